This is an optimization exercise on Yosys and OpenROAD, whose aim is small area and a short achievable clock period, not a production implementation. At most, simulation tests tie the RTL to the original design; equivalence was not proved. Order is by start time. A run may have started before the one above it ended, and the first run may already hold edits. The series may have gaps, and a smaller design here may also do less where the tests do not look. No functional check of the RTL was part of runs 4 to 7.

### flow/config.mk
export PLATFORM = sky130hd
export DESIGN_NAME = le_xu
export DESIGN_NICKNAME = le_xu
export VERILOG_FILES = /design/flow/design.v
export SDC_FILE = /design/flow/constraint.sdc
export NUM_CORES = 4
export LEC_CHECK = 0
export ABC_CLOCK_PERIOD_IN_PS = 13000
export CAP_MARGIN = 20
export CORE_MARGIN = 2
export CORE_UTILIZATION = 30
export SETUP_SLACK_MARGIN = 0.3
export SLEW_MARGIN = 20
### flow/constraint.sdc
create_clock -name core_clock -period 16.0 [get_ports {clk}]
set_input_delay 3.2000 -clock core_clock [delete_from_list [all_inputs] [get_ports {clk}]]
set_output_delay 3.2000 -clock core_clock [all_outputs]
set_load 0.01 [all_outputs]
### flow/design.v
module le_xu_decode (
    input  wire [31:0] insn,
    output reg         legal,
    output reg         wen,       
    output reg         is_branch
);
    wire [5:0] op    = insn[31:26];
    wire [4:0] f_rd  = insn[25:21];
    wire [4:0] f_ra  = insn[20:16];
    wire [4:0] f_rb  = insn[15:11];
    wire [4:0] f_rc  = insn[10:6];
    wire [5:0] func  = insn[5:0];
    wire [3:0] afunc = insn[3:0];
    wire [2:0] cond  = insn[15:13];
    wire rd0 = (f_rd == 5'd0);
    wire ra0 = (f_ra == 5'd0);
    wire rb0 = (f_rb == 5'd0);
    wire rc0 = (f_rc == 5'd0);
    always @(*) begin
        legal     = 1'b0;
        wen       = 1'b0;
        is_branch = 1'b0;
        case (op)
            6'h01: begin
                wen = 1'b1;
                case (func)
                    6'h00, 6'h01, 6'h02, 6'h03, 6'h04, 6'h05,
                    6'h08, 6'h09, 6'h0A, 6'h0B,
                    6'h10, 6'h11, 6'h12, 6'h13,
                    6'h16, 6'h17, 6'h18, 6'h19:
                        legal = rc0;                        
                    6'h06, 6'h14, 6'h15, 6'h1A, 6'h1B:
                        legal = rb0 && rc0;                 
                    6'h07: begin
                        legal = rd0 && ra0 && rb0 && rc0;   
                        wen   = 1'b0;
                    end
                    6'h0C, 6'h0D, 6'h0E, 6'h0F:
                        legal = rb0;                        
                    default:
                        legal = 1'b0;
                endcase
            end
            6'h02: begin
                wen   = 1'b1;
                legal = (func <= 6'h04) && rc0;
            end
            6'h03: begin
                case (afunc)
                    4'h0, 4'h1, 4'h2, 4'h3:
                        legal = rd0 && rc0;                 
                    4'h4:
                        legal = rd0 && ra0 && rb0 && rc0;   
                    4'h5:
                        legal = rd0 && rb0;                 
                    4'h6, 4'h7: begin
                        legal = ra0 && rb0;                 
                        wen   = 1'b1;
                    end
                    4'h8: begin
                        legal = ra0 && rb0 && rc0;          
                        wen   = 1'b1;
                    end
                    default:
                        legal = 1'b0;
                endcase
            end
            6'h05, 6'h06, 6'h07, 6'h08: begin
                legal = 1'b1;
                wen   = 1'b1;
            end
            6'h09, 6'h0A: begin
                legal = ra0;                                
                wen   = 1'b1;
            end
            6'h0B: begin
                legal     = 1'b1;
                is_branch = 1'b1;
            end
            6'h0C: begin
                legal     = (cond != 3'b110) && (cond != 3'b111);
                is_branch = 1'b1;
            end
            default: begin
                legal = 1'b0;
            end
        endcase
        if (!legal) begin
            wen       = 1'b0;
            is_branch = 1'b0;
        end
    end
endmodule
module le_xu_alu (
    input  wire [5:0]  func,
    input  wire [31:0] a,
    input  wire [31:0] b,
    input  wire [4:0]  sh,
    output reg  [31:0] y
);
    wire signed [31:0] sa = a;
    wire signed [31:0] sb = b;
    wire signed [32:0] sum33  = {a[31], a} + {b[31], b};
    wire signed [32:0] diff33 = {a[31], a} - {b[31], b};
    wire [31:0] adds = (sum33[32] != sum33[31])  ? (sum33[32]  ? 32'h8000_0000 : 32'h7FFF_FFFF) : sum33[31:0];
    wire [31:0] subs = (diff33[32] != diff33[31]) ? (diff33[32] ? 32'h8000_0000 : 32'h7FFF_FFFF) : diff33[31:0];
    wire signed [16:0] sum17  = {a[15], a[15:0]} + {b[15], b[15:0]};
    wire signed [16:0] diff17 = {a[15], a[15:0]} - {b[15], b[15:0]};
    wire [15:0] adds15 = (sum17[16] != sum17[15])   ? (sum17[16]  ? 16'h8000 : 16'h7FFF) : sum17[15:0];
    wire [15:0] subs15 = (diff17[16] != diff17[15]) ? (diff17[16] ? 16'h8000 : 16'h7FFF) : diff17[15:0];
    reg [15:0] sat15;
    always @(*) begin
        if (sa > 32'sd32767)
            sat15 = 16'h7FFF;
        else if (sa < -32'sd32768)
            sat15 = 16'h8000;
        else
            sat15 = a[15:0];
    end
    reg [5:0] clz;
    integer i;
    always @(*) begin
        clz = 6'd32;
        for (i = 0; i < 32; i = i + 1)
            if (a[i])
                clz = 6'd31 - i[5:0];
    end
    wire [4:0]  rsh = b[4:0];
    wire [63:0] rot_r = {a, a} >> rsh;
    wire [63:0] rot_i = {a, a} >> sh;
    always @(*) begin
        case (func)
            6'h00: y = a + b;
            6'h01: y = a - b;
            6'h02: y = a & b;
            6'h03: y = a | b;
            6'h04: y = a ^ b;
            6'h05: y = a & ~b;
            6'h06: y = a;
            6'h07: y = a;
            6'h08: y = a << rsh;
            6'h09: y = a >> rsh;
            6'h0A: y = sa >>> rsh;
            6'h0B: y = rot_r[31:0];
            6'h0C: y = a << sh;
            6'h0D: y = a >> sh;
            6'h0E: y = sa >>> sh;
            6'h0F: y = rot_i[31:0];
            6'h10: y = (sa < sb) ? a : b;
            6'h11: y = (sa > sb) ? a : b;
            6'h12: y = (a < b) ? a : b;
            6'h13: y = (a > b) ? a : b;
            6'h14: y = (a == 32'h8000_0000) ? 32'h7FFF_FFFF : (a[31] ? -a : a);
            6'h15: y = -a;
            6'h16: y = adds;
            6'h17: y = subs;
            6'h18: y = {{16{adds15[15]}}, adds15};
            6'h19: y = {{16{subs15[15]}}, subs15};
            6'h1A: y = {{16{sat15[15]}}, sat15};
            6'h1B: y = {26'd0, clz};
            default: y = 32'd0;
        endcase
    end
endmodule
module le_xu (
    input  wire        clk,
    input  wire        rst,         
    input  wire        in_valid,
    input  wire [31:0] in_insn,
    input  wire [31:0] in_a,        
    input  wire [31:0] in_b,        
    output reg         out_valid,
    output reg         out_fault,   
    output reg         out_wen,     
    output reg  [4:0]  out_rd,
    output reg  [31:0] out_data,
    output reg         out_taken    
);
    wire [5:0]  op    = in_insn[31:26];
    wire [4:0]  f_rd  = in_insn[25:21];
    wire [4:0]  f_sh  = in_insn[10:6];
    wire [5:0]  func  = in_insn[5:0];
    wire [3:0]  afunc = in_insn[3:0];
    wire [1:0]  f_acc = in_insn[5:4];
    wire [15:0] imm16 = in_insn[15:0];
    wire [2:0]  cond  = in_insn[15:13];
    wire [4:0]  simm5 = in_insn[20:16];
    wire legal, wen, is_branch;
    le_xu_decode u_dec (
        .insn     (in_insn),
        .legal    (legal),
        .wen      (wen),
        .is_branch(is_branch)
    );
    wire [31:0] alu_y;
    le_xu_alu u_alu (
        .func(func),
        .a   (in_a),
        .b   (in_b),
        .sh  (f_sh),
        .y   (alu_y)
    );
    wire signed [63:0] prod_s  = $signed(in_a) * $signed(in_b);
    wire        [63:0] prod_u  = in_a * in_b;
    wire        [31:0] prod_lo = in_a * in_b;
    wire signed [31:0] prod_15 = $signed(in_a[15:0]) * $signed(in_b[15:0]);
    wire signed [31:0] q15_r = (prod_15 + 32'sh4000) >>> 15;
    wire        [15:0] q15_s = (q15_r > 32'sd32767)  ? 16'h7FFF :
                               (q15_r < -32'sd32768) ? 16'h8000 : q15_r[15:0];
    wire signed [63:0] q31_r = (prod_s + 64'sh4000_0000) >>> 31;
    wire        [31:0] q31_s = (q31_r > 64'sh7FFF_FFFF)     ? 32'h7FFF_FFFF :
                               (q31_r < -64'sh8000_0000)    ? 32'h8000_0000 : q31_r[31:0];
    reg [31:0] mul_y;
    always @(*) begin
        case (func[2:0])
            3'd0:    mul_y = prod_lo;
            3'd1:    mul_y = prod_s[63:32];
            3'd2:    mul_y = prod_u[63:32];
            3'd3:    mul_y = {{16{q15_s[15]}}, q15_s};
            default: mul_y = q31_s;
        endcase
    end
    reg [63:0] acc0, acc1, acc2, acc3;
    reg [63:0] acc_cur;
    always @(*) begin
        case (f_acc)
            2'd0:    acc_cur = acc0;
            2'd1:    acc_cur = acc1;
            2'd2:    acc_cur = acc2;
            default: acc_cur = acc3;
        endcase
    end
    wire signed [64:0] mac_t = afunc[0] ? ({acc_cur[63], acc_cur} - {prod_s[63], prod_s})
                                        : ({acc_cur[63], acc_cur} + {prod_s[63], prod_s});
    wire [63:0] mac_sat = (mac_t[64] != mac_t[63]) ? (mac_t[64] ? 64'h8000_0000_0000_0000
                                                                : 64'h7FFF_FFFF_FFFF_FFFF)
                                                   : mac_t[63:0];
    wire [63:0] mac_new = afunc[1] ? mac_sat : mac_t[63:0];
    wire [63:0] ald_v = {{32{in_a[31]}}, in_a} << f_sh;
    wire signed [64:0] ard_half = (f_sh == 5'd0) ? 65'sd0 : (65'sd1 <<< (f_sh - 5'd1));
    wire signed [64:0] ard_r    = ($signed({acc_cur[63], acc_cur}) + ard_half) >>> f_sh;
    wire        [31:0] ard_y    = (ard_r > 65'sh7FFF_FFFF)  ? 32'h7FFF_FFFF :
                                  (ard_r < -65'sh8000_0000) ? 32'h8000_0000 : ard_r[31:0];
    wire signed [63:0] ardl_r = $signed(acc_cur) >>> f_sh;
    reg [31:0] acc_y;
    always @(*) begin
        case (afunc)
            4'h6:    acc_y = ard_y;
            4'h7:    acc_y = ardl_r[31:0];
            default: acc_y = acc_cur[63:32];
        endcase
    end
    reg [31:0] imm_y;
    always @(*) begin
        case (op)
            6'h05:   imm_y = in_a + {{16{imm16[15]}}, imm16};
            6'h06:   imm_y = in_a & {16'd0, imm16};
            6'h07:   imm_y = in_a | {16'd0, imm16};
            6'h08:   imm_y = in_a ^ {16'd0, imm16};
            6'h09:   imm_y = {{16{imm16[15]}}, imm16};
            default: imm_y = {imm16, 16'd0};
        endcase
    end
    wire [31:0] cmp_b = (op == 6'h0C) ? {{27{simm5[4]}}, simm5} : in_b;
    wire a_nan = (in_a[30:23] == 8'hFF) && (in_a[22:0] != 23'd0);
    wire b_nan = (cmp_b[30:23] == 8'hFF) && (cmp_b[22:0] != 23'd0);
    wire [30:0] a_mag = (in_a[30:23] == 8'd0)  ? 31'd0 : in_a[30:0];
    wire [30:0] b_mag = (cmp_b[30:23] == 8'd0) ? 31'd0 : cmp_b[30:0];
    wire signed [31:0] a_key = in_a[31]  ? -$signed({1'b0, a_mag}) : $signed({1'b0, a_mag});
    wire signed [31:0] b_key = cmp_b[31] ? -$signed({1'b0, b_mag}) : $signed({1'b0, b_mag});
    reg taken;
    always @(*) begin
        case (cond)
            3'b000: taken = (in_a == cmp_b);
            3'b001: taken = (in_a != cmp_b);
            3'b010: taken = ($signed(in_a) < $signed(cmp_b));
            3'b011: taken = ($signed(in_a) >= $signed(cmp_b));
            3'b100: taken = (in_a < cmp_b);
            3'b101: taken = (in_a >= cmp_b);
            3'b110: taken = !a_nan && !b_nan && (a_key < b_key);
            default: taken = !a_nan && !b_nan && (a_key >= b_key);
        endcase
    end
    reg [31:0] result;
    always @(*) begin
        case (op)
            6'h01:   result = alu_y;
            6'h02:   result = mul_y;
            6'h03:   result = acc_y;
            default: result = imm_y;
        endcase
    end
    wire fire = in_valid && !rst;
    reg [63:0] acc_next;
    reg        acc_we;
    always @(*) begin
        acc_next = 64'd0;
        acc_we   = in_valid && legal && (op == 6'h03);
        case (afunc)
            4'h0, 4'h1, 4'h2, 4'h3: acc_next = mac_new;
            4'h4:                   acc_next = 64'd0;
            4'h5:                   acc_next = ald_v;
            default:                acc_we   = 1'b0;
        endcase
    end
    always @(posedge clk) begin
        if (rst) begin
            acc0 <= 64'd0;
            acc1 <= 64'd0;
            acc2 <= 64'd0;
            acc3 <= 64'd0;
        end else if (acc_we) begin
            case (f_acc)
                2'd0:    acc0 <= acc_next;
                2'd1:    acc1 <= acc_next;
                2'd2:    acc2 <= acc_next;
                default: acc3 <= acc_next;
            endcase
        end
    end
    always @(posedge clk) begin
        if (rst)
            out_valid <= 1'b0;
        else
            out_valid <= in_valid;
    end
    always @(posedge clk) begin
        if (fire) begin
            out_fault <= !legal;
            out_wen   <= wen;
            out_rd    <= f_rd;
            out_data  <= result;
            out_taken <= is_branch && taken;
        end
    end
endmodule
### flow/run.sh
#!/bin/bash
# synth_recipe.tcl (not shown) runs the flow's synth.tcl, then flattens the netlist and writes it again
# the make line also repeats each setting of config.mk as NAME=value (left out here)
make -C /OpenROAD-flow-scripts/flow DESIGN_CONFIG=/design/flow/config.mk WORK_HOME=/design/flow/orfs CLKGATE_MAP_FILE= SYNTH_SCRIPT=/design/flow/synth_recipe.tcl finish
==> results of run 1 <==
[worst max-delay path: cells and delay by family]
kind	cells	cell delay (ps)
fa+ha+maj	10	4210
compound gates	13	3850
xor+xnor	3	630
simple gates	10	1850
buf+inv	14	2090
[cells in the mapped netlist (38+ instances only)]
cell type / number / area, sq um
nor4_1: 70 / 438
nor3_1: 235 / 1180
or3_1: 63 / 394
or2_2: 44 / 275
nand2_1: 1604 / 6020
and2_1: 93 / 582
o211ai_1: 143 / 1070
xor2_1: 118 / 1030
and3_1: 84 / 526
nand2b_1: 92 / 576
a31oi_1: 138 / 863
clkbuf_1: 676 / 2540
a221oi_1: 71 / 622
edfxtp_1: 40 / 1200
dfxtp_1: 257 / 5140
o21bai_1: 67 / 503
mux2i_1: 428 / 4280
a21oi_1: 745 / 3730
o221ai_1: 39 / 342
nand3_1: 245 / 1230
o31ai_1: 58 / 435
a21o_1: 190 / 1430
o21a_1: 70 / 526
ha_1: 783 / 9800
nand4_1: 123 / 769
buf_2: 38 / 190
buf_1: 187 / 702
o21ai_0: 651 / 3260
nor2_1: 1518 / 5700
a211oi_1: 399 / 3000
mux4_2: 127 / 2860
xnor2_1: 316 / 2770
fa_1: 1735 / 34700
o22ai_1: 60 / 375
nor2b_1: 68 / 425
inv_1: 2027 / 7610
a22oi_1: 59 / 443
[cells in the final DEF, fill, tap and decap left out, types with 39 or more instances in the layout]
cell / n
a22oi_1: 58
clkdlybuf4s50_1: 72
xnor2_1: 307
nor2_1: 1488
a31oi_1: 133
ha_1: 773
buf_4: 1358
nor4_1: 65
o22ai_1: 60
inv_1: 2012
diode_2: 70
buf_2: 50
o211ai_1: 143
fa_1: 1728
mux2i_1: 408
a211oi_2: 47
xor2_1: 115
o31ai_1: 54
nor2b_1: 66
nand2_1: 1600
dfxtp_1: 257
a211oi_1: 383
and3_1: 81
a221oi_1: 70
a21o_1: 189
or3_1: 61
o21a_1: 69
o21bai_1: 67
nand4_1: 123
and2_1: 92
o221ai_1: 39
nand3_1: 243
mux4_2: 127
or2_2: 44
nor3_1: 215
nand2b_1: 91
edfxtp_1: 40
buf_12: 97
a21oi_1: 733
o21ai_0: 636
[worst max-delay path by stage]
stage	start	end	cells past startpoint
global placement	in_a[14]	acc3[61]	48
detailed placement	in_a[14]	acc3[44]	48
CTS	in_a[14]	acc1[44]	46
floorplan	in_a[31]	acc3[4]	52
finish	in_a[5]	acc3[7]	50
global route	in_a[5]	acc3[7]	49
[timing repair]
action / CTS / global route
pin swaps: 0 / 27
setup buffers: 0 / 24
endpoints found under the setup margin: 248 / 256
gates resized for setup: 2 / 158
gates cloned: 0 / 2
[flip-flops by register name, summed over array words and instances, names as in the netlist]
| signal | count |
|---|---|
| acc1 | 64 |
| out_fault | 1 |
| acc3 | 64 |
| out_taken | 1 |
| out_rd | 5 |
| acc2 | 64 |
| out_data | 32 |
| out_valid | 1 |
| out_wen | 1 |
| acc0 | 64 |
[routing by layer]
layer	vias to the layer above	GRT usage, %	wire length, microns
met5	-	0.136	296
met4	40	25.6	62400
met3	1826	9.22	72100
met2	7082	51.9	292000
met1	59374	43.3	266000
li1	50087	-	-
[final cells by class]
type | count | area (sq um)
fillers | 40520 | 248000
multi-input cells | 11134 | 98200
repair buffers | 1596 | 13400
inverters | 2058 | 7780
flip-flops and latches | 297 | 6350
well taps | 5038 | 6300
clock buffers | 51 | 1020
diodes | 70 | 175
clock inverters | 11 | 121
[metrics by stage]
stage	util, %	TNS (ps)
floorplan	-	0
global placement	34.3	-117030
detailed placement	34.3	-113040
CTS	34.6	0
global route	34.9	0
finish	34.9	0
[logic make-up after synthesis]
kind of cell / Yosys count
multiplexers: 598
buffers and inverters: 3005
AO/OA/AOI/OAI: 3200
other: 1
XOR/XNOR: 434
adder cells (fa/ha/maj): 2518
flip-flops: 297
AND/OR/NAND/NOR: 4383
==> reports/metrics.yaml, run 1 <==
status:
  status: "complete, no violations"
clock_network:
  hold_buffers: 0
  numCtsBuffers: 35
  cts.path.max_buffers: 3
  cts.sinks: 297
  clk-insertion-delay-late_ps: 610
  cts-root-buf: "clkbuf_16"
  cts_tree: "built"
  clk_pin_slew_ps: 70
  htree_levels: 2
placement:
  place_area_sq_um: 131000
  dpl.hpwl_mm: 573
  port_buffers: 139
  dp_cells: 20096
  place_congestion: 1.10
  place_worst_setup_slack_ps: -567
die:
  die_w_microns: 623
  start_util_pct: 30.1
  die_h_microns: 623
  core_area_sq_um: 382000
  row_count: 227
  top_level_ports: 140
  die_area_sq_um: 388000
worst_setup_path:
  crit_required_ps: 16430
  regToRegStartpoint: "acc3[0]"
  worst_r2r_path_depth: 20
  crit_fanout: 15
  worst_setup_path_start_kind: "primary input"
  endpoint_kind: "flip-flop"
  rrSetupSlack_ps: 7380
  critPathKind: "in2reg"
  reg2reg_to: "out_data[0]"
  slowest_stage: "o31ai_2"
  arrival_ps: 15920
  crit_path_max_incr_delay_ps: 910
sta:
  rsz0062_at_grt: "no"
  worstMarginPinSlew_ps: 1370
  holdWs_ps: 482
  finalSetupViolCount: 0
  hold_violations: 0
  fmax_ghz: 0.0646
  skew_ps: 36.7
  post-route-period-util_pct: 96.8
  slew_headroom_pct: 8.17
  finalCriticalPeriod_ps: 15480
  drv_slew: 0
  setup_ws_ps: 518
min_path:
  hold_end: "acc2[39]"
  hp-class: "reg2reg"
  holdPathStages: 2
  min_from: "acc2[39]"
synth:
  yosysWarnings: 3
  netlist_area_sq_um: 115000
  synth_edf_count: 40
  yosysUniqueCellTypes: 136
  ys_ff_latch: 297
  synthArstFlopShare_pct: 0
  synth_mux_area_share_pct: 6.69
  avgSynthCellArea_sq_um: 7.96
  yosys.area_share.simple_pct: 16.9
  ys.flop_type: "dfxtp_1"
  yosysSeqAreaShare_pct: 5.52
  syn-num-nets: 17053
  synthAdderAreaFrac_pct: 38.8
  synth_compound_area_share_pct: 18.7
  netlist_instances: 14436
  synth_xor_xnor_area_share_pct: 3.31
  synth_comb_area_leader: "adder cells"
global_route:
  first_global_vias: 117183
  antenna_found_initial: 85
  grt_max_degree: 97
  grt_pass1_wl_mm: 952
  grt_usage_pct: 34.8
  grt_overflow: 0
routing:
  ant_nets: 0
  drc: 0
  dr_total_vias: 118409
  wirelength_mm: 692
  via_per_inst: 5.85
  drt_first_pass_iters: 7
  drt_iter0_markers: 14853
  route.detailed.wl_per_inst_microns: 34.2
finish:
  design_area_sq_um: 133000
  final_layout_size_suffix_gt1_share_pct: 14.1
  layout.nets: 17739
  layoutNonFillerInstCount: 20255
  area_growth_pct: 16.0
job:
  maxCapViolCount: 0
Power of run 1 is not shown: default switching activity piles up to over one toggle a cycle in this logic, so the estimate is an artifact.
--- run 2: outline of the changes from run 1 ---
flow/design.v: 336 -> 2186 lines; modules unchanged: 1
  le_xu_alu: edited, 71 -> 152 lines
  le_xu_mu: new, 1826 lines, shown in part
  le_xu: edited, 172 -> 115 lines
==> module le_xu_alu as of run 2 <==
module le_xu_alu (
    input  wire [31:0] insn,
    input  wire [31:0] a,
    input  wire [31:0] b,
    input  wire [63:0] acc,      
    input  wire [31:0] mul_y,
    output reg  [31:0] y,
    output reg         taken
);
    wire [5:0]  op    = insn[31:26];
    wire [4:0]  sh    = insn[10:6];
    wire [5:0]  func  = insn[5:0];
    wire [3:0]  afunc = insn[3:0];
    wire [15:0] imm16 = insn[15:0];
    wire [2:0]  cond  = insn[15:13];
    wire [4:0]  simm5 = insn[20:16];
    wire op_alu = (op == 6'h01);
    wire op_acc = (op == 6'h03);
    wire negop = op_alu && (func == 6'h14 || func == 6'h15);          
    wire sub   = op_alu ? !(func == 6'h00 || func == 6'h16 || func == 6'h18) : (op != 6'h05);
    wire [31:0] ax = negop ? 32'd0 : a;
    wire [31:0] by = negop             ? a :
                     op_alu            ? b :
                     (op == 6'h0C)     ? {{27{simm5[4]}}, simm5} :
                     (op == 6'h0B)     ? b :
                                         {{16{imm16[15]}}, imm16};
    wire [31:0] byx = by ^ {32{sub}};
    wire [32:0] sum33 = {1'b0, ax} + {1'b0, byx} + {32'd0, sub};
    wire [31:0] sum   = sum33[31:0];
    wire        c32   = sum33[32];
    wire [31:0] cin   = ax ^ byx ^ sum;                  
    wire        c31   = cin[31];
    wire        c16   = cin[16];
    wire        c15   = cin[15];
    wire lt_u = ~c32;                                    
    wire lt_s = (a[31] ^ by[31]) ? a[31] : ~c32;         
    wire        ovf32  = c32 ^ c31;
    wire        ovf16  = c16 ^ c15;
    wire [31:0] sat32  = ovf32 ? {~sum[31], {31{sum[31]}}} : sum;
    wire [15:0] sat16  = ovf16 ? {~sum[15], {15{sum[15]}}} : sum[15:0];
    wire sh_ard = op_acc;
    wire sh_l   = (func[1:0] == 2'd0);                   
    wire sh_sar = (func[1:0] == 2'd2);
    wire sh_ror = (func[1:0] == 2'd3);
    wire [4:0] amt_r = func[2] ? sh : b[4:0];
    wire [4:0] amt   = sh_ard ? sh : (sh_l ? ~amt_r : amt_r);
    wire       fill  = sh_sar & a[31];
    reg [63:0] wv;
    integer k;
    always @(*) begin
        for (k = 0; k < 64; k = k + 1) begin
            if (sh_ard)
                wv[k] = (k == 0) ? 1'b0 : acc[k-1];
            else if (sh_l)
                wv[k] = (k < 31) ? 1'b0 : a[(k-31) & 31];
            else if (k < 32)
                wv[k] = a[k];
            else if (sh_ror)
                wv[k] = a[k-32];
            else
                wv[k] = fill;
        end
    end
    wire [63:0] fsh = wv >> amt;
    wire [32:0] F   = fsh[32:0];
    wire [31:0] adif  = acc[62:31] ^ {32{acc[63]}};
    wire [31:0] amsk  = 32'hFFFF_FFFF << sh;
    wire        a_out = |(adif & amsk);                   
    wire [31:0] rinc  = F[32:1] + {31'd0, F[0]};
    wire        a_sat = a_out | (~acc[63] & rinc[31]);
    wire [31:0] ard_y = a_sat ? {acc[63], {31{~acc[63]}}} : rinc;
    wire [31:0] lb = op_alu ? b : {16'd0, imm16};
    reg  [31:0] logic_y;
    always @(*) begin
        case (op_alu ? func[1:0] : op[1:0])                 
            2'd2:    logic_y = a & lb;                       
            2'd3:    logic_y = a | lb;                       
            2'd0:    logic_y = a ^ lb;                       
            default: logic_y = a & ~b;                       
        endcase
    end
    reg [5:0] clz;
    integer i;
    always @(*) begin
        clz = 6'd32;
        for (i = 0; i < 32; i = i + 1)
            if (a[i])
                clz = 6'd31 - i[5:0];
    end
    wire        s15_in = (a[31:15] == 17'd0) || (a[31:15] == 17'h1FFFF);
    wire [15:0] sat15  = s15_in ? a[15:0] : {a[31], {15{~a[31]}}};
    reg [31:0] alu_y;
    always @(*) begin
        case (func)
            6'h00, 6'h01: alu_y = sum;
            6'h02, 6'h03, 6'h04, 6'h05: alu_y = logic_y;
            6'h08, 6'h09, 6'h0A, 6'h0B,
            6'h0C, 6'h0D, 6'h0E, 6'h0F: alu_y = F[31:0];
            6'h10, 6'h12: alu_y = (func[1] ? lt_u : lt_s) ? a : b;
            6'h11, 6'h13: alu_y = (func[1] ? lt_u : lt_s) ? b : a;
            6'h14:   alu_y = ~a[31] ? a : (sum[31] ? 32'h7FFF_FFFF : sum);
            6'h15:   alu_y = sum;
            6'h16, 6'h17: alu_y = sat32;
            6'h18, 6'h19: alu_y = {{16{sat16[15]}}, sat16};
            6'h1A:   alu_y = {{16{sat15[15]}}, sat15};
            6'h1B:   alu_y = {26'd0, clz};
            default: alu_y = a;                          
        endcase
    end
    reg [31:0] acc_y;
    always @(*) begin
        case (afunc)
            4'h6:    acc_y = ard_y;
            4'h7:    acc_y = F[32:1];
            default: acc_y = acc[63:32];
        endcase
    end
    always @(*) begin
        case (op)
            6'h01:   y = alu_y;
            6'h02:   y = mul_y;
            6'h03:   y = acc_y;
            6'h05:   y = sum;
            6'h06, 6'h07, 6'h08: y = logic_y;
            6'h09:   y = {{16{imm16[15]}}, imm16};
            default: y = {imm16, 16'd0};
        endcase
    end
    wire eq = (a == by);
    wire a_zero = (a[30:23] == 8'd0);
    wire b_zero = (by[30:23] == 8'd0);
    wire a_nan  = (a[30:23] == 8'hFF) && (a[22:0] != 23'd0);
    wire b_nan  = (by[30:23] == 8'hFF) && (by[22:0] != 23'd0);
    wire m_eq   = (a[30:0] == by[30:0]);
    wire m_lt   = a_zero ? ~b_zero : (b_zero ? 1'b0 : ~c31);     
    wire m_gt   = b_zero ? ~a_zero : (a_zero ? 1'b0 : (c31 & ~m_eq));
    wire f_lt   = (a[31] & by[31]) ? m_gt :
                  (a[31] & ~by[31]) ? ~(a_zero & b_zero) :
                  (~a[31] & ~by[31]) ? m_lt : 1'b0;
    always @(*) begin
        case (cond)
            3'b000:  taken = eq;
            3'b001:  taken = ~eq;
            3'b010:  taken = lt_s;
            3'b011:  taken = ~lt_s;
            3'b100:  taken = lt_u;
            3'b101:  taken = ~lt_u;
            3'b110:  taken = ~a_nan & ~b_nan & f_lt;
            default: taken = ~a_nan & ~b_nan & ~f_lt;
        endcase
    end
endmodule
==> module le_xu_mu as of run 2, first 7 of 1826 lines <==
module le_xu_mu (
    input  wire [32:0] X,
    input  wire [33:0] Y,
    input  wire [63:0] Z,
    input  wire        negp,
    output wire [64:0] S
);
==> module le_xu as of run 2 <==
module le_xu (
    input  wire        clk,
    input  wire        rst,         
    input  wire        in_valid,
    input  wire [31:0] in_insn,
    input  wire [31:0] in_a,        
    input  wire [31:0] in_b,        
    output reg         out_valid,
    output reg         out_fault,   
    output reg         out_wen,     
    output reg  [4:0]  out_rd,
    output reg  [31:0] out_data,
    output reg         out_taken    
);
    wire [5:0]  op    = in_insn[31:26];
    wire [4:0]  f_sh  = in_insn[10:6];
    wire [5:0]  func  = in_insn[5:0];
    wire [3:0]  afunc = in_insn[3:0];
    wire [1:0]  f_acc = in_insn[5:4];
    wire legal, wen, is_branch;
    le_xu_decode u_dec (
        .insn     (in_insn),
        .legal    (legal),
        .wen      (wen),
        .is_branch(is_branch)
    );
    wire op_mul = (op == 6'h02);
    wire op_acc = (op == 6'h03);
    reg [63:0] acc0, acc1, acc2, acc3;
    reg [63:0] acc_cur;
    always @(*) begin
        case (f_acc)
            2'd0:    acc_cur = acc0;
            2'd1:    acc_cur = acc1;
            2'd2:    acc_cur = acc2;
            default: acc_cur = acc3;
        endcase
    end
    wire m_q15  = op_mul && (func[2:0] == 3'd3);
    wire m_q31  = op_mul && func[2];
    wire m_uns  = op_mul && (func[2:0] == 3'd2);           
    wire m_mac  = op_acc && (afunc[3:2] == 2'b00);         
    wire m_ald  = op_acc && (afunc == 4'h5);
    wire [32:0] mx = m_q15 ? {{17{in_a[15]}}, in_a[15:0]}
                           : {in_a[31] & ~m_uns, in_a};
    wire [31:0] sh_dec = 32'd1 << f_sh;
    wire [33:0] my = m_ald ? {2'b00, sh_dec} :
                     m_q15 ? {{18{in_b[15]}}, in_b[15:0]}
                           : {{2{in_b[31] & ~m_uns}}, in_b};
    wire [63:0] mz = m_mac ? acc_cur :
                     {33'd0, m_q31, 15'd0, m_q15, 14'd0};
    wire [64:0] ms;
    le_xu_mu u_mu (
        .X   (mx),
        .Y   (my),
        .Z   (mz),
        .negp(m_mac & afunc[0]),
        .S   (ms)
    );
    wire [15:0] q15_s = (ms[31] != ms[30]) ? {ms[31], {15{~ms[31]}}} : ms[30:15];
    wire [31:0] q31_s = (ms[63] != ms[62]) ? {ms[63], {31{~ms[63]}}} : ms[62:31];
    reg [31:0] mul_y;
    always @(*) begin
        case (func[2:0])
            3'd0:    mul_y = ms[31:0];
            3'd1:    mul_y = ms[63:32];
            3'd2:    mul_y = ms[63:32];
            3'd3:    mul_y = {{16{q15_s[15]}}, q15_s};
            default: mul_y = q31_s;
        endcase
    end
    wire mac_ovf = afunc[1] && (ms[64] != ms[63]);
    wire [63:0] mac_new = mac_ovf ? {ms[64], {63{~ms[64]}}} : ms[63:0];
    wire [63:0] acc_next = (afunc == 4'h4) ? 64'd0 : mac_new;
    wire        acc_we   = in_valid && legal && op_acc && (afunc[3:1] != 3'b011) && !afunc[3];
    wire [31:0] alu_y;
    wire        taken;
    le_xu_alu u_alu (
        .insn   (in_insn),
        .a      (in_a),
        .b      (in_b),
        .acc    (acc_cur),
        .mul_y  (mul_y),
        .y      (alu_y),
        .taken  (taken)
    );
    always @(posedge clk) begin
        if (rst) begin
            acc0 <= 64'd0;
            acc1 <= 64'd0;
            acc2 <= 64'd0;
            acc3 <= 64'd0;
        end else if (acc_we) begin
            case (f_acc)
                2'd0:    acc0 <= acc_next;
                2'd1:    acc1 <= acc_next;
                2'd2:    acc2 <= acc_next;
                default: acc3 <= acc_next;
            endcase
        end
    end
    always @(posedge clk) begin
        if (rst)
            out_valid <= 1'b0;
        else
            out_valid <= in_valid;
    end
    always @(posedge clk) begin
        out_fault <= !legal;
        out_wen   <= wen;
        out_rd    <= in_insn[25:21];
        out_data  <= alu_y;
        out_taken <= is_branch && taken;
    end
endmodule
==> run 2 against run 1 <==
Compared with the run above: via count is 44% lower; fmax is 1.9% higher; critical path type unchanged; clock skew grew 29 ps; first-iteration DRC count decreased by 30%; hold slack worse by 31 ps; global-route usage grew 0.33 points; critical path depth shrank 15; critical endpoint is now out_data[27]; routed wire length down 47%.
==> reports/metrics.yaml, run 2 <==
sta:
  hold_violations: 0  # unchanged
  drv_slew: 0  # unchanged
  post-route-period-util_pct: 95.0  # -1.8 points
  slew_headroom_pct: 11.4  # +3.2 points
  fmax_ghz: 0.0658  # +1.9%
  fin_setup_tns_ps: 0  # unchanged
  worstMarginPinSlew_ps: 1310  # -57.9 ps
  finalCriticalPeriod_ps: 15200  # -281 ps
  rsz0062_at_grt: "no"
  skew_ps: 65.5  # +28.8 ps
  finalSetupViolCount: 0  # unchanged
global_route:
  first_global_vias: 62239  # -47%
  grt_pass1_wl_mm: 509  # -47%
  grt_max_degree: 61  # -37%
  antenna_found_initial: 37  # -56%
  grt_overflow: 0  # unchanged
  grt_usage_pct: 35.2  # +0.33 points
worst_setup_path:
  endpoint_kind: "flip-flop"
  critPathTopFamily: "compound AO/OA/AOI/OAI gates"
  arrival_ps: 15800  # -120 ps
  crit_required_ps: 16600  # +170 ps
  crit_top_cell: "fa_1"
  worst_setup_path_start_kind: "primary input"
  slowest_stage: "nor3_1"
  crit_fanout: 24  # +9
  path_buf_inv: 6  # -8
  critPathKind: "in2reg"
  crit_path_max_incr_delay_ps: 970  # +60 ps
synth:
  synthArstFlopShare_pct: 0  # unchanged
  netlist_instances: 7678  # -47%
  yosysUniqueCellTypes: 122  # -10%
  synth_top_area_share_pct: 17.8  # -12 points
  synth_most_common_cell: "nand2_1"
  yosys-top-cells-count: "672 x nand2_1, 623 x inv_1, 544 x xnor2_1, 534 x clkbuf_1, 528 x fa_1"
  syn-num-nets: 8506  # -50%
  synth_top_area_cell: "fa_1"
  avgSynthCellArea_sq_um: 7.74  # -2.7%
  yosysWarnings: 3  # unchanged
  yosysSeqAreaShare_pct: 10.0  # +4.5 points
  ys_ff_latch: 297  # unchanged
  synth_edf_count: 0  # -100%
  netlist_area_sq_um: 59500  # -48%
  ys.flop_type: "dfxtp_1"
  synth_area_leaders: "fa_1 18%, dfxtp_1 10%, xnor2_1 8.0%, a22oi_1 4.8%, nand2_1 4.2%"
routing:
  drt_iter0_markers: 10452  # -30%
  route.detailed.wl_per_inst_microns: 36.2  # +5.8%
  via_per_inst: 6.45  # +10%
  drt_first_pass_iters: 9  # +2
  wirelength_mm: 370  # -47%
  dr_total_vias: 65980  # -44%
  drc: 0  # unchanged
  ant_nets: 0  # unchanged
die:
  start_util_pct: 30.1  # +0.046 points
  top_level_ports: 140  # unchanged
  die_w_microns: 449  # -28%
  die_area_sq_um: 202000  # -48%
  die_h_microns: 449  # -28%
  core_area_sq_um: 197000  # -48%
  row_count: 163  # -28%
finish:
  n_fill_cell: 20868  # -48%
  final_layout_size_suffix_gt1_share_pct: 9.68  # -4.4 points
  final_cell_mix: "670 x nand2_1, 623 x inv_1, 528 x fa_1"
  layout.nets: 8389  # -53%
  layout_commonest_cell: "nand2_1"
  area_growth_pct: 10.4
clock_network:
  cts-root-buf: "clkbuf_16"
  numCtsBuffers: 31  # -11%
  hold_buffers: 0  # unchanged
  postCtsResizedCells: 0  # -2
  cts_tree: "built"
  htree_levels: 1  # -1
  post-cts-setup-buffers: 0  # unchanged
  clk_pin_slew_ps: 80  # about the same
  clk-insertion-delay-late_ps: 660  # +50 ps
  cts.sinks: 297  # unchanged
  cts.path.max_buffers: 3  # unchanged
placement:
  dpl.hpwl_mm: 285  # -50%
  place_congestion: 1.07  # -3.0%
  port_buffers: 139  # unchanged
status:
  status: "complete, no violations"
job:
  maxCapViolCount: 0  # unchanged
min_path:
  hp-class: "reg2reg"
==> run 2: final timing paths <==
| kind | from | to | slack [ps] | depth (start not counted) |
|---|---|---|---|---|
| max | in_insn[27] | out_data[27] | 800 | 35 |
| min | acc0[34] | acc0[34] | 450 | 2 |
| max reg2reg | acc3[30] | out_data[27] | 5870 | 27 |
| min reg2reg | acc0[34] | acc0[34] | 450 | 2 |
==> run 2: worst min-delay path, stage by stage (launching register included) <==
cell	delay (ps)
dfxtp_1	320
nand2_1	40
o21ai_0	60
==> run 2: kinds of logic (layout without fill, tap and decap cells) <==
group                      Yosys count  count (layout)  synth area share, %
AOI/OAI and AO/OA                 2467            2467                 27.5
xor gates and xnor gates           749             749                 11.0
adders and majority gates          732             732                 22.1
buffers and inverters             1324            1226                 8.86
DFF                                297             297                 10.0
muxes                              278             278                 6.44
other                                0              14                    0
and+or+nand+nor                   1831            1831                 14.1
==> run 2: per-layer routing <==
layer	share of wire [%]	global-route usage, %	vias to the layer above
met4	8.0	22.9	24
met2	40	49.3	5101
li1	-	-	27005
met1	39	45.6	32746
met3	13	11.9	1104
met5	0.045	0	-
==> run 2: area by class of cell <==
class                           instances  area (sq um)  area share, %
Multi-Input combinational cell       6057         48700           74.2
Sequential cell                       297          5950           9.06
Timing Repair Buffer                  534          4300           6.55
Tap cell                             2640          3300           5.03
Inverter                              640          2400           3.66
Clock buffer                           40           840           1.28
Clock inverter                         12           140          0.213
Antenna cell                           14          35.0         0.0534
==> run 2: stage by stage <==
step / setup WS, ps / hold slack [ps] / util [%] / area, sq um / cells
after floorplan: 2390 / 417 / - / 59500 / 7678
after global placement: 627 / 426 / 32.7 / 64600 / 10166
after detailed placement: 575 / 439 / 32.8 / 64600 / 10167
after CTS: 1220 / 453 / 33.3 / 65600 / 10219
after global routing: 531 / 470 / 33.3 / 65600 / 10222
final: 799 / 452 / 33.3 / 65700 / 10234
Power of run 2 is left out for the same reason.
==> run 3, diff against run 2 <==
--- a/flow/config.mk
+++ b/flow/config.mk
@@ -7,2 +7,3 @@
 export LEC_CHECK = 0
+export ABC_AREA = 1
 export ABC_CLOCK_PERIOD_IN_PS = 13000
@@ -10,3 +11,3 @@
 export CORE_MARGIN = 2
-export CORE_UTILIZATION = 30
+export CORE_UTILIZATION = 50
 export SETUP_SLACK_MARGIN = 0.3
==> run 3 against run 2 <==
Compared with the run above: flip-flop and latch count unchanged; count of clock-buffer cells in the layout unchanged; still clean on timing, DRC and antenna; critical endpoint is now out_data[23]; worst setup slack better by 170 ps; die area down 40%; final area down 5.1%; global-route usage up 19 points; critical path depth up 5; sequential share of layout area up 0.49 points; routed wire length down 8.5%.
==> reports/metrics.yaml, run 3 <==
synth:
  yosys-top-cells-count: "1559 x nand2_1, 1013 x inv_1, 801 x o21ai_0, 658 x nand3_1, 644 x xor2_1"
  yosysUniqueCellTypes: 69  # -43%
  syn-num-nets: 9688  # +14%
  synthArstFlopShare_pct: 0  # unchanged
  synth_top_area_cell: "fa_1"
  ys_ff_latch: 297  # unchanged
  avgSynthCellArea_sq_um: 6.63  # -14%
  synth_most_common_cell: "nand2_1"
  synth_top_area_share_pct: 18.0  # +0.22 points
  synth_edf_count: 0  # unchanged
  synth_area_leaders: "fa_1 18%, dfxtp_1 10%, nand2_1 10%, xor2_1 9.6%, o21ai_0 6.8%"
  netlist_instances: 8860  # +15%
  ys.flop_type: "dfxtp_1"
  yosysWarnings: 3  # unchanged
  netlist_area_sq_um: 58700  # -1.2%
  yosysSeqAreaShare_pct: 10.1  # +0.12 points
worst_setup_path:
  crit_fanout: 34  # +42%
  worst_r2r_path_depth: 32  # +19%
  arrival_ps: 15540  # -260 ps
  slowest_stage: "clkdlybuf4s50_1"
  crit_required_ps: 16500  # -100 ps
  crit_top_cell: "fa_1"
  regToRegStartpoint: "acc1[24]"
  crit_path_max_incr_delay_ps: 890  # -80 ps
  critPathKind: "in2reg"
  rrSetupSlack_ps: 6890  # +1020 ps
  endpoint_kind: "flip-flop"
  worst_setup_path_start_kind: "primary input"
  reg2reg_to: "out_data[23]"
routing:
  dr_total_vias: 70023  # +6.1%
  drc: 0  # unchanged
  drt_iter0_markers: 12451  # +19%
  wirelength_mm: 339  # -8.5%
  drt_first_pass_iters: 10  # +1
  ant_nets: 0  # unchanged
  via_per_inst: 6.88  # +6.8%
  route.detailed.wl_per_inst_microns: 33.3  # -8.0%
sta:
  setup_ws_ps: 967  # +167 ps
  hold_violations: 0  # unchanged
  finalSetupViolCount: 0  # unchanged
  drv_slew: 0  # unchanged
  rsz0062_at_grt: "no"
  skew_ps: 32.9  # -32.6 ps
  fmax_ghz: 0.0665  # +1.1%
  fin_setup_tns_ps: 0  # unchanged
  post-route-period-util_pct: 94.0  # -1.0 points
  worstMarginPinSlew_ps: 1370  # +59.0 ps
  slew_headroom_pct: 7.45  # -4.0 points
  finalCriticalPeriod_ps: 15030  # -167 ps
finish:
  final_layout_size_suffix_gt1_share_pct: 5.99  # -3.7 points
  final_cell_mix: "1558 x nand2_1, 999 x inv_1, 799 x o21ai_0"
  area_growth_pct: 6.08
  design_area_sq_um: 62300  # -5.1%
  layout.nets: 9434  # +12%
  layout_commonest_cell: "nand2_1"
global_route:
  first_global_vias: 65072  # +4.6%
  grt_overflow: 0  # unchanged
  grt_usage_pct: 54.3  # +19 points
  grt_pass1_wl_mm: 474  # -6.8%
  grt_max_degree: 132  # +120%
  antenna_found_initial: 34  # -8.1%
clock_network:
  cts.path.max_buffers: 3  # unchanged
  cts.sinks: 297  # unchanged
  htree_levels: 1  # unchanged
  post-cts-setup-buffers: 0  # unchanged
  cts_tree: "built"
  postCtsResizedCells: 0  # unchanged
  clk_pin_slew_ps: 70  # about the same
  clk-insertion-delay-late_ps: 630  # -30 ps
  hold_buffers: 0  # unchanged
  cts-root-buf: "clkbuf_16"
  numCtsBuffers: 28  # -9.7%
placement:
  dpl.hpwl_mm: 254  # -11%
  place_congestion: 1.13  # +5.8%
  port_buffers: 139  # unchanged
  place_worst_setup_slack_ps: 1080  # +505 ps
  place_area_sq_um: 61300  # -5.2%
status:
  status: "complete, no violations"
min_path:
  min_from: "acc1[3]"
  holdPathStages: 2  # unchanged
  hp-class: "reg2reg"
  hold_end: "acc1[3]"
die:
  top_level_ports: 140  # unchanged
  die_h_microns: 347  # -23%
  start_util_pct: 50.5  # +20 points
  die_area_sq_um: 120000  # -40%
  die_w_microns: 347  # -23%
  core_area_sq_um: 116000  # -41%
  row_count: 125  # -23%
job:
  maxCapViolCount: 0  # unchanged
[run 3: cell types whose count changed after synthesis, sizes merged, moves of 97 or more]
cell / previous run / this run
o21ai: 524 / 927
mux2i: 164 / 0
xor2: 205 / 648
inv: 630 / 1053
clkbuf: 534 / 426
buf: 150 / 247
a22oi: 386 / 16
o22ai: 263 / 535
a21oi: 481 / 626
xnor2: 544 / 77
nand3: 156 / 665
nand2: 674 / 1587
[run 3: metrics by stage]
stage / hold slack (ps) / cells / util (%)
3_5_place_dp: 516 / 10098 / 52.6
2_1_floorplan: 497 / 8860 / -
3_3_place_gp: 511 / 10098 / 52.6
5_1_grt: 561 / 10152 / 53.5
4_1_cts: 537 / 10148 / 53.5
6_report: 538 / 10174 / 53.5
[run 3: logic make-up (layout without fill, tap and decap cells)]
kind of cell	after synthesis	count (layout)	share of synthesized area (%)
compound gates	2396	2396	23.1
xor+xnor	725	725	10.9
fa+ha+maj	729	729	22.3
buf+inv	1751	1517	12.0
flops	297	297	10.1
mux	1	1	0.0192
other cells	0	24	0
simple gates	2961	2961	21.6
[run 3: how the worst max path moves through the flow]
stage | to | slack [ps] | start
after CTS | acc1[13] | 1660 | in_insn[0]
final | out_data[23] | 970 | in_insn[0]
after global placement | out_data[23] | 1040 | in_insn[0]
after detailed placement | acc3[13] | 1080 | in_insn[0]
after global routing | acc2[9] | 850 | in_insn[0]
after floorplan | out_data[10] | 4650 | in_insn[29]
[run 3: per-layer routing]
metal / share of wire, % / track usage [%] / up-vias
met1: 35 / 67.2 / 32870
met3: 18 / 28.4 / 1716
met2: 37 / 71.3 / 6479
li1: - / - / 28932
met4: 9.4 / 38.2 / 26
met5: 0.048 / 0 / -
[run 3: worst max-delay path: cells and delay by family]
family / cells / cell delay, ps
fa+ha+maj: 7 / 3440
buf+inv: 9 / 2390
simple gates: 11 / 2710
xor+xnor: 2 / 860
compound gates: 11 / 2890
[run 3: area by class of cell]
type,instances,area (sq um)
clock inverters,10,154
inverters,1077,4060
well taps,1524,1910
fillers,11670,54100
diodes,24,60.1
repair buffers,390,3280
multi-input cells,6812,46100
clock buffers,40,816
flip-flops and latches,297,5950
Power of run 3 is left out for the same reason.
--- run 4: outline of the changes from run 3 ---
flow/design.v: 2186 -> 2701 lines; modules unchanged: 1
  le_xu_alu: edited, 152 -> 143 lines
  le_xu_mu: edited, 1826 -> 2216 lines, shown in part
  le_xu_add32: new, 136 lines
  le_xu: edited, 115 -> 113 lines
==> module le_xu_alu as of run 4 <==
module le_xu_alu (
    input  wire [31:0] insn,
    input  wire [31:0] a,
    input  wire [31:0] b,
    input  wire [63:0] acc,      
    input  wire [64:0] ms,
    output wire [31:0] y,
    output reg         taken
);
    wire [5:0]  op    = insn[31:26];
    wire [4:0]  sh    = insn[10:6];
    wire [5:0]  func  = insn[5:0];
    wire [3:0]  afunc = insn[3:0];
    wire [15:0] imm16 = insn[15:0];
    wire [2:0]  cond  = insn[15:13];
    wire [4:0]  simm5 = insn[20:16];
    wire op_alu = (op == 6'h01);
    wire op_mul = (op == 6'h02);
    wire op_acc = (op == 6'h03);
    wire [63:0] fw = {acc[62:0], 1'b0};
    wire [47:0] f1 = sh[4] ? fw[63:16] : fw[47:0];
    wire [39:0] f2 = sh[3] ? f1[47:8]  : f1[39:0];
    wire [35:0] f3 = sh[2] ? f2[39:4]  : f2[35:0];
    wire [33:0] f4 = sh[1] ? f3[35:2]  : f3[33:0];
    wire [32:0] F  = sh[0] ? f4[33:1]  : f4[32:0];
    wire negop = op_alu && func[4] && func[2] && !func[1];           
    wire sub   = op_alu ? !(func == 6'h00 || func == 6'h16 || func == 6'h18) : (op != 6'h05);
    wire [31:0] by = negop             ? a :
                     op_alu            ? b :
                     (op == 6'h0C)     ? {{27{simm5[4]}}, simm5} :
                     (op == 6'h0B)     ? b :
                                         {{16{imm16[15]}}, imm16};
    wire [31:0] ax  = op_acc ? F[32:1] : (negop ? 32'd0 : a);
    wire [31:0] byx = op_acc ? 32'd0 : (by ^ {32{sub}});
    wire        ci  = op_acc ? F[0] : sub;
    wire [32:0] sum33;
    le_xu_add32 u_add (.a(ax), .b(byx), .ci(ci), .s(sum33));
    wire [31:0] sum   = sum33[31:0];
    wire        c32   = sum33[32];
    wire [31:0] cin   = ax ^ byx ^ sum;                  
    wire        c31   = cin[31];
    wire        c16   = cin[16];
    wire        c15   = cin[15];
    wire lt_u = ~c32;                                    
    wire lt_s = (a[31] ^ by[31]) ? a[31] : ~c32;         
    wire        ovf32  = c32 ^ c31;
    wire        ovf16  = c16 ^ c15;
    wire [31:0] sat32  = ovf32 ? {~sum[31], {31{sum[31]}}} : sum;
    wire [15:0] sat16  = ovf16 ? {~sum[15], {15{sum[15]}}} : sum[15:0];
    wire [31:0] adif  = acc[62:31] ^ {32{acc[63]}};
    wire [31:0] amsk  = 32'hFFFF_FFFF << sh;
    wire        a_out = |(adif & amsk);                   
    wire        a_sat = a_out | (~acc[63] & sum[31]);
    wire [31:0] ard_y = a_sat ? {acc[63], {31{~acc[63]}}} : sum;
    wire [15:0] q15_s = (ms[31] != ms[30]) ? {ms[31], {15{~ms[31]}}} : ms[30:15];
    wire [31:0] q31_s = (ms[63] != ms[62]) ? {ms[63], {31{~ms[63]}}} : ms[62:31];
    wire [31:0] lb = op_alu ? b : {16'd0, imm16};
    reg  [31:0] logic_y;
    always @(*) begin
        case (op_alu ? func[1:0] : op[1:0])                  
            2'd2:    logic_y = a & lb;                       
            2'd3:    logic_y = a | lb;                       
            2'd0:    logic_y = a ^ lb;                       
            default: logic_y = a & ~b;                       
        endcase
    end
    reg [5:0] clz;
    integer i;
    always @(*) begin
        clz = 6'd32;
        for (i = 0; i < 32; i = i + 1)
            if (a[i])
                clz = 6'd31 - i[5:0];
    end
    wire        s15_in = (a[31:15] == 17'd0) || (a[31:15] == 17'h1FFFF);
    wire [15:0] sat15  = s15_in ? a[15:0] : {a[31], {15{~a[31]}}};
    wire shf    = op_alu && (func[5:3] == 3'b001);
    wire sel_lo = (op_mul && func[2:0] == 3'd0) || (shf && (func[1:0] == 2'd0 || func[1:0] == 2'd3));
    wire sel_hi = (op_mul && (func[1] ^ func[0])) || (shf && func[1:0] != 2'd0);
    wire sel_15 = op_mul && (func[1:0] == 2'd3);
    wire sel_31 = op_mul && func[2];
    wire sel_o  = !(op_mul || shf);
    reg [31:0] oth;
    always @(*) begin
        oth = a;                                             
        case (op)
            6'h01: begin
                case (func)
                    6'h00, 6'h01: oth = sum;
                    6'h02, 6'h03, 6'h04, 6'h05: oth = logic_y;
                    6'h10, 6'h12: oth = (func[1] ? lt_u : lt_s) ? a : b;
                    6'h11, 6'h13: oth = (func[1] ? lt_u : lt_s) ? b : a;
                    6'h14:   oth = ~a[31] ? a : (sum[31] ? 32'h7FFF_FFFF : sum);
                    6'h15:   oth = sum;
                    6'h16, 6'h17: oth = sat32;
                    6'h18, 6'h19: oth = {{16{sat16[15]}}, sat16};
                    6'h1A:   oth = {{16{sat15[15]}}, sat15};
                    6'h1B:   oth = {26'd0, clz};
                    default: oth = a;
                endcase
            end
            6'h03: begin
                case (afunc)
                    4'h6:    oth = ard_y;
                    4'h7:    oth = F[32:1];
                    default: oth = acc[63:32];
                endcase
            end
            6'h05:   oth = sum;
            6'h06, 6'h07, 6'h08: oth = logic_y;
            6'h09:   oth = {{16{imm16[15]}}, imm16};
            default: oth = {imm16, 16'd0};
        endcase
    end
    assign y = ({32{sel_lo}} & ms[31:0])
             | ({32{sel_hi}} & ms[63:32])
             | ({32{sel_15}} & {{16{q15_s[15]}}, q15_s})
             | ({32{sel_31}} & q31_s)
             | ({32{sel_o}}  & oth);
    wire eq = (a == by);
    wire a_zero = (a[30:23] == 8'd0);
    wire b_zero = (by[30:23] == 8'd0);
    wire a_nan  = (a[30:23] == 8'hFF) && (a[22:0] != 23'd0);
    wire b_nan  = (by[30:23] == 8'hFF) && (by[22:0] != 23'd0);
    wire m_eq   = (a[30:0] == by[30:0]);
    wire m_lt   = a_zero ? ~b_zero : (b_zero ? 1'b0 : ~c31);     
    wire m_gt   = b_zero ? ~a_zero : (a_zero ? 1'b0 : (c31 & ~m_eq));
    wire f_lt   = (a[31] & by[31]) ? m_gt :
                  (a[31] & ~by[31]) ? ~(a_zero & b_zero) :
                  (~a[31] & ~by[31]) ? m_lt : 1'b0;
    always @(*) begin
        case (cond)
            3'b000:  taken = eq;
            3'b001:  taken = ~eq;
            3'b010:  taken = lt_s;
            3'b011:  taken = ~lt_s;
            3'b100:  taken = lt_u;
            3'b101:  taken = ~lt_u;
            3'b110:  taken = ~a_nan & ~b_nan & f_lt;
            default: taken = ~a_nan & ~b_nan & ~f_lt;
        endcase
    end
endmodule
==> module le_xu_mu as of run 4, first 7 of 2216 lines <==
module le_xu_mu (
    input  wire [32:0] X,
    input  wire [33:0] Y,
    input  wire [63:0] Z,
    input  wire        negp,
    output wire [64:0] S
);
==> module le_xu_add32 as of run 4 <==
module le_xu_add32 (
    input  wire [31:0] a,
    input  wire [31:0] b,
    input  wire        ci,
    output wire [32:0] s
);
    wire [33:0] xa = {1'b0, a, 1'b1};
    wire [33:0] xb = {1'b0, b, ci};
    wire [33:0] xs;
    wire [33:0] rp0 = xa ^ xb;
    wire [33:0] rg0 = xa & xb;
    wire rg_1, rp_1, rg_2, rp_2, rg_3, rp_3, rg_4, rp_4, rg_5, rp_5, rg_6, rp_6, rg_7, rp_7, rg_8, rp_8, rg_9, rp_9, rg_10, rp_10, rg_11, rp_11, rg_12, rp_12, rg_13, rp_13, rg_14, rp_14, rg_15, rp_15, rg_16, rp_16, rg_17, rp_17, rg_18, rp_18, rg_19, rp_19, rg_20, rp_20, rg_21, rp_21, rg_22, rp_22, rg_23, rp_23, rg_24, rp_24, rg_25, rp_25, rg_26, rp_26, rg_27, rp_27, rg_28, rp_28, rg_29, rp_29, rg_30, rp_30, rg_31, rp_31, rg_32, rp_32, rg_33, rp_33, rg_34, rp_34, rg_35, rp_35, rg_36, rp_36, rg_37, rp_37, rg_38, rp_38, rg_39, rp_39, rg_40, rp_40, rg_41, rp_41, rg_42, rp_42, rg_43, rp_43, rg_44, rp_44, rg_45, rp_45, rg_46, rp_46, rg_47, rp_47, rg_48, rp_48, rg_49, rp_49, rg_50, rp_50, rg_51, rp_51, rg_52, rp_52, rg_53, rp_53, rg_54, rp_54, rg_55, rp_55, rg_56, rp_56, rg_57, rp_57, rg_58, rp_58, rg_59, rp_59, rg_60, rp_60;
    assign rg_1 = rg0[1] | (rp0[1] & rg0[0]);
    assign rp_1 = rp0[1] & rp0[0];
    assign rg_2 = rg0[3] | (rp0[3] & rg0[2]);
    assign rp_2 = rp0[3] & rp0[2];
    assign rg_3 = rg0[5] | (rp0[5] & rg0[4]);
    assign rp_3 = rp0[5] & rp0[4];
    assign rg_4 = rg0[7] | (rp0[7] & rg0[6]);
    assign rp_4 = rp0[7] & rp0[6];
    assign rg_5 = rg0[9] | (rp0[9] & rg0[8]);
    assign rp_5 = rp0[9] & rp0[8];
    assign rg_6 = rg0[11] | (rp0[11] & rg0[10]);
    assign rp_6 = rp0[11] & rp0[10];
    assign rg_7 = rg0[13] | (rp0[13] & rg0[12]);
    assign rp_7 = rp0[13] & rp0[12];
    assign rg_8 = rg0[15] | (rp0[15] & rg0[14]);
    assign rp_8 = rp0[15] & rp0[14];
    assign rg_9 = rg0[17] | (rp0[17] & rg0[16]);
    assign rp_9 = rp0[17] & rp0[16];
    assign rg_10 = rg0[19] | (rp0[19] & rg0[18]);
    assign rp_10 = rp0[19] & rp0[18];
    assign rg_11 = rg0[21] | (rp0[21] & rg0[20]);
    assign rp_11 = rp0[21] & rp0[20];
    assign rg_12 = rg0[23] | (rp0[23] & rg0[22]);
    assign rp_12 = rp0[23] & rp0[22];
    assign rg_13 = rg0[25] | (rp0[25] & rg0[24]);
    assign rp_13 = rp0[25] & rp0[24];
    assign rg_14 = rg0[27] | (rp0[27] & rg0[26]);
    assign rp_14 = rp0[27] & rp0[26];
    assign rg_15 = rg0[29] | (rp0[29] & rg0[28]);
    assign rp_15 = rp0[29] & rp0[28];
    assign rg_16 = rg0[31] | (rp0[31] & rg0[30]);
    assign rp_16 = rp0[31] & rp0[30];
    assign rg_17 = rg0[33] | (rp0[33] & rg0[32]);
    assign rp_17 = rp0[33] & rp0[32];
    assign rg_18 = rg_2 | (rp_2 & rg_1);
    assign rp_18 = rp_2 & rp_1;
    assign rg_19 = rg_4 | (rp_4 & rg_3);
    assign rp_19 = rp_4 & rp_3;
    assign rg_20 = rg_6 | (rp_6 & rg_5);
    assign rp_20 = rp_6 & rp_5;
    assign rg_21 = rg_8 | (rp_8 & rg_7);
    assign rp_21 = rp_8 & rp_7;
    assign rg_22 = rg_10 | (rp_10 & rg_9);
    assign rp_22 = rp_10 & rp_9;
    assign rg_23 = rg_12 | (rp_12 & rg_11);
    assign rp_23 = rp_12 & rp_11;
    assign rg_24 = rg_14 | (rp_14 & rg_13);
    assign rp_24 = rp_14 & rp_13;
    assign rg_25 = rg_16 | (rp_16 & rg_15);
    assign rp_25 = rp_16 & rp_15;
    assign rg_26 = rg_19 | (rp_19 & rg_18);
    assign rp_26 = rp_19 & rp_18;
    assign rg_27 = rg_21 | (rp_21 & rg_20);
    assign rp_27 = rp_21 & rp_20;
    assign rg_28 = rg_23 | (rp_23 & rg_22);
    assign rp_28 = rp_23 & rp_22;
    assign rg_29 = rg_25 | (rp_25 & rg_24);
    assign rp_29 = rp_25 & rp_24;
    assign rg_30 = rg_27 | (rp_27 & rg_26);
    assign rp_30 = rp_27 & rp_26;
    assign rg_31 = rg_29 | (rp_29 & rg_28);
    assign rp_31 = rp_29 & rp_28;
    assign rg_32 = rg_31 | (rp_31 & rg_30);
    assign rp_32 = rp_31 & rp_30;
    assign rg_33 = rg_28 | (rp_28 & rg_30);
    assign rp_33 = rp_28 & rp_30;
    assign rg_34 = rg_20 | (rp_20 & rg_26);
    assign rp_34 = rp_20 & rp_26;
    assign rg_35 = rg_22 | (rp_22 & rg_30);
    assign rp_35 = rp_22 & rp_30;
    assign rg_36 = rg_24 | (rp_24 & rg_33);
    assign rp_36 = rp_24 & rp_33;
    assign rg_37 = rg_3 | (rp_3 & rg_18);
    assign rp_37 = rp_3 & rp_18;
    assign rg_38 = rg_5 | (rp_5 & rg_26);
    assign rp_38 = rp_5 & rp_26;
    assign rg_39 = rg_7 | (rp_7 & rg_34);
    assign rp_39 = rp_7 & rp_34;
    assign rg_40 = rg_9 | (rp_9 & rg_30);
    assign rp_40 = rp_9 & rp_30;
    assign rg_41 = rg_11 | (rp_11 & rg_35);
    assign rp_41 = rp_11 & rp_35;
    assign rg_42 = rg_13 | (rp_13 & rg_33);
    assign rp_42 = rp_13 & rp_33;
    assign rg_43 = rg_15 | (rp_15 & rg_36);
    assign rp_43 = rp_15 & rp_36;
    assign rg_44 = rg_17 | (rp_17 & rg_32);
    assign rp_44 = rp_17 & rp_32;
    assign rg_45 = rg0[2] | (rp0[2] & rg_1);
    assign rp_45 = rp0[2] & rp_1;
    assign rg_46 = rg0[4] | (rp0[4] & rg_18);
    assign rp_46 = rp0[4] & rp_18;
    assign rg_47 = rg0[6] | (rp0[6] & rg_37);
    assign rp_47 = rp0[6] & rp_37;
    assign rg_48 = rg0[8] | (rp0[8] & rg_26);
    assign rp_48 = rp0[8] & rp_26;
    assign rg_49 = rg0[10] | (rp0[10] & rg_38);
    assign rp_49 = rp0[10] & rp_38;
    assign rg_50 = rg0[12] | (rp0[12] & rg_34);
    assign rp_50 = rp0[12] & rp_34;
    assign rg_51 = rg0[14] | (rp0[14] & rg_39);
    assign rp_51 = rp0[14] & rp_39;
    assign rg_52 = rg0[16] | (rp0[16] & rg_30);
    assign rp_52 = rp0[16] & rp_30;
    assign rg_53 = rg0[18] | (rp0[18] & rg_40);
    assign rp_53 = rp0[18] & rp_40;
    assign rg_54 = rg0[20] | (rp0[20] & rg_35);
    assign rp_54 = rp0[20] & rp_35;
    assign rg_55 = rg0[22] | (rp0[22] & rg_41);
    assign rp_55 = rp0[22] & rp_41;
    assign rg_56 = rg0[24] | (rp0[24] & rg_33);
    assign rp_56 = rp0[24] & rp_33;
    assign rg_57 = rg0[26] | (rp0[26] & rg_42);
    assign rp_57 = rp0[26] & rp_42;
    assign rg_58 = rg0[28] | (rp0[28] & rg_36);
    assign rp_58 = rp0[28] & rp_36;
    assign rg_59 = rg0[30] | (rp0[30] & rg_43);
    assign rp_59 = rp0[30] & rp_43;
    assign rg_60 = rg0[32] | (rp0[32] & rg_32);
    assign rp_60 = rp0[32] & rp_32;
    assign xs[0] = rp0[0];
    assign xs[33:1] = rp0[33:1] ^ {rg_60, rg_32, rg_59, rg_43, rg_58, rg_36, rg_57, rg_42, rg_56, rg_33, rg_55, rg_41, rg_54, rg_35, rg_53, rg_40, rg_52, rg_30, rg_51, rg_39, rg_50, rg_34, rg_49, rg_38, rg_48, rg_26, rg_47, rg_37, rg_46, rg_18, rg_45, rg_1, rg0[0]};
    assign s = xs[33:1];
endmodule
==> module le_xu as of run 4 <==
module le_xu (
    input  wire        clk,
    input  wire        rst,         
    input  wire        in_valid,
    input  wire [31:0] in_insn,
    input  wire [31:0] in_a,        
    input  wire [31:0] in_b,        
    output reg         out_valid,
    output reg         out_fault,   
    output reg         out_wen,     
    output reg  [4:0]  out_rd,
    output reg  [31:0] out_data,
    output reg         out_taken    
);
    wire [5:0]  op    = in_insn[31:26];
    wire [4:0]  f_sh  = in_insn[10:6];
    wire [5:0]  func  = in_insn[5:0];
    wire [3:0]  afunc = in_insn[3:0];
    wire [1:0]  f_acc = in_insn[5:4];
    wire legal, wen, is_branch;
    le_xu_decode u_dec (
        .insn     (in_insn),
        .legal    (legal),
        .wen      (wen),
        .is_branch(is_branch)
    );
    wire op_alu = (op == 6'h01);
    wire op_mul = (op == 6'h02);
    wire op_acc = (op == 6'h03);
    reg [63:0] acc0, acc1, acc2, acc3;
    reg [63:0] acc_cur;
    always @(*) begin
        case (f_acc)
            2'd0:    acc_cur = acc0;
            2'd1:    acc_cur = acc1;
            2'd2:    acc_cur = acc2;
            default: acc_cur = acc3;
        endcase
    end
    wire m_q15  = op_mul && (func[1:0] == 2'd3);                  
    wire m_q31  = op_mul && func[2];                              
    wire m_uns  = op_mul && (func[1:0] == 2'd2);                  
    wire m_mac  = op_acc && (afunc[3:2] == 2'b00);                
    wire m_ald  = op_acc && (afunc[2:0] == 3'd5);                 
    wire m_shf  = op_alu && (func[5:3] == 3'b001);                
    wire m_shl  = m_shf && (func[1:0] == 2'd0);                   
    wire m_shr  = m_shf && (func[1:0] != 2'd0);                   
    wire m_zx   = m_uns || (m_shf && func[0]);                    
    wire [4:0]  s_amt = (op_alu && !func[2]) ? in_b[4:0] : f_sh;
    wire [31:0] dec_l = 32'd1 << s_amt;                           
    reg  [32:0] dec_r;                                            
    integer j;
    always @(*) begin
        dec_r[0] = 1'b0;
        for (j = 1; j < 33; j = j + 1)
            dec_r[j] = (s_amt == 32 - j);
    end
    wire y_lsh = m_ald || m_shl;
    wire y_b   = !(y_lsh || m_shr);
    wire [32:0] mx = m_q15 ? {{17{in_a[15]}}, in_a[15:0]}
                           : {in_a[31] & ~m_zx, in_a};
    wire [33:0] yb = m_q15 ? {{18{in_b[15]}}, in_b[15:0]}
                           : {{2{in_b[31] & ~m_uns}}, in_b};
    wire [33:0] my = ({34{y_b}}   & yb)
                   | ({34{y_lsh}} & {2'b00, dec_l})
                   | ({34{m_shr}} & {1'b0, dec_r});
    wire [63:0] mz = m_mac ? acc_cur :
                     {33'd0, m_q31, 15'd0, m_q15, 14'd0};
    wire [64:0] ms;
    le_xu_mu u_mu (
        .X   (mx),
        .Y   (my),
        .Z   (mz),
        .negp(m_mac & afunc[0]),
        .S   (ms)
    );
    wire mac_ovf = afunc[1] && (ms[64] != ms[63]);
    wire [63:0] acc_next = (afunc[2:0] == 3'd4) ? 64'd0 :
                           mac_ovf ? {ms[64], {63{~ms[64]}}} : ms[63:0];
    wire        acc_we   = in_valid && legal && op_acc && !afunc[3] && (afunc[2:1] != 2'b11);
    wire [31:0] res;
    wire        taken;
    le_xu_alu u_alu (
        .insn   (in_insn),
        .a      (in_a),
        .b      (in_b),
        .acc    (acc_cur),
        .ms     (ms),
        .y      (res),
        .taken  (taken)
    );
    wire [63:0] acc_d = rst ? 64'd0 : acc_next;
    wire [3:0]  acc_en = {4{rst}} | ({4{acc_we}} & (4'b0001 << f_acc));
    always @(posedge clk) begin
        if (acc_en[0]) acc0 <= acc_d;
        if (acc_en[1]) acc1 <= acc_d;
        if (acc_en[2]) acc2 <= acc_d;
        if (acc_en[3]) acc3 <= acc_d;
    end
    always @(posedge clk) begin
        if (rst)
            out_valid <= 1'b0;
        else
            out_valid <= in_valid;
    end
    always @(posedge clk) begin
        out_fault <= !legal;
        out_wen   <= wen;
        out_rd    <= in_insn[25:21];
        out_data  <= res;
        out_taken <= is_branch && taken;
    end
endmodule
--- a/flow/config.mk
+++ b/flow/config.mk
@@ -11,4 +11,4 @@
 export CORE_MARGIN = 2
-export CORE_UTILIZATION = 50
-export SETUP_SLACK_MARGIN = 0.3
+export CORE_UTILIZATION = 40
+export SETUP_SLACK_MARGIN = 4
 export SLEW_MARGIN = 20
==> run 4 against run 3 <==
Compared with the run above: sequential share of layout area grew 3.9 points; global-route usage shrank 11 points; hold slack gained 570 ps; still clean on timing, DRC and antenna; flip-flop and latch count is the same; highest routed layer unchanged; first-iteration DRC count shrank 27%; fmax grew 25%; via count shrank 18%; clock skew shrank 5.7 ps; worst setup slack gained 3000 ps; count of clock-buffer cells in the layout shrank 4; largest cell class unchanged; non-clock buffer count grew 335; critical endpoint is now out_data[12].
==> reports/metrics.yaml, run 4 <==
synth:
  synthArstFlopShare_pct: 0  # unchanged
  syn-num-nets: 7645  # -21%
  netlist_area_sq_um: 51900  # -12%
  synth_top_area_cell: "fa_1"
  synth_top_area_share_pct: 21.4  # +3.4 points
  yosysUniqueCellTypes: 62  # -10%
  yosys-top-cells-count: "933 x inv_1, 933 x nand2_1, 624 x o21ai_0, 620 x o22ai_1, 555 x fa_1"
  ys_ff_latch: 297  # unchanged
  synth_edf_count: 256  # +256
  synth_area_leaders: "fa_1 21%, edfxtp_1 15%, xor2_1 9.2%, o22ai_1 7.5%, inv_1 6.7%"
  yosysWarnings: 3  # unchanged
  avgSynthCellArea_sq_um: 7.64  # +15%
  netlist_instances: 6795  # -23%
  ys.flop_type: "edfxtp_1"
  yosysSeqAreaShare_pct: 16.4  # +6.3 points
clock_network:
  numCtsBuffers: 29  # +3.6%
  cts.path.max_buffers: 3  # unchanged
  htree_levels: 1  # unchanged
  clk-insertion-delay-late_ps: 570  # -60 ps
  hold_buffers: 0  # unchanged
  cts.sinks: 297  # unchanged
  cts-root-buf: "clkbuf_16"
  cts_tree: "built"
  clk_pin_slew_ps: 70  # about the same
die:
  top_level_ports: 140  # unchanged
  start_util_pct: 40.2  # -10 points
  die_area_sq_um: 133000  # +10%
  row_count: 132  # +5.6%
  die_h_microns: 364  # +5.1%
  core_area_sq_um: 129000  # +11%
  die_w_microns: 364  # +5.1%
finish:
  area_growth_pct: 21.8
  final_cell_mix: "881 x inv_1, 877 x nand2_1, 602 x o22ai_1"
  design_area_sq_um: 63300  # +1.6%
  n_fill_cell: 12653  # +8.4%
  final_layout_size_suffix_gt1_share_pct: 16.1  # +10 points
  utilization_pct: 49.0  # -4.5 points
  layout.nets: 7880  # -16%
  layout_commonest_cell: "inv_1"
routing:
  via_per_inst: 6.51  # -5.3%
  wirelength_mm: 301  # -11%
  dr_total_vias: 57408  # -18%
  route.detailed.wl_per_inst_microns: 34.2  # +2.6%
  drt_iter0_markers: 9067  # -27%
  drc: 0  # unchanged
  drt_first_pass_iters: 8  # -2
  ant_nets: 0  # unchanged
global_route:
  antenna_found_initial: 20  # -41%
  grt_max_degree: 75  # -43%
  first_global_vias: 54423  # -16%
  grt_overflow: 0  # unchanged
  grt_usage_pct: 43.5  # -11 points
  grt_pass1_wl_mm: 412  # -13%
worst_setup_path:
  critPathKind: "in2reg"
  endpoint_kind: "flip-flop"
  crit_cells: 48  # +20%
  slowest_stage: "fa_1"
  path_buf_inv: 15  # +6
  critPathTopFamily: "adder cells"
  crit_fanout: 18  # -47%
  worst_setup_path_start_kind: "primary input"
  crit_required_ps: 16440  # -60 ps
  crit_top_cell: "fa_1"
  worst_r2r_path_depth: 45  # +41%
  arrival_ps: 12460  # -3080 ps
  crit_path_max_incr_delay_ps: 560  # -330 ps
min_path:
  holdPathStages: 7  # +5
  hp-class: "reg2reg"
sta:
  worstMarginPinSlew_ps: 1250  # -126 ps
  drv_slew: 0  # unchanged
  finalSetupViolCount: 0  # unchanged
  fin_setup_tns_ps: 0  # unchanged
  hold_violations: 0  # unchanged
  finalCriticalPeriod_ps: 12020  # -3010 ps
  slew_headroom_pct: 16.7  # +9.3 points
  post-route-period-util_pct: 75.1  # -19 points
  holdWs_ps: 1110  # +571 ps
  fmax_ghz: 0.0832  # +25%
  rsz0062_at_grt: "yes"
  skew_ps: 27.2  # -5.68 ps
placement:
  dpl.hpwl_mm: 215  # -15%
  place_congestion: 1.04  # -8.5%
  place_area_sq_um: 56200  # -8.3%
  port_buffers: 139  # unchanged
job:
  maxCapViolCount: 0  # unchanged
status:
  status: "complete, no violations"
-- run 4: changes by cell type in the layout (fill, tap and decap cells not counted), sizes merged, moves of 39 or more --
cell,before,now
a21oi,626,370
buf,253,575
dfxtp,297,41
edfxtp,0,256
inv,1048,940
mux2i,0,39
nand2,1587,938
nand3,665,230
nand4,74,29
nor2,500,341
o21ai,927,657
o22ai,535,620
xor2,648,552
-- run 4: cells by family (layout without fill, tap and decap cells) --
logic type                 count (synthesis)  in the layout  synth area share, %
muxes                                     39             39                0.752
and+or+nand+nor                         1614           1618                 12.8
AOI/OAI and AO/OA                       1969           1971                 22.4
DFF                                      297            297                 16.4
adders and majority gates                751            751                 26.1
buffers and inverters                   1503           1754                 11.0
other                                      0             18                    0
xor gates and xnor gates                 622            622                 10.6
-- run 4: stage by stage --
step / std cells / worst slack (ps)
finish: 8812 / 3980
global route: 8794 / 3840
CTS: 8671 / 4000
detailed placement: 8434 / 941
global placement: 8434 / 1020
floorplan: 6795 / 4000
-- run 4: worst paths after layout --
kind | from | endpoint | slack [ps]
max | in_insn[1] | out_data[12] | 3980
min | acc3[32] | out_data[0] | 1110
max reg2reg | acc1[23] | out_data[26] | 7210
min reg2reg | acc3[32] | out_data[0] | 1110
-- run 4: area by class of cell --
class	count	area (sq um)	area share (%)
timing repair buffer	725	7470	11.8
tap	1742	2180	3.44
antenna	18	45.0	0.0712
clock inverter	17	144	0.227
clock buffer	36	772	1.22
sequential	297	8510	13.4
inverter	975	3810	6.02
timing repair inverter	1	7.51	0.0119
multi-input combinational	5001	40300	63.8
-- run 4: metal layers --
| metal | routed length [microns] | global-route usage [%] | up-vias |
|---|---|---|---|
| met5 | 166 | 0 | - |
| met4 | 29300 | 31.5 | 22 |
| met3 | 39900 | 13.8 | 1395 |
| met2 | 124000 | 64.2 | 4784 |
| met1 | 107000 | 53.6 | 27774 |
| li1 | - | - | 23433 |
-- run 4: worst register-to-register path, delay by kind of cell, from the launching register on --
family	cells	cell delay [ps]
multiplexers	1	220
AO/OA/AOI/OAI	20	4000
buffers and inverters	4	1080
AND/OR/NAND/NOR	18	2210
flip-flops	1	350
adder cells (fa/ha/maj)	2	860
-- run 4: repair_timing --
| action | 4_1_cts | 5_1_grt |
|---|---|---|
| setup buffers | 164 | 112 |
| pin swaps | 66 | 124 |
| gates cloned | 20 | 10 |
| gates resized for setup | 425 | 351 |
| setup endpoints to repair | 289 | 288 |
Power of run 4 is left out for the same reason.
==> run 5, diff against run 4 <==
--- a/flow/design.v
+++ b/flow/design.v
@@ -2636,13 +2636,20 @@
     wire m_zx   = m_uns || (m_shf && func[0]);                    
-    wire [4:0]  s_amt = (op_alu && !func[2]) ? in_b[4:0] : f_sh;
-    wire [31:0] dec_l = 32'd1 << s_amt;                           
-    reg  [32:0] dec_r;                                            
+    wire [31:0] dl_b = 32'd1 << in_b[4:0];
+    wire [31:0] dl_s = 32'd1 << f_sh;
+    reg  [32:0] dr_b, dr_s;
     integer j;
     always @(*) begin
-        dec_r[0] = 1'b0;
-        for (j = 1; j < 33; j = j + 1)
-            dec_r[j] = (s_amt == 32 - j);
+        dr_b[0] = 1'b0;
+        dr_s[0] = 1'b0;
+        for (j = 1; j < 33; j = j + 1) begin
+            dr_b[j] = (in_b[4:0] == 32 - j);
+            dr_s[j] = (f_sh == 32 - j);
+        end
     end
-    wire y_lsh = m_ald || m_shl;
-    wire y_b   = !(y_lsh || m_shr);
+    wire sh_b  = m_shf && !func[2];                               
+    wire y_lb  = m_shl && !func[2];                               
+    wire y_ls  = (m_shl && func[2]) || m_ald;                     
+    wire y_rb  = m_shr && !func[2];                               
+    wire y_rs  = m_shr && func[2];                                
+    wire y_b   = !(m_shf || m_ald);
     wire [32:0] mx = m_q15 ? {{17{in_a[15]}}, in_a[15:0]}
@@ -2651,5 +2658,7 @@
                            : {{2{in_b[31] & ~m_uns}}, in_b};
-    wire [33:0] my = ({34{y_b}}   & yb)
-                   | ({34{y_lsh}} & {2'b00, dec_l})
-                   | ({34{m_shr}} & {1'b0, dec_r});
+    wire [33:0] my = ({34{y_b}}  & yb)
+                   | ({34{y_lb}} & {2'b00, dl_b})
+                   | ({34{y_ls}} & {2'b00, dl_s})
+                   | ({34{y_rb}} & {1'b0, dr_b})
+                   | ({34{y_rs}} & {1'b0, dr_s});
     wire [63:0] mz = m_mac ? acc_cur :
--- a/flow/config.mk
+++ b/flow/config.mk
@@ -11,4 +11,4 @@
 export CORE_MARGIN = 2
-export CORE_UTILIZATION = 40
-export SETUP_SLACK_MARGIN = 4
+export CORE_UTILIZATION = 30
+export SETUP_SLACK_MARGIN = 5
 export SLEW_MARGIN = 20
==> run 5 against run 4 <==
Compared with the run above: clock skew decreased by 13 ps; critical path depth decreased by 2; count of clock-buffer cells in the layout increased by 9; flip-flop and latch count unchanged; critical endpoint is now out_data[26]; final cell count increased by 7.5%; still clean; global-route usage decreased by 11 points; hold slack got worse by 180 ps; via count decreased by 0.15%; synthesized area increased by 1.6%; core utilization decreased by 12 points.
==> reports/metrics.yaml, run 5 <==
status:
  status: "complete, no violations"
sta:
  post-route-period-util_pct: 74.2  # -0.93 points
  fin_setup_tns_ps: 0  # unchanged
  rsz0062_at_grt: "yes"
  setup_ws_ps: 4130  # +149 ps
  finalCriticalPeriod_ps: 11870  # -149 ps
  fmax_ghz: 0.0842  # +1.3%
  slew_headroom_pct: 19.4  # +2.7 points
  drv_slew: 0  # unchanged
  skew_ps: 14.2  # -13.0 ps
  hold_violations: 0  # unchanged
  worstMarginPinSlew_ps: 1200  # -51.1 ps
  finalSetupViolCount: 0  # unchanged
job:
  maxCapViolCount: 0  # unchanged
worst_setup_path:
  critPathKind: "in2reg"
  endpoint: "out_data[26]"
  crit_fanout: 10  # -8
  crit_required_ps: 16430  # about the same
  slowest_stage: "clkdlybuf4s50_1"
  critPathTopFamily: "buffers and inverters"
  path_buf_inv: 13  # -2
  endpoint_kind: "flip-flop"
  critPathLaunch: "in_b[15]"
  rrSetupSlack_ps: 7290  # +80 ps
  worst_setup_path_start_kind: "primary input"
  crit_path_max_incr_delay_ps: 940  # +380 ps
  worst_r2r_path_depth: 50  # +11%
  arrival_ps: 12300  # -160 ps
  crit_cells: 46  # -4.2%
  regToRegStartpoint: "acc1[30]"
  reg2reg_to: "out_data[6]"
finish:
  layout.nets: 7969  # +1.1%
  final_cell_mix: "919 x nand2_1, 856 x inv_1, 587 x o22ai_1"
  area_growth_pct: 22.7
  final_layout_size_suffix_gt1_share_pct: 16.7  # +0.60 points
  design_area_sq_um: 64800  # +2.4%
  layout_commonest_cell: "nand2_1"
  n_fill_cell: 17971  # +42%
routing:
  dr_total_vias: 57323  # -0.15%
  ant_nets: 0  # unchanged
  drc: 0  # unchanged
  via_per_inst: 6.05  # -7.1%
  drt_first_pass_iters: 9  # +1
  wirelength_mm: 300  # -0.25%
  drt_iter0_markers: 8054  # -11%
  route.detailed.wl_per_inst_microns: 31.7  # -7.2%
clock_network:
  cts-root-buf: "clkbuf_16"
  cts_tree: "built"
  clk_pin_slew_ps: 60  # about the same
  cts.path.max_buffers: 3  # unchanged
  clk-insertion-delay-late_ps: 570  # about the same
  hold_buffers: 0  # unchanged
  cts.sinks: 297  # unchanged
  numCtsBuffers: 31  # +6.9%
  htree_levels: 1  # unchanged
placement:
  place_area_sq_um: 57800  # +2.8%
  dpl.hpwl_mm: 210  # -2.2%
  place_congestion: 1.05  # +1.0%
  port_buffers: 139  # unchanged
  place_worst_setup_slack_ps: 864  # -76.5 ps
synth:
  yosysWarnings: 3  # unchanged
  synth_area_leaders: "fa_1 21%, edfxtp_1 15%, xor2_1 9.8%, o22ai_1 7.3%, nand2_1 7.2%"
  synth_edf_count: 256  # unchanged
  ys.flop_type: "edfxtp_1"
  yosysUniqueCellTypes: 69  # +11%
  syn-num-nets: 7804  # +2.1%
  synth_most_common_cell: "nand2_1"
  avgSynthCellArea_sq_um: 7.59  # -0.73%
  yosysSeqAreaShare_pct: 16.1  # -0.26 points
  yosys-top-cells-count: "1007 x nand2_1, 925 x inv_1, 616 x o22ai_1, 598 x o21ai_0, 592 x xor2_1"
  ys_ff_latch: 297  # unchanged
  netlist_area_sq_um: 52800  # +1.6%
  synthArstFlopShare_pct: 0  # unchanged
  netlist_instances: 6954  # +2.3%
  synth_top_area_share_pct: 21.1  # -0.34 points
  synth_top_area_cell: "fa_1"
die:
  top_level_ports: 140  # unchanged
  die_area_sq_um: 179000  # +35%
  die_w_microns: 423  # +16%
  die_h_microns: 423  # +16%
  core_area_sq_um: 174000  # +35%
  row_count: 153  # +16%
  start_util_pct: 30.3  # -10 points
global_route:
  grt_usage_pct: 32.2  # -11 points
  grt_max_degree: 56  # -25%
  grt_overflow: 0  # unchanged
  antenna_found_initial: 18  # -10%
  grt_pass1_wl_mm: 419  # +1.6%
  first_global_vias: 55303  # +1.6%
min_path:
  hp-class: "reg2reg"
  min_from: "acc3[51]"
-- run 5: cell count changes after synthesis, sizes merged, moves of 33 or more --
cell	change
o21ai	-36
nor2	+34
xnor2	-33
nand2	+75
nor3	+55
xor2	+47
-- run 5: worst min-delay path by stage --
stage                               to  slack (ps)  depth (start not counted)
after global placement    out_data[19]         890                          4
after floorplan           out_data[19]         710                          4
after detailed placement  out_data[19]         920                          4
after global routing      out_data[19]         960                          4
after CTS                 out_data[19]         910                          4
final                     out_data[19]         930                          4
-- run 5: cells by family after synthesis --
group / share of synthesized area [%]
AO/OA/AOI/OAI: 21.4
XOR/XNOR: 10.7
adder cells (fa/ha/maj): 25.7
buffers and inverters: 10.9
flip-flops: 16.1
multiplexers: 0.695
AND/OR/NAND/NOR: 14.6
-- run 5: area by class of cell --
cell class              instances  area, sq um  share of cell area [%]
repair inverters                3         41.3                  0.0637
flip-flops and latches        297         8510                    13.1
inverters                     979         3890                    6.01
repair buffers                645         6750                    10.4
well taps                    2325         2910                    4.49
diodes                          7         17.5                  0.0270
multi-input cells            5162        41600                    64.2
clock inverters                10          176                   0.272
clock buffers                  45          878                    1.36
-- run 5: per-layer routing --
layer  wire length [microns]  global-route usage [%]
met1                  112000                    41.3
met2                  123000                    46.3
met3                   39200                    9.46
met4                   26100                    22.1
met5                      80                       0
-- run 5: worst reg2reg max path: cells and delay by family (launching register included) --
family / cells / cell delay, ps
and+or+nand+nor: 31 / 3790
AOI/OAI and AO/OA: 12 / 2590
adders and majority gates: 2 / 950
buffers and inverters: 5 / 900
DFF: 1 / 350
-- run 5: what timing repair did --
action                                  CTS  global route
setup buffers                           175            37
endpoints found under the setup margin  289           289
pin swaps                               131            78
resized for setup                       702           191
cloned                                   29             7
-- run 5: per-stage QoR --
step,hold WS (ps),std cells,util (%)
floorplan,714,6954,-
global placement,894,9160,33.1
detailed placement,915,9160,33.1
CTS,905,9419,36.4
global route,964,9466,37.1
finish,925,9473,37.1
Power of run 5 is left out for the same reason.
==> run 6, diff against run 5 <==
--- a/flow/design.v
+++ b/flow/design.v
@@ -175,34 +175,55 @@
     wire sel_o  = !(op_mul || shf);
-    reg [31:0] oth;
+    wire f_adds  = (func[4:1] == 4'b1011);                
+    wire f_add15 = (func[4:1] == 4'b1100);                
+    wire f_abs   = (func[4:0] == 5'h14);                  
+    reg         s_sat;                                    
+    reg         s_sgn;                                    
+    reg         s_16;                                     
     always @(*) begin
-        oth = a;                                             
-        case (op)
-            6'h01: begin
-                case (func)
-                    6'h00, 6'h01: oth = sum;
-                    6'h02, 6'h03, 6'h04, 6'h05: oth = logic_y;
-                    6'h10, 6'h12: oth = (func[1] ? lt_u : lt_s) ? a : b;
-                    6'h11, 6'h13: oth = (func[1] ? lt_u : lt_s) ? b : a;
-                    6'h14:   oth = ~a[31] ? a : (sum[31] ? 32'h7FFF_FFFF : sum);
-                    6'h15:   oth = sum;
-                    6'h16, 6'h17: oth = sat32;
-                    6'h18, 6'h19: oth = {{16{sat16[15]}}, sat16};
-                    6'h1A:   oth = {{16{sat15[15]}}, sat15};
-                    6'h1B:   oth = {26'd0, clz};
-                    default: oth = a;
-                endcase
+        s_sat = 1'b0;
+        s_sgn = 1'b0;
+        s_16  = 1'b0;
+        if (op_acc) begin                                 
+            s_sat = a_sat;
+            s_sgn = acc[63];
+        end else if (op_alu && func[4]) begin
+            if (f_add15) begin
+                s_16  = 1'b1;
+                s_sat = ovf16;
+                s_sgn = ~sum[15];
+            end else if (f_adds) begin
+                s_sat = ovf32;
+                s_sgn = ~sum[31];
+            end else if (f_abs) begin
+                s_sat = sum[31];
+                s_sgn = 1'b0;
             end
-            6'h03: begin
-                case (afunc)
-                    4'h6:    oth = ard_y;
-                    4'h7:    oth = F[32:1];
-                    default: oth = acc[63:32];
-                endcase
-            end
-            6'h05:   oth = sum;
-            6'h06, 6'h07, 6'h08: oth = logic_y;
-            6'h09:   oth = {{16{imm16[15]}}, imm16};
-            default: oth = {imm16, 16'd0};
-        endcase
+        end
     end
+    wire [15:0] sres_lo = s_sat ? {s_16 ? s_sgn : ~s_sgn, {15{~s_sgn}}} : sum[15:0];
+    wire [15:0] sres_hi = s_16 ? {16{sres_lo[15]}} : (s_sat ? {s_sgn, {15{~s_sgn}}} : sum[31:16]);
+    wire [31:0] sres    = {sres_hi, sres_lo};
+    wire lt    = func[1] ? lt_u : lt_s;
+    wire mm    = op_alu && (func[5:2] == 4'b0100);        
+    wire t_sum = (op_alu && (func[5:1] == 5'd0 || func == 6'h15 || f_adds || f_add15 || (f_abs && a[31])))
+              || (op == 6'h05) || (op_acc && afunc == 4'h6);
+    wire t_a   = op_alu && (func == 6'h06 || (func == 6'h14 && !a[31]) || (mm && (lt ^ func[0])));
+    wire t_b   = mm && !(lt ^ func[0]);
+    wire t_lg  = (op_alu && (func[5:1] == 5'b00001 || func[5:1] == 5'b00010)) || (op[5:1] == 5'b00011) || (op == 6'h08);
+    wire t_s15 = op_alu && (func == 6'h1A);
+    wire t_clz = op_alu && (func == 6'h1B);
+    wire t_ardl = op_acc && afunc == 4'h7;
+    wire t_ardh = op_acc && afunc[3];
+    wire t_movi = op == 6'h09;
+    wire t_movh = op == 6'h0A;
+    wire [31:0] oth = ({32{t_sum}}  & sres)
+                    | ({32{t_a}}    & a)
+                    | ({32{t_b}}    & b)
+                    | ({32{t_lg}}   & logic_y)
+                    | ({32{t_s15}}  & {{16{sat15[15]}}, sat15})
+                    | ({32{t_clz}}  & {26'd0, clz})
+                    | ({32{t_ardl}} & F[32:1])
+                    | ({32{t_ardh}} & acc[63:32])
+                    | ({32{t_movi}} & {{16{imm16[15]}}, imm16})
+                    | ({32{t_movh}} & {imm16, 16'd0});
     assign y = ({32{sel_lo}} & ms[31:0])
@@ -212,3 +233,3 @@
              | ({32{sel_o}}  & oth);
-    wire eq = (a == by);
+    wire eq = (sum == 32'd0);                             
     wire a_zero = (a[30:23] == 8'd0);
@@ -217,3 +238,3 @@
     wire b_nan  = (by[30:23] == 8'hFF) && (by[22:0] != 23'd0);
-    wire m_eq   = (a[30:0] == by[30:0]);
+    wire m_eq   = (sum[30:0] == 31'd0);
     wire m_lt   = a_zero ? ~b_zero : (b_zero ? 1'b0 : ~c31);     
==> run 6 against run 5 <==
Compared with the run above: global-route usage fell by 0.21 points; synthesized area shrank 3.0%; flip-flop and latch count did not move; routed wire length down 1.9%; highest routed layer unchanged; core utilization is 1.6 points higher; critical path depth is 8 lower; die area decreased by 3.0%; sequential share of layout area decreased by 0.17 points; clock skew up 67 ps.
==> reports/metrics.yaml, run 6 <==
die:
  row_count: 151  # -1.3%
  die_area_sq_um: 174000  # -3.0%
  core_area_sq_um: 169000  # -2.8%
  start_util_pct: 30.2  # -0.063 points
  die_h_microns: 417  # -1.5%
  top_level_ports: 140  # unchanged
  die_w_microns: 417  # -1.5%
finish:
  final_cell_mix: "883 x inv_1, 790 x nand2_1, 577 x xor2_1"
  design_area_sq_um: 65600  # +1.3%
  n_fill_cell: 17206  # -4.3%
  multiInputGateArea_sq_um: 41100  # -1.3%
  seq_area_sq_um: 8510  # unchanged
  layout.nets: 7864  # -1.3%
  area_growth_pct: 28.2
  final_layout_size_suffix_gt1_share_pct: 20.8  # +4.0 points
  layout_commonest_cell: "inv_1"
worst_setup_path:
  endpoint_kind: "flip-flop"
  critPathKind: "in2reg"
  arrival_ps: 12130  # -170 ps
  worst_setup_path_start_kind: "primary input"
  crit_cells: 38  # -17%
  slowest_stage: "fa_1"
  crit_path_max_incr_delay_ps: 550  # -390 ps
  crit_required_ps: 16440  # about the same
  worst_r2r_path_depth: 38  # -24%
  critPathTopFamily: "adder cells"
  path_buf_inv: 9  # -4
  crit_fanout: 19  # +9
sta:
  slew_headroom_pct: 12.8  # -6.6 points
  finalSetupViolCount: 0  # unchanged
  fin_setup_tns_ps: 0  # unchanged
  finalCriticalPeriod_ps: 11690  # -185 ps
  holdWs_ps: 1230  # +302 ps
  skew_ps: 81.3  # +67.1 ps
  worstMarginPinSlew_ps: 1290  # +98.3 ps
  drv_slew: 0  # unchanged
  hold_violations: 0  # unchanged
  post-route-period-util_pct: 73.0  # -1.2 points
  fmax_ghz: 0.0856  # +1.6%
  rsz0062_at_grt: "yes"
  setup_ws_ps: 4310  # +185 ps
clock_network:
  htree_levels: 2  # +1
  clk-insertion-delay-late_ps: 600  # +30 ps
  cts-root-buf: "clkbuf_16"
  hold_buffers: 0  # unchanged
  cts.path.max_buffers: 3  # unchanged
  numCtsBuffers: 34  # +9.7%
  clk_pin_slew_ps: 60  # about the same
  cts.sinks: 297  # unchanged
  cts_tree: "built"
routing:
  via_per_inst: 5.94  # -1.9%
  ant_nets: 0  # unchanged
  dr_total_vias: 54989  # -4.1%
  drc: 0  # unchanged
  route.detailed.wl_per_inst_microns: 31.8  # +0.36%
  drt_iter0_markers: 8565  # +6.3%
  drt_first_pass_iters: 6  # -3
  wirelength_mm: 295  # -1.9%
synth:
  synth_top_area_share_pct: 21.7  # +0.62 points
  yosys-top-cells-count: "984 x inv_1, 911 x nand2_1, 600 x xor2_1, 558 x o22ai_1, 554 x fa_1"
  yosysSeqAreaShare_pct: 16.6  # +0.50 points
  ys_ff_latch: 297  # unchanged
  yosysWarnings: 3  # unchanged
  yosysUniqueCellTypes: 72  # +4.3%
  synth_area_leaders: "fa_1 22%, edfxtp_1 15%, xor2_1 10%, inv_1 7.2%, o22ai_1 6.8%"
  netlist_instances: 6680  # -3.9%
  synth_most_common_cell: "inv_1"
  ys.flop_type: "edfxtp_1"
  syn-num-nets: 7529  # -3.5%
  synth_edf_count: 256  # unchanged
  synth_top_area_cell: "fa_1"
  netlist_area_sq_um: 51200  # -3.0%
  synthArstFlopShare_pct: 0  # unchanged
  avgSynthCellArea_sq_um: 7.66  # +0.95%
global_route:
  first_global_vias: 51722  # -6.5%
  grt_max_degree: 75  # +34%
  grt_usage_pct: 32.0  # -0.21 points
  antenna_found_initial: 12  # -6
  grt_overflow: 0  # unchanged
  grt_pass1_wl_mm: 400  # -4.6%
min_path:
  hp-class: "reg2reg"
  holdPathStages: 7  # +3
placement:
  port_buffers: 139  # unchanged
  dpl.hpwl_mm: 213  # +1.1%
  place_worst_setup_slack_ps: 1130  # +262 ps
  place_area_sq_um: 56000  # -3.0%
  place_congestion: 1.06  # +1.2%
status:
  status: "complete, no violations"
job:
  maxCapViolCount: 0  # unchanged
## run 6: cell count changes after synthesis, sizes merged, moves of 17 or more
cell,previous run,this run
clkbuf,395,338
mux2i,31,14
o2111ai,36,13
a21oi,344,286
buf,132,156
nand3,248,290
a221oi,43,14
inv,966,1011
o22ai,616,558
nor2,374,404
nand2,1011,914
o31ai,37,12
o21ai,621,546
## run 6: cell type report
type,instances,area share [%]
repair buffers,770,12.3
diodes,3,0.0114
flip-flops and latches,297,13.0
clock inverters,14,0.227
clock buffers,45,1.39
repair inverters,9,0.153
inverters,1023,6.14
well taps,2218,4.23
multi-input cells,4880,62.6
## run 6: metrics by stage
step	utilization, %	cells
2_1_floorplan	-	6680
3_3_place_gp	33.0	8808
3_5_place_dp	33.1	8809
4_1_cts	36.8	9134
5_1_grt	38.7	9257
6_report	38.7	9259
## run 6: tightest hold or removal path, delay by kind of cell, from the launching register on
kind,cells,cell delay [ps]
and+or+nand+nor,3,350
AOI/OAI and AO/OA,3,360
buffers and inverters,1,190
DFF,1,320
## run 6: what timing repair did
item | in CTS | in global routing
gates cloned | 29 | 22
pin swaps | 157 | 176
setup endpoints to repair | 289 | 289
setup buffers | 237 | 100
resized for setup | 689 | 501
## run 6: per-layer routing
| metal | GRT usage [%] | share of wire [%] | vias to the layer above | routed length (microns) |
|---|---|---|---|---|
| met1 | 44.2 | 39 | 27202 | 116000 |
| met3 | 9.25 | 13 | 871 | 39600 |
| met4 | 14.9 | 6.2 | 12 | 18300 |
| li1 | - | - | 22883 | - |
| met2 | 45.7 | 41 | 4021 | 120000 |
| met5 | 0 | 0.027 | - | 79 |
## run 6: final timing paths
kind	start	to	slack, ps
worst min register to register	acc3[50]	out_data[18]	1230
worst min-delay path	acc3[50]	out_data[18]	1230
worst max-delay path	in_insn[9]	out_data[16]	4310
worst max register to register	acc1[20]	out_data[26]	7740
## run 6: logic make-up after synthesis
logic type | count (synthesis) | share of synthesized area (%)
xor+xnor | 639 | 11.1
simple gates | 1826 | 15.2
fa+ha+maj | 750 | 26.5
mux | 16 | 0.318
buf+inv | 1517 | 11.4
compound gates | 1635 | 18.9
flops | 297 | 16.6
Power of run 6 is left out for the same reason.
==> run 7, diff against run 6 <==
--- a/flow/design.v
+++ b/flow/design.v
@@ -147,4 +147,2 @@
     wire [31:0] ard_y = a_sat ? {acc[63], {31{~acc[63]}}} : sum;
-    wire [15:0] q15_s = (ms[31] != ms[30]) ? {ms[31], {15{~ms[31]}}} : ms[30:15];
-    wire [31:0] q31_s = (ms[63] != ms[62]) ? {ms[63], {31{~ms[63]}}} : ms[62:31];
     wire [31:0] lb = op_alu ? b : {16'd0, imm16};
@@ -228,7 +226,10 @@
                     | ({32{t_movh}} & {imm16, 16'd0});
-    assign y = ({32{sel_lo}} & ms[31:0])
-             | ({32{sel_hi}} & ms[63:32])
-             | ({32{sel_15}} & {{16{q15_s[15]}}, q15_s})
-             | ({32{sel_31}} & q31_s)
-             | ({32{sel_o}}  & oth);
+    wire        q_ovf = (sel_15 | sel_31) & (ms[63] ^ ms[62]);
+    wire [31:0] q_sat = sel_15 ? {{17{ms[63]}}, {15{~ms[63]}}} : {ms[63], {31{~ms[63]}}};
+    wire [31:0] y_n   = ({32{sel_lo}} & ms[31:0])
+                      | ({32{sel_hi}} & ms[63:32])
+                      | ({32{sel_15}} & {{16{ms[62]}}, ms[62:47]})
+                      | ({32{sel_31}} & ms[62:31])
+                      | ({32{sel_o}}  & oth);
+    assign y = q_ovf ? q_sat : y_n;
     wire eq = (sum == 32'd0);                             
@@ -259,5 +260,6 @@
     input  wire [32:0] X,
-    input  wire [33:0] Y,
+    input  wire [16:0] ONE,      
+    input  wire [16:0] TWO,      
+    input  wire [16:0] NEG,      
     input  wire [63:0] Z,
-    input  wire        negp,
     output wire [64:0] S
@@ -265,5 +267,5 @@
     wire s1, c2, s3, c4, s5, c6, s7, c8, s9, c10, s11, c12, s13, c14, s15, c16, s17, c18, s19, c20, s21, c22, s23, c24, s25, c26, s27, c28, s29, c30, s31, c32, s33, c34, s35, c36, s37, c38, s39, c40, s41, c42, s43, c44, s45, c46, s47, c48, s49, c50, s51, c52, s53, c54, s55, c56, s57, c58, s59, c60, s61, c62, s63, c64, s65, c66, s67, c68, s69, c70, s71, c72, s73, c74, s75, c76, s77, c78, s79, c80, s81, c82, s83, c84, s85, c86, s87, c88, s89, c90, s91, c92, s93, c94, s95, c96, s97, c98, s99, c100, s101, c102, s103, c104, s105, c106, s107, c108, s109, c110, s111, c112, s113, c114, s115, c116, s117, c118, s119, c120, s121, c122, s123, c124, s125, c126, s127, c128, s129, c130, s131, c132, s133, c134, s135, c136, s137, c138, s139, c140, s141, c142, s143, c144, s145, c146, s147, c148, s149, c150, s151, c152, s153, c154, s155, c156, s157, c158, s159, c160, s161, c162, s163, c164, s165, c166, s167, c168, s169, c170, s171, c172, s173, c174, s175, c176, s177, c178, s179, c180, s181, c182, s183, c184, s185, c186, s187, c188, s189, c190, s191, c192, s193, c194, s195, c196, s197, c198, s199, c200, s201, c202, s203, c204, s205, c206, s207, c208, s209, c210, s211, c212, s213, c214, s215, c216, s217, c218, s219, c220, s221, c222, s223, c224, s225, c226, s227, c228, s229, c230, s231, c232, s233, c234, s235, c236, s237, c238, s239, c240, s241, c242, s243, c244, s245, c246, s247, c248, s249, c250, s251, c252, s253, c254, s255, c256, s257, c258, s259, c260, s261, c262, s263, c264, s265, c266, s267, c268, s269, c270, s271, c272, s273, c274, s275, c276, s277, c278, s279, c280, s281, c282, s283, c284, s285, c286, s287, c288, s289, c290, s291, c292, s293, c294, s295, c296, s297, c298, s299, c300, s301, c302, s303, c304, s305, c306, s307, c308, s309, c310, s311, c312, s313, c314, s315, c316, s317, c318, s319, c320, s321, c322, s323, c324, s325, c326, s327, c328, s329, c330, s331, c332, s333, c334, s335, c336, s337, c338, s339, c340, s341, c342, s343, c344, s345, c346, s347, c348, s349, c350, s351, c352, s353, c354, s355, c356, s357, c358, s359, c360, s361, c362, s363, c364, s365, c366, s367, c368, s369, c370, s371, c372, s373, c374, s375, c376, s377, c378, s379, c380, s381, c382, s383, c384, s385, c386, s387, c388, s389, c390, s391, c392, s393, c394, s395, c396, s397, c398, s399, c400, s401, c402, s403, c404, s405, c406, s407, c408, s409, c410, s411, c412, s413, c414, s415, c416, s417, c418, s419, c420, s421, c422, s423, c424, s425, c426, s427, c428, s429, c430, s431, c432, s433, c434, s435, c436, s437, c438, s439, c440, s441, c442, s443, c444, s445, c446, s447, c448, s449, c450, s451, c452, s453, c454, s455, c456, s457, c458, s459, c460, s461, c462, s463, c464, s465, c466, s467, c468, s469, c470, s471, c472, s473, c474, s475, c476, s477, c478, s479, c480, s481, c482, s483, c484, s485, c486, s487, c488, s489, c490, s491, c492, s493, c494, s495, c496, s497, c498, s499, c500, s501, c502, s503, c504, s505, c506, s507, c508, s509, c510, s511, c512, s513, c514, s515, c516, s517, c518, s519, c520, s521, c522, s523, c524, s525, c526, s527, c528, s529, c530, s531, c532, s533, c534, s535, c536, s537, c538, s539, c540, s541, c542, s543, c544, s545, c546, s547, c548, s549, c550, s551, c552, s553, c554, s555, c556, s557, c558, s559, c560, s561, c562, s563, c564, s565, c566, s567, c568, s569, c570, s571, c572, s573, c574, s575, c576, s577, c578, s579, c580, s581, c582, s583, c584, s585, c586, s587, c588, s589, c590, s591, c592, s593, c594, s595, c596, s597, c598, s599, c600, s601, c602, s603, c604, s605, c606, s607, c608, s609, c610, s611, c612, s613, c614, s615, c616, s617, c618, s619, c620, s621, c622, s623, c624, s625, c626, s627, c628, s629, c630, s631, c632, s633, c634, s635, c636, s637, c638, s639, c640, s641, c642, s643, c644, s645, c646, s647, c648, s649, c650, s651, c652, s653, c654, s655, c656, s657, c658, s659, c660, s661, c662, s663, c664, s665, c666, s667, c668, s669, c670, s671, c672, s673, c674, s675, c676, s677, c678, s679, c680, s681, c682, s683, c684, s685, c686, s687, c688, s689, c690, s691, c692, s693, c694, s695, c696, s697, c698, s699, c700, s701, c702, s703, c704, s705, c706, s707, c708, s709, c710, s711, c712, s713, c714, s715, c716, s717, c718, s719, c720, s721, c722, s723, c724, s725, c726, s727, c728, s729, c730, s731, c732, s733, c734, s735, c736, s737, c738, s739, c740, s741, c742, s743, c744, s745, c746, s747, c748, s749, c750, s751, c752, s753, c754, s755, c756, s757, c758, s759, c760, s761, c762, s763, c764, s765, c766, s767, c768, s769, c770, s771, c772, s773, c774, s775, c776, s777, c778, s779, c780, s781, c782, s783, c784, s785, c786, s787, c788, s789, c790, s791, c792, s793, c794, s795, c796, s797, c798, s799, c800, s801, c802, s803, c804, s805, c806, s807, c808, s809, c810, s811, c812, s813, c814, s815, c816, s817, c818, s819, c820, s821, c822, s823, c824, s825, c826, s827, c828, s829, c830, s831, c832, s833, c834, s835, c836, s837, c838, s839, c840, s841, c842, s843, c844, s845, c846, s847, c848, s849, c850, s851, c852, s853, c854, s855, c856, s857, c858, s859, c860, s861, c862, s863, c864, s865, c866, s867, c868, s869, c870, s871, c872, s873, c874, s875, c876, s877, c878, s879, c880, s881, c882, s883, c884, s885, c886, s887, c888, s889, c890, s891, c892, s893, c894, s895, c896, s897, c898, s899, c900, s901, c902, s903, c904, s905, c906, s907, c908, s909, c910, s911, c912, s913, c914, s915, c916, s917, c918, s919, c920, s921, c922, s923, c924, s925, c926, s927, c928, s929, c930, s931, c932, s933, c934, s935, c936, s937, c938, s939, c940, s941, c942, s943, c944, s945, c946, s947, c948, s949, c950, s951, c952, s953, c954, s955, c956, s957, c958, s959, c960, s961, c962, s963, c964, s965, c966, s967, c968, s969, c970, s971, c972, s973, c974, s975, c976, s977, c978, s979, c980, s981, c982, s983, c984, s985, c986, s987, c988, s989, c990, s991, c992, s993, c994, s995, c996, s997, c998, s999, c1000, s1001, c1002, s1003, c1004, s1005, c1006, s1007, c1008, s1009, c1010, s1011, c1012, s1013, c1014, s1015, c1016, s1017, c1018, s1019, c1020, s1021, c1022, s1023, c1024, s1025, c1026, s1027, c1028, s1029, c1030, s1031, c1032, s1033, c1034, s1035, c1036, s1037, c1038, s1039, c1040, s1041, c1042, s1043, c1044, s1045, c1046, s1047, c1048, s1049, c1050, s1051, c1052, s1053, c1054, s1055, c1056, s1057, c1058, s1059, c1060, s1061, c1062, s1063, c1064, s1065, c1066, s1067, c1068, s1069, c1070, s1071, c1072, s1073, c1074, s1075, c1076, s1077, c1078, s1079, c1080, s1081, c1082, s1083, c1084, s1085, c1086, s1087, c1088, s1089, c1090, s1091, c1092, s1093, c1094, s1095, c1096, s1097, c1098, s1099, c1100, s1101, c1102, s1103, c1104, s1105, c1106, s1107, c1108, s1109, c1110, s1111, c1112, s1113, c1114, s1115, c1116, s1117, c1118, s1119, c1120, s1121, c1122, s1123, c1124, s1125, c1126, s1127, c1128, s1129, c1130, s1131, c1132, s1133, c1134, s1135, c1136, s1137, c1138, s1139, c1140, s1141, c1142, s1143, c1144, s1145, c1146, s1147, c1148, s1149, c1150, s1151, c1152, s1153, c1154, s1155, c1156, s1157, c1158, s1159, c1160, s1161, c1162, s1163, c1164, s1165, c1166, s1167, c1168, s1169, c1170, s1171, c1172, s1173, c1174, s1175, c1176, s1177, c1178, s1179, c1180, s1181, c1182, s1183, c1184, s1185, c1186;
-    wire one0 = Y[0] ^ 1'b0;
-    wire two0 = (Y[1] & ~Y[0] & ~1'b0) | (~Y[1] & Y[0] & 1'b0);
-    wire neg0 = Y[1] ^ negp;
+    wire one0 = ONE[0];
+    wire two0 = TWO[0];
+    wire neg0 = NEG[0];
     wire pp0_0 = (one0 & X[0]) ^ neg0;
@@ -302,5 +304,5 @@
     wire pp0_33 = ~(((one0 & X[32]) | (two0 & X[32])) ^ neg0);
-    wire one1 = Y[2] ^ Y[1];
-    wire two1 = (Y[3] & ~Y[2] & ~Y[1]) | (~Y[3] & Y[2] & Y[1]);
-    wire neg1 = Y[3] ^ negp;
+    wire one1 = ONE[1];
+    wire two1 = TWO[1];
+    wire neg1 = NEG[1];
     wire pp1_0 = (one1 & X[0]) ^ neg1;
@@ -339,5 +341,5 @@
     wire pp1_33 = ~(((one1 & X[32]) | (two1 & X[32])) ^ neg1);
-    wire one2 = Y[4] ^ Y[3];
-    wire two2 = (Y[5] & ~Y[4] & ~Y[3]) | (~Y[5] & Y[4] & Y[3]);
-    wire neg2 = Y[5] ^ negp;
+    wire one2 = ONE[2];
+    wire two2 = TWO[2];
+    wire neg2 = NEG[2];
     wire pp2_0 = (one2 & X[0]) ^ neg2;
@@ -376,5 +378,5 @@
     wire pp2_33 = ~(((one2 & X[32]) | (two2 & X[32])) ^ neg2);
-    wire one3 = Y[6] ^ Y[5];
-    wire two3 = (Y[7] & ~Y[6] & ~Y[5]) | (~Y[7] & Y[6] & Y[5]);
-    wire neg3 = Y[7] ^ negp;
+    wire one3 = ONE[3];
+    wire two3 = TWO[3];
+    wire neg3 = NEG[3];
     wire pp3_0 = (one3 & X[0]) ^ neg3;
@@ -413,5 +415,5 @@
     wire pp3_33 = ~(((one3 & X[32]) | (two3 & X[32])) ^ neg3);
-    wire one4 = Y[8] ^ Y[7];
-    wire two4 = (Y[9] & ~Y[8] & ~Y[7]) | (~Y[9] & Y[8] & Y[7]);
-    wire neg4 = Y[9] ^ negp;
+    wire one4 = ONE[4];
+    wire two4 = TWO[4];
+    wire neg4 = NEG[4];
     wire pp4_0 = (one4 & X[0]) ^ neg4;
@@ -450,5 +452,5 @@
     wire pp4_33 = ~(((one4 & X[32]) | (two4 & X[32])) ^ neg4);
-    wire one5 = Y[10] ^ Y[9];
-    wire two5 = (Y[11] & ~Y[10] & ~Y[9]) | (~Y[11] & Y[10] & Y[9]);
-    wire neg5 = Y[11] ^ negp;
+    wire one5 = ONE[5];
+    wire two5 = TWO[5];
+    wire neg5 = NEG[5];
     wire pp5_0 = (one5 & X[0]) ^ neg5;
@@ -487,5 +489,5 @@
     wire pp5_33 = ~(((one5 & X[32]) | (two5 & X[32])) ^ neg5);
-    wire one6 = Y[12] ^ Y[11];
-    wire two6 = (Y[13] & ~Y[12] & ~Y[11]) | (~Y[13] & Y[12] & Y[11]);
-    wire neg6 = Y[13] ^ negp;
+    wire one6 = ONE[6];
+    wire two6 = TWO[6];
+    wire neg6 = NEG[6];
     wire pp6_0 = (one6 & X[0]) ^ neg6;
@@ -524,5 +526,5 @@
     wire pp6_33 = ~(((one6 & X[32]) | (two6 & X[32])) ^ neg6);
-    wire one7 = Y[14] ^ Y[13];
-    wire two7 = (Y[15] & ~Y[14] & ~Y[13]) | (~Y[15] & Y[14] & Y[13]);
-    wire neg7 = Y[15] ^ negp;
+    wire one7 = ONE[7];
+    wire two7 = TWO[7];
+    wire neg7 = NEG[7];
     wire pp7_0 = (one7 & X[0]) ^ neg7;
@@ -561,5 +563,5 @@
     wire pp7_33 = ~(((one7 & X[32]) | (two7 & X[32])) ^ neg7);
-    wire one8 = Y[16] ^ Y[15];
-    wire two8 = (Y[17] & ~Y[16] & ~Y[15]) | (~Y[17] & Y[16] & Y[15]);
-    wire neg8 = Y[17] ^ negp;
+    wire one8 = ONE[8];
+    wire two8 = TWO[8];
+    wire neg8 = NEG[8];
     wire pp8_0 = (one8 & X[0]) ^ neg8;
@@ -598,5 +600,5 @@
     wire pp8_33 = ~(((one8 & X[32]) | (two8 & X[32])) ^ neg8);
-    wire one9 = Y[18] ^ Y[17];
-    wire two9 = (Y[19] & ~Y[18] & ~Y[17]) | (~Y[19] & Y[18] & Y[17]);
-    wire neg9 = Y[19] ^ negp;
+    wire one9 = ONE[9];
+    wire two9 = TWO[9];
+    wire neg9 = NEG[9];
     wire pp9_0 = (one9 & X[0]) ^ neg9;
@@ -635,5 +637,5 @@
     wire pp9_33 = ~(((one9 & X[32]) | (two9 & X[32])) ^ neg9);
-    wire one10 = Y[20] ^ Y[19];
-    wire two10 = (Y[21] & ~Y[20] & ~Y[19]) | (~Y[21] & Y[20] & Y[19]);
-    wire neg10 = Y[21] ^ negp;
+    wire one10 = ONE[10];
+    wire two10 = TWO[10];
+    wire neg10 = NEG[10];
     wire pp10_0 = (one10 & X[0]) ^ neg10;
@@ -672,5 +674,5 @@
     wire pp10_33 = ~(((one10 & X[32]) | (two10 & X[32])) ^ neg10);
-    wire one11 = Y[22] ^ Y[21];
-    wire two11 = (Y[23] & ~Y[22] & ~Y[21]) | (~Y[23] & Y[22] & Y[21]);
-    wire neg11 = Y[23] ^ negp;
+    wire one11 = ONE[11];
+    wire two11 = TWO[11];
+    wire neg11 = NEG[11];
     wire pp11_0 = (one11 & X[0]) ^ neg11;
@@ -709,5 +711,5 @@
     wire pp11_33 = ~(((one11 & X[32]) | (two11 & X[32])) ^ neg11);
-    wire one12 = Y[24] ^ Y[23];
-    wire two12 = (Y[25] & ~Y[24] & ~Y[23]) | (~Y[25] & Y[24] & Y[23]);
-    wire neg12 = Y[25] ^ negp;
+    wire one12 = ONE[12];
+    wire two12 = TWO[12];
+    wire neg12 = NEG[12];
     wire pp12_0 = (one12 & X[0]) ^ neg12;
@@ -746,5 +748,5 @@
     wire pp12_33 = ~(((one12 & X[32]) | (two12 & X[32])) ^ neg12);
-    wire one13 = Y[26] ^ Y[25];
-    wire two13 = (Y[27] & ~Y[26] & ~Y[25]) | (~Y[27] & Y[26] & Y[25]);
-    wire neg13 = Y[27] ^ negp;
+    wire one13 = ONE[13];
+    wire two13 = TWO[13];
+    wire neg13 = NEG[13];
     wire pp13_0 = (one13 & X[0]) ^ neg13;
@@ -783,5 +785,5 @@
     wire pp13_33 = ~(((one13 & X[32]) | (two13 & X[32])) ^ neg13);
-    wire one14 = Y[28] ^ Y[27];
-    wire two14 = (Y[29] & ~Y[28] & ~Y[27]) | (~Y[29] & Y[28] & Y[27]);
-    wire neg14 = Y[29] ^ negp;
+    wire one14 = ONE[14];
+    wire two14 = TWO[14];
+    wire neg14 = NEG[14];
     wire pp14_0 = (one14 & X[0]) ^ neg14;
@@ -820,5 +822,5 @@
     wire pp14_33 = ~(((one14 & X[32]) | (two14 & X[32])) ^ neg14);
-    wire one15 = Y[30] ^ Y[29];
-    wire two15 = (Y[31] & ~Y[30] & ~Y[29]) | (~Y[31] & Y[30] & Y[29]);
-    wire neg15 = Y[31] ^ negp;
+    wire one15 = ONE[15];
+    wire two15 = TWO[15];
+    wire neg15 = NEG[15];
     wire pp15_0 = (one15 & X[0]) ^ neg15;
@@ -857,5 +859,5 @@
     wire pp15_33 = ~(((one15 & X[32]) | (two15 & X[32])) ^ neg15);
-    wire one16 = Y[32] ^ Y[31];
-    wire two16 = (Y[33] & ~Y[32] & ~Y[31]) | (~Y[33] & Y[32] & Y[31]);
-    wire neg16 = Y[33] ^ negp;
+    wire one16 = ONE[16];
+    wire two16 = TWO[16];
+    wire neg16 = NEG[16];
     wire pp16_0 = (one16 & X[0]) ^ neg16;
@@ -2648,8 +2650,11 @@
     end
-    wire m_q15  = op_mul && (func[1:0] == 2'd3);                  
-    wire m_q31  = op_mul && func[2];                              
-    wire m_uns  = op_mul && (func[1:0] == 2'd2);                  
-    wire m_mac  = op_acc && (afunc[3:2] == 2'b00);                
-    wire m_ald  = op_acc && (afunc[2:0] == 3'd5);                 
-    wire m_shf  = op_alu && (func[5:3] == 3'b001);                
+    wire k_alu  = (op[1:0] == 2'b01);
+    wire k_mul  = (op[1:0] == 2'b10);
+    wire k_acc  = (op[1:0] == 2'b11);
+    wire m_q15  = k_mul && (func[1:0] == 2'd3);                   
+    wire m_q31  = k_mul && func[2];                               
+    wire m_uns  = k_mul && (func[1:0] == 2'd2);                   
+    wire m_mac  = k_acc && (afunc[3:2] == 2'b00);                 
+    wire m_ald  = k_acc && (afunc[2:0] == 3'd5);                  
+    wire m_shf  = k_alu && (func[4:3] == 2'b01);                  
     wire m_shl  = m_shf && (func[1:0] == 2'd0);                   
@@ -2657,9 +2662,21 @@
     wire m_zx   = m_uns || (m_shf && func[0]);                    
-    wire [31:0] dl_b = 32'd1 << in_b[4:0];
-    wire [31:0] dl_s = 32'd1 << f_sh;
-    reg  [32:0] dr_b, dr_s;
+    wire        yb_s = in_b[31] & ~m_uns;
+    wire [34:0] ybe  = {yb_s, yb_s, in_b, 1'b0};                  
+    wire [16:0] b_one, b_two, b_neg;
+    genvar gi;
+    generate
+        for (gi = 0; gi < 17; gi = gi + 1) begin : g_benc
+            assign b_one[gi] = ybe[2*gi+1] ^ ybe[2*gi];
+            assign b_two[gi] = (ybe[2*gi+2] & ~ybe[2*gi+1] & ~ybe[2*gi]) |
+                               (~ybe[2*gi+2] & ybe[2*gi+1] & ybe[2*gi]);
+            assign b_neg[gi] = ybe[2*gi+2];
+        end
+    endgenerate
+    wire [33:0] dl_b = {2'b00, 32'd1 << in_b[4:0]};               
+    wire [33:0] dl_s = {2'b00, 32'd1 << f_sh};
+    reg  [33:0] dr_b, dr_s;                                       
     integer j;
     always @(*) begin
-        dr_b[0] = 1'b0;
-        dr_s[0] = 1'b0;
+        dr_b = 34'd0;
+        dr_s = 34'd0;
         for (j = 1; j < 33; j = j + 1) begin
@@ -2669,3 +2686,2 @@
     end
-    wire sh_b  = m_shf && !func[2];                               
     wire y_lb  = m_shl && !func[2];                               
@@ -2674,14 +2690,21 @@
     wire y_rs  = m_shr && func[2];                                
-    wire y_b   = !(m_shf || m_ald);
-    wire [32:0] mx = m_q15 ? {{17{in_a[15]}}, in_a[15:0]}
+    wire y_b   = !(m_shf || m_ald || m_q15);
+    wire negp  = m_mac & afunc[0];                                
+    wire [16:0] q_one = {1'b0, b_one[7:0], 8'd0};
+    wire [16:0] q_two = {1'b0, b_two[7:0], 8'd0};
+    wire [16:0] q_neg = {1'b0, b_neg[7:0], 8'd0};
+    wire [16:0] pw_one, pw_two;
+    generate
+        for (gi = 0; gi < 17; gi = gi + 1) begin : g_pw
+            assign pw_one[gi] = (y_lb & dl_b[2*gi])   | (y_ls & dl_s[2*gi])   | (y_rb & dr_b[2*gi])   | (y_rs & dr_s[2*gi]);
+            assign pw_two[gi] = (y_lb & dl_b[2*gi+1]) | (y_ls & dl_s[2*gi+1]) | (y_rb & dr_b[2*gi+1]) | (y_rs & dr_s[2*gi+1]);
+        end
+    endgenerate
+    wire [16:0] m_one = ({17{y_b}} & b_one) | ({17{m_q15}} & q_one) | pw_one;
+    wire [16:0] m_two = ({17{y_b}} & b_two) | ({17{m_q15}} & q_two) | pw_two;
+    wire [16:0] m_neg = (({17{y_b}} & b_neg) | ({17{m_q15}} & q_neg)) ^ {17{negp}};
+    wire [32:0] mx = m_q15 ? {in_a[15], in_a[15:0], 16'd0}
                            : {in_a[31] & ~m_zx, in_a};
-    wire [33:0] yb = m_q15 ? {{18{in_b[15]}}, in_b[15:0]}
-                           : {{2{in_b[31] & ~m_uns}}, in_b};
-    wire [33:0] my = ({34{y_b}}  & yb)
-                   | ({34{y_lb}} & {2'b00, dl_b})
-                   | ({34{y_ls}} & {2'b00, dl_s})
-                   | ({34{y_rb}} & {1'b0, dr_b})
-                   | ({34{y_rs}} & {1'b0, dr_s});
     wire [63:0] mz = m_mac ? acc_cur :
-                     {33'd0, m_q31, 15'd0, m_q15, 14'd0};
+                     {17'd0, m_q15, 15'd0, m_q31, 30'd0};         
     wire [64:0] ms;
@@ -2689,5 +2712,6 @@
         .X   (mx),
-        .Y   (my),
+        .ONE (m_one),
+        .TWO (m_two),
+        .NEG (m_neg),
         .Z   (mz),
-        .negp(m_mac & afunc[0]),
         .S   (ms)
==> flow/flow/run.sh (new file) <==
#!/bin/bash
# Layout flow: the standard flow (standard.sh) with two changes.
#  1. Synthesis skips the abc pass inside Yosys's synth command (SYNTH_ARGS
#     -noabc), so that the multiplier's full and half adders are extracted
#     with their own polarity instead of with inverters between them. The
#     registers then get the instance names the standard synthesis gives
#     them (flow/rename_regs.py, matched by the net each drives); if that
#     does not give the same names and cell types, the standard synthesis
#     is used as it is.
#  2. The port buffers are sky130_fd_sc_hd__buf_2 cells.
# Each step's output goes to a log file of its own in this folder.
set -uo pipefail
export BUFFER_PORTS_ARGS="-buffer_cell sky130_fd_sc_hd__buf_2"
R=orfs/results/sky130hd/le_xu/base
L=orfs/logs/sky130hd/le_xu/base

bash standard.sh synth > synth_standard.log 2>&1 || exit 1
cp $R/1_2_yosys.v netlist_standard.v
cp $L/1_2_yosys.log yosys_standard.log

rm -f $R/1_2_yosys.v $R/1_2_yosys.sdc $R/1_synth.odb $R/1_synth.sdc
if SYNTH_ARGS=-noabc bash standard.sh synth > synth_noabc.log 2>&1 &&
   python3 flow/rename_regs.py netlist_standard.v $R/1_2_yosys.v > rename_regs.log 2>&1; then
    echo "using the -noabc synthesis" >> rename_regs.log
else
    echo "using the standard synthesis" >> rename_regs.log
    cp netlist_standard.v $R/1_2_yosys.v
fi
rm -f $R/1_synth.odb $R/1_synth.sdc
bash standard.sh > standard.log 2>&1
==> flow/flow/rename_regs.py (new file) <==
#!/usr/bin/env python3
"""Give each register of a netlist the instance name the standard synthesis
gave the register that drives the same net.

usage: rename_regs.py REF.v NEW.v   (NEW.v is rewritten in place)
Exits with status 1, leaving NEW.v as it was, unless afterwards every register
of NEW.v has the name and cell type of one of REF.v's and the counts agree.
"""
import re
import sys

HEAD = re.compile(r'^(\s*)(sky130_fd_sc_hd__\S+)\s+(\S+)\s*\(\s*$')
SEQ = re.compile(r'__(e?dfx|dfr|dfs|dfb|sdf|edf|dlx|dlr)')


def regs(lines):
    out = {}
    i = 0
    while i < len(lines):
        m = HEAD.match(lines[i])
        if m and SEQ.search(m.group(2)):
            j = i + 1
            q = None
            while not lines[j].strip().startswith(');'):
                mq = re.match(r'\s*\.Q\((.*)\),?\s*$', lines[j])
                if mq:
                    q = mq.group(1).strip()
                j += 1
            out[q] = (m.group(3), m.group(2), i)
            i = j
        i += 1
    return out


ref_lines = open(sys.argv[1]).read().split('\n')
new_lines = open(sys.argv[2]).read().split('\n')
ref = regs(ref_lines)
new = regs(new_lines)
if None in ref or None in new or sorted(ref) != sorted(new):
    sys.exit("the registers drive different nets")
n = 0
for q, (name, typ, i) in new.items():
    rname, rtyp = ref[q][0], ref[q][1]
    if re.sub(r'_\d+$', '', rtyp) != re.sub(r'_\d+$', '', typ):
        sys.exit("register on %s: cell %s, standard synthesis %s" % (q, typ, rtyp))
    if rname != name:
        m = HEAD.match(new_lines[i])
        new_lines[i] = "%s%s %s (" % (m.group(1), typ, rname)
        n += 1
chk = regs(new_lines)
if sorted((v[0], v[1]) for v in chk.values()) != sorted((v[0], v[1]) for v in ref.values()):
    sys.exit("renaming did not give the standard synthesis's register names")
open(sys.argv[2], 'w').write('\n'.join(new_lines))
print("renamed %d of %d registers" % (n, len(new)))
==> flow/standard.sh (new file) <==
#!/bin/bash
# synth_recipe.tcl (not shown) runs the flow's synth.tcl, then flattens the netlist and writes it again
# the make line also repeats each setting of config.mk as NAME=value (left out here)
make -C /OpenROAD-flow-scripts/flow DESIGN_CONFIG=/design/flow/config.mk WORK_HOME=/design/flow/orfs CLKGATE_MAP_FILE= SYNTH_SCRIPT=/design/flow/synth_recipe.tcl "${@:-finish}"
removed: flow/run.sh
==> run 7 against run 6 <==
Compared with the run above: still clean; synthesized cell count shrank 7.4%; non-clock buffer count shrank 41; die area is 2.9% lower; global-route usage down 0.19 points; critical path depth increased by 4; routed wire length fell by 3.1%.
==> reports/metrics.yaml, run 7 <==
sta:
  worstMarginPinSlew_ps: 1390  # +92.7 ps
  finalCriticalPeriod_ps: 11240  # -445 ps
  skew_ps: 26.2  # -55.1 ps
  drv_slew: 0  # unchanged
  fin_setup_tns_ps: 0  # unchanged
  post-route-period-util_pct: 70.3  # -2.8 points
  rsz0062_at_grt: "yes"
  hold_violations: 0  # unchanged
  fmax_ghz: 0.0890  # +4.0%
  finalSetupViolCount: 0  # unchanged
  slew_headroom_pct: 7.49  # -5.3 points
synth:
  synthArstFlopShare_pct: 0  # unchanged
  ys.flop_type: "edfxtp_1"
  yosys-top-cells-count: "1085 x nand2_1, 628 x xor2_1, 581 x o22ai_1, 554 x fa_1, 450 x o21ai_0"
  netlist_instances: 6189  # -7.4%
  syn-num-nets: 7040  # -6.5%
  netlist_area_sq_um: 49700  # -2.9%
  yosysSeqAreaShare_pct: 17.1  # +0.50 points
  synth_top_area_cell: "fa_1"
  synth_top_area_share_pct: 22.3  # +0.66 points
  yosysWarnings: 3  # unchanged
  yosysUniqueCellTypes: 81  # +13%
  synth_edf_count: 256  # unchanged
  synth_most_common_cell: "nand2_1"
  synth_area_leaders: "fa_1 22%, edfxtp_1 15%, xor2_1 11%, nand2_1 8.2%, o22ai_1 7.3%"
  avgSynthCellArea_sq_um: 8.03  # +4.8%
  ys_ff_latch: 297  # unchanged
global_route:
  first_global_vias: 50290  # -2.8%
  grt_max_degree: 65  # -13%
  antenna_found_initial: 9  # -3
  grt_usage_pct: 31.8  # -0.19 points
  grt_overflow: 0  # unchanged
  grt_pass1_wl_mm: 386  # -3.4%
job:
  maxCapViolCount: 0  # unchanged
finish:
  final_layout_size_suffix_gt1_share_pct: 21.9  # +1.2 points
  layout.nets: 7306  # -7.1%
  final_cell_mix: "1001 x nand2_1, 584 x xor2_1, 512 x o22ai_1"
  layoutNonFillerInstCount: 8671  # -6.4%
  n_fill_cell: 16408  # -4.6%
  layout_commonest_cell: "nand2_1"
  area_growth_pct: 26.0
die:
  core_area_sq_um: 165000  # -2.9%
  die_w_microns: 411  # -1.5%
  start_util_pct: 30.2  # about the same
  die_h_microns: 411  # -1.5%
  top_level_ports: 140  # unchanged
  row_count: 149  # -1.3%
  die_area_sq_um: 169000  # -2.9%
min_path:
  hp-class: "reg2reg"
worst_setup_path:
  arrival_ps: 11690  # -440 ps
  worst_setup_path_start_kind: "primary input"
  slowest_stage: "fa_1"
  critPathKind: "in2reg"
  crit_path_max_incr_delay_ps: 590  # +40 ps
  endpoint_kind: "flip-flop"
  crit_required_ps: 16450  # about the same
  crit_fanout: 10  # -9
routing:
  via_per_inst: 6.23  # +4.9%
  drc: 0  # unchanged
  drt_first_pass_iters: 9  # +3
  wirelength_mm: 285  # -3.1%
  dr_total_vias: 54017  # -1.8%
  wl_met2_mm: 119  # -1.3%
  route.detailed.wl_per_inst_microns: 32.9  # +3.5%
  wl_met1_mm: 98.6  # -15%
  drt_iter0_markers: 8351  # -2.5%
  highest_layer: "met5"
  wl_met3_mm: 38.1  # -3.9%
  ant_nets: 0  # unchanged
clock_network:
  numCtsBuffers: 28  # -18%
  cts.path.max_buffers: 3  # unchanged
  clk-insertion-delay-late_ps: 590  # about the same
  clk_pin_slew_ps: 70  # about the same
  hold_buffers: 0  # unchanged
  cts_tree: "built"
  cts.sinks: 297  # unchanged
  htree_levels: 1  # -1
  cts-root-buf: "clkbuf_16"
placement:
  dpl.hpwl_mm: 203  # -4.6%
  port_buffers: 139  # unchanged
  place_congestion: 1.14  # +7.6%
  dp_cells: 8263  # -6.2%
status:
  status: "complete, no violations"
run 7: changes by cell type after synthesis, sizes merged, moves of 25 or more:
cell and delta:
a22o +38, buf -38, clkbuf +46, inv -573, nand2 +176, nand3 -65
nor2 -67, nor3 -30, o21ai -69, or2 -25
run 7: path summary, 6_finish.rpt:
path	startpoint	endpoint	slack, ps	cells past startpoint
max	in_b[1]	out_data[27]	4760	42
min	acc3[0]	acc3[0]	1510	6
max reg2reg	acc2[49]	out_data[10]	8110	32
min reg2reg	acc3[0]	acc3[0]	1510	6
run 7: repair_timing:
action | in CTS | in global routing
endpoints found under the hold margin | 0 | 0
endpoints found under the setup margin | 289 | 288
pin swaps | 111 | 161
setup buffers | 185 | 122
resized for setup | 522 | 395
cloned | 20 | 23
run 7: final cells by class:
cell class              count  area, sq um  share of cell area (%)
repair inverters            3         38.8                  0.0620
clock inverters            19          159                   0.254
diodes                      6         15.0                  0.0240
inverters                 451         1860                    2.96
multi-input cells        4945        41300                    66.0
clock buffers              32          716                    1.14
well taps                2189         2740                    4.38
flip-flops and latches    297         8510                    13.6
repair buffers            729         7270                    11.6
run 7: logic make-up (layout without fill, tap and decap cells):
family                   Yosys count  count (layout)  synth area share, %
AO/OA/AOI/OAI                   1707            1708                 21.0
XOR/XNOR                         648             649                 11.5
adder cells (fa/ha/maj)          752             752                 27.3
buffers and inverters            953            1234                 7.52
flip-flops                       297             297                 17.1
multiplexers                      26              26                0.524
other                              0               6                    0
AND/OR/NAND/NOR                 1806            1810                 15.0
run 7: worst max-delay path, delay by kind of cell:
family	cells	cell delay, ps
fa+ha+maj	7	3140
buf+inv	13	1850
compound gates	12	1530
simple gates	7	1350
xor+xnor	3	580
run 7: metal layers:
metal / GRT usage [%] / vias up
met2: 47.0 / 4485
met1: 38.8 / 26275
li1: - / 21942
met3: 9.38 / 1307
met5: 0 / -
met4: 24.6 / 8
run 7: per-stage QoR:
| step | cell area, sq um | worst slack, ps | hold slack, ps | utilization [%] |
|---|---|---|---|---|
| final | 62600 | 4760 | 1510 | 38.0 |
| after global routing | 62600 | 4630 | 1490 | 38.0 |
| after CTS | 59300 | 4990 | 1420 | 36.0 |
| after detailed placement | 54000 | 2060 | 1450 | 32.8 |
| after global placement | 53900 | 2140 | 1440 | 32.8 |
| after floorplan | 50100 | 5010 | 850 | - |
Power of run 7 is left out for the same reason.
==> run 8, diff against run 7 <==
--- a/flow/design.v
+++ b/flow/design.v
@@ -147,2 +147,3 @@
     wire [31:0] ard_y = a_sat ? {acc[63], {31{~acc[63]}}} : sum;
+    wire [31:0] q31_s = (ms[63] != ms[62]) ? {ms[63], {31{~ms[63]}}} : ms[62:31];
     wire [31:0] lb = op_alu ? b : {16'd0, imm16};
@@ -226,10 +227,7 @@
                     | ({32{t_movh}} & {imm16, 16'd0});
-    wire        q_ovf = (sel_15 | sel_31) & (ms[63] ^ ms[62]);
-    wire [31:0] q_sat = sel_15 ? {{17{ms[63]}}, {15{~ms[63]}}} : {ms[63], {31{~ms[63]}}};
-    wire [31:0] y_n   = ({32{sel_lo}} & ms[31:0])
-                      | ({32{sel_hi}} & ms[63:32])
-                      | ({32{sel_15}} & {{16{ms[62]}}, ms[62:47]})
-                      | ({32{sel_31}} & ms[62:31])
-                      | ({32{sel_o}}  & oth);
-    assign y = q_ovf ? q_sat : y_n;
+    assign y = ({32{sel_lo}} & ms[31:0])
+             | ({32{sel_hi}} & ms[63:32])
+             | ({32{sel_15}} & {{16{q31_s[31]}}, q31_s[31:16]})
+             | ({32{sel_31}} & q31_s)
+             | ({32{sel_o}}  & oth);
     wire eq = (sum == 32'd0);                             
==> run 8 against run 7 <==
Compared with the run above: worst setup slack improved by 76 ps; flip-flop and latch count did not move; register-to-register slack barely moved; count of clock-buffer cells in the layout rose by 3; routed wire length rose by 1.1%; critical path depth fell by 2; clock skew rose by 6.9 ps; critical endpoint is now acc1[36]; highest routed layer unchanged.
==> reports/metrics.yaml, run 8 <==
worst_setup_path:
  regToRegStartpoint: "acc1[5]"
  worst_setup_path_start_kind: "primary input"
  worst_r2r_path_depth: 44  # +38%
  critPathLaunch: "in_insn[1]"
  crit_fanout: 11  # +1
  critPathTopFamily: "adder cells"
  endpoint_kind: "flip-flop"
  crit_path_max_incr_delay_ps: 580  # about the same
  reg2reg_to: "out_data[1]"
  rrSetupSlack_ps: 8120  # about the same
  path_buf_inv: 11  # -2
  crit_top_cell: "a21oi_2"
  critPathKind: "in2reg"
  arrival_ps: 11460  # -230 ps
  crit_required_ps: 16300  # -150 ps
  slowest_stage: "fa_2"
synth:
  synth_area_leaders: "fa_1 23%, edfxtp_1 16%, xor2_1 11%, nand2_1 8.2%, o22ai_1 7.3%"
  synth_most_common_cell: "nand2_1"
  synth_top_area_cell: "fa_1"
  netlist_instances: 6132  # -0.92%
  ys_ff_latch: 297  # unchanged
  avgSynthCellArea_sq_um: 8.03  # about the same
  yosys-top-cells-count: "1070 x nand2_1, 623 x xor2_1, 577 x o22ai_1, 554 x fa_1, 446 x o21ai_0"
  yosysUniqueCellTypes: 77  # -4.9%
  synthArstFlopShare_pct: 0  # unchanged
  syn-num-nets: 6983  # -0.81%
  netlist_area_sq_um: 49300  # -0.84%
  synth_top_area_share_pct: 22.5  # +0.19 points
  ys.flop_type: "edfxtp_1"
  yosysSeqAreaShare_pct: 17.3  # +0.14 points
  synth_edf_count: 256  # unchanged
  yosysWarnings: 3  # unchanged
sta:
  skew_ps: 33.1  # +6.89 ps
  post-route-period-util_pct: 69.8  # -0.47 points
  hold_violations: 0  # unchanged
  finalSetupViolCount: 0  # unchanged
  fmax_ghz: 0.0896  # +0.68%
  fin_setup_tns_ps: 0  # unchanged
  drv_slew: 0  # unchanged
  rsz0062_at_grt: "yes"
  slew_headroom_pct: 14.8  # +7.3 points
  worstMarginPinSlew_ps: 1270  # -114 ps
  finalCriticalPeriod_ps: 11170  # -75.9 ps
clock_network:
  cts_tree: "built"
  clk_pin_slew_ps: 100  # +30 ps
  clk-insertion-delay-late_ps: 620  # +30 ps
  cts.path.max_buffers: 3  # unchanged
  htree_levels: 1  # unchanged
  cts-root-buf: "clkbuf_16"
  numCtsBuffers: 29  # +3.6%
  hold_buffers: 0  # unchanged
  cts.sinks: 297  # unchanged
min_path:
  hold_end: "out_data[18]"
  min_from: "acc3[50]"
  holdPathStages: 8  # +2
  hp-class: "reg2reg"
finish:
  layout_commonest_cell: "nand2_1"
  seq_area_sq_um: 8510  # unchanged
  multiInputGateArea_sq_um: 41100  # -0.44%
  design_area_sq_um: 62100  # -0.83%
  layout.nets: 7261  # -0.62%
  utilization_pct: 38.1  # +0.070 points
  n_fill_cell: 16467  # +0.36%
  area_growth_pct: 26.0  # about the same
  final_cell_mix: "1013 x nand2_1, 587 x xor2_1, 521 x o22ai_1"
  final_layout_size_suffix_gt1_share_pct: 22.1  # +0.19 points
global_route:
  grt_usage_pct: 32.6  # +0.81 points
  first_global_vias: 50696  # +0.81%
  grt_overflow: 0  # unchanged
  grt_pass1_wl_mm: 393  # +1.7%
  grt_max_degree: 73  # +12%
  antenna_found_initial: 24  # +15
routing:
  drc: 0  # unchanged
  route.detailed.wl_per_inst_microns: 33.5  # +1.7%
  wirelength_mm: 289  # +1.1%
  via_per_inst: 6.26  # +0.42%
  drt_first_pass_iters: 6  # -3
  dr_total_vias: 53926  # -0.17%
  ant_nets: 0  # unchanged
  drt_iter0_markers: 8837  # +5.8%
die:
  die_area_sq_um: 167000  # -0.83%
  die_h_microns: 409  # -0.41%
  core_area_sq_um: 163000  # -1.0%
  die_w_microns: 409  # -0.41%
  start_util_pct: 30.2  # +0.053 points
  row_count: 148  # -0.67%
  top_level_ports: 140  # unchanged
placement:
  port_buffers: 139  # unchanged
  dpl.hpwl_mm: 207  # +2.3%
  place_area_sq_um: 53900  # -0.10%
  place_congestion: 1.11  # -2.6%
job:
  maxCapViolCount: 0  # unchanged
status:
  status: "complete, no violations"
run 8: cell types whose count changed after synthesis, sizes merged, moves of 18 or more:
cell    change
nand3      -32
clkbuf     +20
a21oi      +24
nor2       +18
buf        -28
inv        -27
run 8: per-layer routing:
metal	track usage [%]	up-vias	wire length, microns
met5	0.144	-	119
met4	26.4	20	30600
met3	7.83	1151	35200
met2	48.5	4454	121000
met1	40.1	26510	102000
li1	-	21791	-
run 8: worst reg2reg max path: cells and delay by family, from the launching register on:
kind,cells,cell delay [ps]
XOR/XNOR,1,190
AO/OA/AOI/OAI,18,3720
flip-flops,1,360
adder cells (fa/ha/maj),2,800
AND/OR/NAND/NOR,21,2290
buffers and inverters,2,390
run 8: per-stage QoR:
| step | hold WS [ps] | cells | setup WS, ps |
|---|---|---|---|
| final | 1270 | 8620 | 4830 |
| after global routing | 1270 | 8609 | 4710 |
| after CTS | 1260 | 8514 | 4990 |
| after detailed placement | 1260 | 8241 | 1600 |
| after global placement | 1260 | 8238 | 1610 |
| after floorplan | 810 | 6132 | 5020 |
run 8: worst max path at each step:
stage	endpoint	slack, ps	cells after the start
finish	acc1[36]	4830	40
global route	acc1[57]	4710	40
CTS	acc3[56]	4990	40
detailed placement	acc0[49]	1600	34
global placement	acc0[40]	1610	37
floorplan	acc0[54]	5020	32
run 8: layout make-up:
cell class | instances | area share, %
clock buffers | 35 | 1.27
flip-flops and latches | 297 | 13.7
repair buffers | 734 | 11.1
clock inverters | 19 | 0.377
well taps | 2175 | 4.38
inverters | 422 | 2.85
multi-input cells | 4922 | 66.2
repair inverters | 4 | 0.0625
diodes | 12 | 0.0484
run 8: cells by family (layout without fill, tap and decap cells):
logic type	after synthesis	after routing	synth area share [%]
and+or+nand+nor	1784	1787	14.9
AOI/OAI and AO/OA	1720	1720	21.2
buffers and inverters	916	1214	7.18
adders and majority gates	752	752	27.5
xor gates and xnor gates	645	645	11.5
DFF	297	297	17.3
muxes	18	18	0.366
other	0	12	0
run 8: what timing repair did:
| action | in CTS | in global routing |
|---|---|---|
| endpoints found under the setup margin | 289 | 288 |
| cloned | 19 | 13 |
| gates resized for setup | 554 | 316 |
| pin swaps | 188 | 161 |
| setup buffers | 200 | 80 |
Power of run 8 is left out for the same reason.
==> run 9, diff against run 8 <==
--- a/flow/config.mk
+++ b/flow/config.mk
@@ -14 +14,2 @@
 export SLEW_MARGIN = 20
+export TNS_END_PERCENT = 5
==> run 9 against run 8 <==
Compared with the run above: register-to-register slack lost 80 ps; synthesized cell count is the same; still clean; largest cell class unchanged; routed wire length shrank 0.31%; fmax is essentially flat; final area is essentially flat; sequential share of layout area is essentially flat; worst setup slack gained 9.3 ps; critical path depth is the same; non-clock buffer count grew 2; first-iteration DRC count shrank 2.4%; synthesized area is the same.
==> reports/metrics.yaml, run 9 <==
worst_setup_path:
  crit_path_max_incr_delay_ps: 620  # +40 ps
  critPathKind: "in2reg"
  worst_r2r_path_depth: 44  # unchanged
  arrival_ps: 11450  # about the same
  endpoint: "acc1[49]"
  path_buf_inv: 10  # -1
  crit_cells: 40  # unchanged
  crit_top_cell: "fa_1"
  critPathLaunch: "in_insn[1]"
  crit_required_ps: 16290  # about the same
  slowest_stage: "fa_1"
  worst_setup_path_start_kind: "primary input"
  crit_fanout: 8  # -3
  reg2reg_to: "out_data[16]"
  critPathTopFamily: "adder cells"
  rrSetupSlack_ps: 8040  # -80 ps
  regToRegStartpoint: "acc2[35]"
  endpoint_kind: "flip-flop"
synth:
  yosysWarnings: 3  # unchanged
  synth_xor_xnor_area_share_pct: 11.5  # unchanged
  yosys.area_share.simple_pct: 14.9  # unchanged
  synthAdderAreaFrac_pct: 27.5  # unchanged
  synth_area_leaders: "fa_1 23%, edfxtp_1 16%, xor2_1 11%, nand2_1 8.2%, o22ai_1 7.3%"
  ys.flop_type: "edfxtp_1"
  yosysSeqAreaShare_pct: 17.3  # unchanged
  netlist_instances: 6132  # unchanged
  synth_top_area_share_pct: 22.5  # unchanged
  yosys-top-cells-count: "1070 x nand2_1, 623 x xor2_1, 577 x o22ai_1, 554 x fa_1, 446 x o21ai_0"
  synth_compound_area_share_pct: 21.2  # unchanged
  synthArstFlopShare_pct: 0  # unchanged
  synth_mux_area_share_pct: 0.366  # unchanged
  avgSynthCellArea_sq_um: 8.03  # unchanged
  yosysUniqueCellTypes: 77  # unchanged
  synth_top_area_cell: "fa_1"
  synth_comb_area_leader: "adder cells"
  synth_most_common_cell: "nand2_1"
  synth_edf_count: 256  # unchanged
  netlist_area_sq_um: 49300  # unchanged
  syn-num-nets: 6983  # unchanged
  ys_ff_latch: 297  # unchanged
job:
  maxCapViolCount: 0  # unchanged
sta:
  rsz0062_at_grt: "yes"
  post-route-period-util_pct: 69.7  # about the same
  skew_ps: 28.5  # -4.59 ps
  hold_violations: 0  # unchanged
  fin_setup_tns_ps: 0  # unchanged
  finalSetupViolCount: 0  # unchanged
  slew_headroom_pct: 8.71  # -6.1 points
  drv_slew: 0  # unchanged
  worstMarginPinSlew_ps: 1360  # +86.3 ps
  fmax_ghz: 0.0896  # about the same
  finalCriticalPeriod_ps: 11160  # -9.27 ps
finish:
  n_fill_cell: 16475  # +0.049%
  layout.nets: 7265  # +0.055%
  final_layout_size_suffix_gt1_share_pct: 21.9  # -0.25 points
  layout_commonest_cell: "nand2_1"
  final_cell_mix: "1029 x nand2_1, 583 x xor2_1, 511 x o22ai_1"
  area_growth_pct: 25.9  # about the same
clock_network:
  cts.path.max_buffers: 3  # unchanged
  clk-insertion-delay-late_ps: 620  # about the same
  cts.sinks: 297  # unchanged
  htree_levels: 1  # unchanged
  cts-root-buf: "clkbuf_16"
  numCtsBuffers: 29  # unchanged
  clk_pin_slew_ps: 90  # about the same
  cts_tree: "built"
die:
  core_area_sq_um: 163000  # unchanged
  die_h_microns: 409  # unchanged
  top_level_ports: 140  # unchanged
  die_w_microns: 409  # unchanged
  start_util_pct: 30.2  # unchanged
  die_area_sq_um: 167000  # unchanged
  row_count: 148  # unchanged
routing:
  drt_first_pass_iters: 6  # unchanged
  drc: 0  # unchanged
  drt_iter0_markers: 8629  # -2.4%
  ant_nets: 0  # unchanged
  via_per_inst: 6.23  # -0.34%
  route.detailed.wl_per_inst_microns: 33.4  # -0.28%
  dr_total_vias: 53728  # -0.37%
  wirelength_mm: 288  # -0.31%
global_route:
  met1_usage_pct: 40.3  # +0.17 points
  grt_max_degree: 73  # unchanged
  antenna_found_initial: 18  # -25%
  grt_usage_pct: 32.7  # +0.055 points
  grt_pass1_wl_mm: 393  # about the same
  first_global_vias: 50671  # -0.049%
  grt-busiest-layer: "met2"
  use_met3_pct: 8.33  # +0.50 points
  gr-usage-met2_pct: 48.8  # +0.28 points
  grt_overflow: 0  # unchanged
placement:
  port_buffers: 139  # unchanged
  dpl.hpwl_mm: 207  # unchanged
  place_congestion: 1.11  # unchanged
status:
  status: "complete, no violations"
min_path:
  hp-class: "reg2reg"
run 9: worst min path at each step:
stage | from | end | depth (start not counted)
after global placement | acc3[50] | out_data[18] | 8
after floorplan | acc3[52] | out_data[20] | 8
after CTS | acc3[50] | out_data[18] | 8
after global routing | acc3[50] | out_data[18] | 8
after detailed placement | acc3[50] | out_data[18] | 8
final | acc3[50] | out_data[18] | 8
run 9: logic make-up after synthesis:
kind of cell	count (synthesis)
DFF	297
AOI/OAI and AO/OA	1720
adders and majority gates	752
xor gates and xnor gates	645
buffers and inverters	916
muxes	18
and+or+nand+nor	1784
run 9: worst min-delay path, cell delays in order (launching register included):
cell and delay, ps:
edfxtp_1 320, o22ai_1 80, buf_4 190, o22ai_1 180
a221oi_1 110, o2111a_1 170, nand2_1 70, nand2_1 50
nand2_2 90
run 9: through the flow:
| step | area (sq um) | worst slack [ps] | utilization [%] | instances | hold WS (ps) |
|---|---|---|---|---|---|
| 6_report | 62000 | 4840 | 38.1 | 8618 | 1270 |
| 5_1_grt | 62000 | 4640 | 38.1 | 8612 | 1260 |
| 4_1_cts | 59400 | 4950 | 36.5 | 8505 | 1260 |
| 3_5_place_dp | 53900 | 1600 | 33.1 | 8241 | 1260 |
| 3_3_place_gp | 53900 | 1610 | 33.0 | 8238 | 1260 |
| 2_1_floorplan | 49400 | 5020 | - | 6132 | 810 |
run 9: layout make-up:
class | instances | area, sq um | area share, %
Multi-Input combinational cell | 4924 | 41000 | 66.1
Inverter | 422 | 1760 | 2.84
Tap cell | 2175 | 2720 | 4.39
Timing Repair Buffer | 736 | 6960 | 11.2
Antenna cell | 6 | 15.0 | 0.0242
Clock buffer | 35 | 788 | 1.27
Clock inverter | 19 | 234 | 0.377
Timing Repair inverter | 4 | 33.8 | 0.0545
Sequential cell | 297 | 8510 | 13.7
run 9: what timing repair did:
item / 4_1_cts / 5_1_grt
pin swaps: 181 / 182
hold buffers: 0 / 0
cloned: 18 / 16
setup buffers: 192 / 90
gates resized for setup: 518 / 321
endpoints found under the setup margin: 289 / 289
run 9: metal layers:
metal	vias up	wire, microns	share of wire [%]
li1	21787	-	-
met1	26259	102000	35
met2	4490	122000	42
met3	1168	34600	12
met4	24	29100	10
met5	-	170	0.059
Power of run 9 is left out for the same reason.
==> run 10, diff against run 9 <==
--- a/flow/design.v
+++ b/flow/design.v
@@ -147,3 +147,2 @@
     wire [31:0] ard_y = a_sat ? {acc[63], {31{~acc[63]}}} : sum;
-    wire [31:0] q31_s = (ms[63] != ms[62]) ? {ms[63], {31{~ms[63]}}} : ms[62:31];
     wire [31:0] lb = op_alu ? b : {16'd0, imm16};
@@ -227,7 +226,10 @@
                     | ({32{t_movh}} & {imm16, 16'd0});
-    assign y = ({32{sel_lo}} & ms[31:0])
-             | ({32{sel_hi}} & ms[63:32])
-             | ({32{sel_15}} & {{16{q31_s[31]}}, q31_s[31:16]})
-             | ({32{sel_31}} & q31_s)
-             | ({32{sel_o}}  & oth);
+    wire        q_ovf = (sel_15 | sel_31) & ~ms[63] & ms[62];
+    wire [31:0] q_sat = sel_15 ? 32'h0000_7FFF : 32'h7FFF_FFFF;
+    wire [31:0] y_n   = ({32{sel_lo}} & ms[31:0])
+                      | ({32{sel_hi}} & ms[63:32])
+                      | ({32{sel_15}} & {{16{ms[62]}}, ms[62:47]})
+                      | ({32{sel_31}} & ms[62:31])
+                      | ({32{sel_o}}  & oth);
+    assign y = q_ovf ? q_sat : y_n;
     wire eq = (sum == 32'd0);                             
@@ -2718,3 +2720,3 @@
     wire [63:0] acc_next = (afunc[2:0] == 3'd4) ? 64'd0 :
-                           mac_ovf ? {ms[64], {63{~ms[64]}}} : ms[63:0];
+                           mac_ovf ? {acc_cur[63], {63{~acc_cur[63]}}} : ms[63:0];
     wire        acc_we   = in_valid && legal && op_acc && !afunc[3] && (afunc[2:1] != 2'b11);
--- a/flow/config.mk
+++ b/flow/config.mk
@@ -14,2 +14 @@
 export SLEW_MARGIN = 20
-export TNS_END_PERCENT = 5
==> run 10 against run 9 <==
Compared with the run above: synthesized area is 1.3% higher; count of clock-buffer cells in the layout up 7; worst setup slack got worse by 44 ps; global-route usage fell by 0.84 points; still clean; non-clock buffer count is 50 lower; critical path depth decreased by 4.
==> reports/metrics.yaml, run 10 <==
sta:
  skew_ps: 48.7  # +20.2 ps
  finalSetupViolCount: 0  # unchanged
  hold_violations: 0  # unchanged
  holdWs_ps: 1140  # -125 ps
  rsz0062_at_grt: "yes"
  fmax_ghz: 0.0893  # -0.40%
  worstMarginPinSlew_ps: 1330  # -26.6 ps
  post-route-period-util_pct: 70.0  # +0.28 points
  fin_setup_tns_ps: 0  # unchanged
  drv_slew: 0  # unchanged
  finalCriticalPeriod_ps: 11200  # +44.4 ps
  slew_headroom_pct: 10.8  # +2.1 points
global_route:
  grt_usage_pct: 31.8  # -0.84 points
  grt_pass1_wl_mm: 388  # -1.4%
  grt_max_degree: 83  # +14%
  first_global_vias: 50772  # +0.20%
  antenna_found_initial: 19  # +1
  grt_overflow: 0  # unchanged
routing:
  drt_iter0_markers: 8066  # -6.5%
  drc: 0  # unchanged
  dr_total_vias: 54085  # +0.66%
  wirelength_mm: 282  # -2.0%
  via_per_inst: 6.21  # -0.42%
  ant_nets: 0  # unchanged
  route.detailed.wl_per_inst_microns: 32.4  # -3.1%
  drt_first_pass_iters: 6  # unchanged
synth:
  netlist_instances: 6255  # +2.0%
  yosysSeqAreaShare_pct: 17.1  # -0.22 points
  yosysUniqueCellTypes: 76  # -1.3%
  synth_top_area_share_pct: 22.2  # -0.29 points
  synth_edf_count: 256  # unchanged
  yosys-top-cells-count: "1122 x nand2_1, 623 x xor2_1, 603 x o22ai_1, 554 x fa_1, 479 x o21ai_0"
  synth_most_common_cell: "nand2_1"
  synth_xor_xnor_area_share_pct: 11.3  # -0.21 points
  ys.flop_type: "edfxtp_1"
  synth_comb_area_leader: "adder cells"
  netlist_area_sq_um: 49900  # +1.3%
  synth_top_area_cell: "fa_1"
  synth_compound_area_share_pct: 21.0  # -0.26 points
  synth_area_leaders: "fa_1 22%, edfxtp_1 15%, xor2_1 11%, nand2_1 8.4%, o22ai_1 7.6%"
  yosys.area_share.simple_pct: 15.4  # +0.55 points
  yosysWarnings: 3  # unchanged
  synthArstFlopShare_pct: 0  # unchanged
  syn-num-nets: 7106  # +1.8%
  synth_mux_area_share_pct: 0.321  # -0.045 points
  synthAdderAreaFrac_pct: 27.2  # -0.35 points
  ys_ff_latch: 297  # unchanged
  avgSynthCellArea_sq_um: 7.98  # -0.70%
worst_setup_path:
  slowest_stage: "fa_1"
  endpoint_kind: "flip-flop"
  arrival_ps: 11620  # +170 ps
  worst_setup_path_start_kind: "primary input"
  critPathKind: "in2reg"
  crit_path_max_incr_delay_ps: 610  # about the same
  crit_fanout: 27  # +19
  crit_required_ps: 16420  # +130 ps
  crit_top_cell: "fa_1"
clock_network:
  cts.path.max_buffers: 3  # unchanged
  clk-insertion-delay-late_ps: 620  # about the same
  cts_tree: "built"
  cts-root-buf: "clkbuf_16"
  numCtsBuffers: 30  # +3.4%
  clk_pin_slew_ps: 60  # -30 ps
  cts.sinks: 297  # unchanged
  htree_levels: 1  # unchanged
status:
  status: "complete, no violations"
placement:
  dpl.hpwl_mm: 202  # -2.7%
  port_buffers: 139  # unchanged
  place_congestion: 1.10  # -1.2%
  dp_cells: 8327  # +1.0%
finish:
  area_growth_pct: 24.9
  layout.nets: 7338  # +1.0%
  final_layout_size_suffix_gt1_share_pct: 21.4  # -0.46 points
  layoutNonFillerInstCount: 8712  # +1.1%
  layout_commonest_cell: "nand2_1"
  final_cell_mix: "1021 x nand2_1, 591 x xor2_1, 556 x o22ai_1"
die:
  start_util_pct: 30.2  # about the same
  die_area_sq_um: 170000  # +1.3%
  die_h_microns: 412  # +0.64%
  top_level_ports: 140  # unchanged
  core_area_sq_um: 165000  # +1.2%
  row_count: 149  # +0.68%
  die_w_microns: 412  # +0.64%
min_path:
  hp-class: "reg2reg"
job:
  maxCapViolCount: 0  # unchanged
[run 10: changes by cell type after synthesis, moves of 26 or more]
| cell | delta |
|---|---|
| a21oi_1 | -47 |
| nand2_1 | +52 |
| o22ai_1 | +26 |
| buf_2 | +40 |
| inv_1 | +42 |
| clkbuf_1 | -37 |
| o21ai_0 | +33 |
[run 10: cell type report]
cell class                 count  area (sq um)
antenna                       13          32.5
clock buffer                  42           858
clock inverter                13           131
fill                       16604        103000
inverter                     461          1910
multi-input combinational   5007         41600
sequential                   297          8510
tap                         2189          2740
timing repair buffer         686          6520
timing repair inverter         4          31.3
[run 10: timing repair]
item / 4_1_cts / 5_1_grt
setup buffers: 218 / 59
gates resized for setup: 513 / 362
endpoints found under the setup margin: 289 / 289
pin swaps: 174 / 161
cloned: 24 / 14
hold buffers: 0 / 0
[run 10: final timing paths]
path,from,end,slack (ps),depth (start not counted)
min reg2reg,acc3[63],acc3[63],1140,4
max reg2reg,acc2[8],out_data[22],8100,50
min,acc3[63],acc3[63],1140,4
max,in_insn[0],acc2[45],4800,36
[run 10: per-stage QoR]
stage	setup slack [ps]	cell area, sq um	utilization [%]
after floorplan	5010	50300	-
after global placement	1570	54100	32.8
after detailed placement	1590	54100	32.8
after CTS	4990	59900	36.3
after global routing	4660	62300	37.7
final	4800	62300	37.8
[run 10: metal layers]
layer	routed length, microns	GRT usage (%)	share of wire, %
met1	100000	39.2	36
met3	36400	9.46	13
met5	103	0	0.037
met4	28300	24.8	10
met2	117000	46.3	41
[run 10: worst max-delay path, delay by kind of cell]
family,cells,cell delay (ps)
and+or+nand+nor,9,1560
AOI/OAI and AO/OA,12,1930
xor gates and xnor gates,1,200
adders and majority gates,7,3150
buffers and inverters,7,1480
[run 10: kinds of logic (layout without fill, tap and decap cells)]
group / count (synthesis) / in the layout
other cells: 0 / 13
xor+xnor: 641 / 641
buf+inv: 963 / 1206
simple gates: 1862 / 1874
compound gates: 1724 / 1724
flops: 297 / 297
fa+ha+maj: 752 / 752
mux: 16 / 16
Power of run 10 is left out for the same reason.

re-timing with driven ports:
The flow's constraints put no driver on any port. The routed layouts listed below were extracted and timed again, unchanged, in two steps. Step 1 sets driving cells, clkbuf_16 on the clock port and buf_2 on the other inputs (assumed; they add their load-dependent delay and slew). Step 2 also shifts input and output timing later by t, the mid clock arrival at the registers, as if the neighbouring blocks saw the same clock. a / b / c = ideal / step 1 / step 2; a / b = the first two.
run | t (ns) | setup slack, ns | worst setup path after step 2 | latest minus earliest clock arrival (ns)
run 1 | 0.667 | 0.518 / 0.571 / -0.096 | input to register | 0.037 / 0.036
run 2 | 0.693 | 0.799 / 0.840 / 0.147 | input to register | 0.065 / 0.066
run 3 | 0.680 | 0.967 / 1.005 / 0.325 | input to register | 0.033 / 0.032
run 4 | 0.613 | 3.979 / 3.998 / 3.385 | input to register | 0.027 / 0.027
run 5 | 0.613 | 4.129 / 4.149 / 3.536 | input to register | 0.015 / 0.014
run 6 | 0.619 | 4.314 / 4.298 / 3.680 | input to register | 0.082 / 0.081
run 7 | 0.637 | 4.759 / 4.768 / 4.130 | input to register | 0.026 / 0.027
run 8 | 0.665 | 4.834 / 4.822 / 4.156 | input to register | 0.033 / 0.033
run 9 | 0.665 | 4.844 / 4.823 / 4.158 | input to register | 0.029 / 0.028
run 10 | 0.655 | 4.799 / 4.794 / 4.139 | input to register | 0.049 / 0.049
With both steps, setup timing fails in run 1, where it was met with ideal ports. For run 9, which loses most, drivers alone change the setup slack by -0.021 ns; drivers and shift together by -0.686 ns.
